Context: an optimization exercise on an open-source flow, tuned for small area, a short achievable clock period and few clock cycles per item. The choices shown serve that exercise and are no tape-out recipe.
The RTL was checked by simulation tests, not by an equivalence proof against the original design.
The runs stand in the order in which they began. Some may have run side by side, so a run need not build on the results above it, and the first need not be the original design.
Some runs may be left out. An edit can pass the tests and still lose a function that they never use.

===== run.sh =====
#!/bin/bash
# synth_recipe.tcl (not shown) runs the flow's synth.tcl, then flattens the netlist and writes it again
# the make line also repeats each setting of config.mk as NAME=value (left out here)
make -C /OpenROAD-flow-scripts/flow DESIGN_CONFIG=/design/flow/config.mk WORK_HOME=/design/flow/orfs CLKGATE_MAP_FILE= SYNTH_SCRIPT=/design/flow/synth_recipe.tcl finish

===== config.mk =====
export PLATFORM = sky130hd
export DESIGN_NAME = sha384_core
export DESIGN_NICKNAME = sha384_core
export VERILOG_FILES = /design/flow/design.v
export SDC_FILE = /design/flow/constraint.sdc
export NUM_CORES = 4
export LEC_CHECK = 0
export CAP_MARGIN = 20
export CORE_MARGIN = 2
export CORE_UTILIZATION = 40
export SLEW_MARGIN = 20
export SYNTH_MEMORY_MAX_BITS = 16384

===== constraint.sdc =====
create_clock -name core_clock -period 13.0 [get_ports {clk}]
set_input_delay 2.6000 -clock core_clock [delete_from_list [all_inputs] [get_ports {clk}]]
set_output_delay 2.6000 -clock core_clock [all_outputs]
set_load 0.01 [all_outputs]

===== design.v =====
module sha384_core (
    input  wire         clk,
    input  wire         rst,
    input  wire         in_valid,
    output wire         in_ready,
    input  wire [63:0]  in_data,      
    input  wire         in_first,     
    input  wire         in_last,      
    output reg          out_valid,
    output reg  [383:0] digest        
);
    localparam [1:0] S_LOAD  = 2'd0,
                     S_ROUND = 2'd1,
                     S_FINAL = 2'd2;
    localparam [63:0] IV0 = 64'hcbbb9d5dc1059ed8, IV1 = 64'h629a292a367cd507, IV2 = 64'h9159015a3070dd17, IV3 = 64'h152fecd8f70e5939,
                      IV4 = 64'h67332667ffc00b31, IV5 = 64'h8eb44a8768581511, IV6 = 64'hdb0c2e0d64f98fa7, IV7 = 64'h47b5481dbefa4fa4;
    localparam [64*80-1:0] KTAB = {
        64'h6c44198c4a475817, 64'h5fcb6fab3ad6faec, 64'h597f299cfc657e2a, 64'h4cc5d4becb3e42b6,
        64'h431d67c49c100d4c, 64'h3c9ebe0a15c9bebc, 64'h32caab7b40c72493, 64'h28db77f523047d84,
        64'h1b710b35131c471b, 64'h113f9804bef90dae, 64'h0a637dc5a2c898a6, 64'h06f067aa72176fba,
        64'hf57d4f7fee6ed178, 64'heada7dd6cde0eb1e, 64'hd186b8c721c0c207, 64'hca273eceea26619c,
        64'hc67178f2e372532b, 64'hbef9a3f7b2c67915, 64'ha4506cebde82bde9, 64'h90befffa23631e28,
        64'h8cc702081a6439ec, 64'h84c87814a1f0ab72, 64'h78a5636f43172f60, 64'h748f82ee5defb2fc,
        64'h682e6ff3d6b2b8a3, 64'h5b9cca4f7763e373, 64'h4ed8aa4ae3418acb, 64'h391c0cb3c5c95a63,
        64'h34b0bcb5e19b48a8, 64'h2748774cdf8eeb99, 64'h1e376c085141ab53, 64'h19a4c116b8d2d0c8,
        64'h106aa07032bbd1b8, 64'hf40e35855771202a, 64'hd69906245565a910, 64'hd192e819d6ef5218,
        64'hc76c51a30654be30, 64'hc24b8b70d0f89791, 64'ha81a664bbc423001, 64'ha2bfe8a14cf10364,
        64'h92722c851482353b, 64'h81c2c92e47edaee6, 64'h766a0abb3c77b2a8, 64'h650a73548baf63de,
        64'h53380d139d95b3df, 64'h4d2c6dfc5ac42aed, 64'h2e1b21385c26c926, 64'h27b70a8546d22ffc,
        64'h142929670a0e6e70, 64'h06ca6351e003826f, 64'hd5a79147930aa725, 64'hc6e00bf33da88fc2,
        64'hbf597fc7beef0ee4, 64'hb00327c898fb213f, 64'ha831c66d2db43210, 64'h983e5152ee66dfab,
        64'h76f988da831153b5, 64'h5cb0a9dcbd41fbd4, 64'h4a7484aa6ea6e483, 64'h2de92c6f592b0275,
        64'h240ca1cc77ac9c65, 64'h0fc19dc68b8cd5b5, 64'hefbe4786384f25e3, 64'he49b69c19ef14ad2,
        64'hc19bf174cf692694, 64'h9bdc06a725c71235, 64'h80deb1fe3b1696b1, 64'h72be5d74f27b896f,
        64'h550c7dc3d5ffb4e2, 64'h243185be4ee4b28c, 64'h12835b0145706fbe, 64'hd807aa98a3030242,
        64'hab1c5ed5da6d8118, 64'h923f82a4af194f9b, 64'h59f111f1b605d019, 64'h3956c25bf348b538,
        64'he9b5dba58189dbbc, 64'hb5c0fbcfec4d3b2f, 64'h7137449123ef65cd, 64'h428a2f98d728ae22
    };
    function automatic [63:0] rotr(input [63:0] x, input integer n);
        rotr = (x >> n) | (x << (64 - n));
    endfunction
    reg [1:0]  state;
    reg [3:0]  wcnt;              
    reg [6:0]  t;                 
    reg        first_q, last_q;
    reg [1023:0] w;               
    reg [63:0] a, b, c, d, e, f, g, h;
    reg [63:0] H0, H1, H2, H3, H4, H5, H6, H7;
    wire [63:0] bsig1 = rotr(e, 14) ^ rotr(e, 18) ^ rotr(e, 41);
    wire [63:0] bsig0 = rotr(a, 28) ^ rotr(a, 34) ^ rotr(a, 39);
    wire [63:0] ch    = (e & f) ^ (~e & g);
    wire [63:0] maj   = (a & b) ^ (a & c) ^ (b & c);
    wire [63:0] t1    = h + bsig1 + ch + KTAB[64*t +: 64] + w[0 +: 64];
    wire [63:0] t2    = bsig0 + maj;
    wire [63:0] ssig0 = rotr(w[64 +: 64], 1) ^ rotr(w[64 +: 64], 8) ^ (w[64 +: 64] >> 7);
    wire [63:0] ssig1 = rotr(w[896 +: 64], 19) ^ rotr(w[896 +: 64], 61) ^ (w[896 +: 64] >> 6);
    wire [63:0] wnext = ssig1 + w[576 +: 64] + ssig0 + w[0 +: 64];
    wire [63:0] n0 = H0 + a, n1 = H1 + b, n2 = H2 + c, n3 = H3 + d;
    wire [63:0] n4 = H4 + e, n5 = H5 + f, n6 = H6 + g, n7 = H7 + h;
    assign in_ready = (state == S_LOAD);
    always @(posedge clk) begin
        if (rst) begin
            state     <= S_LOAD;
            wcnt      <= 4'd0;
            out_valid <= 1'b0;
        end else begin
            out_valid <= 1'b0;
            case (state)
                S_LOAD: begin
                    if (in_valid) begin
                        w <= {in_data, w[1023:64]};
                        if (wcnt == 4'd0) begin
                            first_q <= in_first;
                            last_q  <= in_last;
                        end
                        wcnt <= wcnt + 4'd1;
                        if (wcnt == 4'd15) begin
                            if (first_q) begin
                                H0 <= IV0; H1 <= IV1; H2 <= IV2; H3 <= IV3;
                                H4 <= IV4; H5 <= IV5; H6 <= IV6; H7 <= IV7;
                                a  <= IV0; b  <= IV1; c  <= IV2; d  <= IV3;
                                e  <= IV4; f  <= IV5; g  <= IV6; h  <= IV7;
                            end else begin
                                a <= H0; b <= H1; c <= H2; d <= H3;
                                e <= H4; f <= H5; g <= H6; h <= H7;
                            end
                            t     <= 7'd0;
                            state <= S_ROUND;
                        end
                    end
                end
                S_ROUND: begin
                    h <= g;
                    g <= f;
                    f <= e;
                    e <= d + t1;
                    d <= c;
                    c <= b;
                    b <= a;
                    a <= t1 + t2;
                    w <= {wnext, w[1023:64]};
                    t <= t + 7'd1;
                    if (t == 7'd79)
                        state <= S_FINAL;
                end
                S_FINAL: begin
                    H0 <= n0; H1 <= n1; H2 <= n2; H3 <= n3;
                    H4 <= n4; H5 <= n5; H6 <= n6; H7 <= n7;
                    if (last_q) begin
                        out_valid <= 1'b1;
                        digest    <= {n0, n1, n2, n3, n4, n5};
                    end
                    state <= S_LOAD;
                end
                default: state <= S_LOAD;
            endcase
        end
    end
endmodule

==> metrics list, run 1 <==
* Growth of design area from synthesis to finish: 12.5%
- Dominant synthesized flop cell: edfxtp_1
* Avg Cell Area, Syn: 10.4 sq um
- Worst Setup Start Kind: register
- Synth top area cells: edfxtp_1 48%, ha_1 6.4%, fa_1 5.1%, xnor2_1 4.4%, a21oi_1 4.3%
- The smallest clock period supported by the final layout is computed as 11460 ps.
* Area share of the largest cell type after synthesis: 48.3%
- Drc violations: 0
- Timing analysis after detailed placement gives a worst setup slack of 1850 ps.
* Detail Route Antenna Nets: 0
* Worst-case clock skew: 85.0 ps
* Sequential fraction of the synthesis area: 48.4%
* Skew-Pair Late Insertion Delay: 960 ps
* Result of the run: timing/DRC/antenna clean
- Final setup violation count: 0
- Final critical-path share of the clock period: 88.2%
- Before antenna repair, the detailed router went through 6 iterations.
- Min setup slack post-route: 1540 ps
- Adding up every negative setup slack in the final design gives 0 ps.
- Pin count of the biggest net entering global routing: 187
- Summed over all layers, the routed wires come to 604 mm.
* Met2 usage in global routing: 43.6%
* Last weighted congestion value of the routability-driven placer: 1.07
- Most common library cells after synthesis: 2441 x edfxtp_1, 1403 x nand2_1, 1319 x a21oi_1, 1186 x nor2_1, 1023 x o21ai_0
- Critical Path Fanout Max: 16
- Global routing consumed, on the met1 layer, 43.9% of the routing resources.
* H-tree levels: 5
- CTS placed an instance of clkbuf_16 at the clock tree root.
* Port Buffer Count: 454
- Routed len/inst: 30.3 um
* Maximum operating frequency: 87.3 MHz
- Data arrival, critical path: 12130 ps
* Synthesized area: 0.152 sq mm
* TritonCTS clock tree: done
* Busiest layer in global routing: met1
- Synthesis produced 14500 cells.
- Register ranked first by flip-flop count: w
- Net total in the final layout: 15900
- Count of warnings emitted by yosys: 1
- Height of the chip: 620 um
- Cells with a size suffix above 1 make up 5.56% of the layout.
- Initial cell density of the core: 40.1%
- By startpoint and endpoint, the worst setup path is classified as register to register.
- Among all stages on the critical path, the largest delay is contributed by nor2_1.
- Most frequent CP cell: o21ai_0
* Post-synth EDFFs: 2441
- Core Rows: 226
* Number of vias in the routed layout: 119000
* Most frequently used cell type in the post-synthesis netlist: edfxtp_1
- The total area inside the core boundary comes to 0.378 sq mm.
* Async set-reset flop share out of synthesis: 0%
- Post-CTS repair changed the size of 0 cells.
* Tightest Pin Transition: 1340 ps
- Worst relative slew slack: 10.9%
- 455 I/O pins were placed.
* Antenna violations before repair: 47
- Number of buffers between clock root and the deepest sink: 4
- Counting the buffers created by CTS gives 282.
- Grt ovf: 0
- Summed over all nets, the half-perimeter wirelength after detailed placement is 462 mm.
* Detail-routed via count per cell: 5.94
- The synthesized design spends more area on one cell type than any other, namely edfxtp_1.
* Clock slew seen by the registers of the worst setup and hold paths: 60 ps
- The tightest min-delay check is of the register to register type.
- Hold bufs inserted after CTS: 0
* Register bit total from synthesis: 2448
- Global-route usage over all layers: 30.7%
- The number of global-route vias before repair was 110000.
- CP required: 13670 ps
* Flip-flop count of the largest register, all copies and words added: 1024
- Setup repair after global routing left no endpoint under its margin.
- The largest registers in the layout are w x1024, digest x384.
* Count of different cell masters after synthesis: 113
- The first global-routing pass estimated 841 mm of wire.
- In this run, the number of DRC markers left after iteration 0 of detailed routing was 15800.
- Once the clock tree was built, the setup fixing pass inserted 0 buffers.
* Die area: 0.384 sq mm
* Horizontal die dimension: 620 um
- The number of hold violations in the final report came to 0.
- The worst setup path is captured at a register.
* Max-Cap Viols: 0
- Pins Over Slew Limit: 0
* Clock net sink count: 2448
- In the global route stage, met3 resource usage came out at 6.30%.
* Peak per-stage delay on the critical path: 880 ps
[worst max-delay path: cells and delay by family, from the launching register on]
family,cells,cell delay [ps]
AOI/OAI and AO/OA,13,3830
adders and majority gates,5,2520
xor gates and xnor gates,2,540
and+or+nand+nor,10,2400
buffers and inverters,4,1220
DFF,1,720
[final timing paths]
kind	start	end	slack [ps]	depth (start not counted)
min reg2reg	w[798]$_DFFE_PP_	w[734]$_DFFE_PP_	370	0
max	t[1]$_SDFFCE_PN0P_	a[63]$_DFFE_PP_	1540	34
max reg2reg	t[1]$_SDFFCE_PN0P_	a[63]$_DFFE_PP_	1540	34
min	w[798]$_DFFE_PP_	w[734]$_DFFE_PP_	370	0
[metrics by stage]
step	hold slack, ps	area, sq um	util, %	std cells
global placement	400	162000	42.7	19400
floorplan	400	152000	-	14500
global route	378	171000	45.1	19900
finish	372	171000	45.1	19900
CTS	366	171000	45.1	19900
detailed placement	405	162000	42.7	19400
[cell families (layout without fill, tap and decap cells)]
logic type               Yosys count  after routing  synth area share, %
multiplexers                     111            111                0.809
AND/OR/NAND/NOR                 3831           3831                 11.3
adder cells (fa/ha/maj)         1212           1212                 11.8
flip-flops                      2448           2448                 48.4
other                              0             12                    0
buffers and inverters           1643           2027                 4.11
XOR/XNOR                        1223           1223                 7.06
AO/OA/AOI/OAI                   4066           4066                 16.5
[cells in the final DEF, fill, tap and decap left out, drive strengths merged, types with 66 or more instances in the layout]
cell           count
o21a             111
o31ai             70
a21o             602
a21oi           1320
nand3            197
o211ai            66
nand2           1403
nand2b           109
o21ai           1055
inv              847
buf              234
mux2              73
nor2            1186
nor2b            154
xor2             461
a31oi            150
ha               780
fa               387
clkdlybuf4s50    454
o21bai           158
clkinv           117
clkbuf           338
a211oi            69
and3              94
xnor2            762
edfxtp          2441
nor3             261
nand4            166
[layer usage]
metal | wire [um] | up-vias | part of all wire [%]
li1 | - | 52800 | -
met1 | 257000 | 58700 | 43
met2 | 248000 | 6023 | 41
met3 | 60700 | 1075 | 10
met4 | 38000 | 8 | 6.3
met5 | 55 | - | 0.0091
[cell type report]
type | count | area [sq um]
Multi-Input combinational cell | 10400 | 72200
Sequential cell | 2448 | 73400
Inverter | 836 | 3150
Clock inverter | 165 | 1830
Timing Repair Buffer | 688 | 6530
Antenna cell | 12 | 30.0
Fill cell | 35700 | 208000
Clock buffer | 338 | 7330
Tap cell | 5016 | 6280
Testbench counts, summed over its fixed seeds: cycles 29,172, blocks 300.
Power of run 1 is not shown: the default activity estimate is doubtful for this run.
==> inputs of run 2 (changes only) <==
==> design.v (replaced) <==
module sha384_core (
    input  wire         clk,
    input  wire         rst,
    input  wire         in_valid,
    output wire         in_ready,
    input  wire [63:0]  in_data,      
    input  wire         in_first,     
    input  wire         in_last,      
    output reg          out_valid,
    output wire [383:0] digest        
);
    localparam [63:0] IV0 = 64'hcbbb9d5dc1059ed8, IV1 = 64'h629a292a367cd507, IV2 = 64'h9159015a3070dd17, IV3 = 64'h152fecd8f70e5939,
                      IV4 = 64'h67332667ffc00b31, IV5 = 64'h8eb44a8768581511, IV6 = 64'hdb0c2e0d64f98fa7, IV7 = 64'h47b5481dbefa4fa4;
    localparam [64*80-1:0] KTAB = {
        64'h6c44198c4a475817, 64'h5fcb6fab3ad6faec, 64'h597f299cfc657e2a, 64'h4cc5d4becb3e42b6,
        64'h431d67c49c100d4c, 64'h3c9ebe0a15c9bebc, 64'h32caab7b40c72493, 64'h28db77f523047d84,
        64'h1b710b35131c471b, 64'h113f9804bef90dae, 64'h0a637dc5a2c898a6, 64'h06f067aa72176fba,
        64'hf57d4f7fee6ed178, 64'heada7dd6cde0eb1e, 64'hd186b8c721c0c207, 64'hca273eceea26619c,
        64'hc67178f2e372532b, 64'hbef9a3f7b2c67915, 64'ha4506cebde82bde9, 64'h90befffa23631e28,
        64'h8cc702081a6439ec, 64'h84c87814a1f0ab72, 64'h78a5636f43172f60, 64'h748f82ee5defb2fc,
        64'h682e6ff3d6b2b8a3, 64'h5b9cca4f7763e373, 64'h4ed8aa4ae3418acb, 64'h391c0cb3c5c95a63,
        64'h34b0bcb5e19b48a8, 64'h2748774cdf8eeb99, 64'h1e376c085141ab53, 64'h19a4c116b8d2d0c8,
        64'h106aa07032bbd1b8, 64'hf40e35855771202a, 64'hd69906245565a910, 64'hd192e819d6ef5218,
        64'hc76c51a30654be30, 64'hc24b8b70d0f89791, 64'ha81a664bbc423001, 64'ha2bfe8a14cf10364,
        64'h92722c851482353b, 64'h81c2c92e47edaee6, 64'h766a0abb3c77b2a8, 64'h650a73548baf63de,
        64'h53380d139d95b3df, 64'h4d2c6dfc5ac42aed, 64'h2e1b21385c26c926, 64'h27b70a8546d22ffc,
        64'h142929670a0e6e70, 64'h06ca6351e003826f, 64'hd5a79147930aa725, 64'hc6e00bf33da88fc2,
        64'hbf597fc7beef0ee4, 64'hb00327c898fb213f, 64'ha831c66d2db43210, 64'h983e5152ee66dfab,
        64'h76f988da831153b5, 64'h5cb0a9dcbd41fbd4, 64'h4a7484aa6ea6e483, 64'h2de92c6f592b0275,
        64'h240ca1cc77ac9c65, 64'h0fc19dc68b8cd5b5, 64'hefbe4786384f25e3, 64'he49b69c19ef14ad2,
        64'hc19bf174cf692694, 64'h9bdc06a725c71235, 64'h80deb1fe3b1696b1, 64'h72be5d74f27b896f,
        64'h550c7dc3d5ffb4e2, 64'h243185be4ee4b28c, 64'h12835b0145706fbe, 64'hd807aa98a3030242,
        64'hab1c5ed5da6d8118, 64'h923f82a4af194f9b, 64'h59f111f1b605d019, 64'h3956c25bf348b538,
        64'he9b5dba58189dbbc, 64'hb5c0fbcfec4d3b2f, 64'h7137449123ef65cd, 64'h428a2f98d728ae22
    };
    function automatic [63:0] rotr(input [63:0] x, input integer n);
        rotr = (x >> n) | (x << (64 - n));
    endfunction
    reg  [3:0] ph;                
    reg  [3:0] dph;               
    reg  [4:0] wcnt;              
    reg        nfirst, nlast;     
    reg        busy;              
    reg  [6:0] cnt;               
    reg        rnd, fin, sch;     
    reg        cfirst, clast;     
    wire word0_ok = (ph[1:0] == 2'd0) && (!busy || cnt >= 7'd68);
    assign in_ready = (wcnt == 5'd0) ? word0_ok
                                     : (!wcnt[4] && dph == wcnt[3:0]);
    wire acc   = in_valid && in_ready;
    wire full  = wcnt[4] || (wcnt == 5'd15 && acc);
    wire free  = !busy || cnt == 7'd83;
    wire start = full && dph == 4'd15 && free;
    reg [1023:0] w;               
    reg [63:0] a, b, c, d, e, f, g, h;
    reg [63:0] ha0, ha1, ha2, ha3, he0, he1, he2, he3;    
    reg [63:0] hkw;               
    wire [6:0]  kidx = (cnt < 7'd79) ? cnt + 7'd1 : 7'd0;
    wire [63:0] kval = KTAB[64*kidx +: 64];
    wire [63:0] bsig1 = rotr(e, 14) ^ rotr(e, 18) ^ rotr(e, 41);
    wire [63:0] bsig0 = rotr(a, 28) ^ rotr(a, 34) ^ rotr(a, 39);
    wire [63:0] ch    = (e & f) ^ (~e & g);
    wire [63:0] maj   = (a & b) ^ (a & c) ^ (b & c);
    wire [63:0] e_new = d + hkw + bsig1 + ch;
    wire [63:0] a_new = hkw + bsig1 + ch + bsig0 + maj;
    wire [63:0] w0  = w[0 +: 64];
    wire [63:0] ssig0 = rotr(w[64 +: 64], 1) ^ rotr(w[64 +: 64], 8) ^ (w[64 +: 64] >> 7);
    wire [63:0] ssig1 = rotr(w[896 +: 64], 19) ^ rotr(w[896 +: 64], 61) ^ (w[896 +: 64] >> 6);
    wire [63:0] wnext = ssig1 + w[576 +: 64] + ssig0 + w0;
    wire [63:0] w_in  = acc ? in_data : (sch ? wnext : w0);
    reg [63:0] iva, ive;
    always @* begin
        case (ph[1:0])
            2'd0: begin iva = IV3; ive = IV7; end
            2'd1: begin iva = IV2; ive = IV6; end
            2'd2: begin iva = IV1; ive = IV5; end
            default: begin iva = IV0; ive = IV4; end
        endcase
    end
    wire [63:0] hba  = cfirst ? iva : ha3;
    wire [63:0] hbe  = cfirst ? ive : he3;
    wire [63:0] ya   = fin ? d + hba : ha3;
    wire [63:0] ye   = fin ? h + hbe : he3;
    wire        ldiv = (wcnt != 5'd0) && nfirst;
    assign digest = {ha0, ha1, ha2, ha3, he0, he1};
    always @(posedge clk) begin
        w   <= {w_in, w[1023:64]};
        hkw <= g + kval + w[127:64];
        a <= rnd ? a_new : (ldiv ? iva : ya);
        b <= a; c <= b; d <= c;
        e <= rnd ? e_new : (ldiv ? ive : ye);
        f <= e; g <= f; h <= g;
        ha0 <= ya; ha1 <= ha0; ha2 <= ha1; ha3 <= ha2;
        he0 <= ye; he1 <= he0; he2 <= he1; he3 <= he2;
    end
    always @(posedge clk) begin
        if (rst) begin
            ph        <= 4'd0;
            dph       <= 4'd0;
            wcnt      <= 5'd0;
            busy      <= 1'b0;
            cnt       <= 7'd83;
            rnd       <= 1'b0;
            fin       <= 1'b0;
            sch       <= 1'b0;
            out_valid <= 1'b0;
        end else begin
            ph  <= ph + 4'd1;
            dph <= (acc && wcnt == 5'd0) ? 4'd1 : dph + 4'd1;
            if (acc && wcnt == 5'd0) begin
                nfirst <= in_first;
                nlast  <= in_last;
            end
            if (start)
                wcnt <= 5'd0;
            else if (acc)
                wcnt <= wcnt + 5'd1;
            out_valid <= fin && cnt == 7'd83 && clast;
            if (start) begin
                busy   <= 1'b1;
                cnt    <= 7'd0;
                rnd    <= 1'b1;
                fin    <= 1'b0;
                sch    <= 1'b1;
                cfirst <= nfirst;
                clast  <= nlast;
            end else if (busy && cnt != 7'd83) begin
                cnt <= cnt + 7'd1;
                rnd <= cnt < 7'd79;
                fin <= cnt >= 7'd79;
                sch <= cnt < 7'd63;
            end else begin
                busy <= 1'b0;
                rnd  <= 1'b0;
                fin  <= 1'b0;
                sch  <= 1'b0;
            end
        end
    end
endmodule
==> metrics list, run 2 <==
- The synthesized area per cell came to 10.0 sq um (-4.1%).
- Hold bufs inserted after CTS: 0 (unchanged)
- The ratio of final minimum period to clock period is 73.3% (-15 points).
* Tightest Pin Transition: 1380 ps (+40.5 ps)
* Number of gates resized after cts: 0 (unchanged)
* Yosys top cell by area: dfxtp_1
* Hpwl dp: 351 mm (-24%)
- Portion of netlist area occupied by mux cells: 1.64% (+0.83 points)
- The critical path is of the register to register type.
* Clock slew seen by the registers of the worst setup and hold paths: 70 ps (about the same)
- The post-synthesis compound-gate area fraction came to 15.6% (-0.93 points).
- The worst hold slack after final layout is 262 ps (-110 ps).
- The maximum fanout encountered on the critical timing path was 19 (+3).
- Layout Cells excl Fill: 13300 (-33%)
* CP Capture Type: register
* Detail-routed via count per cell: 5.52 (-7.1%)
- The overall track demand over capacity in global routing was 34.9% (+4.3 points).
* Detail Route Antenna Nets: 0 (unchanged)
- The post-synthesis async set-or-reset flop share came to 0% (unchanged).
- CP required: 13820 ps (+150 ps)
- Most frequent cells in the layout: 2132 x dfxtp_1, 954 x inv_1, 677 x xnor2_1
- The post-synthesis sequential area ratio was 44.9% (-3.5 points).
- Net total in the final layout: 11000 (-31%)
- The number of unique standard cell types used by synthesis came to 93 (-18%).
- Io pins: 455 (unchanged)
* Share of cells above drive strength 1: 6.81% (+1.3 points)
- Unrepaired setup endpoints after global routing: no
- The deepest clock path buffer count came to 3 (-1).
* Number of placed cells counting well taps: 12900 (-33%)
- Final std cell area, no fill: 0.112 sq mm (-34%)
- The final clock skew came to 87.5 ps (+2.53 ps).
- The number of flops mapped to enable cells by yosys is 4 (-99.8%).
- The total cell area at the placement stage came to 0.104 sq mm (-36%).
- The sum of overflow across all layers after global routing was 0 (unchanged).
- The starting density of the core was 40.2% (+0.080 points).
- The arrival time at the worst endpoint is 10350 ps (-1780 ps).
* Met1 routing resource usage after global routing: 44.1% (+0.24 points)
- The number of setup violations in the final report was 0 (unchanged).
* Flip-flop count of the largest register, all copies and words added: 1024 (unchanged)
- Core Rows: 179 (-21%)
- The commonest cells after synthesis are 2135 x dfxtp_1, 956 x inv_1, 679 x xnor2_1, 653 x o21ai_0, 633 x nand2_1.
- The mapped cell area came to 0.0955 sq mm (-37%).
* Count of warnings emitted by yosys: 1 (unchanged)
- The tightest min-delay check is of the register to register type.
- Global Route met3 Usage: 4.89% (-1.4 points)
* First-pass iteration count of the detailed router: 6 (unchanged)
- Drc violations: 0 (unchanged)
* First DRT Iteration DRCs: 7267 (-54%)
- The TritonCTS sink count came to 2139 (-13%).
* Routed wire length: 433 mm (-28%)
* Worst Setup Start Kind: register
* Simple-gate share of the synthesized area: 8.12% (-3.2 points)
- Met2 usage in global routing: 56.8% (+13 points)
- The via count was 73700 (-38%).
- The register-to-register setup slack was 3470 ps (+1930 ps).
- Horizontal die dimension: 493 um (-21%)
* Height of the chip: 493 um (-21%)
- The initial antenna violation count is 27 (-43%).
* Filler cells: 22300 (-37%)
- Worst hold path depth: 0 (unchanged)
- Register ranked first by flip-flop count: w
* R2r worst-path depth: 26 (-24%)
* Synth top area cells: dfxtp_1 45%, fa_1 11%, xnor2_1 6.2%, ha_1 5.3%, inv_1 3.8%
* Dominant synthesized flop cell: dfxtp_1
- The instance count of the mapped netlist is 9536 (-34%).
- The cell sitting at the root of the clock tree is a clkbuf_16.
- The most common cell in the synthesized netlist is dfxtp_1.
* Busiest layer in global routing: met2
* Total Neg Setup Slack: 0 ps (unchanged)
* Buffer count from post-CTS setup fixing: 0 (unchanged)
- Max-Cap Viols: 0 (unchanged)
- The top cell type's share of synthesized area is 44.8% (-3.5 points).
* Most common cell after layout, fill and taps aside: dfxtp_1
- Port Buffer Count: 454 (unchanged)
- Total count of hold-check failures in the final report: 0 (unchanged)
- The clock latency of the later-clocked register in the worst-skew pair was 920 ps (-40 ps).
* Final worst path period need: 9530 ps (-1930 ps)
- Area share of fa/ha/maj cells after synthesis: 16.4% (+4.6 points)
- Number of buffers added by the clock tree synthesis step: 217 (-23%)
- Worst relative slew slack: 7.22% (-3.7 points)
* Die area: 0.243 sq mm (-37%)
- The run finished with no timing, DRC or antenna violations.
* Last weighted congestion value of the routability-driven placer: 0.993 (-6.9%)
* Routed len/inst: 32.4 um (+7.1%)
* Pins Over Slew Limit: 0 (unchanged)
- The number of synthesized register bits was 2139 (-13%).
* Core region area: 0.238 sq mm (-37%)
- TritonCTS clock tree: done
* H-tree levels: 4 (-1)
- The wire length of the first global-routing pass is 591 mm (-30%).
- The number of global-route vias before repair came to 72800 (-34%).
- The largest net degree at the start of global routing came to 124 (-34%).
* Main combinational cell family by area after synthesis: adder cells
- Maximum operating frequency: 105 MHz (+20%)
- The area share of xor/xnor cells in the synthesized design was 8.03% (+0.98 points).
* Growth of design area from synthesis to finish: 17.1%
## run 2: cell types whose count changed after synthesis, sizes merged, moves of 377 or more
cell    change
edfxtp   -2437
dfxtp    +2128
nor2      -783
nand2     -770
a21oi     -727
clkbuf    -400
ha        -377
## run 2: metrics by stage
step	util, %	setup slack, ps
finish	47.1	3470
global route	47.1	3240
CTS	47.1	3820
detailed placement	43.8	3830
global placement	43.7	3790
floorplan	-	6390
## run 2: critical path, stage by stage, from the launching register on
cell	delay, ps
dfxtp_1	430
inv_1	170
nor2_1	170
a31oi_1	190
buf_4	250
nand2_1	620
inv_1	680
ha_2	750
nand2_1	470
a21oi_1	340
o21ai_0	140
o32ai_1	790
fa_1	560
ha_1	260
fa_1	460
a21o_1	180
a21oi_1	260
o31ai_1	210
a41oi_1	340
nand2b_1	150
o211ai_1	410
a2111o_1	600
nand2_1	160
o21bai_1	160
a221o_1	350
a21oi_1	170
xnor2_1	140
## run 2: cell type report
| cell class | instances | area [sq um] | area share, % |
|---|---|---|---|
| Multi-Input combinational cell | 6049 | 47700 | 42.7 |
| Sequential cell | 2139 | 42900 | 38.3 |
| Clock buffer | 278 | 6040 | 5.40 |
| Timing Repair Buffer | 619 | 5820 | 5.20 |
| Tap cell | 3167 | 3960 | 3.54 |
| Inverter | 956 | 3590 | 3.21 |
| Clock inverter | 123 | 1820 | 1.63 |
| Antenna cell | 8 | 20.0 | 0.0179 |
## run 2: worst paths after layout
path	to	start
worst max register to register	hkw[61]$_DFF_P_	cnt[6]$_SDFFE_PP1P_
worst min register to register	w[783]$_DFF_P_	w[847]$_DFF_P_
worst max-delay path	hkw[61]$_DFF_P_	cnt[6]$_SDFFE_PP1P_
worst min-delay path	w[783]$_DFF_P_	w[847]$_DFF_P_
## run 2: cells by family (layout without fill, tap and decap cells)
| group | after synthesis | count (layout) |
|---|---|---|
| fa+ha+maj | 961 | 961 |
| compound gates | 2377 | 2377 |
| xor+xnor | 876 | 876 |
| flops | 2139 | 2139 |
| simple gates | 1686 | 1686 |
| other cells | 0 | 8 |
| mux | 149 | 149 |
| buf+inv | 1348 | 1976 |
## run 2: metal layers
layer | part of all wire, % | up-vias
met3 | 6.3 | 839
met4 | 7.6 | 0
li1 | - | 33200
met2 | 46 | 3224
met5 | 0 | -
met1 | 41 | 36400
Testbench counts for the RTL of run 2, summed over its fixed seeds: cycles 25,500, blocks 300.
Power of run 2 is not shown: default switching activity piles up to over one toggle a cycle in this logic, so the estimate is an artifact.
==> inputs of run 3 (changes only) <==
--- a/design.v
+++ b/design.v
@@ -55,18 +55,33 @@
     reg [63:0] a, b, c, d, e, f, g, h;
     reg [63:0] ha0, ha1, ha2, ha3, he0, he1, he2, he3;    
     reg [63:0] hkw;               
-    wire [6:0]  kidx = (cnt < 7'd79) ? cnt + 7'd1 : 7'd0;
-    wire [63:0] kval = KTAB[64*kidx +: 64];
+    reg  [63:0] kval;
+    wire [6:0]  kidx = (cnt < 7'd78) ? cnt + 7'd2 : 7'd0;
+    wire [63:0] krom = KTAB[64*kidx +: 64];
     wire [63:0] bsig1 = rotr(e, 14) ^ rotr(e, 18) ^ rotr(e, 41);
     wire [63:0] bsig0 = rotr(a, 28) ^ rotr(a, 34) ^ rotr(a, 39);
     wire [63:0] ch    = (e & f) ^ (~e & g);
     wire [63:0] maj   = (a & b) ^ (a & c) ^ (b & c);
-    wire [63:0] e_new = d + hkw + bsig1 + ch;
-    wire [63:0] a_new = hkw + bsig1 + ch + bsig0 + maj;
+    wire [63:0] t1s = hkw ^ bsig1 ^ ch;
+    wire [63:0] t1c = {(hkw[62:0] & bsig1[62:0]) | (hkw[62:0] & ch[62:0]) | (bsig1[62:0] & ch[62:0]), 1'b0};
+    wire [63:0] es = t1s ^ t1c ^ d;
+    wire [63:0] ec = {(t1s[62:0] & t1c[62:0]) | (t1s[62:0] & d[62:0]) | (t1c[62:0] & d[62:0]), 1'b0};
+    wire [63:0] as1 = t1s ^ t1c ^ bsig0;
+    wire [63:0] ac1 = {(t1s[62:0] & t1c[62:0]) | (t1s[62:0] & bsig0[62:0]) | (t1c[62:0] & bsig0[62:0]), 1'b0};
+    wire [63:0] as2 = as1 ^ ac1 ^ maj;
+    wire [63:0] ac2 = {(as1[62:0] & ac1[62:0]) | (as1[62:0] & maj[62:0]) | (ac1[62:0] & maj[62:0]), 1'b0};
+    wire [63:0] e_new, a_new;
+    sk_add64 u_eadd (.x(es), .y(ec), .s(e_new));
+    sk_add64 u_aadd (.x(as2), .y(ac2), .s(a_new));
     wire [63:0] w0  = w[0 +: 64];
     wire [63:0] ssig0 = rotr(w[64 +: 64], 1) ^ rotr(w[64 +: 64], 8) ^ (w[64 +: 64] >> 7);
     wire [63:0] ssig1 = rotr(w[896 +: 64], 19) ^ rotr(w[896 +: 64], 61) ^ (w[896 +: 64] >> 6);
-    wire [63:0] wnext = ssig1 + w[576 +: 64] + ssig0 + w0;
+    wire [63:0] ws1 = ssig1 ^ w[576 +: 64] ^ ssig0;
+    wire [63:0] wc1 = {(ssig1[62:0] & w[576 +: 63]) | (ssig1[62:0] & ssig0[62:0]) | (w[576 +: 63] & ssig0[62:0]), 1'b0};
+    wire [63:0] ws2 = ws1 ^ wc1 ^ w0;
+    wire [63:0] wc2 = {(ws1[62:0] & wc1[62:0]) | (ws1[62:0] & w0[62:0]) | (wc1[62:0] & w0[62:0]), 1'b0};
+    wire [63:0] wnext;
+    sk_add64 u_wadd (.x(ws2), .y(wc2), .s(wnext));
     wire [63:0] w_in  = acc ? in_data : (sch ? wnext : w0);
     reg [63:0] iva, ive;
     always @* begin
@@ -79,13 +94,21 @@
     end
     wire [63:0] hba  = cfirst ? iva : ha3;
     wire [63:0] hbe  = cfirst ? ive : he3;
-    wire [63:0] ya   = fin ? d + hba : ha3;
-    wire [63:0] ye   = fin ? h + hbe : he3;
+    wire [63:0] suma, sume;
+    sk_add64 u_fa (.x(d), .y(hba), .s(suma));
+    sk_add64 u_fe (.x(h), .y(hbe), .s(sume));
+    wire [63:0] ya   = fin ? suma : ha3;
+    wire [63:0] ye   = fin ? sume : he3;
+    wire [63:0] ks1 = g ^ kval ^ w[127:64];
+    wire [63:0] kc1 = {(g[62:0] & kval[62:0]) | (g[62:0] & w[126:64]) | (kval[62:0] & w[126:64]), 1'b0};
+    wire [63:0] hkw_d;
+    sk_add64 u_hadd (.x(ks1), .y(kc1), .s(hkw_d));
     wire        ldiv = (wcnt != 5'd0) && nfirst;
     assign digest = {ha0, ha1, ha2, ha3, he0, he1};
     always @(posedge clk) begin
         w   <= {w_in, w[1023:64]};
-        hkw <= g + kval + w[127:64];
+        hkw <= hkw_d;
+        kval <= start ? KTAB[64 +: 64] : krom;
         a <= rnd ? a_new : (ldiv ? iva : ya);
         b <= a; c <= b; d <= c;
         e <= rnd ? e_new : (ldiv ? ive : ye);
@@ -138,3 +161,329 @@
         end
     end
 endmodule
+module sk_add64 (input wire [63:0] x, input wire [63:0] y, output wire [63:0] s);
+    wire [63:0] p0 = x ^ y;
+    wire [63:0] g0 = x & y;
+    wire g_0 = g0[1] | (p0[1] & g0[0]);
+    wire g_1 = g0[3] | (p0[3] & g0[2]);
+    wire p_1 = p0[3] & p0[2];
+    wire g_2 = g0[5] | (p0[5] & g0[4]);
+    wire p_2 = p0[5] & p0[4];
+    wire g_3 = g0[7] | (p0[7] & g0[6]);
+    wire p_3 = p0[7] & p0[6];
+    wire g_4 = g0[9] | (p0[9] & g0[8]);
+    wire p_4 = p0[9] & p0[8];
+    wire g_5 = g0[11] | (p0[11] & g0[10]);
+    wire p_5 = p0[11] & p0[10];
+    wire g_6 = g0[13] | (p0[13] & g0[12]);
+    wire p_6 = p0[13] & p0[12];
+    wire g_7 = g0[15] | (p0[15] & g0[14]);
+    wire p_7 = p0[15] & p0[14];
+    wire g_8 = g0[17] | (p0[17] & g0[16]);
+    wire p_8 = p0[17] & p0[16];
+    wire g_9 = g0[19] | (p0[19] & g0[18]);
+    wire p_9 = p0[19] & p0[18];
+    wire g_10 = g0[21] | (p0[21] & g0[20]);
+    wire p_10 = p0[21] & p0[20];
+    wire g_11 = g0[23] | (p0[23] & g0[22]);
+    wire p_11 = p0[23] & p0[22];
+    wire g_12 = g0[25] | (p0[25] & g0[24]);
+    wire p_12 = p0[25] & p0[24];
+    wire g_13 = g0[27] | (p0[27] & g0[26]);
+    wire p_13 = p0[27] & p0[26];
+    wire g_14 = g0[29] | (p0[29] & g0[28]);
+    wire p_14 = p0[29] & p0[28];
+    wire g_15 = g0[31] | (p0[31] & g0[30]);
+    wire p_15 = p0[31] & p0[30];
+    wire g_16 = g0[33] | (p0[33] & g0[32]);
+    wire p_16 = p0[33] & p0[32];
+    wire g_17 = g0[35] | (p0[35] & g0[34]);
+    wire p_17 = p0[35] & p0[34];
+    wire g_18 = g0[37] | (p0[37] & g0[36]);
+    wire p_18 = p0[37] & p0[36];
+    wire g_19 = g0[39] | (p0[39] & g0[38]);
+    wire p_19 = p0[39] & p0[38];
+    wire g_20 = g0[41] | (p0[41] & g0[40]);
+    wire p_20 = p0[41] & p0[40];
+    wire g_21 = g0[43] | (p0[43] & g0[42]);
+    wire p_21 = p0[43] & p0[42];
+    wire g_22 = g0[45] | (p0[45] & g0[44]);
+    wire p_22 = p0[45] & p0[44];
+    wire g_23 = g0[47] | (p0[47] & g0[46]);
+    wire p_23 = p0[47] & p0[46];
+    wire g_24 = g0[49] | (p0[49] & g0[48]);
+    wire p_24 = p0[49] & p0[48];
+    wire g_25 = g0[51] | (p0[51] & g0[50]);
+    wire p_25 = p0[51] & p0[50];
+    wire g_26 = g0[53] | (p0[53] & g0[52]);
+    wire p_26 = p0[53] & p0[52];
+    wire g_27 = g0[55] | (p0[55] & g0[54]);
+    wire p_27 = p0[55] & p0[54];
+    wire g_28 = g0[57] | (p0[57] & g0[56]);
+    wire p_28 = p0[57] & p0[56];
+    wire g_29 = g0[59] | (p0[59] & g0[58]);
+    wire p_29 = p0[59] & p0[58];
+    wire g_30 = g0[61] | (p0[61] & g0[60]);
+    wire p_30 = p0[61] & p0[60];
+    wire g_31 = g0[63] | (p0[63] & g0[62]);
+    wire p_31 = p0[63] & p0[62];
+    wire g_32 = g0[2] | (p0[2] & g_0);
+    wire g_33 = g_1 | (p_1 & g_0);
+    wire g_34 = g0[6] | (p0[6] & g_2);
+    wire p_34 = p0[6] & p_2;
+    wire g_35 = g_3 | (p_3 & g_2);
+    wire p_35 = p_3 & p_2;
+    wire g_36 = g0[10] | (p0[10] & g_4);
+    wire p_36 = p0[10] & p_4;
+    wire g_37 = g_5 | (p_5 & g_4);
+    wire p_37 = p_5 & p_4;
+    wire g_38 = g0[14] | (p0[14] & g_6);
+    wire p_38 = p0[14] & p_6;
+    wire g_39 = g_7 | (p_7 & g_6);
+    wire p_39 = p_7 & p_6;
+    wire g_40 = g0[18] | (p0[18] & g_8);
+    wire p_40 = p0[18] & p_8;
+    wire g_41 = g_9 | (p_9 & g_8);
+    wire p_41 = p_9 & p_8;
+    wire g_42 = g0[22] | (p0[22] & g_10);
+    wire p_42 = p0[22] & p_10;
+    wire g_43 = g_11 | (p_11 & g_10);
+    wire p_43 = p_11 & p_10;
+    wire g_44 = g0[26] | (p0[26] & g_12);
+    wire p_44 = p0[26] & p_12;
+    wire g_45 = g_13 | (p_13 & g_12);
+    wire p_45 = p_13 & p_12;
+    wire g_46 = g0[30] | (p0[30] & g_14);
+    wire p_46 = p0[30] & p_14;
+    wire g_47 = g_15 | (p_15 & g_14);
+    wire p_47 = p_15 & p_14;
+    wire g_48 = g0[34] | (p0[34] & g_16);
+    wire p_48 = p0[34] & p_16;
+    wire g_49 = g_17 | (p_17 & g_16);
+    wire p_49 = p_17 & p_16;
+    wire g_50 = g0[38] | (p0[38] & g_18);
+    wire p_50 = p0[38] & p_18;
+    wire g_51 = g_19 | (p_19 & g_18);
+    wire p_51 = p_19 & p_18;
+    wire g_52 = g0[42] | (p0[42] & g_20);
+    wire p_52 = p0[42] & p_20;
+    wire g_53 = g_21 | (p_21 & g_20);
+    wire p_53 = p_21 & p_20;
+    wire g_54 = g0[46] | (p0[46] & g_22);
+    wire p_54 = p0[46] & p_22;
+    wire g_55 = g_23 | (p_23 & g_22);
+    wire p_55 = p_23 & p_22;
+    wire g_56 = g0[50] | (p0[50] & g_24);
+    wire p_56 = p0[50] & p_24;
+    wire g_57 = g_25 | (p_25 & g_24);
+    wire p_57 = p_25 & p_24;
+    wire g_58 = g0[54] | (p0[54] & g_26);
+    wire p_58 = p0[54] & p_26;
+    wire g_59 = g_27 | (p_27 & g_26);
+    wire p_59 = p_27 & p_26;
+    wire g_60 = g0[58] | (p0[58] & g_28);
+    wire p_60 = p0[58] & p_28;
+    wire g_61 = g_29 | (p_29 & g_28);
+    wire p_61 = p_29 & p_28;
+    wire g_62 = g0[62] | (p0[62] & g_30);
+    wire p_62 = p0[62] & p_30;
+    wire g_63 = g_31 | (p_31 & g_30);
+    wire p_63 = p_31 & p_30;
+    wire g_64 = g0[4] | (p0[4] & g_33);
+    wire g_65 = g_2 | (p_2 & g_33);
+    wire g_66 = g_34 | (p_34 & g_33);
+    wire g_67 = g_35 | (p_35 & g_33);
+    wire g_68 = g0[12] | (p0[12] & g_37);
+    wire p_68 = p0[12] & p_37;
+    wire g_69 = g_6 | (p_6 & g_37);
+    wire p_69 = p_6 & p_37;
+    wire g_70 = g_38 | (p_38 & g_37);
+    wire p_70 = p_38 & p_37;
+    wire g_71 = g_39 | (p_39 & g_37);
+    wire p_71 = p_39 & p_37;
+    wire g_72 = g0[20] | (p0[20] & g_41);
+    wire p_72 = p0[20] & p_41;
+    wire g_73 = g_10 | (p_10 & g_41);
+    wire p_73 = p_10 & p_41;
+    wire g_74 = g_42 | (p_42 & g_41);
+    wire p_74 = p_42 & p_41;
+    wire g_75 = g_43 | (p_43 & g_41);
+    wire p_75 = p_43 & p_41;
+    wire g_76 = g0[28] | (p0[28] & g_45);
+    wire p_76 = p0[28] & p_45;
+    wire g_77 = g_14 | (p_14 & g_45);
+    wire p_77 = p_14 & p_45;
+    wire g_78 = g_46 | (p_46 & g_45);
+    wire p_78 = p_46 & p_45;
+    wire g_79 = g_47 | (p_47 & g_45);
+    wire p_79 = p_47 & p_45;
+    wire g_80 = g0[36] | (p0[36] & g_49);
+    wire p_80 = p0[36] & p_49;
+    wire g_81 = g_18 | (p_18 & g_49);
+    wire p_81 = p_18 & p_49;
+    wire g_82 = g_50 | (p_50 & g_49);
+    wire p_82 = p_50 & p_49;
+    wire g_83 = g_51 | (p_51 & g_49);
+    wire p_83 = p_51 & p_49;
+    wire g_84 = g0[44] | (p0[44] & g_53);
+    wire p_84 = p0[44] & p_53;
+    wire g_85 = g_22 | (p_22 & g_53);
+    wire p_85 = p_22 & p_53;
+    wire g_86 = g_54 | (p_54 & g_53);
+    wire p_86 = p_54 & p_53;
+    wire g_87 = g_55 | (p_55 & g_53);
+    wire p_87 = p_55 & p_53;
+    wire g_88 = g0[52] | (p0[52] & g_57);
+    wire p_88 = p0[52] & p_57;
+    wire g_89 = g_26 | (p_26 & g_57);
+    wire p_89 = p_26 & p_57;
+    wire g_90 = g_58 | (p_58 & g_57);
+    wire p_90 = p_58 & p_57;
+    wire g_91 = g_59 | (p_59 & g_57);
+    wire p_91 = p_59 & p_57;
+    wire g_92 = g0[60] | (p0[60] & g_61);
+    wire p_92 = p0[60] & p_61;
+    wire g_93 = g_30 | (p_30 & g_61);
+    wire p_93 = p_30 & p_61;
+    wire g_94 = g_62 | (p_62 & g_61);
+    wire p_94 = p_62 & p_61;
+    wire g_95 = g_63 | (p_63 & g_61);
+    wire p_95 = p_63 & p_61;
+    wire g_96 = g0[8] | (p0[8] & g_67);
+    wire g_97 = g_4 | (p_4 & g_67);
+    wire g_98 = g_36 | (p_36 & g_67);
+    wire g_99 = g_37 | (p_37 & g_67);
+    wire g_100 = g_68 | (p_68 & g_67);
+    wire g_101 = g_69 | (p_69 & g_67);
+    wire g_102 = g_70 | (p_70 & g_67);
+    wire g_103 = g_71 | (p_71 & g_67);
+    wire g_104 = g0[24] | (p0[24] & g_75);
+    wire p_104 = p0[24] & p_75;
+    wire g_105 = g_12 | (p_12 & g_75);
+    wire p_105 = p_12 & p_75;
+    wire g_106 = g_44 | (p_44 & g_75);
+    wire p_106 = p_44 & p_75;
+    wire g_107 = g_45 | (p_45 & g_75);
+    wire p_107 = p_45 & p_75;
+    wire g_108 = g_76 | (p_76 & g_75);
+    wire p_108 = p_76 & p_75;
+    wire g_109 = g_77 | (p_77 & g_75);
+    wire p_109 = p_77 & p_75;
+    wire g_110 = g_78 | (p_78 & g_75);
+    wire p_110 = p_78 & p_75;
+    wire g_111 = g_79 | (p_79 & g_75);
+    wire p_111 = p_79 & p_75;
+    wire g_112 = g0[40] | (p0[40] & g_83);
+    wire p_112 = p0[40] & p_83;
+    wire g_113 = g_20 | (p_20 & g_83);
+    wire p_113 = p_20 & p_83;
+    wire g_114 = g_52 | (p_52 & g_83);
+    wire p_114 = p_52 & p_83;
+    wire g_115 = g_53 | (p_53 & g_83);
+    wire p_115 = p_53 & p_83;
+    wire g_116 = g_84 | (p_84 & g_83);
+    wire p_116 = p_84 & p_83;
+    wire g_117 = g_85 | (p_85 & g_83);
+    wire p_117 = p_85 & p_83;
+    wire g_118 = g_86 | (p_86 & g_83);
+    wire p_118 = p_86 & p_83;
+    wire g_119 = g_87 | (p_87 & g_83);
+    wire p_119 = p_87 & p_83;
+    wire g_120 = g0[56] | (p0[56] & g_91);
+    wire p_120 = p0[56] & p_91;
+    wire g_121 = g_28 | (p_28 & g_91);
+    wire p_121 = p_28 & p_91;
+    wire g_122 = g_60 | (p_60 & g_91);
+    wire p_122 = p_60 & p_91;
+    wire g_123 = g_61 | (p_61 & g_91);
+    wire p_123 = p_61 & p_91;
+    wire g_124 = g_92 | (p_92 & g_91);
+    wire p_124 = p_92 & p_91;
+    wire g_125 = g_93 | (p_93 & g_91);
+    wire p_125 = p_93 & p_91;
+    wire g_126 = g_94 | (p_94 & g_91);
+    wire p_126 = p_94 & p_91;
+    wire g_127 = g_95 | (p_95 & g_91);
+    wire p_127 = p_95 & p_91;
+    wire g_128 = g0[16] | (p0[16] & g_103);
+    wire g_129 = g_8 | (p_8 & g_103);
+    wire g_130 = g_40 | (p_40 & g_103);
+    wire g_131 = g_41 | (p_41 & g_103);
+    wire g_132 = g_72 | (p_72 & g_103);
+    wire g_133 = g_73 | (p_73 & g_103);
+    wire g_134 = g_74 | (p_74 & g_103);
+    wire g_135 = g_75 | (p_75 & g_103);
+    wire g_136 = g_104 | (p_104 & g_103);
+    wire g_137 = g_105 | (p_105 & g_103);
+    wire g_138 = g_106 | (p_106 & g_103);
+    wire g_139 = g_107 | (p_107 & g_103);
+    wire g_140 = g_108 | (p_108 & g_103);
+    wire g_141 = g_109 | (p_109 & g_103);
+    wire g_142 = g_110 | (p_110 & g_103);
+    wire g_143 = g_111 | (p_111 & g_103);
+    wire g_144 = g0[48] | (p0[48] & g_119);
+    wire p_144 = p0[48] & p_119;
+    wire g_145 = g_24 | (p_24 & g_119);
+    wire p_145 = p_24 & p_119;
+    wire g_146 = g_56 | (p_56 & g_119);
+    wire p_146 = p_56 & p_119;
+    wire g_147 = g_57 | (p_57 & g_119);
+    wire p_147 = p_57 & p_119;
+    wire g_148 = g_88 | (p_88 & g_119);
+    wire p_148 = p_88 & p_119;
+    wire g_149 = g_89 | (p_89 & g_119);
+    wire p_149 = p_89 & p_119;
+    wire g_150 = g_90 | (p_90 & g_119);
+    wire p_150 = p_90 & p_119;
+    wire g_151 = g_91 | (p_91 & g_119);
+    wire p_151 = p_91 & p_119;
+    wire g_152 = g_120 | (p_120 & g_119);
+    wire p_152 = p_120 & p_119;
+    wire g_153 = g_121 | (p_121 & g_119);
+    wire p_153 = p_121 & p_119;
+    wire g_154 = g_122 | (p_122 & g_119);
+    wire p_154 = p_122 & p_119;
+    wire g_155 = g_123 | (p_123 & g_119);
+    wire p_155 = p_123 & p_119;
+    wire g_156 = g_124 | (p_124 & g_119);
+    wire p_156 = p_124 & p_119;
+    wire g_157 = g_125 | (p_125 & g_119);
+    wire p_157 = p_125 & p_119;
+    wire g_158 = g_126 | (p_126 & g_119);
+    wire p_158 = p_126 & p_119;
+    wire g_159 = g_127 | (p_127 & g_119);
+    wire p_159 = p_127 & p_119;
+    wire g_160 = g0[32] | (p0[32] & g_143);
+    wire g_161 = g_16 | (p_16 & g_143);
+    wire g_162 = g_48 | (p_48 & g_143);
+    wire g_163 = g_49 | (p_49 & g_143);
+    wire g_164 = g_80 | (p_80 & g_143);
+    wire g_165 = g_81 | (p_81 & g_143);
+    wire g_166 = g_82 | (p_82 & g_143);
+    wire g_167 = g_83 | (p_83 & g_143);
+    wire g_168 = g_112 | (p_112 & g_143);
+    wire g_169 = g_113 | (p_113 & g_143);
+    wire g_170 = g_114 | (p_114 & g_143);
+    wire g_171 = g_115 | (p_115 & g_143);
+    wire g_172 = g_116 | (p_116 & g_143);
+    wire g_173 = g_117 | (p_117 & g_143);
+    wire g_174 = g_118 | (p_118 & g_143);
+    wire g_175 = g_119 | (p_119 & g_143);
+    wire g_176 = g_144 | (p_144 & g_143);
+    wire g_177 = g_145 | (p_145 & g_143);
+    wire g_178 = g_146 | (p_146 & g_143);
+    wire g_179 = g_147 | (p_147 & g_143);
+    wire g_180 = g_148 | (p_148 & g_143);
+    wire g_181 = g_149 | (p_149 & g_143);
+    wire g_182 = g_150 | (p_150 & g_143);
+    wire g_183 = g_151 | (p_151 & g_143);
+    wire g_184 = g_152 | (p_152 & g_143);
+    wire g_185 = g_153 | (p_153 & g_143);
+    wire g_186 = g_154 | (p_154 & g_143);
+    wire g_187 = g_155 | (p_155 & g_143);
+    wire g_188 = g_156 | (p_156 & g_143);
+    wire g_189 = g_157 | (p_157 & g_143);
+    wire g_190 = g_158 | (p_158 & g_143);
+    wire g_191 = g_159 | (p_159 & g_143);
+    assign s = p0 ^ {g_190, g_189, g_188, g_187, g_186, g_185, g_184, g_183, g_182, g_181, g_180, g_179, g_178, g_177, g_176, g_175, g_174, g_173, g_172, g_171, g_170, g_169, g_168, g_167, g_166, g_165, g_164, g_163, g_162, g_161, g_160, g_143, g_142, g_141, g_140, g_139, g_138, g_137, g_136, g_135, g_134, g_133, g_132, g_131, g_130, g_129, g_128, g_103, g_102, g_101, g_100, g_99, g_98, g_97, g_96, g_67, g_66, g_65, g_64, g_33, g_32, g_0, g0[0], 1'b0};
+endmodule
==> metrics list, run 3 <==
* Avg Cell Area, Syn: 11.0 sq um (+10%)
- The post-synthesis sequential area ratio is 50.0% (+5.1 points).
- Global-route usage over all layers: 31.9% (-3.1 points)
- The routability congestion estimate from global placement is 1.00 (+1.2%).
- Number of gates resized after cts: 0 (unchanged)
- STA classifies the critical path endpoint as a register.
- The startpoint identified for the worst register-to-register timing path is ph[0]$_SDFF_PP0_.
- The sum of overflow across all layers after global routing is 0 (unchanged).
* TritonCTS clock tree: done
- The fmax is 159 MHz (+51%).
- Worst Setup Start Kind: register
* Most frequently used cell type in the post-synthesis netlist: dfxtp_1
* Growth of design area from synthesis to finish: 18.1%
- The total DRC errors in the routed layout is 0 (unchanged).
- Most common cell after layout, fill and taps aside: dfxtp_1
- The mapped cell area is 0.0883 sq mm (-7.6%).
- The minimum clock period was 6300 ps (-3230 ps).
- The number of routed nets with antenna violations was 0 (unchanged).
- Register ranked first by flip-flop count: w
- Final std cell area, no fill: 0.104 sq mm (-6.8%)
- Register bit total from synthesis: 2203 (+3.0%)
- The via count came to 63000 (-14%).
* Most common library cells after synthesis: 2199 x dfxtp_1, 573 x xnor2_1, 557 x o21ai_0, 506 x inv_1, 455 x fa_1
* Dominant synthesized flop cell: dfxtp_1
- Core Rows: 172 (-3.9%)
- The critical path is of the register to register type.
* Endpoint of the most critical register-to-register path: a[39]$_DFF_P_
- Worst relative slew slack: 15.2% (+7.9 points)
- The flip-flop count of the largest register, all copies and words added was 1024 (unchanged).
- The total routed wirelength was 363 mm (-16%).
- Synth top area cells: dfxtp_1 50%, fa_1 10%, xnor2_1 5.7%, ha_1 5.7%, o21ai_0 3.2%
- Final critical-path share of the clock period: 48.5% (-25 points)
* First-pass iteration count of the detailed router: 6 (unchanged)
- The number of unique standard cell types used by synthesis was 103 (+11%).
- The slew at the pin closest to its max-slew limit came to 1270 ps (-105 ps).
* Initial cell density of the core: 40.2% (about the same)
- The share of post-route cells with drive strength above 1 came to 7.30% (+0.49 points).
- Routed len/inst: 31.4 um (-3.3%)
* Antenna violations before repair: 17 (-37%)
* Most frequent cells in the layout: 2196 x dfxtp_1, 573 x xnor2_1, 555 x o21ai_0
- The CTS H-tree depth was 4 (unchanged).
- Reg-to-reg slack, setup: 6700 ps (+3230 ps)
- Critical Path Fanout Max: 10 (-9)
- Data arrival, critical path: 7000 ps (-3350 ps)
- The top cell type's share of synthesized area was 49.9% (+5.1 points).
* Classification of the worst-slack hold path: register to register
- First DRT Iteration DRCs: 5567 (-23%)
- Buffer count from post-CTS setup fixing: 0 (unchanged)
* Io pins: 455 (unchanged)
* First-pass GRT wire length: 498 mm (-16%)
- Total count of hold-check failures in the final report: 0 (unchanged)
- Yosys top cell by area: dfxtp_1
* Unrepaired setup endpoints after global routing: no
- Die area: 0.224 sq mm (-7.5%)
- The deepest clock path buffer count is 3 (unchanged).
- The TritonCTS sink count was 2203 (+3.0%).
- The clock latency of the later-clocked register in the worst-skew pair was 900 ps (-20 ps).
- Detail-routed via count per cell: 5.44 (-1.5%)
- Port Buffer Count: 454 (unchanged)
* Launch point of the critical path: ph[0]$_SDFF_PP0_
* Hold bufs inserted after CTS: 0 (unchanged)
- The number of flops mapped to enable cells by yosys is 4 (unchanged).
- The number of setup violations in the final report was 0 (unchanged).
* Pin count of the biggest net entering global routing: 73 (-41%)
- The total cell area at the placement stage is 0.0963 sq mm (-7.4%).
* Clock slew seen by the registers of the worst setup and hold paths: 60 ps (about the same)
* Cells after Synth: 8005 (-16%)
- Pins Over Slew Limit: 0 (unchanged)
* Net total in the final layout: 9435 (-14%)
- The floorplan core area was 0.220 sq mm (-7.6%).
* Total Neg Setup Slack: 0 ps (unchanged)
- The clock buffer count from CTS is 219 (+0.92%).
- Result of the run: timing/DRC/antenna clean
* Horizontal die dimension: 474 um (-3.8%)
* Filler cells: 20000 (-10%)
- Count of warnings emitted by yosys: 1 (unchanged)
- In this run the worst setup path terminates at a[39]$_DFF_P_.
* Max-Cap Viols: 0 (unchanged)
- Cell at the root of the clock tree: clkbuf_16
- The number of global-route vias before repair was 62500 (-14%).
- The worst path required time was 13700 ps (-120 ps).
* Worst-case clock skew: 84.5 ps (-2.96 ps)
- The post-synthesis async set-or-reset flop share came to 0% (unchanged).
- Height of the chip: 474 um (-3.8%)
- The number of cells on the worst reg-to-reg path came to 16 (-38%).
* Hpwl dp: 289 mm (-18%)
## run 3: cell count changes after synthesis, moves of 71 or more
cell      change
a21oi_1     -152
o21ai_0      -96
nand4_1      -72
a21o_1       -71
nand2_1     -203
inv_1       -450
xnor2_1     -106
clkbuf_1    -132
xor2_1       +94
## run 3: final cells by class
class / count / area [sq um] / area share, %
tap: 2871 / 3590 / 3.45
clock buffer: 288 / 6090 / 5.84
inverter: 509 / 1910 / 1.83
multi-input combinational: 5011 / 41300 / 39.6
antenna: 9 / 22.5 / 0.0216
timing repair buffer: 566 / 5400 / 5.18
clock inverter: 127 / 1840 / 1.77
sequential: 2203 / 44200 / 42.3
## run 3: cells by family (layout without fill, tap and decap cells)
family          count (synthesis)  count (layout)  share of synthesized area, %
flops                        2203            2203                          50.0
other cells                     0               9                             0
fa+ha+maj                     879             879                          16.3
simple gates                 1264            1264                          6.55
mux                           167             167                          1.94
compound gates               1836            1836                          13.2
xor+xnor                      865             865                          8.59
buf+inv                       791            1490                          3.42
## run 3: stage by stage
| step | setup slack [ps] | hold slack, ps | util [%] | instances |
|---|---|---|---|---|
| 2_1_floorplan | 8170 | 310 | - | 8005 |
| 3_3_place_gp | 6420 | 310 | 43.9 | 11200 |
| 3_5_place_dp | 6750 | 312 | 43.9 | 11200 |
| 4_1_cts | 6710 | 252 | 47.5 | 11600 |
| 5_1_grt | 6460 | 267 | 47.5 | 11600 |
| 6_report | 6700 | 257 | 47.5 | 11600 |
## run 3: worst min-delay path by stage
stage,startpoint,to,slack (ps),cells past startpoint
floorplan,he2[0]$_DFF_P_,he3[0]$_DFF_P_,310,0
global placement,w[277]$_DFF_P_,w[213]$_DFF_P_,310,0
detailed placement,w[551]$_DFF_P_,w[487]$_DFF_P_,310,0
CTS,w[698]$_DFF_P_,w[634]$_DFF_P_,250,0
global route,w[827]$_DFF_P_,w[763]$_DFF_P_,270,0
finish,w[698]$_DFF_P_,w[634]$_DFF_P_,260,0
## run 3: critical path, cell delays in order (launching register included)
cell       delay, ps
dfxtp_1          390
ha_1             430
nand2b_2         790
o21ai_0          220
ha_1             260
fa_1             460
a211oi_1         260
o21ai_1          190
o31a_1           370
o2111ai_1        750
a21o_1           350
a21o_1           180
nand2_2          160
xnor2_1          210
mux2i_1          190
o21ai_0          690
o21ai_0          180
## run 3: per-layer routing
layer  GRT usage (%)  share of wire [%]
met1            39.7                 41
met2            53.0                 47
met3            4.86                5.9
met4            17.2                6.3
met5               0              0.012
Testbench counts for the RTL of run 3, summed over its fixed seeds: cycles 25,500, blocks 300.
Power of run 3 is not shown: the default activity estimate is doubtful for this run.
==> inputs of run 4 (changes only) <==
--- a/design.v
+++ b/design.v
@@ -43,6 +43,8 @@
     reg        busy;              
     reg  [6:0] cnt;               
     reg        rnd, fin, sch;     
+    reg        kpre;              
+    reg        hfin;              
     reg        cfirst, clast;     
     wire word0_ok = (ph[1:0] == 2'd0) && (!busy || cnt >= 7'd68);
     assign in_ready = (wcnt == 5'd0) ? word0_ok
@@ -80,8 +82,9 @@
     wire [63:0] wc1 = {(ssig1[62:0] & w[576 +: 63]) | (ssig1[62:0] & ssig0[62:0]) | (w[576 +: 63] & ssig0[62:0]), 1'b0};
     wire [63:0] ws2 = ws1 ^ wc1 ^ w0;
     wire [63:0] wc2 = {(ws1[62:0] & wc1[62:0]) | (ws1[62:0] & w0[62:0]) | (wc1[62:0] & w0[62:0]), 1'b0};
-    wire [63:0] wnext;
-    sk_add64 u_wadd (.x(ws2), .y(wc2), .s(wnext));
+    wire [63:0] wsum;
+    sk_add64 u_wadd (.x(fin ? d : ws2), .y(fin ? hba : wc2), .s(wsum));
+    wire [63:0] wnext = wsum;
     wire [63:0] w_in  = acc ? in_data : (sch ? wnext : w0);
     reg [63:0] iva, ive;
     always @* begin
@@ -92,15 +95,13 @@
             default: begin iva = IV0; ive = IV4; end
         endcase
     end
-    wire [63:0] hba  = cfirst ? iva : ha3;
-    wire [63:0] hbe  = cfirst ? ive : he3;
-    wire [63:0] suma, sume;
-    sk_add64 u_fa (.x(d), .y(hba), .s(suma));
-    sk_add64 u_fe (.x(h), .y(hbe), .s(sume));
-    wire [63:0] ya   = fin ? suma : ha3;
-    wire [63:0] ye   = fin ? sume : he3;
-    wire [63:0] ks1 = g ^ kval ^ w[127:64];
-    wire [63:0] kc1 = {(g[62:0] & kval[62:0]) | (g[62:0] & w[126:64]) | (kval[62:0] & w[126:64]), 1'b0};
+    wire        ldh  = rnd && cfirst;
+    wire [63:0] hba  = ha3;
+    wire [63:0] ya   = fin ? wsum : (ldh ? iva : ha3);
+    wire [63:0] ye   = fin ? hkw : (ldh ? ive : he3);
+    wire [63:0] w1k = hfin ? 64'd0 : w[127:64];
+    wire [63:0] ks1 = g ^ kval ^ w1k;
+    wire [63:0] kc1 = {(g[62:0] & kval[62:0]) | (g[62:0] & w1k[62:0]) | (kval[62:0] & w1k[62:0]), 1'b0};
     wire [63:0] hkw_d;
     sk_add64 u_hadd (.x(ks1), .y(kc1), .s(hkw_d));
     wire        ldiv = (wcnt != 5'd0) && nfirst;
@@ -108,7 +109,7 @@
     always @(posedge clk) begin
         w   <= {w_in, w[1023:64]};
         hkw <= hkw_d;
-        kval <= start ? KTAB[64 +: 64] : krom;
+        kval <= kpre ? he1 : start ? KTAB[64 +: 64] : krom;
         a <= rnd ? a_new : (ldiv ? iva : ya);
         b <= a; c <= b; d <= c;
         e <= rnd ? e_new : (ldiv ? ive : ye);
@@ -126,6 +127,8 @@
             rnd       <= 1'b0;
             fin       <= 1'b0;
             sch       <= 1'b0;
+            kpre      <= 1'b0;
+            hfin      <= 1'b0;
             out_valid <= 1'b0;
         end else begin
             ph  <= ph + 4'd1;
@@ -145,6 +148,8 @@
                 rnd    <= 1'b1;
                 fin    <= 1'b0;
                 sch    <= 1'b1;
+                kpre   <= 1'b0;
+                hfin   <= 1'b0;
                 cfirst <= nfirst;
                 clast  <= nlast;
             end else if (busy && cnt != 7'd83) begin
@@ -152,11 +157,15 @@
                 rnd <= cnt < 7'd79;
                 fin <= cnt >= 7'd79;
                 sch <= cnt < 7'd63;
+                kpre <= cnt >= 7'd77 && cnt <= 7'd80;
+                hfin <= cnt >= 7'd78 && cnt <= 7'd81;
             end else begin
                 busy <= 1'b0;
                 rnd  <= 1'b0;
                 fin  <= 1'b0;
                 sch  <= 1'b0;
+                kpre <= 1'b0;
+                hfin <= 1'b0;
             end
         end
     end
==> metrics list, run 4 <==
* Result of the run: timing/DRC/antenna clean
- Area share of fa/ha/maj cells after synthesis: 15.2% (-1.0 points)
- Main combinational cell family by area after synthesis: adder cells
* Layout Cells excl Fill: 11100 (-4.5%)
- The post-synthesis sequential area ratio was 51.1% (+1.1 points).
- Detail Route Antenna Nets: 0 (unchanged)
- Hpwl dp: 298 mm (+3.4%)
- The total DRC errors in the routed layout is 0 (unchanged).
- Pin count of the biggest net entering global routing: 123 (+68%)
- The wire length of the first global-routing pass is 503 mm (+1.0%).
* Most frequently used cell type in the post-synthesis netlist: dfxtp_1
- The number of synthesized register bits came to 2141 (-2.8%).
- Setup repair after global routing left no endpoint under its margin.
* Critical Path Fanout Max: 5 (-5)
- The overall die width came to 462 um (-2.5%).
* Post-synthesis share of cell area spent on xor and xnor gates: 7.95% (-0.64 points)
* Grt ovf: 0 (unchanged)
* Port Buffer Count: 454 (unchanged)
- Number of buffers added by the clock tree synthesis step: 212 (-3.2%)
- The number of warning messages in the yosys log was 1 (unchanged).
* Worst relative slew slack: 15.6% (+0.42 points)
- The worst path required time came to 13730 ps (+30 ps).
- Clock slew seen by the registers of the worst setup and hold paths: 60 ps (about the same)
- CP Capture Type: register
- The share of post-route cells with drive strength above 1 is 8.50% (+1.2 points).
- The initial antenna violation count came to 32 (+15).
- The count of hold-fix buffers inserted at cts is 0 (unchanged).
- Buffer count from post-CTS setup fixing: 0 (unchanged)
- The number of flops mapped to enable cells by yosys came to 4 (unchanged).
* Dominant synthesized flop cell: dfxtp_1
- The arrival time at the worst endpoint came to 7850 ps (+850 ps).
* Avg Cell Area, Syn: 11.1 sq um (+0.58%)
- Area share of the largest cell type after synthesis: 50.9% (+1.1 points)
* Area of placed instances: 0.0920 sq mm (-4.5%)
* Tightest Pin Transition: 1250 ps (-19.5 ps)
* Classification of the worst-slack hold path: register to register
* Detail-routed via count per cell: 5.52 (+1.5%)
* Clock net sink count: 2141 (-2.8%)
- The most critical setup path has its startpoint at e[43]$_DFF_P_.
* Height of the chip: 462 um (-2.5%)
- The number of optimization iterations in the first detailed-route pass was 6 (unchanged).
* Max-Cap Viols: 0 (unchanged)
- Final std cell area, no fill: 0.0998 sq mm (-4.3%)
- Compound-cell area share of the yosys netlist: 12.8% (-0.39 points)
* Die area: 0.214 sq mm (-4.8%)
- CP Cell Sequence: xor2_1, xnor2_1, fa_1, xnor2_1, xnor2_1, fa_1, inv_1, ha_1, a211oi_1, o211ai_1, a32oi_1, a21oi_1, a311oi_1, o31a_1, nor2b_1, nor2_1, o21ai_0, xnor2_1, o22ai_1
* Last weighted congestion value of the routability-driven placer: 1.08 (+8.0%)
* Maximum operating frequency: 140 MHz (-12%)
- Critical path's slowest cell: a32oi_1
- The via count was 61100 (-3.1%).
- The flip-flop count of the largest register, all copies and words added is 1024 (unchanged).
- Post-Place Setup Slack: 6200 ps (-549 ps)
- The library cell used most frequently in the layout, excluding fill and tap cells, is dfxtp_1.
* Count of different cell masters after synthesis: 95 (-7.8%)
- The critical path buffer and inverter count was 1 (+1).
* Routed len/inst: 33.8 um (+7.9%)
- The ratio of final minimum period to clock period is 54.8% (+6.3 points).
- The post-synthesis async set-or-reset flop share is 0% (unchanged).
- By area the synthesized netlist is led by dfxtp_1 51%, fa_1 11%, xnor2_1 5.4%, ha_1 4.4%, o21ai_0 3.0%.
- The tree is rooted in a clkbuf_16.
- The number of nets in the layout is 8860 (-6.1%).
- The setup slack after layout was 5880 ps (-819 ps).
- Number of buffers between clock root and the deepest sink: 3 (unchanged)
* Skew-Pair Late Insertion Delay: 910 ps (about the same)
- Initial cell density of the core: 40.1% (-0.071 points)
- The row count was 168 (-2.3%).
- The total negative slack for setup checks was 0 ps (unchanged).
* Worst-case clock skew: 101 ps (+16.7 ps)
- Growth of design area from synthesis to finish: 18.9%
- The count of pins on the block boundary is 455 (unchanged).
- Broken down by cell family, the worst path's largest delay share belongs to compound AO/OA/AOI/OAI gates.
- The mapped cell area came to 0.0840 sq mm (-4.9%).
* Simple-gate share of the synthesized area: 6.37% (-0.18 points)
* Global-route usage over all layers: 34.6% (+2.7 points)
* Portion of netlist area occupied by mux cells: 2.94% (+1.0 points)
- The placed cell count was 10600 (-4.6%).
- The number of hold violations in the final report is 0 (unchanged).
- TritonCTS built the clock tree.
- The instance count of the mapped netlist was 7570 (-5.4%).
- Most common library cells after synthesis: 2137 x dfxtp_1, 522 x xnor2_1, 501 x o21ai_0, 492 x nand2_1, 464 x inv_1
- Among the stages of the critical path, the cell type that occurs most often is xnor2_1.
* Number of gates resized after cts: 0 (unchanged)
* First DRT Iteration DRCs: 6921 (+24%)
- Counting flops per register, the top entry is w.
* Routed wire length: 374 mm (+3.0%)
- Final worst path period need: 7120 ps (+819 ps)
- In the layout the commonest cells are 2132 x dfxtp_1, 522 x xnor2_1, 494 x o21ai_0.
- The largest total area in the synthesized netlist belongs to dfxtp_1.
- The number of max-slew violations in the final report came to 0 (unchanged).
* Worst Setup Start Kind: register
- Hold path startpoint: w[130]$_DFF_P_
* Number of global-route vias before repair: 59400 (-5.0%)
- The floorplan core area came to 0.209 sq mm (-4.7%).
- Reg2reg start: e[43]$_DFF_P_
- The CTS H-tree depth is 4 (unchanged).
- The number of setup violations in the final report was 0 (unchanged).
* Type of the worst setup path: register to register
- Peak per-stage delay on the critical path: 960 ps (+170 ps)
==> run 4: cell count changes in the layout (fill, tap and decap cells not counted), moves of 41 or more <==
cell	change
xor2_1	-53
a211oi_1	+45
a21o_1	-67
inv_1	-41
nand2_1	+62
nor2_1	-65
o21ai_0	-61
mux2_2	+78
dfxtp_1	-64
xnor2_1	-51
ha_1	-105
==> run 4: layout make-up <==
cell class                 instances  area (sq um)
antenna                           21          52.6
sequential                      2141         42900
multi-input combinational       4643         38200
clock buffer                     273          5890
tap                             2805          3510
fill                           19000        109000
timing repair buffer             588          5580
clock inverter                   120          1880
inverter                         467          1760
==> run 4: worst paths after layout <==
| path | end | cells after the start | slack [ps] |
|---|---|---|---|
| worst min-delay path | w[66]$_DFF_P_ | 0 | 240 |
| worst min register to register | w[66]$_DFF_P_ | 0 | 240 |
| worst max-delay path | a[43]$_DFF_P_ | 19 | 5880 |
| worst max register to register | a[43]$_DFF_P_ | 19 | 5880 |
==> run 4: stage by stage <==
stage	utilization [%]	hold slack (ps)
6_report	47.7	241
5_1_grt	47.7	249
2_1_floorplan	-	310
3_5_place_dp	44.0	312
4_1_cts	47.7	234
3_3_place_gp	44.0	310
==> run 4: cell families after synthesis <==
group,after synthesis
xor+xnor,761
mux,233
fa+ha+maj,761
flops,2141
buf+inv,786
compound gates,1697
simple gates,1191
==> run 4: layer usage <==
metal | wire (um) | vias up | track usage (%) | part of all wire (%)
met5 | 378 | - | 0 | 0.10
met4 | 31400 | 10 | 24.4 | 8.4
met3 | 28800 | 889 | 6.73 | 7.7
met2 | 156000 | 3374 | 50.5 | 42
met1 | 158000 | 30200 | 45.8 | 42
li1 | - | 26700 | - | -
Testbench counts for the RTL of run 4, summed over its fixed seeds: cycles 25,500, blocks 300.
Power of run 4 is not shown: the default activity estimate is doubtful for this run.
==> inputs of run 5 (changes only) <==
==> flow/run.sh (new file) <==
#!/bin/bash
set -euo pipefail
bash standard.sh SETUP_SLACK_MARGIN=7 finish > orfs_make.log 2>&1
==> standard.sh (new file) <==
#!/bin/bash
# synth_recipe.tcl (not shown) runs the flow's synth.tcl, then flattens the netlist and writes it again
# the make line also repeats each setting of config.mk as NAME=value (left out here)
make -C /OpenROAD-flow-scripts/flow DESIGN_CONFIG=/design/flow/config.mk WORK_HOME=/design/flow/orfs CLKGATE_MAP_FILE= SYNTH_SCRIPT=/design/flow/synth_recipe.tcl "${@:-finish}"
--- a/config.mk
+++ b/config.mk
@@ -8,5 +8,7 @@
 export CAP_MARGIN = 20
 export CORE_MARGIN = 2
 export CORE_UTILIZATION = 40
+export CTS_CLUSTER_DIAMETER = 100
+export CTS_CLUSTER_SIZE = 20
 export SLEW_MARGIN = 20
 export SYNTH_MEMORY_MAX_BITS = 16384
removed: run.sh
==> metrics list, run 5 <==
- Critical Path Fanout Max: 29 (+24)
- Pins Over Slew Limit: 0 (unchanged)
* Critical path depth in cells: 17 (-2)
- Met1 routing resource usage after global routing: 45.7% (-0.11 points)
* Type of the worst setup path: register to register
* TritonCTS clock tree: done
* Pin count of the biggest net entering global routing: 123 (unchanged)
- The clock latency of the later-clocked register in the worst-skew pair is 830 ps (-80 ps).
* Clock net sink count: 2141 (unchanged)
* Synth top area cells: dfxtp_1 51%, fa_1 11%, xnor2_1 5.4%, ha_1 4.4%, o21ai_0 3.0%
- Ranked by instance count, the synthesized netlist is headed by 2137 x dfxtp_1, 522 x xnor2_1, 501 x o21ai_0, 492 x nand2_1, 464 x inv_1.
- The CTS H-tree depth came to 4 (unchanged).
- The average routed wire per standard cell came to 34.3 um (+1.3%).
- The library cell used most frequently in the layout, excluding fill and tap cells, is dfxtp_1.
- The floorplan core area is 0.209 sq mm (unchanged).
- Worst Setup Start Kind: register
- Met2 usage in global routing: 50.2% (-0.37 points)
- The count of pins on the block boundary was 455 (unchanged).
- Number of buffers added by the clock tree synthesis step: 132 (-38%)
- dfxtp_1 is the most common cell in the netlist.
- The number of cells on the worst reg-to-reg path is 17 (-2).
- Growth of design area from synthesis to finish: 14.6%
* Number of global-route vias before repair: 58400 (-1.8%)
- CP required: 13680 ps (-50 ps)
- Final setup violation count: 0 (unchanged)
- The number of hold violations in the final report came to 0 (unchanged).
- Share of cells above drive strength 1: 6.73% (-1.8 points)
* Result of the run: timing/DRC/antenna clean
* Avg Cell Area, Syn: 11.1 sq um (unchanged)
* CP Cell Sequence: buf_4, ha_1, a211oi_1, nand2b_1, buf_4, nand2_1, buf_4, ha_2, buf_4, nand2_1, nand2_1, nor2_1, nor2_1, o22ai_1, a22o_1, a2111oi_1, a21oi_1
* Most frequent CP cell: buf_4
- STA classifies the critical path endpoint as a register.
- The via count is 60200 (-1.4%).
- The routed via count divided by cell count is 5.56 (+0.58%).
- Post-synth EDFFs: 4 (unchanged)
- The DRC violation total after the first TritonRoute iteration came to 6769 (-2.2%).
- The number of warning messages in the yosys log came to 1 (unchanged).
- Most frequent cells in the layout: 2116 x dfxtp_1, 510 x xnor2_1, 494 x o21ai_0
- Dominant synthesized flop cell: dfxtp_1
- The count of hold-fix buffers inserted at cts was 0 (unchanged).
- The minimum clock period is 6050 ps (-1070 ps).
* Area share of the largest cell type after synthesis: 50.9% (unchanged)
- Busiest layer in global routing: met2
- Drc violations: 0 (unchanged)
- Last weighted congestion value of the routability-driven placer: 1.08 (unchanged)
- The fmax was 165 MHz (+18%).
* Sequential fraction of the synthesis area: 51.1% (unchanged)
* Global-route usage over all layers: 34.3% (-0.27 points)
- Antenna violations before repair: 30 (-6.3%)
- Yosys top cell by area: dfxtp_1
- Register bit total from synthesis: 2141 (unchanged)
- The slew at the pin closest to its max-slew limit was 1340 ps (+86.5 ps).
- The instance count of the mapped netlist came to 7570 (unchanged).
- First-pass iteration count of the detailed router: 8 (+2)
* Hpwl dp: 298 mm (unchanged)
* Core Rows: 168 (unchanged)
- The sum of overflow across all layers after global routing was 0 (unchanged).
- In this run the worst hold path is classified as register to register.
- The slowest stage of the critical path belongs to the cell nor2_1.
- The overall die width is 462 um (unchanged).
* Net total in the final layout: 8784 (-0.86%)
- The cell sitting at the root of the clock tree is a clkbuf_16.
- The critical path buffer and inverter count came to 4 (+3).
- Tracing the worst setup path back leads to its startpoint at cnt[1]$_SDFFE_PP1P_.
- The die height came to 462 um (unchanged).
- The starting density of the core was 40.1% (unchanged).
- The number of routed nets with antenna violations was 0 (unchanged).
- The deepest clock path buffer count is 3 (unchanged).
* Reg-to-reg slack, setup: 6950 ps (+1070 ps)
- The global-route track usage on met3 is 6.27% (-0.46 points).
* Final critical-path share of the clock period: 46.6% (-8.2 points)
- Unrepaired setup endpoints after global routing: yes
* Worst-case clock skew: 49.6 ps (-51.6 ps)
* Worst setup endpoint: kval[39]$_DFF_P_
* Async set-reset flop share out of synthesis: 0% (unchanged)
- Data arrival, critical path: 6730 ps (-1120 ps)
- Routed wire length: 372 mm (-0.71%)
* Port Buffer Count: 454 (unchanged)
* Reg2reg start: cnt[1]$_SDFFE_PP1P_
* Die area: 0.214 sq mm (unchanged)
- Total Neg Setup Slack: 0 ps (unchanged)
- Peak per-stage delay on the critical path: 680 ps (-280 ps)
* Worst relative slew slack: 9.75% (-5.8 points)
- Ranked by flip-flop count, first place goes to w.
* Synthesized area: 0.0840 sq mm (unchanged)
- Grouping stages by cell kind, the critical path spends the most delay in simple AND/OR/NAND/NOR gates.
- The number of unique standard cell types used by synthesis came to 95 (unchanged).
- Clock slew seen by the registers of the worst setup and hold paths: 90 ps (+30 ps)
- Endpoint of the most critical register-to-register path: kval[39]$_DFF_P_
- Flip-flop count of the largest register, all copies and words added: 1024 (unchanged)
- The number of max-capacitance violations reported was 0 (unchanged).
- The wire length of the first global-routing pass came to 499 mm (-0.91%).
## run 5: through the flow
stage | cell area (sq um) | setup WS (ps) | hold WS, ps | instances | utilization [%]
after global routing | 96200 | 6850 | 300 | 10800 | 46.0
final | 96200 | 6950 | 303 | 10800 | 46.0
after detailed placement | 92000 | 6200 | 312 | 10600 | 44.0
after CTS | 96000 | 6970 | 296 | 10800 | 45.9
after floorplan | 84000 | 8410 | 310 | 7570 | -
after global placement | 92000 | 6310 | 310 | 10600 | 44.0
## run 5: layout make-up
class                   instances  area (sq um)
well taps                    2805          3510
repair buffers                592          5630
multi-input cells            4643         38400
fillers                     19300        113000
diodes                         22          55.1
inverters                     467          1760
flip-flops and latches       2141         42900
clock inverters                30           524
clock buffers                 140          3390
## run 5: worst min-delay path by stage
stage                          startpoint        endpoint  slack [ps]  depth (start not counted)
after global placement    w[1013]$_DFF_P_  w[949]$_DFF_P_         310                          0
after CTS                  w[130]$_DFF_P_   w[66]$_DFF_P_         300                          0
after global routing       w[130]$_DFF_P_   w[66]$_DFF_P_         300                          0
after detailed placement   w[185]$_DFF_P_  w[121]$_DFF_P_         310                          0
final                      w[130]$_DFF_P_   w[66]$_DFF_P_         300                          0
after floorplan            he2[0]$_DFF_P_  he3[0]$_DFF_P_         310                          0
## run 5: per-layer routing
metal	vias to the layer above	part of all wire [%]
met5	-	0.014
met4	8	8.5
met3	868	7.5
met2	3205	42
met1	29800	42
li1	26400	-
## run 5: cell families (layout without fill, tap and decap cells)
logic type,after synthesis,after routing,synth area share (%)
multiplexers,233,233,2.94
adder cells (fa/ha/maj),761,761,15.2
flip-flops,2141,2141,51.1
XOR/XNOR,761,761,7.95
AND/OR/NAND/NOR,1191,1191,6.37
AO/OA/AOI/OAI,1697,1697,12.8
other,0,22,0
buffers and inverters,786,1229,3.57
## run 5: what timing repair did
item                       CTS  global route
setup endpoints to repair   50            28
setup buffers                1             4
resized for setup           19            29
pin swaps                    1             4
Power of run 5 is not shown: the default activity estimate is doubtful for this run.
==> inputs of run 6 (changes only) <==
==> flow/run.sh (replaced) <==
#!/bin/bash
set -euo pipefail
bash standard.sh SETUP_SLACK_MARGIN=8 finish > orfs_make.log 2>&1
--- a/config.mk
+++ b/config.mk
@@ -7,8 +7,9 @@
 export LEC_CHECK = 0
 export CAP_MARGIN = 20
 export CORE_MARGIN = 2
-export CORE_UTILIZATION = 40
+export CORE_UTILIZATION = 60
 export CTS_CLUSTER_DIAMETER = 100
 export CTS_CLUSTER_SIZE = 20
+export PLACE_DENSITY = 0.72
 export SLEW_MARGIN = 20
 export SYNTH_MEMORY_MAX_BITS = 16384
==> metrics list, run 6 <==
* Sequential fraction of the synthesis area: 51.1% (unchanged)
- Initial cell density of the core: 60.3% (+20 points)
- The mapped cell area is 0.0840 sq mm (unchanged).
- Dominant synthesized flop cell: dfxtp_1
- Global routing used 74.9% of the available tracks.
- Pin count of the biggest net entering global routing: 83
- Clock net sink count: 2141 (unchanged)
- The tool reported: "[ERROR GRT-0232] Routing congestion too high. Check the congestion heatmap in the GUI".
* Async set-reset flop share out of synthesis: 0% (unchanged)
- The instance count of the mapped netlist is 7570 (unchanged).
- Result of the run: aborted with a tool error
- Synth top area cells: dfxtp_1 51%, fa_1 11%, xnor2_1 5.4%, ha_1 4.4%, o21ai_0 3.0%
- Cell at the root of the clock tree: clkbuf_16
* Last weighted congestion value of the routability-driven placer: 1.14 (+5.2%)
- Number of buffers between clock root and the deepest sink: 3 (unchanged)
* Number of buffers added by the clock tree synthesis step: 120 (-9.1%)
* Grt ovf: 39
* Core Rows: 137 (-18%)
- Most frequently used cell type in the post-synthesis netlist: dfxtp_1
- Count of different cell masters after synthesis: 95 (unchanged)
- Worst-slack endpoint at the end of global-route timing repair: w[1023]$_DFF_P_/D
- Antenna violations before repair: 99
- The count of pins on the block boundary was 455 (unchanged).
* Most common library cells after synthesis: 2137 x dfxtp_1, 522 x xnor2_1, 501 x o21ai_0, 492 x nand2_1, 464 x inv_1
- After the last repair the worst path ends at a register input.
* Register bit total from synthesis: 2141 (unchanged)
- Yosys top cell by area: dfxtp_1
- Hpwl dp: 286 mm (-4.3%)
- The overall die width was 378 um (-18%).
- The port buffer count is 454 (unchanged).
* Post-synth EDFFs: 4 (unchanged)
- Avg Cell Area, Syn: 11.1 sq um (unchanged)
- The top cell type's share of synthesized area came to 50.9% (unchanged).
- The number of warning messages in the yosys log came to 1 (unchanged).
* Height of the chip: 378 um (-18%)
- Stage reached: 5_1_grt
- H-tree levels: 3 (-1)
-- run 6: cell counts after synthesis --
Identical to the previous run, type by type.
-- run 6: cells by family after synthesis --
| kind of cell | synth area share (%) |
|---|---|
| adders and majority gates | 15.2 |
| muxes | 2.94 |
| DFF | 51.1 |
| buffers and inverters | 3.57 |
| and+or+nand+nor | 6.37 |
| xor gates and xnor gates | 7.95 |
| AOI/OAI and AO/OA | 12.8 |
-- run 6: layer usage --
layer | overflow | GRT usage, %
met1 | 2 | 74.2
met2 | 24 | 90.0
met5 | 0 | 39.4
met3 | 1 | 61.7
met4 | 12 | 72.9
-- run 6: what timing repair did --
| action | in CTS |
|---|---|
| gates resized for setup | 540 |
| gates cloned | 2 |
| endpoints found under the setup margin | 252 |
| hold buffers | 0 |
| pin swaps | 93 |
| setup buffers | 46 |
-- run 6: worst min path at each step --
stage	to	slack (ps)	cells past startpoint
2_1_floorplan	he3[0]$_DFF_P_	310	0
3_3_place_gp	w[781]$_DFF_P_	310	0
3_5_place_dp	he3[22]$_DFF_P_	310	0
4_1_cts	w[937]$_DFF_P_	300	0
-- run 6: metrics by stage --
stage / hold WS (ps) / std cells / setup WS (ps) / area, sq um / util [%]
CTS: 297 / 9881 / 7920 / 96600 / 69.4
detailed placement: 312 / 9693 / 6600 / 90600 / 65.1
global placement: 310 / 9692 / 6740 / 90600 / 65.1
floorplan: 310 / 7570 / 8410 / 84000 / -
==> inputs of run 7 (changes only) <==
--- a/design.v
+++ b/design.v
@@ -58,8 +58,90 @@
     reg [63:0] ha0, ha1, ha2, ha3, he0, he1, he2, he3;    
     reg [63:0] hkw;               
     reg  [63:0] kval;
-    wire [6:0]  kidx = (cnt < 7'd78) ? cnt + 7'd2 : 7'd0;
-    wire [63:0] krom = KTAB[64*kidx +: 64];
+    reg  [63:0] krom;             
+    always @* begin
+        case (cnt)
+            7'd0: krom = KTAB[128 +: 64];
+            7'd1: krom = KTAB[192 +: 64];
+            7'd2: krom = KTAB[256 +: 64];
+            7'd3: krom = KTAB[320 +: 64];
+            7'd4: krom = KTAB[384 +: 64];
+            7'd5: krom = KTAB[448 +: 64];
+            7'd6: krom = KTAB[512 +: 64];
+            7'd7: krom = KTAB[576 +: 64];
+            7'd8: krom = KTAB[640 +: 64];
+            7'd9: krom = KTAB[704 +: 64];
+            7'd10: krom = KTAB[768 +: 64];
+            7'd11: krom = KTAB[832 +: 64];
+            7'd12: krom = KTAB[896 +: 64];
+            7'd13: krom = KTAB[960 +: 64];
+            7'd14: krom = KTAB[1024 +: 64];
+            7'd15: krom = KTAB[1088 +: 64];
+            7'd16: krom = KTAB[1152 +: 64];
+            7'd17: krom = KTAB[1216 +: 64];
+            7'd18: krom = KTAB[1280 +: 64];
+            7'd19: krom = KTAB[1344 +: 64];
+            7'd20: krom = KTAB[1408 +: 64];
+            7'd21: krom = KTAB[1472 +: 64];
+            7'd22: krom = KTAB[1536 +: 64];
+            7'd23: krom = KTAB[1600 +: 64];
+            7'd24: krom = KTAB[1664 +: 64];
+            7'd25: krom = KTAB[1728 +: 64];
+            7'd26: krom = KTAB[1792 +: 64];
+            7'd27: krom = KTAB[1856 +: 64];
+            7'd28: krom = KTAB[1920 +: 64];
+            7'd29: krom = KTAB[1984 +: 64];
+            7'd30: krom = KTAB[2048 +: 64];
+            7'd31: krom = KTAB[2112 +: 64];
+            7'd32: krom = KTAB[2176 +: 64];
+            7'd33: krom = KTAB[2240 +: 64];
+            7'd34: krom = KTAB[2304 +: 64];
+            7'd35: krom = KTAB[2368 +: 64];
+            7'd36: krom = KTAB[2432 +: 64];
+            7'd37: krom = KTAB[2496 +: 64];
+            7'd38: krom = KTAB[2560 +: 64];
+            7'd39: krom = KTAB[2624 +: 64];
+            7'd40: krom = KTAB[2688 +: 64];
+            7'd41: krom = KTAB[2752 +: 64];
+            7'd42: krom = KTAB[2816 +: 64];
+            7'd43: krom = KTAB[2880 +: 64];
+            7'd44: krom = KTAB[2944 +: 64];
+            7'd45: krom = KTAB[3008 +: 64];
+            7'd46: krom = KTAB[3072 +: 64];
+            7'd47: krom = KTAB[3136 +: 64];
+            7'd48: krom = KTAB[3200 +: 64];
+            7'd49: krom = KTAB[3264 +: 64];
+            7'd50: krom = KTAB[3328 +: 64];
+            7'd51: krom = KTAB[3392 +: 64];
+            7'd52: krom = KTAB[3456 +: 64];
+            7'd53: krom = KTAB[3520 +: 64];
+            7'd54: krom = KTAB[3584 +: 64];
+            7'd55: krom = KTAB[3648 +: 64];
+            7'd56: krom = KTAB[3712 +: 64];
+            7'd57: krom = KTAB[3776 +: 64];
+            7'd58: krom = KTAB[3840 +: 64];
+            7'd59: krom = KTAB[3904 +: 64];
+            7'd60: krom = KTAB[3968 +: 64];
+            7'd61: krom = KTAB[4032 +: 64];
+            7'd62: krom = KTAB[4096 +: 64];
+            7'd63: krom = KTAB[4160 +: 64];
+            7'd64: krom = KTAB[4224 +: 64];
+            7'd65: krom = KTAB[4288 +: 64];
+            7'd66: krom = KTAB[4352 +: 64];
+            7'd67: krom = KTAB[4416 +: 64];
+            7'd68: krom = KTAB[4480 +: 64];
+            7'd69: krom = KTAB[4544 +: 64];
+            7'd70: krom = KTAB[4608 +: 64];
+            7'd71: krom = KTAB[4672 +: 64];
+            7'd72: krom = KTAB[4736 +: 64];
+            7'd73: krom = KTAB[4800 +: 64];
+            7'd74: krom = KTAB[4864 +: 64];
+            7'd75: krom = KTAB[4928 +: 64];
+            7'd76: krom = KTAB[4992 +: 64];
+            7'd77: krom = KTAB[5056 +: 64];
+            default: krom = KTAB[0 +: 64];
+        endcase
+    end
     wire [63:0] bsig1 = rotr(e, 14) ^ rotr(e, 18) ^ rotr(e, 41);
     wire [63:0] bsig0 = rotr(a, 28) ^ rotr(a, 34) ^ rotr(a, 39);
     wire [63:0] ch    = (e & f) ^ (~e & g);
--- a/config.mk
+++ b/config.mk
@@ -7,9 +7,8 @@
 export LEC_CHECK = 0
 export CAP_MARGIN = 20
 export CORE_MARGIN = 2
-export CORE_UTILIZATION = 60
+export CORE_UTILIZATION = 40
 export CTS_CLUSTER_DIAMETER = 100
 export CTS_CLUSTER_SIZE = 20
-export PLACE_DENSITY = 0.72
 export SLEW_MARGIN = 20
 export SYNTH_MEMORY_MAX_BITS = 16384
==> metrics list, run 7 <==
* Antenna violations before repair: 33
- Min setup slack post-route: 7550 ps
* First-pass GRT wire length: 497 mm
* Post-synth EDFFs: 4 (unchanged)
- Area share of the largest cell type after synthesis: 51.1% (+0.19 points)
- At the pin with the least slew margin, the transition time is 1270 ps.
* Number of global-route vias before repair: 57900
* Number of vias in the routed layout: 59700
* Dominant synthesized flop cell: dfxtp_1
- Initial cell density of the core: 40.3% (-20 points)
- For this block, the initial DRC count from the detailed router was 6144.
- Io pins: 455 (unchanged)
* Hpwl dp: 292 mm (+2.2%)
- Worst relative slew slack: 15.3%
- Relative to the synthesized area, the layout overhead comes to 19.7%.
- Post-Place Setup Slack: 6400 ps (-194 ps)
- Flip-flop count of the largest register, all copies and words added: 1024
* Drc violations: 0
- The clock reaches the later pin of the worst-skew pair after 840 ps.
* TritonCTS clock tree: done
* Routed len/inst: 34.0 um
- Across the run, the number of max-cap violations was 0.
- The count of hold-fix buffers inserted at cts was 0 (unchanged).
* Most frequent cells in the layout: 1969 x dfxtp_1, 456 x inv_1, 453 x clkdlybuf4s50_1
* Last weighted congestion value of the routability-driven placer: 1.08 (-5.2%)
- Classification of the worst-slack hold path: register to register
- Cell at the root of the clock tree: clkbuf_16
* Detail-routed via count per cell: 5.47
- Worst Setup Start Kind: register
* Total count of hold-check failures in the final report: 0
* Most common cell after layout, fill and taps aside: dfxtp_1
- STA classifies the critical path endpoint as a register.
* Synth top area cells: dfxtp_1 51%, fa_1 11%, xnor2_1 5.5%, ha_1 4.4%, o21ai_0 3.0%
- Final setup violation count: 0
* Critical Path Fanout Max: 4
* Clock net sink count: 2141 (unchanged)
* Data arrival, critical path: 6190 ps
* Most frequently used cell type in the post-synthesis netlist: dfxtp_1
- Area of placed instances: 0.0917 sq mm (+1.1%)
- The mapped cell area is 0.0837 sq mm (-0.36%).
- Register ranked first by flip-flop count: w
- The pre-antenna-repair detailed-routing pass consisted of 5 iterations.
- Maximum operating frequency: 184 MHz
* Final std cell area, no fill: 0.100 sq mm
- The flow ran to the end and the layout has no timing, DRC or antenna violations.
- The instance count of the mapped netlist came to 7545 (-0.33%).
- The number of synthesized register bits was 2141 (unchanged).
* Clock slew seen by the registers of the worst setup and hold paths: 90 ps
- Unrepaired setup endpoints after global routing: yes
- Net total in the final layout: 8879
- Async set-reset flop share out of synthesis: 0% (unchanged)
- Horizontal die dimension: 461 um (+22%)
* Port Buffer Count: 454 (unchanged)
- The row count was 167 (+22%).
* Count of warnings emitted by yosys: 1 (unchanged)
* Pins Over Slew Limit: 0
- Number of buffers added by the clock tree synthesis step: 130 (+8.3%)
- Height of the chip: 461 um (+22%)
- Sequential fraction of the synthesis area: 51.3% (+0.19 points)
- Of all cell types, the one taking the most synthesized area is dfxtp_1.
- The worst setup path is of the register to register kind.
- The number of unique standard cell types used by synthesis is 90 (-5.3%).
- Detail Route Antenna Nets: 0
- Most common library cells after synthesis: 2137 x dfxtp_1, 529 x xnor2_1, 495 x o21ai_0, 462 x inv_1, 461 x a21oi_1
- Avg Cell Area, Syn: 11.1 sq um (about the same)
- The floorplan step defined a die boundary enclosing 0.213 sq mm.
* Grt ovf: 0
- Final worst path period need: 5450 ps
- H-tree levels: 4 (+1)
- Worst-case clock skew: 60.5 ps
- The total area inside the core boundary comes to 0.207 sq mm.
* Final critical-path share of the clock period: 41.9%
* Global-route usage over all layers: 34.4%
- The post-route netlist has 14.4% of its cells at a drive strength greater than 1.
* CP required: 13740 ps
* Min Hold Slack: 310 ps
- Total Neg Setup Slack: 0 ps
* Number of buffers between clock root and the deepest sink: 3 (unchanged)
- The routed design has 371 mm of wire.
- Entering global routing, the biggest net connects 126 pins.
## run 7: critical path, stage by stage, from the launching register on
cell and delay, ps:
dfxtp_1 310, buf_6 150, xor2_4 170, xnor2_4 270, fa_1 520, fa_2 560, inv_1 50, fa_1 420
ha_4 270, a21oi_2 140, nor2_1 50, a2111o_1 370, o211ai_1 170, buf_4 180, a21o_4 160, a21oi_4 70
buf_12 150, buf_4 130, a211o_1 340, a21o_1 200, a21o_1 190, a21o_1 170, xnor2_1 120, a22o_1 170
## run 7: layer usage
| metal | up-vias | routed length (um) | global-route usage [%] |
|---|---|---|---|
| met2 | 2793 | 157000 | 51.4 |
| met5 | - | 15 | 0 |
| met1 | 29800 | 160000 | 46.4 |
| li1 | 26400 | - | - |
| met3 | 704 | 24300 | 5.23 |
| met4 | 2 | 29600 | 21.8 |
## run 7: per-stage QoR
stage          instances  utilization [%]
6_report           10900             48.3
3_5_place_dp       10600             44.2
3_3_place_gp       10600             44.2
2_1_floorplan       7545                -
5_1_grt            10900             48.2
4_1_cts            10800             47.2
## run 7: worst paths after layout
check             depth (start not counted)       startpoint         endpoint  slack [ps]
setup / recovery                         23    e[53]$_DFF_P_    a[43]$_DFF_P_        7550
hold / removal                            0  he2[18]$_DFF_P_  he3[18]$_DFF_P_         310
setup reg to reg                         23    e[53]$_DFF_P_    a[43]$_DFF_P_        7550
hold reg to reg                           0  he2[18]$_DFF_P_  he3[18]$_DFF_P_         310
## run 7: layout make-up
cell class	instances	area, sq um
multi-input cells	4617	40900
flip-flops and latches	2141	43300
well taps	2788	3490
repair buffers	716	6780
diodes	16	40.0
clock inverters	25	492
clock buffers	141	3400
inverters	467	1760
fillers	18700	107000
## run 7: cells by family (layout without fill, tap and decap cells)
group | count (synthesis) | in the layout | synth area share [%]
multiplexers | 244 | 244 | 3.16
AO/OA/AOI/OAI | 1668 | 1668 | 12.4
other | 0 | 16 | 0
adder cells (fa/ha/maj) | 760 | 760 | 15.2
AND/OR/NAND/NOR | 1190 | 1190 | 6.44
flip-flops | 2141 | 2141 | 51.3
XOR/XNOR | 755 | 755 | 7.90
buffers and inverters | 787 | 1349 | 3.53
## run 7: timing repair
item | in CTS | in global routing
cloned | 3 | 0
endpoints found under the hold margin | 0 | 0
pin swaps | 90 | 169
setup buffers | 61 | 66
setup endpoints to repair | 217 | 143
resized for setup | 464 | 362
Testbench counts for the RTL of run 7, summed over its fixed seeds: cycles 25,500, blocks 300.
Power of run 7 is not shown: default switching activity piles up to over one toggle a cycle in this logic, so the estimate is an artifact.
==> inputs of run 8 (changes only) <==
--- a/design.v
+++ b/design.v
@@ -45,6 +45,7 @@
     reg        rnd, fin, sch;     
     reg        kpre;              
     reg        hfin;              
+    reg        efin;              
     reg        cfirst, clast;     
     wire word0_ok = (ph[1:0] == 2'd0) && (!busy || cnt >= 7'd68);
     assign in_ready = (wcnt == 5'd0) ? word0_ok
@@ -54,106 +55,109 @@
     wire free  = !busy || cnt == 7'd83;
     wire start = full && dph == 4'd15 && free;
     reg [1023:0] w;               
-    reg [63:0] a, b, c, d, e, f, g, h;
+    reg [63:0] a, b, c, d, e, f;
+    reg [63:0] xs, xc;
     reg [63:0] ha0, ha1, ha2, ha3, he0, he1, he2, he3;    
     reg [63:0] hkw;               
     reg  [63:0] kval;
     reg  [63:0] krom;             
     always @* begin
         case (cnt)
-            7'd0: krom = KTAB[128 +: 64];
-            7'd1: krom = KTAB[192 +: 64];
-            7'd2: krom = KTAB[256 +: 64];
-            7'd3: krom = KTAB[320 +: 64];
-            7'd4: krom = KTAB[384 +: 64];
-            7'd5: krom = KTAB[448 +: 64];
-            7'd6: krom = KTAB[512 +: 64];
-            7'd7: krom = KTAB[576 +: 64];
-            7'd8: krom = KTAB[640 +: 64];
-            7'd9: krom = KTAB[704 +: 64];
-            7'd10: krom = KTAB[768 +: 64];
-            7'd11: krom = KTAB[832 +: 64];
-            7'd12: krom = KTAB[896 +: 64];
-            7'd13: krom = KTAB[960 +: 64];
-            7'd14: krom = KTAB[1024 +: 64];
-            7'd15: krom = KTAB[1088 +: 64];
-            7'd16: krom = KTAB[1152 +: 64];
-            7'd17: krom = KTAB[1216 +: 64];
-            7'd18: krom = KTAB[1280 +: 64];
-            7'd19: krom = KTAB[1344 +: 64];
-            7'd20: krom = KTAB[1408 +: 64];
-            7'd21: krom = KTAB[1472 +: 64];
-            7'd22: krom = KTAB[1536 +: 64];
-            7'd23: krom = KTAB[1600 +: 64];
-            7'd24: krom = KTAB[1664 +: 64];
-            7'd25: krom = KTAB[1728 +: 64];
-            7'd26: krom = KTAB[1792 +: 64];
-            7'd27: krom = KTAB[1856 +: 64];
-            7'd28: krom = KTAB[1920 +: 64];
-            7'd29: krom = KTAB[1984 +: 64];
-            7'd30: krom = KTAB[2048 +: 64];
-            7'd31: krom = KTAB[2112 +: 64];
-            7'd32: krom = KTAB[2176 +: 64];
-            7'd33: krom = KTAB[2240 +: 64];
-            7'd34: krom = KTAB[2304 +: 64];
-            7'd35: krom = KTAB[2368 +: 64];
-            7'd36: krom = KTAB[2432 +: 64];
-            7'd37: krom = KTAB[2496 +: 64];
-            7'd38: krom = KTAB[2560 +: 64];
-            7'd39: krom = KTAB[2624 +: 64];
-            7'd40: krom = KTAB[2688 +: 64];
-            7'd41: krom = KTAB[2752 +: 64];
-            7'd42: krom = KTAB[2816 +: 64];
-            7'd43: krom = KTAB[2880 +: 64];
-            7'd44: krom = KTAB[2944 +: 64];
-            7'd45: krom = KTAB[3008 +: 64];
-            7'd46: krom = KTAB[3072 +: 64];
-            7'd47: krom = KTAB[3136 +: 64];
-            7'd48: krom = KTAB[3200 +: 64];
-            7'd49: krom = KTAB[3264 +: 64];
-            7'd50: krom = KTAB[3328 +: 64];
-            7'd51: krom = KTAB[3392 +: 64];
-            7'd52: krom = KTAB[3456 +: 64];
-            7'd53: krom = KTAB[3520 +: 64];
-            7'd54: krom = KTAB[3584 +: 64];
-            7'd55: krom = KTAB[3648 +: 64];
-            7'd56: krom = KTAB[3712 +: 64];
-            7'd57: krom = KTAB[3776 +: 64];
-            7'd58: krom = KTAB[3840 +: 64];
-            7'd59: krom = KTAB[3904 +: 64];
-            7'd60: krom = KTAB[3968 +: 64];
-            7'd61: krom = KTAB[4032 +: 64];
-            7'd62: krom = KTAB[4096 +: 64];
-            7'd63: krom = KTAB[4160 +: 64];
-            7'd64: krom = KTAB[4224 +: 64];
-            7'd65: krom = KTAB[4288 +: 64];
-            7'd66: krom = KTAB[4352 +: 64];
-            7'd67: krom = KTAB[4416 +: 64];
-            7'd68: krom = KTAB[4480 +: 64];
-            7'd69: krom = KTAB[4544 +: 64];
-            7'd70: krom = KTAB[4608 +: 64];
-            7'd71: krom = KTAB[4672 +: 64];
-            7'd72: krom = KTAB[4736 +: 64];
-            7'd73: krom = KTAB[4800 +: 64];
-            7'd74: krom = KTAB[4864 +: 64];
-            7'd75: krom = KTAB[4928 +: 64];
-            7'd76: krom = KTAB[4992 +: 64];
-            7'd77: krom = KTAB[5056 +: 64];
-            default: krom = KTAB[0 +: 64];
+            7'd0: krom = KTAB[192 +: 64];
+            7'd1: krom = KTAB[256 +: 64];
+            7'd2: krom = KTAB[320 +: 64];
+            7'd3: krom = KTAB[384 +: 64];
+            7'd4: krom = KTAB[448 +: 64];
+            7'd5: krom = KTAB[512 +: 64];
+            7'd6: krom = KTAB[576 +: 64];
+            7'd7: krom = KTAB[640 +: 64];
+            7'd8: krom = KTAB[704 +: 64];
+            7'd9: krom = KTAB[768 +: 64];
+            7'd10: krom = KTAB[832 +: 64];
+            7'd11: krom = KTAB[896 +: 64];
+            7'd12: krom = KTAB[960 +: 64];
+            7'd13: krom = KTAB[1024 +: 64];
+            7'd14: krom = KTAB[1088 +: 64];
+            7'd15: krom = KTAB[1152 +: 64];
+            7'd16: krom = KTAB[1216 +: 64];
+            7'd17: krom = KTAB[1280 +: 64];
+            7'd18: krom = KTAB[1344 +: 64];
+            7'd19: krom = KTAB[1408 +: 64];
+            7'd20: krom = KTAB[1472 +: 64];
+            7'd21: krom = KTAB[1536 +: 64];
+            7'd22: krom = KTAB[1600 +: 64];
+            7'd23: krom = KTAB[1664 +: 64];
+            7'd24: krom = KTAB[1728 +: 64];
+            7'd25: krom = KTAB[1792 +: 64];
+            7'd26: krom = KTAB[1856 +: 64];
+            7'd27: krom = KTAB[1920 +: 64];
+            7'd28: krom = KTAB[1984 +: 64];
+            7'd29: krom = KTAB[2048 +: 64];
+            7'd30: krom = KTAB[2112 +: 64];
+            7'd31: krom = KTAB[2176 +: 64];
+            7'd32: krom = KTAB[2240 +: 64];
+            7'd33: krom = KTAB[2304 +: 64];
+            7'd34: krom = KTAB[2368 +: 64];
+            7'd35: krom = KTAB[2432 +: 64];
+            7'd36: krom = KTAB[2496 +: 64];
+            7'd37: krom = KTAB[2560 +: 64];
+            7'd38: krom = KTAB[2624 +: 64];
+            7'd39: krom = KTAB[2688 +: 64];
+            7'd40: krom = KTAB[2752 +: 64];
+            7'd41: krom = KTAB[2816 +: 64];
+            7'd42: krom = KTAB[2880 +: 64];
+            7'd43: krom = KTAB[2944 +: 64];
+            7'd44: krom = KTAB[3008 +: 64];
+            7'd45: krom = KTAB[3072 +: 64];
+            7'd46: krom = KTAB[3136 +: 64];
+            7'd47: krom = KTAB[3200 +: 64];
+            7'd48: krom = KTAB[3264 +: 64];
+            7'd49: krom = KTAB[3328 +: 64];
+            7'd50: krom = KTAB[3392 +: 64];
+            7'd51: krom = KTAB[3456 +: 64];
+            7'd52: krom = KTAB[3520 +: 64];
+            7'd53: krom = KTAB[3584 +: 64];
+            7'd54: krom = KTAB[3648 +: 64];
+            7'd55: krom = KTAB[3712 +: 64];
+            7'd56: krom = KTAB[3776 +: 64];
+            7'd57: krom = KTAB[3840 +: 64];
+            7'd58: krom = KTAB[3904 +: 64];
+            7'd59: krom = KTAB[3968 +: 64];
+            7'd60: krom = KTAB[4032 +: 64];
+            7'd61: krom = KTAB[4096 +: 64];
+            7'd62: krom = KTAB[4160 +: 64];
+            7'd63: krom = KTAB[4224 +: 64];
+            7'd64: krom = KTAB[4288 +: 64];
+            7'd65: krom = KTAB[4352 +: 64];
+            7'd66: krom = KTAB[4416 +: 64];
+            7'd67: krom = KTAB[4480 +: 64];
+            7'd68: krom = KTAB[4544 +: 64];
+            7'd69: krom = KTAB[4608 +: 64];
+            7'd70: krom = KTAB[4672 +: 64];
+            7'd71: krom = KTAB[4736 +: 64];
+            7'd72: krom = KTAB[4800 +: 64];
+            7'd73: krom = KTAB[4864 +: 64];
+            7'd74: krom = KTAB[4928 +: 64];
+            7'd75: krom = KTAB[4992 +: 64];
+            7'd76: krom = KTAB[5056 +: 64];
+            7'd81: krom = KTAB[0 +: 64];
+            7'd82: krom = KTAB[64 +: 64];
+            default: krom = KTAB[128 +: 64];
         endcase
     end
-    wire [63:0] bsig1 = rotr(e, 14) ^ rotr(e, 18) ^ rotr(e, 41);
+    wire [63:0] e_in;
+    wire [63:0] bsig1 = rotr(e_in, 14) ^ rotr(e_in, 18) ^ rotr(e_in, 41);
+    wire [63:0] ch    = (e_in & e) ^ (~e_in & f);
     wire [63:0] bsig0 = rotr(a, 28) ^ rotr(a, 34) ^ rotr(a, 39);
-    wire [63:0] ch    = (e & f) ^ (~e & g);
     wire [63:0] maj   = (a & b) ^ (a & c) ^ (b & c);
-    wire [63:0] t1s = hkw ^ bsig1 ^ ch;
-    wire [63:0] t1c = {(hkw[62:0] & bsig1[62:0]) | (hkw[62:0] & ch[62:0]) | (bsig1[62:0] & ch[62:0]), 1'b0};
-    wire [63:0] es = t1s ^ t1c ^ d;
-    wire [63:0] ec = {(t1s[62:0] & t1c[62:0]) | (t1s[62:0] & d[62:0]) | (t1c[62:0] & d[62:0]), 1'b0};
-    wire [63:0] as1 = t1s ^ t1c ^ bsig0;
-    wire [63:0] ac1 = {(t1s[62:0] & t1c[62:0]) | (t1s[62:0] & bsig0[62:0]) | (t1c[62:0] & bsig0[62:0]), 1'b0};
-    wire [63:0] as2 = as1 ^ ac1 ^ maj;
-    wire [63:0] ac2 = {(as1[62:0] & ac1[62:0]) | (as1[62:0] & maj[62:0]) | (ac1[62:0] & maj[62:0]), 1'b0};
+    wire [63:0] xs_d  = hkw ^ bsig1 ^ ch;
+    wire [63:0] xc_d  = {(hkw[62:0] & bsig1[62:0]) | (hkw[62:0] & ch[62:0]) | (bsig1[62:0] & ch[62:0]), 1'b0};
+    wire [63:0] es = xs ^ xc ^ d;
+    wire [63:0] ec = {(xs[62:0] & xc[62:0]) | (xs[62:0] & d[62:0]) | (xc[62:0] & d[62:0]), 1'b0};
+    wire [63:0] as1 = xs ^ xc ^ maj;
+    wire [63:0] ac1 = {(xs[62:0] & xc[62:0]) | (xs[62:0] & maj[62:0]) | (xc[62:0] & maj[62:0]), 1'b0};
+    wire [63:0] as2 = as1 ^ ac1 ^ bsig0;
+    wire [63:0] ac2 = {(as1[62:0] & ac1[62:0]) | (as1[62:0] & bsig0[62:0]) | (ac1[62:0] & bsig0[62:0]), 1'b0};
     wire [63:0] e_new, a_new;
     sk_add64 u_eadd (.x(es), .y(ec), .s(e_new));
     sk_add64 u_aadd (.x(as2), .y(ac2), .s(a_new));
@@ -168,34 +172,39 @@
     sk_add64 u_wadd (.x(fin ? d : ws2), .y(fin ? hba : wc2), .s(wsum));
     wire [63:0] wnext = wsum;
     wire [63:0] w_in  = acc ? in_data : (sch ? wnext : w0);
-    reg [63:0] iva, ive;
+    reg [63:0] iva, ive, ivr;
     always @* begin
         case (ph[1:0])
-            2'd0: begin iva = IV3; ive = IV7; end
-            2'd1: begin iva = IV2; ive = IV6; end
-            2'd2: begin iva = IV1; ive = IV5; end
-            default: begin iva = IV0; ive = IV4; end
+            2'd0: begin iva = IV3; ive = IV7; ivr = IV6; end
+            2'd1: begin iva = IV2; ive = IV6; ivr = IV5; end
+            2'd2: begin iva = IV1; ive = IV5; ivr = IV4; end
+            default: begin iva = IV0; ive = IV4; ivr = IV7; end
         endcase
     end
     wire        ldh  = rnd && cfirst;
     wire [63:0] hba  = ha3;
     wire [63:0] ya   = fin ? wsum : (ldh ? iva : ha3);
-    wire [63:0] ye   = fin ? hkw : (ldh ? ive : he3);
-    wire [63:0] w1k = hfin ? 64'd0 : w[127:64];
-    wire [63:0] ks1 = g ^ kval ^ w1k;
-    wire [63:0] kc1 = {(g[62:0] & kval[62:0]) | (g[62:0] & w1k[62:0]) | (kval[62:0] & w1k[62:0]), 1'b0};
+    wire [63:0] ye   = efin ? hkw : (ldh ? ivr : he3);
+    wire [63:0] w2k = hfin ? 64'd0 : w[191:128];
+    wire [63:0] ks1 = f ^ kval ^ w2k;
+    wire [63:0] kc1 = {(f[62:0] & kval[62:0]) | (f[62:0] & w2k[62:0]) | (kval[62:0] & w2k[62:0]), 1'b0};
     wire [63:0] hkw_d;
     sk_add64 u_hadd (.x(ks1), .y(kc1), .s(hkw_d));
     wire        ldiv = (wcnt != 5'd0) && nfirst;
-    assign digest = {ha0, ha1, ha2, ha3, he0, he1};
+    assign e_in   = rnd ? e_new : (ldiv ? ive : he0);
+    assign digest = {ha0, ha1, ha2, ha3, he1, he2};
     always @(posedge clk) begin
         w   <= {w_in, w[1023:64]};
         hkw <= hkw_d;
-        kval <= kpre ? he1 : start ? KTAB[64 +: 64] : krom;
+        kval <= kpre ? he1
+              : (!busy && dph == 4'd13) ? KTAB[0 +: 64]
+              : (!busy && dph == 4'd14) ? KTAB[64 +: 64] : krom;
+        xs  <= xs_d;
+        xc  <= xc_d;
         a <= rnd ? a_new : (ldiv ? iva : ya);
         b <= a; c <= b; d <= c;
-        e <= rnd ? e_new : (ldiv ? ive : ye);
-        f <= e; g <= f; h <= g;
+        e <= e_in;
+        f <= e;
         ha0 <= ya; ha1 <= ha0; ha2 <= ha1; ha3 <= ha2;
         he0 <= ye; he1 <= he0; he2 <= he1; he3 <= he2;
     end
@@ -211,6 +220,7 @@
             sch       <= 1'b0;
             kpre      <= 1'b0;
             hfin      <= 1'b0;
+            efin      <= 1'b0;
             out_valid <= 1'b0;
         end else begin
             ph  <= ph + 4'd1;
@@ -232,6 +242,7 @@
                 sch    <= 1'b1;
                 kpre   <= 1'b0;
                 hfin   <= 1'b0;
+                efin   <= 1'b0;
                 cfirst <= nfirst;
                 clast  <= nlast;
             end else if (busy && cnt != 7'd83) begin
@@ -239,8 +250,9 @@
                 rnd <= cnt < 7'd79;
                 fin <= cnt >= 7'd79;
                 sch <= cnt < 7'd63;
-                kpre <= cnt >= 7'd77 && cnt <= 7'd80;
-                hfin <= cnt >= 7'd78 && cnt <= 7'd81;
+                kpre <= cnt >= 7'd76 && cnt <= 7'd79;
+                hfin <= cnt >= 7'd77 && cnt <= 7'd80;
+                efin <= cnt >= 7'd78 && cnt <= 7'd81;
             end else begin
                 busy <= 1'b0;
                 rnd  <= 1'b0;
@@ -248,6 +260,7 @@
                 sch  <= 1'b0;
                 kpre <= 1'b0;
                 hfin <= 1'b0;
+                efin <= 1'b0;
             end
         end
     end
==> metrics list, run 8 <==
- The run finished with no timing, DRC or antenna violations.
- The starting density of the core is 40.2% (-0.11 points).
- The maximum single-stage delay on the critical path was 490 ps (-70 ps).
- The sum of overflow across all layers after global routing is 0 (unchanged).
- Synth top area cells: dfxtp_1 52%, fa_1 11%, xnor2_1 5.6%, ha_1 4.3%, o21ai_0 3.0%
* Worst-case clock skew: 38.5 ps (-22.0 ps)
- Height of the chip: 466 um (+0.91%)
* Final std cell area, no fill: 0.102 sq mm (+1.8%)
* Total Neg Setup Slack: 0 ps (unchanged)
* Area share of the largest cell type after synthesis: 51.7% (+0.58 points)
* First DRT Iteration DRCs: 7975 (+30%)
- Hold path startpoint: w[245]$_DFF_P_
* CP Cell Sequence: xnor2_4, xnor2_4, fa_1, fa_1, mux2_2, ha_4, o21a_4, a2111oi_4, nor3_2, a211o_1, a211oi_4, buf_12, o31ai_4, a21oi_4, o21bai_4, mux2_4, or4_1, a22o_1
- Reg2reg start: w[919]$_DFF_P_
* Data arrival, critical path: 6130 ps (-60 ps)
- Area of placed instances: 0.0934 sq mm (+1.9%)
- The routed via count divided by cell count came to 5.69 (+4.0%).
- First-pass iteration count of the detailed router: 8 (+3)
* Global-route usage over all layers: 37.7% (+3.3 points)
- Final setup violation count: 0 (unchanged)
- The worst path required time is 13720 ps (-20 ps).
- The via count was 63100 (+5.7%).
- The synthesized design spends more area on one cell type than any other, namely dfxtp_1.
- The placed cell count is 10800 (+1.5%).
* Cells after Synth: 7642 (+1.3%)
- The mapped cell area is 0.0852 sq mm (+1.8%).
- Hold bufs inserted after CTS: 0 (unchanged)
* Register bit total from synthesis: 2205 (+3.0%)
- More flip-flops sit in one register than any other, and that register is w.
- The flip-flop count of the largest register, all copies and words added is 1024 (unchanged).
* Most frequent cells in the layout: 2056 x dfxtp_1, 503 x nand2_1, 461 x xnor2_1
- The synthesized area per cell is 11.2 sq um (+0.55%).
- The post-synthesis sequential area ratio is 51.9% (+0.57 points).
- The total DRC errors in the routed layout is 0 (unchanged).
- H-tree levels: 4 (unchanged)
- Most frequently used cell type in the post-synthesis netlist: dfxtp_1
* Unrepaired setup endpoints after global routing: yes
* Final worst path period need: 5410 ps (-37.8 ps)
* Port Buffer Count: 454 (unchanged)
* Classification of the worst-slack hold path: register to register
- Most common cell after layout, fill and taps aside: dfxtp_1
- The final cell count without fillers is 11100 (+1.6%).
* Net total in the final layout: 9020 (+1.6%)
- Clock net sink count: 2205 (+3.0%)
* Total count of hold-check failures in the final report: 0 (unchanged)
* Hpwl dp: 337 mm (+15%)
* Io pins: 455 (unchanged)
* Skew-Pair Late Insertion Delay: 840 ps (about the same)
- The area of the die came to 0.217 sq mm (+1.8%).
* Number of buffers between clock root and the deepest sink: 3 (unchanged)
* Most common library cells after synthesis: 2201 x dfxtp_1, 546 x xnor2_1, 528 x nand2_1, 516 x o21ai_0, 494 x a21oi_1
- Core Rows: 169 (+1.2%)
- Critical path's slowest cell: fa_1
- Filler cells: 19400 (+3.5%)
- Pins Over Slew Limit: 0 (unchanged)
- Async set-reset flop share out of synthesis: 0% (unchanged)
* Horizontal die dimension: 466 um (+0.91%)
* Tightest Pin Transition: 1330 ps (+55.4 ps)
* Routed len/inst: 37.8 um (+11%)
- Launch point of the critical path: w[919]$_DFF_P_
- The routability congestion estimate from global placement was 1.03 (-4.6%).
- Count of different cell masters after synthesis: 92 (+2.2%)
- First-pass GRT wire length: 547 mm (+10%)
- The number of max-capacitance violations reported is 0 (unchanged).
- Type of the worst setup path: register to register
- Number of global-route vias before repair: 60600 (+4.6%)
- The tree is rooted in a clkbuf_16.
* CP Capture Type: register
- The floorplan core area was 0.212 sq mm (+2.1%).
- The number of routed nets with antenna violations is 0 (unchanged).
- The largest net degree at the start of global routing was 133 (+5.6%).
- The initial antenna violation count is 61 (+85%).
* Critical Path Fanout Max: 6 (+2)
* Dominant synthesized flop cell: dfxtp_1
* Worst Setup Start Kind: register
* Post-synth EDFFs: 4 (unchanged)
* Count of warnings emitted by yosys: 1 (unchanged)
- Clock slew seen by the registers of the worst setup and hold paths: 90 ps (about the same)
* Number of buffers added by the clock tree synthesis step: 134 (+3.1%)
* Routed wire length: 419 mm (+13%)
- TritonCTS built the clock tree.
* Share of cells above drive strength 1: 14.5% (+0.12 points)
- Worst relative slew slack: 11.6% (-3.7 points)
- Final critical-path share of the clock period: 41.6% (-0.29 points)
- Growth of design area from synthesis to finish: 19.6% (about the same)
- Maximum operating frequency: 185 MHz (+0.70%)
==> run 8: cell count changes in the layout (fill, tap and decap cells not counted), moves of 25 or more <==
cell and change:
xnor2_1 +27, xor2_1 -32, mux2_2 +52, a211oi_1 -47
dfxtp_1 +87, a21oi_1 +30, a21o_1 -25, nor3_1 -36
mux2i_1 -70, nand2_1 +79, dfxtp_4 -31, fa_1 +39
==> run 8: final cells by class <==
type | count | area (sq um) | area share [%]
flip-flops and latches | 2205 | 44500 | 43.6
diodes | 34 | 85.1 | 0.0835
repair buffers | 714 | 6870 | 6.74
multi-input cells | 4696 | 41400 | 40.6
clock buffers | 144 | 3430 | 3.37
well taps | 2821 | 3530 | 3.46
clock inverters | 30 | 488 | 0.479
inverters | 442 | 1660 | 1.63
==> run 8: path summary, 6_finish.rpt <==
path	slack (ps)	end	depth (start not counted)
worst max-delay path	7590	a[43]$_DFF_P_	18
worst min-delay path	310	w[181]$_DFF_P_	0
worst max register to register	7590	a[43]$_DFF_P_	18
worst min register to register	310	w[181]$_DFF_P_	0
==> run 8: through the flow <==
| stage | setup slack, ps | hold WS [ps] | util, % |
|---|---|---|---|
| finish | 7590 | 307 | 48.1 |
| global placement | 5940 | 310 | 44.1 |
| floorplan | 8000 | 310 | - |
| global route | 7470 | 317 | 48.1 |
| CTS | 7720 | 308 | 47.1 |
| detailed placement | 5970 | 312 | 44.1 |
==> run 8: repair_timing <==
item,CTS,global route
gates resized for setup,455,338
setup buffers,59,61
setup endpoints to repair,330,227
cloned,2,0
pin swaps,89,127
==> run 8: worst max-delay path: cells and delay by family, from the launching register on <==
family,cells,cell delay (ps)
flip-flops,1,410
AO/OA/AOI/OAI,8,1730
XOR/XNOR,2,570
adder cells (fa/ha/maj),3,1210
AND/OR/NAND/NOR,2,580
buffers and inverters,1,180
multiplexers,2,600
==> run 8: cells by family (layout without fill, tap and decap cells) <==
logic type	Yosys count	after routing	synth area share [%]
compound gates	1677	1677	12.1
xor+xnor	726	726	7.48
fa+ha+maj	768	768	15.3
buf+inv	742	1330	3.27
flops	2205	2205	51.9
mux	243	243	3.17
other cells	0	34	0
simple gates	1281	1282	6.82
==> run 8: layer usage <==
layer | share of wire (%) | vias up | track usage (%) | wire length, um
met5 | 0.045 | - | 0 | 187
met4 | 6.0 | 28 | 18.7 | 25000
met3 | 9.4 | 646 | 8.82 | 39300
met2 | 41 | 3202 | 54.0 | 173000
met1 | 43 | 32400 | 53.0 | 182000
li1 | - | 26800 | - | -
Testbench counts for the RTL of run 8, summed over its fixed seeds: cycles 25,500, blocks 300.
Power of run 8 is left out for the same reason.
==> inputs of run 9 (changes only) <==
--- a/design.v
+++ b/design.v
@@ -168,9 +168,8 @@
     wire [63:0] wc1 = {(ssig1[62:0] & w[576 +: 63]) | (ssig1[62:0] & ssig0[62:0]) | (w[576 +: 63] & ssig0[62:0]), 1'b0};
     wire [63:0] ws2 = ws1 ^ wc1 ^ w0;
     wire [63:0] wc2 = {(ws1[62:0] & wc1[62:0]) | (ws1[62:0] & w0[62:0]) | (wc1[62:0] & w0[62:0]), 1'b0};
-    wire [63:0] wsum;
-    sk_add64 u_wadd (.x(fin ? d : ws2), .y(fin ? hba : wc2), .s(wsum));
-    wire [63:0] wnext = wsum;
+    wire [63:0] wnext;
+    sk_add64 u_wadd (.x(ws2), .y(wc2), .s(wnext));
     wire [63:0] w_in  = acc ? in_data : (sch ? wnext : w0);
     reg [63:0] iva, ive, ivr;
     always @* begin
@@ -183,7 +182,9 @@
     end
     wire        ldh  = rnd && cfirst;
     wire [63:0] hba  = ha3;
-    wire [63:0] ya   = fin ? wsum : (ldh ? iva : ha3);
+    wire [63:0] suma;             
+    sk_add64 u_fadd (.x(d), .y(hba), .s(suma));
+    wire [63:0] ya   = fin ? suma : (ldh ? iva : ha3);
     wire [63:0] ye   = efin ? hkw : (ldh ? ivr : he3);
     wire [63:0] w2k = hfin ? 64'd0 : w[191:128];
     wire [63:0] ks1 = f ^ kval ^ w2k;
==> metrics list, run 9 <==
* Result of the run: timing/DRC/antenna clean
- Global-route usage over all layers: 32.2% (-5.5 points)
- Simple-gate share of the synthesized area: 7.22% (+0.40 points)
* Count of different cell masters after synthesis: 91 (-1.1%)
- Dominant synthesized flop cell: dfxtp_1
- The share of synthesized cell area in full adder, half adder and majority cells came to 16.2% (+0.84 points).
- The number of cells on the worst reg-to-reg path came to 11 (-7).
- Synthesized area: 0.0861 sq mm (+1.0%)
- STA classifies the critical path endpoint as a register.
- The worst path required time was 13690 ps (-30 ps).
* Hold path startpoint: w[223]$_DFF_P_
- Flip-flop count of the largest register, all copies and words added: 1024 (unchanged)
- Total Neg Setup Slack: 0 ps (unchanged)
- Ranked by flip-flop count, first place goes to w.
- The sequential cell area in the final layout was 0.0444 sq mm (-0.26%).
- The cell depth of the worst hold path came to 0 (unchanged).
* Clock slew seen by the registers of the worst setup and hold paths: 80 ps (about the same)
- STA classifies the critical path startpoint as a register.
* CP Cell Sequence: inv_1, buf_4, ha_1, inv_1, nor2_1, nor2_1, a21oi_1, o211ai_1, o311a_1, o221ai_1, a21oi_1
- Unrepaired setup endpoints after global routing: yes
* Avg Cell Area, Syn: 11.1 sq um (-0.17%)
- The number of setup violations in the final report was 0 (unchanged).
- Reg-to-reg slack, setup: 7900 ps (+310 ps)
* Clock net sink count: 2205 (unchanged)
- The largest total area in the synthesized netlist belongs to dfxtp_1.
* Routed wire length: 358 mm (-15%)
- Most common cell after layout, fill and taps aside: dfxtp_1
- Critical path's top delay family: compound AO/OA/AOI/OAI gates
- Reg2reg start: cnt[1]$_SDFFE_PP1P_
- First DRT Iteration DRCs: 5381 (-33%)
- The average routed wire per standard cell is 32.2 um (-15%).
* Worst-case clock skew: 58.9 ps (+20.4 ps)
- The setup slack after layout is 7900 ps (+312 ps).
- Horizontal die dimension: 468 um (+0.49%)
* Port Buffer Count: 454 (unchanged)
- Worst min-delay path endpoint: w[159]$_DFF_P_
* Core region area: 0.214 sq mm (+1.1%)
* Synth top area cells: dfxtp_1 51%, fa_1 11%, xnor2_1 5.9%, ha_1 5.2%, a21oi_1 3.1%
- The row count was 170 (+0.59%).
* Number of buffers between clock root and the deepest sink: 3 (unchanged)
- The clock buffer count from CTS is 136 (+1.5%).
- Final critical-path share of the clock period: 39.2% (-2.4 points)
* Pins Over Slew Limit: 0 (unchanged)
- Final worst path period need: 5100 ps (-312 ps)
- Post-Place Setup Slack: 7130 ps (+1170 ps)
- The share of post-route cells with drive strength above 1 came to 9.16% (-5.4 points).
- Grt ovf: 0 (unchanged)
- In the layout the commonest cells are 2099 x dfxtp_1, 523 x a21oi_1, 521 x xnor2_1.
- The number of warning messages in the yosys log came to 1 (unchanged).
- Area share of the largest cell type after synthesis: 51.2% (-0.51 points)
- Critical path's slowest cell: ha_1
- The wire length of the first global-routing pass was 486 mm (-11%).
* Compound-cell area share of the yosys netlist: 12.9% (+0.78 points)
- The arrival time at the worst endpoint is 5790 ps (-340 ps).
- The number of flops mapped to enable cells by yosys was 4 (unchanged).
* Post-synthesis share of cell area spent on xor and xnor gates: 7.85% (+0.37 points)
- Last weighted congestion value of the routability-driven placer: 0.989 (-4.2%)
- Critical Path Fanout Max: 14 (+8)
* Initial cell density of the core: 40.2% (about the same)
* Growth of design area from synthesis to finish: 16.4%
- Async set-reset flop share out of synthesis: 0% (unchanged)
- Hpwl dp: 283 mm (-16%)
- Portion of netlist area occupied by mux cells: 1.36% (-1.8 points)
- Cell at the root of the clock tree: clkbuf_16
* Classification of the worst-slack hold path: register to register
- The maximum single-stage delay on the critical path is 810 ps (+320 ps).
- The die height is 468 um (+0.49%).
- After synthesis, the largest family of logic cells by area is adder cells.
- Number of vias in the routed layout: 60000 (-4.8%)
* Detail Route Antenna Nets: 0 (unchanged)
* Cells after Synth: 7731 (+1.2%)
* Hold bufs inserted after CTS: 0 (unchanged)
* Combined area of the multi-input logic cells: 0.0403 sq mm (-2.7%)
* Number of global-route vias before repair: 60200 (-0.71%)
- Total count of hold-check failures in the final report: 0 (unchanged)
- The slew at the pin closest to its max-slew limit came to 1230 ps (-92.4 ps).
* Maximum operating frequency: 196 MHz (+6.1%)
* Worst relative slew slack: 17.8% (+6.2 points)
- The initial antenna violation count was 14 (-77%).
- The total DRC errors in the routed layout came to 0 (unchanged).
* H-tree levels: 4 (unchanged)
- The area of the die is 0.219 sq mm (+0.99%).
- Sequential fraction of the synthesis area: 51.3% (-0.51 points)
- First-pass iteration count of the detailed router: 7 (-1)
- The routed via count divided by cell count came to 5.40 (-5.1%).
* Net total in the final layout: 9131 (+1.2%)
- The number of max-capacitance violations reported is 0 (unchanged).
- TritonCTS built the clock tree.
- The fill cell total of the finished layout was 19600 (+0.90%).
- The critical path buffer and inverter count is 3 (+2).
- Pin count of the biggest net entering global routing: 102 (-23%)
- Io pins: 455 (unchanged)
* Type of the worst setup path: register to register
- In the post-synthesis netlist, the cell with the most instances is dfxtp_1.
- The number of synthesized register bits was 2205 (unchanged).
- In this run the critical register-to-register path is captured at kval[26]$_DFF_P_.
- Skew-Pair Late Insertion Delay: 840 ps (about the same)
* Most common library cells after synthesis: 2201 x dfxtp_1, 584 x xnor2_1, 541 x a21oi_1, 476 x nand2_1, 467 x fa_1
run 9: layer usage:
layer | global-route usage (%) | up-vias | share of wire [%]
li1 | - | 27100 | -
met5 | 0 | - | 0.0078
met3 | 4.23 | 695 | 5.5
met4 | 21.6 | 4 | 8.1
met2 | 52.2 | 2471 | 46
met1 | 40.0 | 29700 | 41
run 9: worst max path at each step:
stage                        start               end  slack [ps]  cells past startpoint
6_report       cnt[1]$_SDFFE_PP1P_  kval[26]$_DFF_P_        7900                     11
4_1_cts        cnt[2]$_SDFFE_PP0P_          in_ready        7770                      8
3_5_place_dp       hfin$_SDFF_PP0_   hkw[63]$_DFF_P_        7130                     18
3_3_place_gp         a[25]$_DFF_P_     a[63]$_DFF_P_        7020                     18
2_1_floorplan        w[85]$_DFF_P_   w[1018]$_DFF_P_        8520                     19
5_1_grt              w[91]$_DFF_P_   w[1020]$_DFF_P_        7750                     21
run 9: final cells by class:
type / count / area share (%)
antenna: 9 / 0.0225
multi-input combinational: 4792 / 40.2
sequential: 2205 / 44.3
clock inverter: 34 / 0.582
tap: 2838 / 3.54
inverter: 451 / 1.69
clock buffer: 144 / 3.45
timing repair buffer: 653 / 6.22
run 9: kinds of logic after synthesis:
| logic type | after synthesis |
|---|---|
| adder cells (fa/ha/maj) | 833 |
| buffers and inverters | 734 |
| flip-flops | 2205 |
| AO/OA/AOI/OAI | 1748 |
| multiplexers | 106 |
| AND/OR/NAND/NOR | 1334 |
| XOR/XNOR | 771 |
run 9: timing repair:
action                                  4_1_cts  5_1_grt
pin swaps                                    18       46
endpoints found under the setup margin      165      100
gates cloned                                  2        1
resized for setup                           167      135
setup buffers                                16       23
run 9: metrics by stage:
step	std cells	area (sq um)	hold slack, ps	util [%]
2_1_floorplan	7731	86100	310	-
3_3_place_gp	10900	94400	310	44.1
3_5_place_dp	10900	94400	312	44.1
4_1_cts	11100	99400	289	46.4
5_1_grt	11100	100000	296	46.8
6_report	11100	100000	294	46.8
run 9: worst reg2reg max path, delay by kind of cell (launching register included):
family,cells,cell delay (ps)
and+or+nand+nor,2,1160
adders and majority gates,1,830
buffers and inverters,3,1180
AOI/OAI and AO/OA,5,1450
DFF,1,340
Testbench counts for the RTL of run 9, summed over its fixed seeds: cycles 25,500, blocks 300.
Power of run 9 is not shown: the default activity estimate is doubtful for this run.
==> inputs of run 10 (changes only) <==
==> flow/run.sh (replaced) <==
#!/bin/bash
set -euo pipefail
bash standard.sh SETUP_SLACK_MARGIN=8.5 finish > orfs_make.log 2>&1
==> metrics list, run 10 <==
- The clock latency of the later-clocked register in the worst-skew pair was 850 ps (about the same).
* TritonCTS clock tree: done
* Max-Cap Viols: 0 (unchanged)
- Last weighted congestion value of the routability-driven placer: 0.989 (unchanged)
- The mapped cell area is 0.0861 sq mm (unchanged).
* Unrepaired setup endpoints after global routing: yes
- The port buffer count was 454 (unchanged).
- Cell at the root of the clock tree: clkbuf_16
- The number of unique standard cell types used by synthesis was 91 (unchanged).
* Final critical-path share of the clock period: 38.3% (-0.92 points)
- The sum of overflow across all layers after global routing came to 0 (unchanged).
* Detail Route Antenna Nets: 0 (unchanged)
- Pins Over Slew Limit: 0 (unchanged)
- Data arrival, critical path: 5690 ps (-100 ps)
- Number of global-route vias before repair: 61200 (+1.8%)
- The TritonCTS sink count came to 2205 (unchanged).
- The number of cells on the worst reg-to-reg path came to 20 (+9).
- Routed wire length: 364 mm (+1.8%)
* Final setup violation count: 0 (unchanged)
* Endpoint of the most critical register-to-register path: w[1018]$_DFF_P_
- Total count of hold-check failures in the final report: 0 (unchanged)
- The number of synthesized register bits was 2205 (unchanged).
- The slew at the pin closest to its max-slew limit was 1110 ps (-126 ps).
- Final core area utilization: 49.1% (+2.3 points)
* Worst-case clock skew: 59.1 ps (+0.261 ps)
- CP Capture Type: register
- Synth top area cells: dfxtp_1 51%, fa_1 11%, xnor2_1 5.9%, ha_1 5.2%, a21oi_1 3.1%
- Ranked by flip-flop count, first place goes to w.
* Reg-to-reg slack, setup: 8020 ps (+120 ps)
- Filler cells: 19000 (-2.6%)
- Growth of design area from synthesis to finish: 22.3%
* Type of the worst setup path: register to register
- Height of the chip: 468 um (unchanged)
- The flip-flop count of the largest register, all copies and words added is 1024 (unchanged).
- The number of flops mapped to enable cells by yosys came to 4 (unchanged).
* First-pass iteration count of the detailed router: 6 (-1)
* Hpwl dp: 283 mm (unchanged)
* Pin count of the biggest net entering global routing: 102 (unchanged)
* Die area: 0.219 sq mm (unchanged)
- The worst register-to-register path begins at w[913]$_DFF_P_.
- Antenna violations before repair: 19 (+5)
- Worst setup endpoint: w[1018]$_DFF_P_
- CP required: 13710 ps (+20 ps)
- The sequential cell area in the final layout is 0.0448 sq mm (+0.89%).
- The total negative slack for setup checks came to 0 ps (unchanged).
- The total DRC errors in the routed layout came to 0 (unchanged).
- Result of the run: timing/DRC/antenna clean
- Leaving out fill and tap cells, the most frequent cell in the layout is dfxtp_1.
- The floorplan core area came to 0.214 sq mm (unchanged).
- Yosys top cell by area: dfxtp_1
- Leaving out fill and tap cells, the most frequent cells in the layout are 1920 x dfxtp_1, 486 x a21oi_1, 466 x nand2_1.
- The row count is 170 (unchanged).
- Number of buffers added by the clock tree synthesis step: 136 (unchanged)
- Dominant synthesized flop cell: dfxtp_1
- The area used by multi-input combinational logic is 0.0432 sq mm (+7.2%).
* Area share of the largest cell type after synthesis: 51.2% (unchanged)
* Number of vias in the routed layout: 61100 (+1.7%)
- The minimum clock period is 4980 ps (-119 ps).
- Avg Cell Area, Syn: 11.1 sq um (unchanged)
- Initial cell density of the core: 40.2% (unchanged)
- First-pass GRT wire length: 494 mm (+1.6%)
- Sequential fraction of the synthesis area: 51.3% (unchanged)
- Global-route usage over all layers: 32.7% (+0.49 points)
- Classification of the worst-slack hold path: register to register
- First DRT Iteration DRCs: 5128 (-4.7%)
* Cells after Synth: 7731 (unchanged)
- Ranked by instance count, the synthesized netlist is headed by 2201 x dfxtp_1, 584 x xnor2_1, 541 x a21oi_1, 476 x nand2_1, 467 x fa_1.
* Routed len/inst: 32.3 um (+0.30%)
- The maximum fanout encountered on the critical timing path is 4 (-10).
- Worst Setup Start Kind: register
- The number of warning messages in the yosys log came to 1 (unchanged).
* Most frequently used cell type in the post-synthesis netlist: dfxtp_1
* Worst relative slew slack: 25.7% (+8.0 points)
- H-tree levels: 4 (unchanged)
- The cell depth of the worst hold path is 0 (unchanged).
- Launch point of the critical path: w[913]$_DFF_P_
- Number of buffers between clock root and the deepest sink: 3 (unchanged)
- The post-synthesis async set-or-reset flop share came to 0% (unchanged).
* Maximum operating frequency: 201 MHz (+2.4%)
* Share of cells above drive strength 1: 17.2% (+8.0 points)
- Io pins: 455 (unchanged)
- Net total in the final layout: 9301 (+1.9%)
- The clock-pin transition on the worst setup and hold timing paths was 90 ps (about the same).
* Detail-routed via count per cell: 5.41 (+0.20%)
* Horizontal die dimension: 468 um (unchanged)
## run 10: cell counts after synthesis
No cell type changed its count.
## run 10: how the worst min path moves through the flow
stage                              start  slack, ps             end
after global routing      w[223]$_DFF_P_        300  w[159]$_DFF_P_
after floorplan           w[192]$_DFF_P_        310  w[128]$_DFF_P_
final                     w[223]$_DFF_P_        290  w[159]$_DFF_P_
after global placement    w[343]$_DFF_P_        310  w[279]$_DFF_P_
after CTS                 w[223]$_DFF_P_        290  w[159]$_DFF_P_
after detailed placement  w[203]$_DFF_P_        310  w[139]$_DFF_P_
## run 10: layout make-up
cell class                      count  share of cell area (%)
Timing Repair Buffer              823                    7.54
Antenna cell                        7                  0.0166
Sequential cell                  2205                    42.5
Inverter                          451                    1.62
Clock inverter                     34                   0.554
Clock buffer                      144                    3.28
Tap cell                         2838                    3.37
Multi-Input combinational cell   4792                    41.1
## run 10: logic make-up after synthesis
group,count (synthesis),synth area share [%]
AOI/OAI and AO/OA,1748,12.9
xor gates and xnor gates,771,7.85
and+or+nand+nor,1334,7.22
buffers and inverters,734,3.21
muxes,106,1.36
DFF,2205,51.3
adders and majority gates,833,16.2
## run 10: critical path, stage by stage, from the launching register on
cell and delay, ps:
dfxtp_1 550, xnor2_1 200, fa_1 540, inv_1 60, fa_1 490, inv_2 50
ha_4 260, nand4_1 120, nor3_2 200, and4b_1 240, a222oi_1 70, buf_4 170
a21boi_4 190, a31oi_1 110, buf_4 180, or4_4 570, a21oi_4 230, a31o_4 230
a21o_1 160, a211o_1 140, nand3_1 70
## run 10: metrics by stage
stage               setup slack [ps]  hold WS (ps)  instances  instance area, sq um
floorplan                       8520           310       7731                 86100
global placement                7020           310      10900                 94400
detailed placement              7130           312      10900                 94400
CTS                             8120           289      11200                103000
global route                    7840           296      11300                105000
finish                          8020           292      11300                105000
## run 10: timing repair
item | CTS | global route
endpoints found under the setup margin | 353 | 193
pin swaps | 180 | 216
setup buffers | 114 | 91
cloned | 5 | 2
hold buffers | 0 | 0
resized for setup | 736 | 385
## run 10: per-layer routing
layer | up-vias | part of all wire [%] | GRT usage [%] | wire length [um]
met3 | 767 | 5.5 | 4.62 | 20200
li1 | 27500 | - | - | -
met1 | 30300 | 40 | 40.1 | 146000
met2 | 2526 | 45 | 52.6 | 166000
met5 | - | 0.0088 | 0 | 32
met4 | 4 | 9.0 | 23.5 | 32900
Power of run 10 is not shown: the default activity estimate is doubtful for this run.
==> inputs of run 11 (changes only) <==
--- a/design.v
+++ b/design.v
@@ -47,13 +47,18 @@
     reg        hfin;              
     reg        efin;              
     reg        cfirst, clast;     
-    wire word0_ok = (ph[1:0] == 2'd0) && (!busy || cnt >= 7'd68);
-    assign in_ready = (wcnt == 5'd0) ? word0_ok
-                                     : (!wcnt[4] && dph == wcnt[3:0]);
-    wire acc   = in_valid && in_ready;
+    reg  rdy;
+    assign in_ready = rdy;
+    wire acc   = in_valid && rdy;
     wire full  = wcnt[4] || (wcnt == 5'd15 && acc);
     wire free  = !busy || cnt == 7'd83;
     wire start = full && dph == 4'd15 && free;
+    wire       run_n  = busy && cnt != 7'd83;      
+    wire [4:0] wcnt_n = start ? 5'd0 : acc ? wcnt + 5'd1 : wcnt;
+    wire [3:0] dph_n  = (acc && wcnt == 5'd0) ? 4'd1 : dph + 4'd1;
+    wire [1:0] ph_n   = ph[1:0] + 2'd1;
+    wire       w0ok_n = ph_n == 2'd0 && !start && (!run_n || cnt >= 7'd67);
+    wire       rdy_n  = (wcnt_n == 5'd0) ? w0ok_n : (!wcnt_n[4] && dph_n == wcnt_n[3:0]);
     reg [1023:0] w;               
     reg [63:0] a, b, c, d, e, f;
     reg [63:0] xs, xc;
@@ -162,14 +167,16 @@
     sk_add64 u_eadd (.x(es), .y(ec), .s(e_new));
     sk_add64 u_aadd (.x(as2), .y(ac2), .s(a_new));
     wire [63:0] w0  = w[0 +: 64];
-    wire [63:0] ssig0 = rotr(w[64 +: 64], 1) ^ rotr(w[64 +: 64], 8) ^ (w[64 +: 64] >> 7);
-    wire [63:0] ssig1 = rotr(w[896 +: 64], 19) ^ rotr(w[896 +: 64], 61) ^ (w[896 +: 64] >> 6);
-    wire [63:0] ws1 = ssig1 ^ w[576 +: 64] ^ ssig0;
-    wire [63:0] wc1 = {(ssig1[62:0] & w[576 +: 63]) | (ssig1[62:0] & ssig0[62:0]) | (w[576 +: 63] & ssig0[62:0]), 1'b0};
-    wire [63:0] ws2 = ws1 ^ wc1 ^ w0;
-    wire [63:0] wc2 = {(ws1[62:0] & wc1[62:0]) | (ws1[62:0] & w0[62:0]) | (wc1[62:0] & w0[62:0]), 1'b0};
+    wire [63:0] wp1 = w[64 +: 64], wp2 = w[128 +: 64], wp10 = w[640 +: 64], wp15 = w[960 +: 64];
+    wire [63:0] ssig0 = rotr(wp2, 1) ^ rotr(wp2, 8) ^ (wp2 >> 7);
+    wire [63:0] ssig1 = rotr(wp15, 19) ^ rotr(wp15, 61) ^ (wp15 >> 6);
+    wire [63:0] ws1 = ssig1 ^ wp10 ^ ssig0;
+    wire [63:0] wc1 = {(ssig1[62:0] & wp10[62:0]) | (ssig1[62:0] & ssig0[62:0]) | (wp10[62:0] & ssig0[62:0]), 1'b0};
+    wire [63:0] ws2 = ws1 ^ wc1 ^ wp1;
+    wire [63:0] wc2 = {(ws1[62:0] & wc1[62:0]) | (ws1[62:0] & wp1[62:0]) | (wc1[62:0] & wp1[62:0]), 1'b0};
+    reg  [63:0] ws, wc;
     wire [63:0] wnext;
-    sk_add64 u_wadd (.x(ws2), .y(wc2), .s(wnext));
+    sk_add64 u_wadd (.x(ws), .y(wc), .s(wnext));
     wire [63:0] w_in  = acc ? in_data : (sch ? wnext : w0);
     reg [63:0] iva, ive, ivr;
     always @* begin
@@ -196,6 +203,8 @@
     assign digest = {ha0, ha1, ha2, ha3, he1, he2};
     always @(posedge clk) begin
         w   <= {w_in, w[1023:64]};
+        ws  <= ws2;
+        wc  <= wc2;
         hkw <= hkw_d;
         kval <= kpre ? he1
               : (!busy && dph == 4'd13) ? KTAB[0 +: 64]
@@ -222,18 +231,17 @@
             kpre      <= 1'b0;
             hfin      <= 1'b0;
             efin      <= 1'b0;
+            rdy       <= 1'b1;
             out_valid <= 1'b0;
         end else begin
             ph  <= ph + 4'd1;
-            dph <= (acc && wcnt == 5'd0) ? 4'd1 : dph + 4'd1;
+            dph <= dph_n;
+            rdy <= rdy_n;
             if (acc && wcnt == 5'd0) begin
                 nfirst <= in_first;
                 nlast  <= in_last;
             end
-            if (start)
-                wcnt <= 5'd0;
-            else if (acc)
-                wcnt <= wcnt + 5'd1;
+            wcnt <= wcnt_n;
             out_valid <= fin && cnt == 7'd83 && clast;
             if (start) begin
                 busy   <= 1'b1;
==> metrics list, run 11 <==
- Routed len/inst: 31.4 um (-2.8%)
- STA classifies the critical path endpoint as a register.
- H-tree levels: 4 (unchanged)
- Height of the chip: 477 um (+1.9%)
- Register ranked first by flip-flop count: w
- The slew at the pin closest to its max-slew limit is 1300 ps (+197 ps).
- Sequential cell area: 0.0472 sq mm (+5.4%)
- The clock latency of the later-clocked register in the worst-skew pair is 840 ps (about the same).
- Hpwl dp: 279 mm (-1.3%)
- The number of synthesized register bits is 2333 (+5.8%).
- First-pass iteration count of the detailed router: 8 (+2)
- Net total in the final layout: 9448 (+1.6%)
- Detailed route wirelength on metal3: 22.9 mm (+14%)
- Final worst path period need: 4720 ps (-263 ps)
- Classification of the worst-slack hold path: register to register
- Critical path's slowest cell: fa_1
- R2r worst-path depth: 16 (-20%)
- First DRT Iteration DRCs: 5703 (+11%)
* Total Neg Setup Slack: 0 ps (unchanged)
- Die area: 0.227 sq mm (+3.8%)
* Filler cells: 20200 (+6.0%)
- Count of different cell masters after synthesis: 110 (+21%)
- The synthesized design spends more area on one cell type than any other, namely dfxtp_1.
* Post-synth EDFFs: 4 (unchanged)
- The maximum fanout encountered on the critical timing path is 5 (+1).
- Reg-to-reg slack, setup: 8280 ps (+260 ps)
- Type of the worst setup path: register to register
- Most common cell after layout, fill and taps aside: dfxtp_1
* Layout Cells excl Fill: 11600 (+2.5%)
- The total routed wirelength came to 363 mm (-0.32%).
- The clock-pin transition on the worst setup and hold timing paths came to 80 ps (about the same).
- The routed metal-1 wirelength was 147 mm (+0.57%).
- Core Rows: 173 (+1.8%)
- In the synthesized netlist the dominant register cell turns out to be dfxtp_1.
- Flip-flop count of the largest register, all copies and words added: 1024 (unchanged)
- Global-route usage over all layers: 31.1% (-1.5 points)
- The area used by multi-input combinational logic is 0.0429 sq mm (-0.70%).
* Worst Setup Start Kind: register
- Worst min-delay path endpoint: w[792]$_DFF_P_
* Endpoint of the most critical register-to-register path: xs[19]$_DFF_P_
* Maximum operating frequency: 212 MHz (+5.6%)
- The routability congestion estimate from global placement was 1.02 (+3.4%).
* Synth top area cells: dfxtp_1 52%, fa_1 10%, xnor2_1 5.4%, ha_1 5.0%, a21oi_1 3.2%
- The number of hold violations in the final report is 0 (unchanged).
- The number of max-slew violations in the final report came to 0 (unchanged).
* Number of buffers between clock root and the deepest sink: 3 (unchanged)
- Final core area utilization: 48.1% (-1.0 points)
* Count of warnings emitted by yosys: 1 (unchanged)
- The ratio of final minimum period to clock period is 36.3% (-2.0 points).
* First-pass GRT wire length: 496 mm (+0.40%)
- The total DRC errors in the routed layout is 0 (unchanged).
- The wire length on met2 was 163 mm (-1.7%).
- Worst-case clock skew: 73.8 ps (+14.7 ps)
* Reg2reg start: d[15]$_DFF_P_
* Synthesized area: 0.0893 sq mm (+3.8%)
- Worst relative slew slack: 12.8% (-13 points)
* Pin count of the biggest net entering global routing: 99 (-2.9%)
* Number of global-route vias before repair: 62600 (+2.3%)
- TritonCTS built the clock tree.
- Port Buffer Count: 454 (unchanged)
- Horizontal die dimension: 477 um (+1.9%)
* Clock net sink count: 2333 (+5.8%)
- Growth of design area from synthesis to finish: 19.6%
- The worst hold path begins at w[856]$_DFF_P_.
- Data arrival, critical path: 5430 ps (-260 ps)
- The floorplan core area is 0.222 sq mm (+3.7%).
* Io pins: 455 (unchanged)
* Number of placed cells counting well taps: 11200 (+3.1%)
- The number of setup violations in the final report was 0 (unchanged).
- Area share of the largest cell type after synthesis: 52.2% (+0.99 points)
- The instance count of the mapped netlist came to 7963 (+3.0%).
- The cell depth of the worst hold path is 0 (unchanged).
- Sequential fraction of the synthesis area: 52.3% (+0.99 points)
- Async set-reset flop share out of synthesis: 0% (unchanged)
- The flow ran to the end and the layout has no timing, DRC or antenna violations.
- Ranked by instance count, the synthesized netlist is headed by 2329 x dfxtp_1, 568 x a21oi_1, 548 x xnor2_1, 490 x nand2_1, 467 x fa_1.
* Detail Route Antenna Nets: 0 (unchanged)
- Number of vias in the routed layout: 63100 (+3.3%)
- The clock buffer count from CTS was 140 (+2.9%).
- The worst path required time came to 13710 ps (about the same).
- The initial antenna violation count came to 28 (+9).
- Detail-routed via count per cell: 5.45 (+0.73%)
- The share of post-route cells with drive strength above 1 came to 13.7% (-3.5 points).
- The cell sitting at the root of the clock tree is a clkbuf_16.
* CP Cell Sequence: fa_1, ha_4, a21oi_2, a31oi_2, a221oi_4, nand3_4, o2111ai_4, a2111oi_4, or2_4, a21o_4, a2111oi_4, a221oi_4, buf_4, buf_12, xnor2_4, fa_1
- The top cell types in the final layout, fill and taps aside, are 2116 x dfxtp_1, 536 x a21oi_1, 478 x nand2_1.
- The most common cell in the synthesized netlist is dfxtp_1.
- Peak per-stage delay on the critical path: 580 ps (about the same)
* Highest routed layer: met5
- Grt ovf: 0 (unchanged)
- Unrepaired setup endpoints after global routing: yes
* Avg Cell Area, Syn: 11.2 sq um (+0.78%)
- The starting density of the core is 40.2% (+0.045 points).
- The number of max-capacitance violations reported is 0 (unchanged).
==> run 11: metrics by stage <==
| step | setup WS (ps) | instance area, sq um | hold slack, ps |
|---|---|---|---|
| 5_1_grt | 8190 | 107000 | 307 |
| 6_report | 8280 | 107000 | 307 |
| 3_5_place_dp | 7570 | 97700 | 312 |
| 3_3_place_gp | 7100 | 97700 | 310 |
| 4_1_cts | 8280 | 105000 | 303 |
| 2_1_floorplan | 8620 | 89300 | 310 |
==> run 11: logic make-up after synthesis <==
kind of cell / after synthesis / share of synthesized area, %
AOI/OAI and AO/OA: 1876 / 13.5
xor gates and xnor gates: 739 / 7.26
adders and majority gates: 835 / 15.6
buffers and inverters: 725 / 3.05
DFF: 2333 / 52.3
muxes: 98 / 1.24
and+or+nand+nor: 1357 / 7.07
==> run 11: layout make-up <==
class                   count  area share (%)
flip-flops and latches   2333            44.2
multi-input cells        4906            40.2
inverters                 427            1.51
clock inverters            26           0.532
well taps                2975            3.48
diodes                     11          0.0258
repair buffers            746            6.74
clock buffers             153            3.37
==> run 11: metal layers <==
metal / vias up / track usage (%)
met5: - / 0
met4: 6 / 21.4
met3: 811 / 4.92
met2: 2794 / 49.4
met1: 31200 / 39.0
li1: 28200 / -
==> run 11: how the worst max path moves through the flow <==
stage	from	endpoint	slack, ps	cells past startpoint
6_report	d[15]$_DFF_P_	xs[19]$_DFF_P_	8280	16
3_5_place_dp	d[20]$_DFF_P_	xs[11]$_DFF_P_	7570	16
5_1_grt	xc[4]$_DFF_P_	xs[62]$_DFF_P_	8190	18
2_1_floorplan	a[7]$_DFF_P_	a[62]$_DFF_P_	8620	18
3_3_place_gp	d[2]$_DFF_P_	xs[40]$_DFF_P_	7100	14
4_1_cts	xc[20]$_DFF_P_	xs[44]$_DFF_P_	8280	18
==> run 11: critical path: cells and delay by family, from the launching register on <==
family	cells	cell delay, ps
buffers and inverters	2	310
and+or+nand+nor	2	460
adders and majority gates	3	1260
DFF	1	360
xor gates and xnor gates	1	240
AOI/OAI and AO/OA	8	1970
==> run 11: what timing repair did <==
| item | in CTS | in global routing |
|---|---|---|
| setup buffers | 67 | 78 |
| gates cloned | 2 | 1 |
| pin swaps | 112 | 136 |
| hold buffers | 0 | 0 |
| endpoints found under the setup margin | 295 | 167 |
| resized for setup | 514 | 293 |
Testbench counts for the RTL of run 11, summed over its fixed seeds: cycles 25,500, blocks 300.
Power of run 11 is not shown: the default activity estimate is doubtful for this run.
==> inputs of run 12 (changes only) <==
==> flow/run.sh (replaced) <==
#!/bin/bash
set -euo pipefail
bash standard.sh SETUP_SLACK_MARGIN=8 finish > orfs_make.log 2>&1
==> metrics list, run 12 <==
- Summed over all instances, the cell type with the most area after synthesis is dfxtp_1.
- Global-route usage over all layers: 30.9% (-0.29 points)
- The number of nets in the layout is 9328 (-1.3%).
- The arrival time at the worst endpoint was 5640 ps (+210 ps).
- Detail Route Antenna Nets: 0 (unchanged)
- The number of cells on the worst reg-to-reg path is 16 (unchanged).
- Dominant synthesized flop cell: dfxtp_1
- Last weighted congestion value of the routability-driven placer: 1.02 (unchanged)
- Register bit total from synthesis: 2333 (unchanged)
* Final worst path period need: 4950 ps (+233 ps)
* Critical Path Fanout Max: 5 (unchanged)
- Io pins: 455 (unchanged)
* Post-synth EDFFs: 4 (unchanged)
- Setup repair after global routing could not meet its margin everywhere.
- The initial antenna violation count is 26 (-7.1%).
* Worst-case clock skew: 76.4 ps (+2.56 ps)
- Peak per-stage delay on the critical path: 510 ps (-70 ps)
- The ratio of final minimum period to clock period came to 38.1% (+1.8 points).
* Clock net sink count: 2333 (unchanged)
* Cell at the root of the clock tree: clkbuf_16
- Avg Cell Area, Syn: 11.2 sq um (unchanged)
- After synthesis, the most frequently instantiated cells are 2329 x dfxtp_1, 568 x a21oi_1, 548 x xnor2_1, 490 x nand2_1, 467 x fa_1.
- Routed len/inst: 31.2 um (-0.49%)
- The total negative slack for setup checks came to 0 ps (unchanged).
- Tightest Pin Transition: 1200 ps (-106 ps)
- The critical path goes through fa_1, ha_1, a21oi_1, a31oi_1, a221oi_4, nand3_2, o2111ai_4, a2111oi_4, o31a_1, or3_1, a31oi_4, buf_12, buf_4, xnor2_1, xnor2_1, fa_1.
- Drc violations: 0 (unchanged)
* Async set-reset flop share out of synthesis: 0% (unchanged)
- The number of unique standard cell types used by synthesis was 110 (unchanged).
- The total routed wirelength came to 358 mm (-1.5%).
* CP required: 13690 ps (-20 ps)
- First-pass iteration count of the detailed router: 6 (-2)
* H-tree levels: 4 (unchanged)
* Most frequently used cell type in the post-synthesis netlist: dfxtp_1
- The die height was 477 um (unchanged).
- Sorting the synthesized cells by area gives the leading types as dfxtp_1 52%, fa_1 10%, xnor2_1 5.4%, ha_1 5.0%, a21oi_1 3.2%.
* CP Capture Type: register
- Synthesized area: 0.0893 sq mm (unchanged)
* Most common cell after layout, fill and taps aside: dfxtp_1
- Area share of the largest cell type after synthesis: 52.2% (unchanged)
- The clock latency of the later-clocked register in the worst-skew pair was 840 ps (about the same).
- Result of the run: timing/DRC/antenna clean
- The port buffer count is 454 (unchanged).
- The wire length of the first global-routing pass is 491 mm (-1.0%).
- Core Rows: 173 (unchanged)
- The via count is 62200 (-1.3%).
* Critical path's slowest cell: fa_1
- Max-Cap Viols: 0 (unchanged)
- Flip-flop count of the largest register, all copies and words added: 1024 (unchanged)
- The instance count of the mapped netlist is 7963 (unchanged).
* First DRT Iteration DRCs: 5943 (+4.2%)
- The setup path with the least slack is of type register to register.
- The cell depth of the worst hold path is 0 (unchanged).
* Pins Over Slew Limit: 0 (unchanged)
- Relative to the synthesized area, the layout overhead comes to 15.1%.
* Clock slew seen by the registers of the worst setup and hold paths: 90 ps (about the same)
* Maximum operating frequency: 202 MHz (-4.7%)
- Worst Setup Start Kind: register
- The number of warning messages in the yosys log came to 1 (unchanged).
* Filler cells: 20600 (+2.2%)
* Detail-routed via count per cell: 5.43 (-0.26%)
- Register ranked first by flip-flop count: w
- Hpwl dp: 279 mm (unchanged)
- The sequential cell area in the final layout was 0.0468 sq mm (-0.73%).
- Classification of the worst-slack hold path: register to register
- Combined area of the multi-input logic cells: 0.0405 sq mm (-5.5%)
- Pin count of the biggest net entering global routing: 99 (unchanged)
- Initial cell density of the core: 40.2% (unchanged)
- Share of cells above drive strength 1: 7.38% (-6.3 points)
- The number of setup violations in the final report was 0 (unchanged).
- The number of global-route vias before repair was 61900 (-1.2%).
- The deepest clock path buffer count is 3 (unchanged).
- The clock buffer count from CTS is 140 (unchanged).
* Hold bufs inserted after CTS: 0 (unchanged)
* Grt ovf: 0 (unchanged)
* Most frequent cells in the layout: 2284 x dfxtp_1, 562 x a21oi_1, 514 x xnor2_1
- The area of the die is 0.227 sq mm (unchanged).
- TritonCTS built the clock tree.
- Horizontal die dimension: 477 um (unchanged)
* Worst relative slew slack: 20.1% (+7.2 points)
- Core region area: 0.222 sq mm (unchanged)
* Total count of hold-check failures in the final report: 0 (unchanged)
- Sequential fraction of the synthesis area: 52.3% (unchanged)
==> run 12: cell counts after synthesis <==
No cell type changed its count.
==> run 12: critical path, delay by kind of cell (launching register included) <==
family | cells | cell delay, ps
compound gates | 7 | 1850
xor+xnor | 2 | 320
fa+ha+maj | 3 | 1330
buf+inv | 2 | 270
flops | 1 | 450
simple gates | 2 | 600
==> run 12: worst paths after layout <==
check	to	startpoint	slack [ps]
worst min register to register	w[792]$_DFF_P_	w[856]$_DFF_P_	300
worst min-delay path	w[792]$_DFF_P_	w[856]$_DFF_P_	300
worst max register to register	xs[44]$_DFF_P_	d[15]$_DFF_P_	8050
worst max-delay path	xs[44]$_DFF_P_	d[15]$_DFF_P_	8050
==> run 12: metal layers <==
metal  part of all wire (%)  GRT usage [%]  vias up
met2                     45           48.8     2672
li1                       -              -    28000
met4                    8.1           21.0        2
met1                     41           38.8    30900
met3                    6.1           4.88      751
met5                 0.0036              0        -
==> run 12: what timing repair did <==
action,CTS,global route
setup buffers,11,17
gates cloned,0,0
pin swaps,9,23
resized for setup,61,76
setup endpoints to repair,68,100
==> run 12: cell families after synthesis <==
group | count (synthesis) | synth area share, %
xor gates and xnor gates | 739 | 7.26
and+or+nand+nor | 1357 | 7.07
AOI/OAI and AO/OA | 1876 | 13.5
buffers and inverters | 725 | 3.05
muxes | 98 | 1.24
adders and majority gates | 835 | 15.6
DFF | 2333 | 52.3
==> run 12: area by class of cell <==
type,count,area share (%)
repair buffers,627,5.78
flip-flops and latches,2333,45.5
multi-input cells,4905,39.4
clock inverters,26,0.552
diodes,12,0.0292
clock buffers,153,3.50
well taps,2975,3.62
inverters,427,1.56
==> run 12: through the flow <==
| stage | instances | setup slack [ps] | util (%) | hold slack (ps) | cell area [sq um] |
|---|---|---|---|---|---|
| detailed placement | 11200 | 7570 | 44.0 | 312 | 97700 |
| floorplan | 7963 | 8620 | - | 310 | 89300 |
| global route | 11400 | 7910 | 46.3 | 307 | 103000 |
| CTS | 11400 | 7980 | 46.1 | 303 | 102000 |
| finish | 11500 | 8050 | 46.3 | 301 | 103000 |
| global placement | 11200 | 7100 | 44.0 | 310 | 97700 |
Power of run 12 is not shown: the default activity estimate is doubtful for this run.
==> inputs of run 13 (changes only) <==
==> flow/run.sh (replaced) <==
#!/bin/bash
set -euo pipefail
bash standard.sh SETUP_SLACK_MARGIN=8.5 finish > orfs_make.log 2>&1
--- a/config.mk
+++ b/config.mk
@@ -7,7 +7,7 @@
 export LEC_CHECK = 0
 export CAP_MARGIN = 20
 export CORE_MARGIN = 2
-export CORE_UTILIZATION = 40
+export CORE_UTILIZATION = 50
 export CTS_CLUSTER_DIAMETER = 100
 export CTS_CLUSTER_SIZE = 20
 export SLEW_MARGIN = 20
==> metrics list, run 13 <==
* Final critical-path share of the clock period: 37.1% (-1.0 points)
- The port buffer count was 454 (unchanged).
- The fill cell total of the finished layout was 14400 (-30%).
* Min setup slack post-route: 8180 ps (+131 ps)
* Reg2reg start: xc[48]$_DFF_P_
- The overall die width came to 427 um (-10%).
* Detail Route Antenna Nets: 0 (unchanged)
- The via count came to 63700 (+2.3%).
- Count of warnings emitted by yosys: 1 (unchanged)
* Last weighted congestion value of the routability-driven placer: 1.05 (+3.0%)
* CP required: 13720 ps (+30 ps)
- The critical path is of the register to register type.
- Worst-case clock skew: 51.5 ps (-24.9 ps)
- The worst hold path begins at w[319]$_DFF_P_.
- Post-Place Setup Slack: 7470 ps (-106 ps)
- R2r worst-path depth: 16 (unchanged)
- Met2 usage in global routing: 61.4% (+13 points)
- The max-slew headroom at the worst pin was 17.5% (-2.5 points).
- The number of nets in the layout came to 9434 (+1.1%).
* Flip-flop count of the largest register, all copies and words added: 1024 (unchanged)
- Detail-routed via count per cell: 5.83 (+7.3%)
- The area of the die was 0.182 sq mm (-20%).
* Synthesized area: 0.0893 sq mm (unchanged)
* Global-route usage over all layers: 38.4% (+7.5 points)
* Yosys top cell by area: dfxtp_1
- The number of unique standard cell types used by synthesis is 110 (unchanged).
- The die height came to 427 um (-10%).
- Register bit total from synthesis: 2333 (unchanged)
* Final worst path period need: 4820 ps (-131 ps)
- Async set-reset flop share out of synthesis: 0% (unchanged)
- The slew at the pin closest to its max-slew limit came to 1240 ps (+37.9 ps).
- Skew-Pair Late Insertion Delay: 850 ps (about the same)
- Most common cell after layout, fill and taps aside: dfxtp_1
- The number of global-route vias before repair came to 62400 (+0.81%).
* Register ranked first by flip-flop count: w
* Routed len/inst: 32.8 um (+4.9%)
* Most frequent cells in the layout: 2136 x dfxtp_1, 533 x a21oi_1, 483 x nand2_1
- Hold bufs inserted after CTS: 0 (unchanged)
* Hpwl dp: 273 mm (-2.1%)
- The synthesized area per cell is 11.2 sq um (unchanged).
* Most frequently used cell type in the post-synthesis netlist: dfxtp_1
- The met1 routing resource usage after global routing came to 46.7% (+7.8 points).
- The cell depth of the worst hold path came to 0 (unchanged).
- The total DRC errors in the routed layout came to 0 (unchanged).
* Dominant synthesized flop cell: dfxtp_1
- CP Capture Type: register
* Initial cell density of the core: 50.2% (+10 points)
- Setup repair after global routing could not meet its margin everywhere.
- The tree is rooted in a clkbuf_16.
* Total Neg Setup Slack: 0 ps (unchanged)
- The share of post-route cells with drive strength above 1 was 13.4% (+6.0 points).
- Clock slew seen by the registers of the worst setup and hold paths: 80 ps (about the same)
* H-tree levels: 4 (unchanged)
- The deepest clock path buffer count came to 3 (unchanged).
- The fmax was 208 MHz (+2.7%).
- Antenna violations before repair: 22 (-15%)
- The row count came to 155 (-10%).
- The post-synthesis sequential area ratio is 52.3% (unchanged).
- The count of pins on the block boundary came to 455 (unchanged).
- Growth of design area from synthesis to finish: 18.2%
* Pin count of the biggest net entering global routing: 111 (+12%)
- Global Route met3 Usage: 6.18% (+1.3 points)
- The wire length of the first global-routing pass was 484 mm (-1.5%).
- Reg-to-reg slack, setup: 8180 ps (+130 ps)
- The number of setup violations in the final report came to 0 (unchanged).
* Most common library cells after synthesis: 2329 x dfxtp_1, 568 x a21oi_1, 548 x xnor2_1, 490 x nand2_1, 467 x fa_1
- The placed cell count is 10600 (-5.6%).
- The top cell type's share of synthesized area is 52.2% (unchanged).
- The number of hold violations in the final report was 0 (unchanged).
- Endpoint of the most critical register-to-register path: xs[19]$_DFF_P_
* Critical Path Fanout Max: 4 (-1)
- Pins Over Slew Limit: 0 (unchanged)
* Worst min-delay path endpoint: w[255]$_DFF_P_
* Max-Cap Viols: 0 (unchanged)
- Clock net sink count: 2333 (unchanged)
* Synth top area cells: dfxtp_1 52%, fa_1 10%, xnor2_1 5.4%, ha_1 5.0%, a21oi_1 3.2%
- The instance count of the mapped netlist is 7963 (unchanged).
* Classification of the worst-slack hold path: register to register
* Post-synth EDFFs: 4 (unchanged)
- First-pass iteration count of the detailed router: 6 (unchanged)
- TritonCTS built the clock tree.
- Core region area: 0.178 sq mm (-20%)
* Layout Cells excl Fill: 10900 (-4.7%)
- The run finished with no timing, DRC or antenna violations.
* Data arrival, critical path: 5530 ps (-110 ps)
* Busiest layer in global routing: met2
- Number of buffers added by the clock tree synthesis step: 136 (-2.9%)
- STA classifies the critical path startpoint as a register.
* First DRT Iteration DRCs: 5943 (unchanged)
- Routed wire length: 358 mm (about the same)
- Grt ovf: 0 (unchanged)
run 13: changes by cell type in the layout (fill, tap and decap cells not counted), moves of 20 or more:
cell / change
dfxtp_1: -148
xnor2_4: +36
a21oi_1: -29
buf_6: +35
xnor2_2: +33
dfxtp_2: +98
ha_4: +20
o21ai_2: +22
ha_1: -27
buf_4: +58
xnor2_1: -69
fa_1: -50
fa_2: +50
dfxtp_4: +50
run 13: per-layer routing:
layer | vias to the layer above | share of wire (%)
li1 | 28200 | -
met1 | 31500 | 38
met2 | 3150 | 46
met3 | 919 | 6.9
met4 | 8 | 9.1
met5 | - | 0.016
run 13: worst max-delay path by stage:
stage / slack [ps] / cells after the start / endpoint / start
after detailed placement: 7470 / 11 / rdy$_SDFF_PP1_ / in_valid
after floorplan: 8620 / 18 / a[62]$_DFF_P_ / a[7]$_DFF_P_
after CTS: 8290 / 17 / xs[48]$_DFF_P_ / xc[4]$_DFF_P_
after global routing: 8080 / 16 / xs[21]$_DFF_P_ / d[30]$_DFF_P_
final: 8180 / 16 / xs[19]$_DFF_P_ / xc[48]$_DFF_P_
after global placement: 7000 / 14 / xs[40]$_DFF_P_ / d[2]$_DFF_P_
run 13: logic make-up after synthesis:
group | Yosys count | synth area share, %
muxes | 98 | 1.24
adders and majority gates | 835 | 15.6
DFF | 2333 | 52.3
buffers and inverters | 725 | 3.05
AOI/OAI and AO/OA | 1876 | 13.5
xor gates and xnor gates | 739 | 7.26
and+or+nand+nor | 1357 | 7.07
run 13: final cells by class:
| cell class | instances | area [sq um] | share of cell area [%] |
|---|---|---|---|
| multi-input cells | 4907 | 42900 | 40.7 |
| diodes | 7 | 17.5 | 0.0166 |
| clock inverters | 21 | 445 | 0.422 |
| clock buffers | 138 | 3420 | 3.24 |
| flip-flops and latches | 2333 | 47100 | 44.6 |
| repair buffers | 735 | 7050 | 6.68 |
| inverters | 427 | 1620 | 1.53 |
| well taps | 2355 | 2950 | 2.79 |
run 13: critical path, cell delays in order (launching register included):
cell and delay, ps:
dfxtp_1 460, fa_1 480, ha_1 270, a21o_1 200, a21o_1 230, a21oi_2 240, o21ai_1 140, a221o_1 380
and2_2 270, or2_4 290, a21o_4 240, a2111oi_4 340, a221oi_4 70, buf_4 190, buf_12 140, xnor2_4 230
fa_2 490
run 13: metrics by stage:
stage | utilization, % | hold WS, ps | cell area [sq um]
final | 59.3 | 287 | 106000
after global routing | 59.3 | 299 | 106000
after CTS | 58.0 | 292 | 103000
after floorplan | - | 310 | 89300
after global placement | 54.4 | 310 | 96800
after detailed placement | 54.4 | 312 | 96800
run 13: timing repair:
action | 4_1_cts | 5_1_grt
endpoints found under the setup margin | 277 | 169
resized for setup | 466 | 336
cloned | 0 | 3
setup buffers | 79 | 67
pin swaps | 109 | 149
Power of run 13 is not shown: the default activity estimate is doubtful for this run.
==> inputs of run 14 (changes only) <==
--- a/config.mk
+++ b/config.mk
@@ -7,8 +7,9 @@
 export LEC_CHECK = 0
 export CAP_MARGIN = 20
 export CORE_MARGIN = 2
-export CORE_UTILIZATION = 50
+export CORE_UTILIZATION = 40
 export CTS_CLUSTER_DIAMETER = 100
 export CTS_CLUSTER_SIZE = 20
 export SLEW_MARGIN = 20
+export SYNTH_HIERARCHICAL = 1
 export SYNTH_MEMORY_MAX_BITS = 16384
==> metrics list, run 14 <==
* Cell at the root of the clock tree: clkbuf_16
- The number of hold violations in the final report was 0 (unchanged).
- Register ranked first by flip-flop count: w
- The clock buffer count from CTS was 139 (+2.2%).
- The instance count of the mapped netlist came to 7959 (-0.050%).
- Final critical-path share of the clock period: 36.0% (-1.1 points)
- Tightest Pin Transition: 1210 ps (-22.1 ps)
- STA classifies the critical path endpoint as a register.
- Core Rows: 173 (+12%)
* Drc violations: 0 (unchanged)
* Routed len/inst: 33.6 um (+2.6%)
- The fill cell total of the finished layout was 20400 (+42%).
- Leaving out fill and tap cells, the most frequent cell in the layout is dfxtp_1.
- The routability congestion estimate from global placement came to 1.06 (+0.83%).
- TritonCTS built the clock tree.
- For hold timing, the worst endpoint is w[189]$_DFF_P_.
* Worst Setup Start Kind: register
- Horizontal die dimension: 478 um (+12%)
- Hpwl dp: 305 mm (+11%)
- The register-to-register setup slack is 8320 ps (+140 ps).
- Port Buffer Count: 454 (unchanged)
- Among all flip-flop cells after synthesis, the most frequent one is dfxtp_1.
* Critical Path Fanout Max: 5 (+1)
- Synthesized area: 0.0897 sq mm (+0.43%)
- Sorting the synthesized cells by area gives the leading types as dfxtp_1 52%, fa_1 10%, xnor2_1 6.1%, ha_1 4.8%, a21oi_1 3.0%.
- Worst relative slew slack: 18.3% (+0.72 points)
* First-pass iteration count of the detailed router: 10 (+4)
* Data arrival, critical path: 5400 ps (-130 ps)
- Global-route usage over all layers: 33.2% (-5.1 points)
- The final clock skew is 86.6 ps (+35.1 ps).
- The count of pins on the block boundary came to 455 (unchanged).
- Yosys top cell by area: dfxtp_1
- Avg Cell Area, Syn: 11.3 sq um (+0.48%)
- The fmax was 214 MHz (+3.1%).
* Unrepaired setup endpoints after global routing: yes
* Die area: 0.228 sq mm (+25%)
- The run finished with no timing, DRC or antenna violations.
- Pins Over Slew Limit: 0 (unchanged)
- The number of synthesized register bits was 2333 (unchanged).
- First DRT Iteration DRCs: 6368 (+7.2%)
- The number of global-route vias before repair was 62700 (+0.49%).
* First-pass GRT wire length: 522 mm (+7.9%)
- Most frequently used cell type in the post-synthesis netlist: dfxtp_1
* Type of the worst setup path: register to register
- The top cell type's share of synthesized area came to 52.0% (-0.23 points).
- By count the netlist is led by 2329 x dfxtp_1, 628 x xnor2_1, 558 x nand2_1, 530 x a21oi_1, 472 x o21ai_0.
* Initial cell density of the core: 40.3% (-9.9 points)
* Most frequent cells in the layout: 2163 x dfxtp_1, 552 x nand2_1, 530 x xnor2_1
* R2r worst-path depth: 19 (+3)
* Count of warnings emitted by yosys: 7 (+6)
* Final setup violation count: 0 (unchanged)
- Height of the chip: 478 um (+12%)
* Hold path startpoint: w[253]$_DFF_P_
- The min-delay analysis places its worst path in the category register to register.
* Number of vias in the routed layout: 62900 (-1.2%)
* Number of buffers between clock root and the deepest sink: 3 (unchanged)
* Routed wire length: 387 mm (+8.1%)
- The number of nets in the layout was 9371 (-0.67%).
- The post-synthesis async set-or-reset flop share is 0% (unchanged).
- The number of flops mapped to enable cells by yosys came to 4 (unchanged).
- Max-Cap Viols: 0 (unchanged)
- The minimum clock period was 4680 ps (-143 ps).
* Growth of design area from synthesis to finish: 17.7%
- Share of cells above drive strength 1: 12.8% (-0.60 points)
- H-tree levels: 4 (unchanged)
* Sequential fraction of the synthesis area: 52.1% (-0.23 points)
- Reg2reg start: xc[1]$_DFF_P_
* Detail Route Antenna Nets: 0 (unchanged)
* Clock net sink count: 2333 (unchanged)
* Grt ovf: 0 (unchanged)
- The initial antenna violation count came to 36 (+64%).
- Worst hold path depth: 0 (unchanged)
* Core region area: 0.223 sq mm (+25%)
- Skew-Pair Late Insertion Delay: 860 ps (about the same)
- The worst register-to-register path ends at xs[36]$_DFF_P_.
* CP required: 13730 ps (about the same)
- Pin count of the biggest net entering global routing: 121 (+9.0%)
- Flip-flop count of the largest register, all copies and words added: 1024 (unchanged)
- The total negative slack for setup checks came to 0 ps (unchanged).
- The number of unique standard cell types used by synthesis was 99 (-10%).
- Detail-routed via count per cell: 5.47 (-6.3%)
- Clock slew seen by the registers of the worst setup and hold paths: 80 ps (about the same)
run 14: changes by cell type after synthesis, sizes merged, moves of 53 or more:
cell	change
a211oi	-83
a21o	-78
maj3	+53
nand2	+69
nand2b	+93
xnor2	+80
xor2	-58
run 14: kinds of logic after synthesis:
family | count (synthesis) | share of synthesized area, %
other cells | 1 | 0.00418
flops | 2333 | 52.1
xor+xnor | 761 | 7.44
fa+ha+maj | 880 | 16.0
simple gates | 1437 | 7.46
compound gates | 1713 | 12.2
buf+inv | 702 | 3.11
mux | 132 | 1.60
run 14: final cells by class:
| class | instances | area (sq um) | area share, % |
|---|---|---|---|
| flip-flops and latches | 2333 | 47100 | 44.6 |
| multi-input cells | 4928 | 42700 | 40.4 |
| repair buffers | 684 | 6510 | 6.17 |
| well taps | 2975 | 3720 | 3.53 |
| clock buffers | 148 | 3570 | 3.39 |
| inverters | 399 | 1500 | 1.42 |
| clock inverters | 24 | 462 | 0.437 |
| diodes | 17 | 42.5 | 0.0403 |
run 14: layer usage:
layer  share of wire (%)  GRT usage [%]
met5               0.027              0
met2                  45           52.0
met4                 8.3           23.0
met3                 6.4           6.06
met1                  41           41.7
run 14: worst max-delay path by stage:
stage / endpoint / slack, ps / startpoint / cells past startpoint
floorplan: xs[33]$_DFF_P_ / 8750 / d[1]$_DFF_P_ / 16
global placement: xs[8]$_DFF_P_ / 7570 / d[29]$_DFF_P_ / 15
detailed placement: xs[52]$_DFF_P_ / 7560 / xs[9]$_DFF_P_ / 15
CTS: xs[35]$_DFF_P_ / 8360 / xs[9]$_DFF_P_ / 20
global route: xs[11]$_DFF_P_ / 8200 / d[9]$_DFF_P_ / 20
finish: xs[36]$_DFF_P_ / 8320 / xc[1]$_DFF_P_ / 19
run 14: repair_timing:
action / CTS / global route
hold buffers: 0 / 0
setup buffers: 71 / 38
cloned: 1 / 0
resized for setup: 458 / 222
setup endpoints to repair: 265 / 158
pin swaps: 116 / 124
run 14: metrics by stage:
stage	hold WS (ps)	util [%]	area (sq um)	worst slack [ps]	cells
finish	300	47.4	106000	8320	11500
global route	302	47.4	106000	8200	11500
CTS	302	46.8	104000	8360	11500
detailed placement	312	44.0	97800	7560	11200
global placement	310	43.9	97800	7570	11200
floorplan	310	-	89700	8750	7962
run 14: critical path, cell delays in order (launching register included):
cell	delay [ps]
dfxtp_2	340
fa_1	500
fa_2	390
a211oi_4	330
nor3_4	80
o2111ai_4	210
buf_12	160
a211oi_4	70
o21ai_4	190
buf_6	120
o21ai_4	50
buf_12	150
a221o_2	410
a2111o_1	400
nand3_2	80
a22oi_2	90
buf_12	190
xor2_2	150
xnor2_1	180
fa_2	470
run 14: Yosys stat by module, one instance, submodules excluded:
module       area, sq um  flops+latches  cells inside  copies in the design
sha384_core        76700           2333          6279                     1
sk_add64            2610              0           336                     5
Power of run 14 is not shown: the default activity estimate is doubtful for this run.
==> inputs of run 15 (changes only) <==
--- a/design.v
+++ b/design.v
@@ -61,7 +61,7 @@
     wire       rdy_n  = (wcnt_n == 5'd0) ? w0ok_n : (!wcnt_n[4] && dph_n == wcnt_n[3:0]);
     reg [1023:0] w;               
     reg [63:0] a, b, c, d, e, f;
-    reg [63:0] xs, xc;
+    reg [63:0] xs, xc, ys, yc;
     reg [63:0] ha0, ha1, ha2, ha3, he0, he1, he2, he3;    
     reg [63:0] hkw;               
     reg  [63:0] kval;
@@ -157,14 +157,16 @@
     wire [63:0] maj   = (a & b) ^ (a & c) ^ (b & c);
     wire [63:0] xs_d  = hkw ^ bsig1 ^ ch;
     wire [63:0] xc_d  = {(hkw[62:0] & bsig1[62:0]) | (hkw[62:0] & ch[62:0]) | (bsig1[62:0] & ch[62:0]), 1'b0};
-    wire [63:0] es = xs ^ xc ^ d;
-    wire [63:0] ec = {(xs[62:0] & xc[62:0]) | (xs[62:0] & d[62:0]) | (xc[62:0] & d[62:0]), 1'b0};
+    wire [63:0] y1s  = hkw ^ c ^ ch;
+    wire [63:0] y1c  = {(hkw[62:0] & c[62:0]) | (hkw[62:0] & ch[62:0]) | (c[62:0] & ch[62:0]), 1'b0};
+    wire [63:0] ys_d = y1s ^ y1c ^ bsig1;
+    wire [63:0] yc_d = {(y1s[62:0] & y1c[62:0]) | (y1s[62:0] & bsig1[62:0]) | (y1c[62:0] & bsig1[62:0]), 1'b0};
     wire [63:0] as1 = xs ^ xc ^ maj;
     wire [63:0] ac1 = {(xs[62:0] & xc[62:0]) | (xs[62:0] & maj[62:0]) | (xc[62:0] & maj[62:0]), 1'b0};
     wire [63:0] as2 = as1 ^ ac1 ^ bsig0;
     wire [63:0] ac2 = {(as1[62:0] & ac1[62:0]) | (as1[62:0] & bsig0[62:0]) | (ac1[62:0] & bsig0[62:0]), 1'b0};
     wire [63:0] e_new, a_new;
-    sk_add64 u_eadd (.x(es), .y(ec), .s(e_new));
+    sk_add64 u_eadd (.x(ys), .y(yc), .s(e_new));
     sk_add64 u_aadd (.x(as2), .y(ac2), .s(a_new));
     wire [63:0] w0  = w[0 +: 64];
     wire [63:0] wp1 = w[64 +: 64], wp2 = w[128 +: 64], wp10 = w[640 +: 64], wp15 = w[960 +: 64];
@@ -211,6 +213,8 @@
               : (!busy && dph == 4'd14) ? KTAB[64 +: 64] : krom;
         xs  <= xs_d;
         xc  <= xc_d;
+        ys  <= ys_d;
+        yc  <= yc_d;
         a <= rnd ? a_new : (ldiv ? iva : ya);
         b <= a; c <= b; d <= c;
         e <= e_in;
==> metrics list, run 15 <==
- Number of buffers between clock root and the deepest sink: 3 (unchanged)
* Post-synth EDFFs: 4 (unchanged)
* Drc violations: 0 (unchanged)
* Yosys top cell by area: dfxtp_1
- Among all stages on the critical path, the largest delay is contributed by a21oi_1.
- The total routed wirelength came to 375 mm (-3.1%).
* First DRT Iteration DRCs: 5230 (-18%)
- The met1 routing resource usage after global routing is 39.6% (-2.0 points).
* Die area: 0.237 sq mm (+4.0%)
- Leaving out fill and tap cells, the most frequent cell in the layout is dfxtp_1.
- Height of the chip: 487 um (+2.0%)
* Final setup violation count: 0 (unchanged)
- The row count is 177 (+2.3%).
- Number of vias in the routed layout: 63000 (+0.18%)
* Synth top area cells: dfxtp_1 53%, fa_1 11%, xnor2_1 6.0%, ha_1 4.7%, a21oi_1 3.0%
* Most frequently used cell type in the post-synthesis netlist: dfxtp_1
- The wire length of the first global-routing pass is 511 mm (-2.3%).
- The met2 demand-to-capacity share in global routing came to 49.4% (-2.5 points).
* Sequential fraction of the synthesis area: 52.8% (+0.70 points)
* CP Capture Type: register
- Critical Path Fanout Max: 19 (+14)
- The synthesized area per cell came to 11.4 sq um (+1.6%).
- Result of the run: timing/DRC/antenna clean
* Register ranked first by flip-flop count: w
- The count of pins on the block boundary is 455 (unchanged).
- The ratio of final minimum period to clock period was 35.0% (-0.99 points).
* Most frequent cells in the layout: 2319 x dfxtp_1, 586 x xnor2_1, 548 x a21oi_1
* Number of placed cells counting well taps: 11500 (+2.5%)
- The port buffer count came to 454 (unchanged).
- Synthesized area: 0.0933 sq mm (+4.0%)
- The global-route track usage on met3 is 4.36% (-1.7 points).
- Tightest Pin Transition: 1210 ps (-0.847 ps)
- The number of routed nets with antenna violations is 0 (unchanged).
* Min setup slack post-route: 8450 ps (+128 ps)
- Busiest layer in global routing: met2
- CP required: 13710 ps (-20 ps)
- Share of cells above drive strength 1: 10.2% (-2.5 points)
- After synthesis, the largest family of logic cells by area is adder cells.
- The starting density of the core was 40.2% (-0.14 points).
- The clock latency of the later-clocked register in the worst-skew pair came to 890 ps (+30 ps).
- Critical path's top delay family: compound AO/OA/AOI/OAI gates
- Counting stages on the worst path, the most repeated cell is buf_4.
- Global-route usage over all layers: 31.1% (-2.1 points)
- Routed len/inst: 31.9 um (-5.1%)
- The area share of xor/xnor cells in the synthesized design was 7.21% (-0.24 points).
- The final design area excluding fillers came to 0.108 sq mm (+2.3%).
- Setup repair after global routing could not meet its margin everywhere.
- The top cell type's share of synthesized area was 52.7% (+0.71 points).
* Total Neg Setup Slack: 0 ps (unchanged)
- Last weighted congestion value of the routability-driven placer: 1.02 (-4.0%)
- First-pass iteration count of the detailed router: 5 (-5)
* Core region area: 0.232 sq mm (+4.4%)
- Cells after Synth: 8153 (+2.4%)
* Clock slew seen by the registers of the worst setup and hold paths: 90 ps (about the same)
- Horizontal die dimension: 487 um (+2.0%)
* Buffer and inverter count on the worst path: 4 (unchanged)
* Cell at the root of the clock tree: clkbuf_16
- The final cell count without fillers came to 11800 (+2.1%).
- Worst-case clock skew: 68.2 ps (-18.3 ps)
- Ranked by instance count, the synthesized netlist is headed by 2456 x dfxtp_1, 641 x xnor2_1, 560 x a21oi_1, 540 x nand2_1, 533 x fa_1.
- The initial antenna violation count was 29 (-19%).
* CP Cell Sequence: buf_4, clkinv_1, buf_4, ha_1, buf_4, or2_2, a21oi_1, a31oi_1, mux4_2, o221ai_1, nand2_1
* H-tree levels: 4 (unchanged)
- Type of the worst setup path: register to register
- The min-delay analysis places its worst path in the category register to register.
- Count of warnings emitted by yosys: 7 (unchanged)
- Max-Cap Viols: 0 (unchanged)
- Dominant synthesized flop cell: dfxtp_1
- The maximum single-stage delay on the critical path was 670 ps (+170 ps).
- The post-synthesis compound-gate area fraction is 11.7% (-0.57 points).
- The sum of overflow across all layers after global routing is 0 (unchanged).
- Number of buffers added by the clock tree synthesis step: 145 (+4.3%)
* Total count of hold-check failures in the final report: 0 (unchanged)
- The area growth from synthesis to layout is 15.7%.
- Flip-flop count of the largest register, all copies and words added: 1024 (unchanged)
- The worst setup path is launched from a register.
- Simple-gate share of the synthesized area: 7.01% (-0.45 points)
- Net total in the final layout: 9619 (+2.6%)
- The minimum clock period was 4550 ps (-128 ps).
- Maximum operating frequency: 220 MHz (+2.8%)
* Post-Place Setup Slack: 7690 ps (+135 ps)
- The multiplexer share of the synthesized area came to 1.56% (-0.036 points).
- Count of different cell masters after synthesis: 93 (-6.1%)
- Hpwl dp: 295 mm (-3.2%)
* Worst relative slew slack: 18.0% (-0.22 points)
- The fill cell total of the finished layout came to 21200 (+4.0%).
- TritonCTS clock tree: done
- Area share of fa/ha/maj cells after synthesis: 16.8% (+0.73 points)
* Detail-routed via count per cell: 5.36 (-1.9%)
* Register bit total from synthesis: 2460 (+5.4%)
- The arrival time at the worst endpoint is 5250 ps (-150 ps).
* Pins Over Slew Limit: 0 (unchanged)
- The number of global-route vias before repair is 63300 (+0.94%).
- Area of placed instances: 0.102 sq mm (+4.0%)
- Hold bufs inserted after CTS: 0 (unchanged)
- Async set-reset flop share out of synthesis: 0% (unchanged)
- Pin count of the biggest net entering global routing: 154 (+27%)
- The TritonCTS sink count was 2460 (+5.4%).
[run 15: cell families after synthesis]
family	after synthesis
AO/OA/AOI/OAI	1720
XOR/XNOR	768
adder cells (fa/ha/maj)	943
buffers and inverters	711
flip-flops	2460
multiplexers	133
other	1
AND/OR/NAND/NOR	1417
[run 15: worst paths after layout]
kind / start / endpoint / slack [ps] / cells past startpoint
setup / recovery: cnt[0]$_SDFFE_PP1P_ / kval[38]$_DFF_P_ / 8450 / 11
setup reg to reg: cnt[0]$_SDFFE_PP1P_ / kval[38]$_DFF_P_ / 8450 / 11
hold reg to reg: b[20]$_DFF_P_ / c[20]$_DFF_P_ / 290 / 0
hold / removal: b[20]$_DFF_P_ / c[20]$_DFF_P_ / 290 / 0
[run 15: modules after synthesis (local to each module, per instance)]
module	cells inside	area, sq um
sha384_core	6473	80300
sk_add64	336	2610
[run 15: metal layers]
metal / part of all wire (%) / routed length (um)
met5: 0.031 / 118
met4: 8.0 / 29800
met3: 5.1 / 19200
met2: 45 / 169000
met1: 42 / 157000
[run 15: area by class of cell]
type                            count  area, sq um  share of cell area [%]
Antenna cell                        6         15.0                  0.0139
Clock buffer                      154         3670                    3.40
Inverter                          404         1520                    1.40
Timing Repair Buffer              673         6230                    5.77
Clock inverter                     24          497                   0.460
Sequential cell                  2460        49700                    46.0
Multi-Input combinational cell   4986        42600                    39.4
Tap cell                         3043         3810                    3.52
[run 15: stage by stage]
step / hold slack, ps / utilization (%)
global placement: 310 / 43.8
finish: 292 / 46.5
detailed placement: 312 / 43.8
global route: 312 / 46.5
CTS: 297 / 46.1
floorplan: 310 / -
[run 15: what timing repair did]
item	in CTS	in global routing
gates resized for setup	307	148
setup buffers	38	41
setup endpoints to repair	360	148
pin swaps	31	57
gates cloned	1	0
Testbench counts for the RTL of run 15, summed over its fixed seeds: cycles 25,500, blocks 300.
Power of run 15 is not shown: the default activity estimate is doubtful for this run.
==> inputs of run 16 (changes only) <==
--- a/design.v
+++ b/design.v
@@ -68,88 +68,89 @@
     reg  [63:0] krom;             
     always @* begin
         case (cnt)
-            7'd0: krom = KTAB[192 +: 64];
-            7'd1: krom = KTAB[256 +: 64];
-            7'd2: krom = KTAB[320 +: 64];
-            7'd3: krom = KTAB[384 +: 64];
-            7'd4: krom = KTAB[448 +: 64];
-            7'd5: krom = KTAB[512 +: 64];
-            7'd6: krom = KTAB[576 +: 64];
-            7'd7: krom = KTAB[640 +: 64];
-            7'd8: krom = KTAB[704 +: 64];
-            7'd9: krom = KTAB[768 +: 64];
-            7'd10: krom = KTAB[832 +: 64];
-            7'd11: krom = KTAB[896 +: 64];
-            7'd12: krom = KTAB[960 +: 64];
-            7'd13: krom = KTAB[1024 +: 64];
-            7'd14: krom = KTAB[1088 +: 64];
-            7'd15: krom = KTAB[1152 +: 64];
-            7'd16: krom = KTAB[1216 +: 64];
-            7'd17: krom = KTAB[1280 +: 64];
-            7'd18: krom = KTAB[1344 +: 64];
-            7'd19: krom = KTAB[1408 +: 64];
-            7'd20: krom = KTAB[1472 +: 64];
-            7'd21: krom = KTAB[1536 +: 64];
-            7'd22: krom = KTAB[1600 +: 64];
-            7'd23: krom = KTAB[1664 +: 64];
-            7'd24: krom = KTAB[1728 +: 64];
-            7'd25: krom = KTAB[1792 +: 64];
-            7'd26: krom = KTAB[1856 +: 64];
-            7'd27: krom = KTAB[1920 +: 64];
-            7'd28: krom = KTAB[1984 +: 64];
-            7'd29: krom = KTAB[2048 +: 64];
-            7'd30: krom = KTAB[2112 +: 64];
-            7'd31: krom = KTAB[2176 +: 64];
-            7'd32: krom = KTAB[2240 +: 64];
-            7'd33: krom = KTAB[2304 +: 64];
-            7'd34: krom = KTAB[2368 +: 64];
-            7'd35: krom = KTAB[2432 +: 64];
-            7'd36: krom = KTAB[2496 +: 64];
-            7'd37: krom = KTAB[2560 +: 64];
-            7'd38: krom = KTAB[2624 +: 64];
-            7'd39: krom = KTAB[2688 +: 64];
-            7'd40: krom = KTAB[2752 +: 64];
-            7'd41: krom = KTAB[2816 +: 64];
-            7'd42: krom = KTAB[2880 +: 64];
-            7'd43: krom = KTAB[2944 +: 64];
-            7'd44: krom = KTAB[3008 +: 64];
-            7'd45: krom = KTAB[3072 +: 64];
-            7'd46: krom = KTAB[3136 +: 64];
-            7'd47: krom = KTAB[3200 +: 64];
-            7'd48: krom = KTAB[3264 +: 64];
-            7'd49: krom = KTAB[3328 +: 64];
-            7'd50: krom = KTAB[3392 +: 64];
-            7'd51: krom = KTAB[3456 +: 64];
-            7'd52: krom = KTAB[3520 +: 64];
-            7'd53: krom = KTAB[3584 +: 64];
-            7'd54: krom = KTAB[3648 +: 64];
-            7'd55: krom = KTAB[3712 +: 64];
-            7'd56: krom = KTAB[3776 +: 64];
-            7'd57: krom = KTAB[3840 +: 64];
-            7'd58: krom = KTAB[3904 +: 64];
-            7'd59: krom = KTAB[3968 +: 64];
-            7'd60: krom = KTAB[4032 +: 64];
-            7'd61: krom = KTAB[4096 +: 64];
-            7'd62: krom = KTAB[4160 +: 64];
-            7'd63: krom = KTAB[4224 +: 64];
-            7'd64: krom = KTAB[4288 +: 64];
-            7'd65: krom = KTAB[4352 +: 64];
-            7'd66: krom = KTAB[4416 +: 64];
-            7'd67: krom = KTAB[4480 +: 64];
-            7'd68: krom = KTAB[4544 +: 64];
-            7'd69: krom = KTAB[4608 +: 64];
-            7'd70: krom = KTAB[4672 +: 64];
-            7'd71: krom = KTAB[4736 +: 64];
-            7'd72: krom = KTAB[4800 +: 64];
-            7'd73: krom = KTAB[4864 +: 64];
-            7'd74: krom = KTAB[4928 +: 64];
-            7'd75: krom = KTAB[4992 +: 64];
-            7'd76: krom = KTAB[5056 +: 64];
-            7'd81: krom = KTAB[0 +: 64];
-            7'd82: krom = KTAB[64 +: 64];
-            default: krom = KTAB[128 +: 64];
+            7'd0: krom = KTAB[256 +: 64];
+            7'd1: krom = KTAB[320 +: 64];
+            7'd2: krom = KTAB[384 +: 64];
+            7'd3: krom = KTAB[448 +: 64];
+            7'd4: krom = KTAB[512 +: 64];
+            7'd5: krom = KTAB[576 +: 64];
+            7'd6: krom = KTAB[640 +: 64];
+            7'd7: krom = KTAB[704 +: 64];
+            7'd8: krom = KTAB[768 +: 64];
+            7'd9: krom = KTAB[832 +: 64];
+            7'd10: krom = KTAB[896 +: 64];
+            7'd11: krom = KTAB[960 +: 64];
+            7'd12: krom = KTAB[1024 +: 64];
+            7'd13: krom = KTAB[1088 +: 64];
+            7'd14: krom = KTAB[1152 +: 64];
+            7'd15: krom = KTAB[1216 +: 64];
+            7'd16: krom = KTAB[1280 +: 64];
+            7'd17: krom = KTAB[1344 +: 64];
+            7'd18: krom = KTAB[1408 +: 64];
+            7'd19: krom = KTAB[1472 +: 64];
+            7'd20: krom = KTAB[1536 +: 64];
+            7'd21: krom = KTAB[1600 +: 64];
+            7'd22: krom = KTAB[1664 +: 64];
+            7'd23: krom = KTAB[1728 +: 64];
+            7'd24: krom = KTAB[1792 +: 64];
+            7'd25: krom = KTAB[1856 +: 64];
+            7'd26: krom = KTAB[1920 +: 64];
+            7'd27: krom = KTAB[1984 +: 64];
+            7'd28: krom = KTAB[2048 +: 64];
+            7'd29: krom = KTAB[2112 +: 64];
+            7'd30: krom = KTAB[2176 +: 64];
+            7'd31: krom = KTAB[2240 +: 64];
+            7'd32: krom = KTAB[2304 +: 64];
+            7'd33: krom = KTAB[2368 +: 64];
+            7'd34: krom = KTAB[2432 +: 64];
+            7'd35: krom = KTAB[2496 +: 64];
+            7'd36: krom = KTAB[2560 +: 64];
+            7'd37: krom = KTAB[2624 +: 64];
+            7'd38: krom = KTAB[2688 +: 64];
+            7'd39: krom = KTAB[2752 +: 64];
+            7'd40: krom = KTAB[2816 +: 64];
+            7'd41: krom = KTAB[2880 +: 64];
+            7'd42: krom = KTAB[2944 +: 64];
+            7'd43: krom = KTAB[3008 +: 64];
+            7'd44: krom = KTAB[3072 +: 64];
+            7'd45: krom = KTAB[3136 +: 64];
+            7'd46: krom = KTAB[3200 +: 64];
+            7'd47: krom = KTAB[3264 +: 64];
+            7'd48: krom = KTAB[3328 +: 64];
+            7'd49: krom = KTAB[3392 +: 64];
+            7'd50: krom = KTAB[3456 +: 64];
+            7'd51: krom = KTAB[3520 +: 64];
+            7'd52: krom = KTAB[3584 +: 64];
+            7'd53: krom = KTAB[3648 +: 64];
+            7'd54: krom = KTAB[3712 +: 64];
+            7'd55: krom = KTAB[3776 +: 64];
+            7'd56: krom = KTAB[3840 +: 64];
+            7'd57: krom = KTAB[3904 +: 64];
+            7'd58: krom = KTAB[3968 +: 64];
+            7'd59: krom = KTAB[4032 +: 64];
+            7'd60: krom = KTAB[4096 +: 64];
+            7'd61: krom = KTAB[4160 +: 64];
+            7'd62: krom = KTAB[4224 +: 64];
+            7'd63: krom = KTAB[4288 +: 64];
+            7'd64: krom = KTAB[4352 +: 64];
+            7'd65: krom = KTAB[4416 +: 64];
+            7'd66: krom = KTAB[4480 +: 64];
+            7'd67: krom = KTAB[4544 +: 64];
+            7'd68: krom = KTAB[4608 +: 64];
+            7'd69: krom = KTAB[4672 +: 64];
+            7'd70: krom = KTAB[4736 +: 64];
+            7'd71: krom = KTAB[4800 +: 64];
+            7'd72: krom = KTAB[4864 +: 64];
+            7'd73: krom = KTAB[4928 +: 64];
+            7'd74: krom = KTAB[4992 +: 64];
+            7'd75: krom = KTAB[5056 +: 64];
+            7'd80: krom = KTAB[0 +: 64];
+            7'd81: krom = KTAB[64 +: 64];
+            7'd82: krom = KTAB[128 +: 64];
+            default: krom = KTAB[192 +: 64];
         endcase
     end
+    reg  [63:0] kr;               
     wire [63:0] e_in;
     wire [63:0] bsig1 = rotr(e_in, 14) ^ rotr(e_in, 18) ^ rotr(e_in, 41);
     wire [63:0] ch    = (e_in & e) ^ (~e_in & f);
@@ -208,9 +209,10 @@
         ws  <= ws2;
         wc  <= wc2;
         hkw <= hkw_d;
+        kr   <= (!busy && dph == 4'd14) ? KTAB[128 +: 64] : krom;
         kval <= kpre ? he1
               : (!busy && dph == 4'd13) ? KTAB[0 +: 64]
-              : (!busy && dph == 4'd14) ? KTAB[64 +: 64] : krom;
+              : (!busy && dph == 4'd14) ? KTAB[64 +: 64] : kr;
         xs  <= xs_d;
         xc  <= xc_d;
         ys  <= ys_d;
==> flow/run.sh (replaced) <==
#!/bin/bash
set -euo pipefail
bash standard.sh SETUP_SLACK_MARGIN=8.75 finish > orfs_make.log 2>&1
==> metrics list, run 16 <==
- The mapped cell area was 0.0953 sq mm (+2.1%).
* Cell at the root of the clock tree: clkbuf_16
- The final cell count without fillers is 12200 (+3.8%).
- The average routed wire per standard cell is 30.4 um (-4.6%).
* Final setup violation count: 0 (unchanged)
- Total count of hold-check failures in the final report: 0 (unchanged)
- The starting density of the core is 40.2% (about the same).
- Number of vias in the routed layout: 64600 (+2.6%)
- Among all stages on the critical path, the largest delay is contributed by a211oi_1.
* Most frequently used cell type in the post-synthesis netlist: dfxtp_1
* Hpwl dp: 286 mm (-3.0%)
- The number of flops mapped to enable cells by yosys was 4 (unchanged).
- Number of placed cells counting well taps: 11800 (+3.0%)
- The minimum clock period is 4500 ps (-49.2 ps).
- Result of the run: timing/DRC/antenna clean
- The deepest clock path buffer count was 3 (unchanged).
- The critical path goes through buf_4, clkinvlp_4, buf_4, ha_1, buf_4, and2_1, nor3_1, a31oi_1, a211oi_1, a211oi_1, o21ai_0.
* Worst Setup Start Kind: register
* Worst relative slew slack: 13.1% (-5.0 points)
- The routability congestion estimate from global placement is 0.975 (-4.3%).
* Pin count of the biggest net entering global routing: 109 (-29%)
* Register bit total from synthesis: 2524 (+2.6%)
* H-tree levels: 4 (unchanged)
- The wire length of the first global-routing pass came to 506 mm (-0.95%).
- Unrepaired setup endpoints after global routing: yes
- The number of max-slew violations in the final report is 0 (unchanged).
* Detail Route Antenna Nets: 0 (unchanged)
* Grt ovf: 0 (unchanged)
* Area share of the largest cell type after synthesis: 52.9% (+0.25 points)
- The slew at the pin closest to its max-slew limit came to 1290 ps (+76.3 ps).
* Cells after Synth: 8418 (+3.3%)
- The number of max-capacitance violations reported came to 0 (unchanged).
- Height of the chip: 492 um (+1.0%)
- The commonest cells after synthesis are 2520 x dfxtp_1, 631 x xnor2_1, 609 x nand2_1, 581 x a21oi_1, 540 x o21ai_0.
* Core Rows: 179 (+1.1%)
- TritonCTS clock tree: done
- Avg Cell Area, Syn: 11.3 sq um (-1.1%)
* Min Hold Slack: 293 ps (+1.26 ps)
- The number of optimization iterations in the first detailed-route pass is 6 (+1).
- Hold bufs inserted after CTS: 0 (unchanged)
* Core region area: 0.237 sq mm (+2.2%)
- Area of placed instances: 0.104 sq mm (+1.9%)
- Global-route usage over all layers: 29.8% (-1.3 points)
* Peak per-stage delay on the critical path: 930 ps (+260 ps)
* Maximum operating frequency: 222 MHz (+1.1%)
- Yosys top cell by area: dfxtp_1
* Skew-Pair Late Insertion Delay: 870 ps (-20 ps)
* Horizontal die dimension: 492 um (+1.0%)
- The maximum fanout encountered on the critical timing path was 27 (+8).
* Most common cell after layout, fill and taps aside: dfxtp_1
- The area of the die came to 0.242 sq mm (+2.1%).
- Counting flops per register, the top entry is w.
- Async set-reset flop share out of synthesis: 0% (unchanged)
- The final design area excluding fillers came to 0.112 sq mm (+3.7%).
* Number of global-route vias before repair: 64000 (+1.1%)
* Detail-routed via count per cell: 5.30 (-1.1%)
- The worst path required time was 13670 ps (-40 ps).
- The number of unique standard cell types used by synthesis was 95 (+2.2%).
- STA classifies the critical path endpoint as a register.
- Share of cells above drive strength 1: 13.2% (+3.0 points)
- The DRC violation total after the first TritonRoute iteration was 5914 (+13%).
* Routed wire length: 371 mm (-1.0%)
- Data arrival, critical path: 5170 ps (-80 ps)
- The initial antenna violation count was 27 (-6.9%).
- Total Neg Setup Slack: 0 ps (unchanged)
- Net total in the final layout: 9936 (+3.3%)
* Number of buffers added by the clock tree synthesis step: 148 (+2.1%)
* Drc violations: 0 (unchanged)
- Growth of design area from synthesis to finish: 17.5%
* Classification of the worst-slack hold path: register to register
* Final critical-path share of the clock period: 34.6% (-0.38 points)
- The number of warning messages in the yosys log came to 7 (unchanged).
- The count of pins on the block boundary came to 455 (unchanged).
- In this design, the critical path's most frequently occurring cell is buf_4.
* Clock net sink count: 2524 (+2.6%)
- Synth top area cells: dfxtp_1 53%, fa_1 11%, xnor2_1 5.8%, ha_1 4.6%, a21oi_1 3.1%
- The most used flip-flop cell after synthesis is dfxtp_1.
- By startpoint and endpoint, the worst setup path is classified as register to register.
- Worst-case clock skew: 60.9 ps (-7.32 ps)
- Sequential fraction of the synthesis area: 53.1% (+0.25 points)
- Port Buffer Count: 454 (unchanged)
- Flip-flop count of the largest register, all copies and words added: 1024 (unchanged)
- Most frequent cells in the layout: 2322 x dfxtp_1, 603 x nand2_1, 548 x a21oi_1
- Clock slew seen by the registers of the worst setup and hold paths: 80 ps (about the same)
==> run 16: worst max-delay path: cells and delay by family (launching register included) <==
kind | cells | cell delay (ps)
compound gates | 4 | 1860
simple gates | 2 | 670
fa+ha+maj | 1 | 370
buf+inv | 4 | 1040
flops | 1 | 310
==> run 16: worst paths after layout <==
kind / startpoint / slack (ps) / to / cells past startpoint
setup / recovery: cnt[0]$_SDFFE_PP1P_ / 8500 / kr[5]$_SDFF_PP1_ / 11
hold / removal: w[354]$_DFF_P_ / 290 / w[290]$_DFF_P_ / 0
setup reg to reg: cnt[0]$_SDFFE_PP1P_ / 8500 / kr[5]$_SDFF_PP1_ / 11
hold reg to reg: w[354]$_DFF_P_ / 290 / w[290]$_DFF_P_ / 0
==> run 16: metal layers <==
| layer | up-vias | wire length (um) | track usage [%] |
|---|---|---|---|
| met3 | 762 | 20600 | 4.28 |
| met5 | - | 109 | 0 |
| met2 | 2538 | 168000 | 47.3 |
| met1 | 32000 | 155000 | 38.6 |
| li1 | 29400 | - | - |
| met4 | 16 | 26900 | 18.1 |
==> run 16: Yosys stat by module, one instance, submodules excluded <==
module       area, sq um  copies in the design  flops+latches  cells
sha384_core        82300                     1           2524   6738
sk_add64            2610                     5              0    336
==> run 16: what timing repair did <==
action                                  CTS  global route
gates cloned                              1             4
endpoints found under the setup margin  709           255
pin swaps                                98           119
setup buffers                           104            62
gates resized for setup                 936           212
==> run 16: cells by family (layout without fill, tap and decap cells) <==
family	Yosys count	after routing	share of synthesized area (%)
AOI/OAI and AO/OA	1808	1810	11.8
adders and majority gates	947	947	16.4
other	1	11	0.00393
DFF	2524	2524	53.1
and+or+nand+nor	1497	1500	7.13
buffers and inverters	746	1337	3.03
xor gates and xnor gates	767	767	7.06
muxes	128	128	1.47
==> run 16: through the flow <==
stage               setup WS (ps)  utilization, %
global route                 8450            47.2
detailed placement           7580            43.6
floorplan                    8840               -
CTS                          8490            46.5
global placement             7600            43.6
finish                       8500            47.2
==> run 16: final cells by class <==
class	count	area [sq um]
diodes	7	17.5
multi-input cells	5156	44600
repair buffers	737	6580
clock buffers	156	3750
fillers	21700	125000
flip-flops and latches	2524	51000
clock inverters	28	558
inverters	416	1580
well taps	3167	3960
Testbench counts for the RTL of run 16, summed over its fixed seeds: cycles 25,500, blocks 300.
Power of run 16 is not shown: the default activity estimate is doubtful for this run.

## separate check: timing with driven ports
In the flow no input, the clock included, has a driving cell. The finished layouts below were timed again as built, in two steps.
Step 1 assumes that a clkbuf_16 drives the clock port and a buf_2 every other input.
Step 2 times the ports against the registers' clock, not the clock port: input delays grow and output delays shrink by t, the midpoint of the rising clock arrivals with the driver on.
Slacks: no drivers / after step 1 / after step 2; pairs: no drivers / after step 1.
| run | shift t [ns] | slack for setup (ns) | worst hold slack (ns) |
|---|---|---|---|
| run 1 | 1.041 | 1.539 / 1.539 / 1.539 | 0.372 / 0.372 / 0.372 |
| run 2 | 0.972 | 3.466 / 3.466 / 3.466 | 0.262 / 0.262 / 0.262 |
| run 3 | 0.946 | 6.700 / 6.700 / 6.700 | 0.257 / 0.257 / 0.257 |
| run 4 | 0.953 | 5.881 / 5.881 / 5.881 | 0.241 / 0.241 / 0.241 |
| run 5 | 0.909 | 6.947 / 6.947 / 6.947 | 0.303 / 0.303 / 0.303 |
| run 7 | 0.908 | 7.552 / 7.552 / 7.264 | 0.310 / 0.310 / 0.310 |
| run 8 | 0.924 | 7.590 / 7.590 / 7.590 | 0.307 / 0.307 / 0.307 |
| run 9 | 0.908 | 7.901 / 7.901 / 7.901 | 0.294 / 0.294 / 0.294 |
| run 10 | 0.911 | 8.020 / 8.020 / 8.020 | 0.292 / 0.292 / 0.292 |
| run 11 | 0.897 | 8.284 / 8.284 / 7.866 | 0.307 / 0.307 / 0.307 |
| run 12 | 0.896 | 8.051 / 8.051 / 7.764 | 0.301 / 0.301 / 0.301 |
| run 13 | 0.921 | 8.182 / 8.182 / 8.017 | 0.287 / 0.287 / 0.287 |
| run 14 | 0.910 | 8.325 / 8.325 / 7.790 | 0.300 / 0.300 / 0.300 |
| run 15 | 0.946 | 8.453 / 8.453 / 7.839 | 0.292 / 0.292 / 0.292 |
| run 16 | 0.936 | 8.502 / 8.502 / 8.004 | 0.293 / 0.293 / 0.293 |
After both steps setup and hold are still met in every run listed. The setup slack of run 15, which loses most, moves by 0.000 ns with the drivers and by -0.614 ns with both steps.
